This design comes from an exercise in tuning for small area and a short achievable clock period on the open sky130 flow, not from production work.
Only simulation tests tie the RTL to the original design; equivalence was not proved.
Runs are listed by start time; runs that overlapped did not see each other's results, and the first one shown may already differ from the original design.
The series may have gaps, and a smaller design here may also do less where the tests do not look.
Power is estimated from default activity; no workload was simulated.

==> design/flow/run.sh <==
#!/bin/bash
# synth_recipe.tcl (not shown) runs the flow's synth.tcl, then flattens the netlist and writes it again
# the make line also repeats each setting of config.mk as NAME=value (left out here)
make -C /OpenROAD-flow-scripts/flow DESIGN_CONFIG=/design/flow/config.mk WORK_HOME=/design/flow/orfs CLKGATE_MAP_FILE= SYNTH_SCRIPT=/design/flow/synth_recipe.tcl finish
==> design/flow/config.mk <==
export PLATFORM = sky130hd
export DESIGN_NAME = wbm
export DESIGN_NICKNAME = wbm
export VERILOG_FILES = /design/flow/design.v
export SDC_FILE = /design/flow/constraint.sdc
export NUM_CORES = 8
export LEC_CHECK = 0
export CAP_MARGIN = 20
export CORE_MARGIN = 2
export CORE_UTILIZATION = 40
export SLEW_MARGIN = 20
==> design/flow/constraint.sdc <==
create_clock -name core_clock -period 18.0 [get_ports {clk}]
set_input_delay 3.6000 -clock core_clock [delete_from_list [all_inputs] [get_ports {clk}]]
set_output_delay 3.6000 -clock core_clock [all_outputs]
set_load 0.01 [all_outputs]
==> design/flow/design.v <==
module v24_mul (
    input  wire [23:0] a,
    input  wire [23:0] b,
    output reg  [23:0] y
);
    wire        sa = a[23];
    wire        sb = b[23];
    wire [7:0]  ea = a[22:15];
    wire [7:0]  eb = b[22:15];
    wire [15:0] ma = {1'b1, a[14:0]};
    wire [15:0] mb = {1'b1, b[14:0]};
    wire        sy = sa ^ sb;
    wire [31:0] prod = ma * mb;
    reg  [15:0] mant;
    reg         guard;
    reg         sticky;
    reg  [16:0] mant_r;
    reg  signed [10:0] exp_r;
    always @* begin
        if (prod[31]) begin
            mant   = prod[31:16];
            guard  = prod[15];
            sticky = |prod[14:0];
            exp_r  = $signed({3'b000, ea}) + $signed({3'b000, eb}) - 11'sd126;
        end else begin
            mant   = prod[30:15];
            guard  = prod[14];
            sticky = |prod[13:0];
            exp_r  = $signed({3'b000, ea}) + $signed({3'b000, eb}) - 11'sd127;
        end
        mant_r = {1'b0, mant} + {16'd0, guard & (sticky | mant[0])};
        if (mant_r[16]) begin
            mant_r = {2'b01, 15'd0};
            exp_r  = exp_r + 11'sd1;
        end
        if (ea == 8'd0 || eb == 8'd0)
            y = {sy, 23'd0};
        else if (exp_r < 11'sd1)
            y = {sy, 23'd0};
        else if (exp_r > 11'sd254)
            y = {sy, 8'd254, 15'h7fff};
        else
            y = {sy, exp_r[7:0], mant_r[14:0]};
    end
endmodule
module v24_add (
    input  wire [23:0] a,
    input  wire [23:0] b,
    output reg  [23:0] y
);
    wire a_zero = (a[22:15] == 8'd0);
    wire b_zero = (b[22:15] == 8'd0);
    wire        swap = (b[22:0] > a[22:0]);
    wire [23:0] big  = swap ? b : a;
    wire [23:0] sml  = swap ? a : b;
    wire [7:0]  d    = big[22:15] - sml[22:15];
    wire        sub  = big[23] ^ sml[23];
    wire [34:0] xb = {big[22:15] != 8'd0, big[14:0], 19'd0};
    wire [33:0] ys_full = {1'b1, sml[14:0], 18'd0};
    wire [33:0] ys_sh   = (d >= 8'd34) ? 34'd0 : (ys_full >> d);
    wire [33:0] ys_mask = (d >= 8'd34) ? {34{1'b1}} : ((34'd1 << d) - 34'd1);
    wire        ys_st   = |(ys_full & ys_mask);
    wire [34:0] xs = {ys_sh, ys_st};
    wire [35:0] sum = sub ? ({1'b0, xb} - {1'b0, xs}) : ({1'b0, xb} + {1'b0, xs});
    reg  [5:0]  lead;
    integer     i;
    always @* begin
        lead = 6'd0;
        for (i = 0; i < 36; i = i + 1)
            if (sum[i]) lead = i[5:0];
    end
    wire [35:0] norm = sum << (6'd35 - lead);
    wire [15:0] mant = norm[35:20];
    wire        guard = norm[19];
    wire        sticky = |norm[18:0];
    reg  [16:0] mant_r;
    reg  signed [10:0] exp_r;
    always @* begin
        mant_r = {1'b0, mant} + {16'd0, guard & (sticky | mant[0])};
        exp_r  = $signed({3'b000, big[22:15]}) + $signed({5'd0, lead}) - 11'sd34;
        if (mant_r[16]) begin
            mant_r = {2'b01, 15'd0};
            exp_r  = exp_r + 11'sd1;
        end
        if (a_zero && b_zero)
            y = {a[23] & b[23], 23'd0};
        else if (a_zero)
            y = b;
        else if (b_zero)
            y = a;
        else if (sum == 36'd0)
            y = 24'd0;
        else if (exp_r < 11'sd1)
            y = {big[23], 23'd0};
        else if (exp_r > 11'sd254)
            y = {big[23], 8'd254, 15'h7fff};
        else
            y = {big[23], exp_r[7:0], mant_r[14:0]};
    end
endmodule
module wbm (
    input  wire        clk,
    input  wire        rst,
    input  wire        cfg_we,
    input  wire [4:0]  cfg_addr,
    input  wire [31:0] cfg_wdata,
    input  wire        in_valid,
    input  wire [23:0] in_r,
    input  wire [23:0] in_g,
    input  wire [23:0] in_b,
    output reg         out_valid,
    output reg  [23:0] out_r,
    output reg  [23:0] out_g,
    output reg  [23:0] out_b
);
    localparam [23:0] ONE = 24'h3f8000;
    reg [23:0] wb [0:2];
    reg [23:0] cm [0:8];
    reg [23:0] co [0:2];
    reg        hl_en;
    reg [23:0] white;
    wire [4:0] cm_off = cfg_addr - 5'd4;
    wire [3:0] cm_idx = cm_off[3:0];
    integer n;
    always @(posedge clk) begin
        if (rst) begin
            for (n = 0; n < 3; n = n + 1) begin
                wb[n] <= ONE;
                co[n] <= 24'd0;
            end
            for (n = 0; n < 9; n = n + 1)
                cm[n] <= (n == 0 || n == 4 || n == 8) ? ONE : 24'd0;
            hl_en <= 1'b0;
            white <= ONE;
        end else if (cfg_we) begin
            case (cfg_addr)
                5'd0, 5'd1, 5'd2:
                    wb[cfg_addr[1:0]] <= cfg_wdata[23:0];
                5'd4, 5'd5, 5'd6, 5'd7, 5'd8, 5'd9, 5'd10, 5'd11, 5'd12:
                    cm[cm_idx] <= cfg_wdata[23:0];
                5'd16, 5'd17, 5'd18:
                    co[cfg_addr[1:0]] <= cfg_wdata[23:0];
                5'd20: begin
                    hl_en <= cfg_wdata[31];
                    white <= cfg_wdata[23:0];
                end
                default: ;
            endcase
        end
    end
    wire [23:0] rgb [0:2];
    assign rgb[0] = in_r;
    assign rgb[1] = in_g;
    assign rgb[2] = in_b;
    wire [23:0] wb_prod [0:2];
    reg  [23:0] s1_w [0:2];
    reg         s1_v;
    genvar k, j;
    generate
        for (k = 0; k < 3; k = k + 1) begin : g_wb
            v24_mul u_mul (.a(wb[k]), .b(rgb[k]), .y(wb_prod[k]));
        end
    endgenerate
    function automatic v24_gt(input [23:0] a, input [23:0] b);
        reg a_zero, b_zero;
        begin
            a_zero = (a[22:15] == 8'd0);
            b_zero = (b[22:15] == 8'd0);
            if (a_zero && b_zero)
                v24_gt = 1'b0;
            else if (a_zero)
                v24_gt = b[23];
            else if (b_zero)
                v24_gt = !a[23];
            else if (a[23] != b[23])
                v24_gt = !a[23];
            else if (!a[23])
                v24_gt = (a[22:0] > b[22:0]);
            else
                v24_gt = (a[22:0] < b[22:0]);
        end
    endfunction
    wire [23:0] w_cl [0:2];
    wire [23:0] cm_prod [0:8];
    reg  [23:0] s2_p [0:8];
    reg         s2_v;
    generate
        for (k = 0; k < 3; k = k + 1) begin : g_clamp
            assign w_cl[k] = (hl_en && v24_gt(s1_w[k], white)) ? white : s1_w[k];
        end
        for (j = 0; j < 3; j = j + 1) begin : g_row
            for (k = 0; k < 3; k = k + 1) begin : g_col
                v24_mul u_mul (.a(cm[3*j+k]), .b(w_cl[k]), .y(cm_prod[3*j+k]));
            end
        end
    endgenerate
    wire [23:0] sum01 [0:2];
    wire [23:0] sum012 [0:2];
    wire [23:0] sum_out [0:2];
    reg  [23:0] s3_s [0:2];
    reg  [23:0] s3_p2 [0:2];
    reg         s3_v;
    reg  [23:0] s4_s [0:2];
    reg         s4_v;
    generate
        for (j = 0; j < 3; j = j + 1) begin : g_sum
            v24_add u_add01  (.a(s2_p[3*j]), .b(s2_p[3*j+1]), .y(sum01[j]));
            v24_add u_add012 (.a(s3_s[j]),   .b(s3_p2[j]),    .y(sum012[j]));
            v24_add u_addco  (.a(s4_s[j]),   .b(co[j]),       .y(sum_out[j]));
        end
    endgenerate
    always @(posedge clk) begin
        if (rst) begin
            s1_v      <= 1'b0;
            s2_v      <= 1'b0;
            s3_v      <= 1'b0;
            s4_v      <= 1'b0;
            out_valid <= 1'b0;
        end else begin
            s1_v      <= in_valid;
            s2_v      <= s1_v;
            s3_v      <= s2_v;
            s4_v      <= s3_v;
            out_valid <= s4_v;
        end
    end
    always @(posedge clk) begin
        for (n = 0; n < 3; n = n + 1) begin
            s1_w[n]  <= wb_prod[n];
            s3_s[n]  <= sum01[n];
            s3_p2[n] <= s2_p[3*n+2];
            s4_s[n]  <= sum012[n];
        end
        for (n = 0; n < 9; n = n + 1)
            s2_p[n] <= cm_prod[n];
        out_r <= sum_out[0];
        out_g <= sum_out[1];
        out_b <= sum_out[2];
    end
endmodule
==> impl_metrics.ini, run 1 <==
[timing]
final-hold-violation-count = 0
setup_viol = 0
max_clock_freq_mhz = 59.4
holdWs_ps = 323
fin_ws_ps = 1160
slew_headroom_pct = 22.6
fin_crit_ps = 16840
drv_slew = 0
finalCritPeriodShare_pct = 93.6
setup_tns_ps = 0
finClkSkew_ps = 95.0
tightest_slew_ps = 1160

[clock_tree]
clkSinkCount = 966
ctsHoldBuffers = 0
cts_made_buffers = 123
clkLatencyLatePin_ps = 980
cts-htree-levels = 3
clkTransAtPathRegs_ps = 70
cts_resized = 0
cts.path.max_buffers = 4
post-cts-setup-buffers = 0
cts_root_buf = clkbuf_16
cts_tree = done

[synthesis]
synth_edf_count = 360
synthCells = 32000
yosys_warnings = 13
synth_seq_area_share_pct = 9.29
synth_cell_type_count = 147
synth_seq_cells = 966
async_flop_share_pct = 0
syn_area_per_cell_um2 = 7.73
synth_area_um2 = 247000
ys.flop_type = dfxtp_1

[floorplanning]
initial_utilization_pct = 40.1
core_um2 = 615000
ioPinCount = 186
die_w_um = 790
dieArea_um2 = 624000
die_h_um = 790
placementRows = 288

[drt]
vias = 241000
drc_errors = 0
routed_wl_um = 916000
drt_iter0_drc = 25200
routed_via_density = 6.06
postRouteAntennaNets = 0
drtPass1Iterations = 10
wl_per_cell_um = 23.0

[cells_and_area]
design_area_um2 = 263000
finalNetCount = 35900
layout_commonest_cell = inv_1
area_delta_synth_final_pct = 6.58
fillerInstances = 62200
mostFrequentLayoutCells = 4101 x inv_1, 3496 x nand2_1, 2358 x fa_1
drive_gt1_share_pct = 6.23

[global_route]
antenna_found_initial = 47
gr-usage-all-layers_pct = 28.3
grt_overflow = 0
grt_pass1_wl_um = 1400000
grt_pass1_vias = 231000
grt_start_max_net_pins = 82

[placement]
post-place-ws_ps = 659
place_area_um2 = 258000
numPortBuffers = 178
gp_congestion = 0.990
hpwlAfterDp_um = 716000

[setup_path]
cp.required_ps = 18760
cp_max_fo = 34
critPathMaxStageDelay_ps = 850
path_class = reg -> reg
slowest_stage = or4_1
startpoint_type = flip-flop
cp-end-kind = flip-flop
path_common_cell = a21oi_1
critical_path_arrival_ps = 17600

[worst_hold_path]
min_path_type = reg -> reg

[run]
cap_viol_max_count = 0

[status]
outcome = complete, no violations
## layer usage
metal	vias up	GRT usage, %	part of all wire, %
met4	4	12.3	4.7
met1	118000	38.1	42
met2	11300	44.5	44
met3	1851	4.81	8.7
li1	110000	-	-
met5	-	0	0.0023
## synth_stat cells, types with 99 or more instances
cell	number	share of area, %
o2111ai_1	106	0.38
a21oi_1	1967	4.0
dfxtp_1	606	4.9
xnor2_1	909	3.2
a22oi_1	222	0.67
ha_1	2070	10
nor3_1	697	1.4
inv_1	4101	6.2
nand4_1	343	0.87
or3_1	266	0.67
or4_1	127	0.39
nor2b_1	524	1.3
a31oi_1	355	0.90
nand3_1	714	1.4
xor2_1	385	1.4
buf_1	107	0.16
edfxtp_1	360	4.4
o21ai_0	1288	2.6
a2111oi_0	99	0.35
a211oi_1	425	1.3
a21o_1	326	0.99
mux4_2	104	0.95
nand2_1	3496	5.3
buf_2	223	0.45
clkbuf_1	1304	2.0
o21a_1	157	0.48
fa_1	2358	19
o21ai_1	108	0.22
a221oi_1	107	0.38
o31ai_1	192	0.58
and3_1	233	0.59
o21bai_1	383	1.2
nor2_1	1741	2.6
mux2i_1	516	2.1
nand2b_1	235	0.60
mux2_2	194	0.88
a211o_1	126	0.45
and2_1	1423	3.6
nor4_1	298	0.75
o22ai_1	210	0.53
or2_2	185	0.47
o211ai_1	350	1.1
## flip-flops by register name (all words and copies together), names as in the netlist
signal     cells
out_b         24
s3_s          72
s3_v           1
s3_p2         72
out_r         24
s2_v           1
cm           216
hl_en          1
white         24
out_g         24
s2_p         216
co            72
s1_w          72
s4_v           1
wb            72
s1_v           1
s4_s          72
out_valid      1
## worst max-delay path: cells and delay by family, from the launching register on
kind / cells / cell delay (ps)
flops: 1 / 350
xor+xnor: 1 / 130
buf+inv: 8 / 1770
fa+ha+maj: 9 / 3500
simple gates: 20 / 4040
compound gates: 33 / 6820
## layout make-up
cell class / instances / area [um^2] / area share (%)
flip-flops and latches: 966 / 22900 / 8.72
inverters: 4142 / 15500 / 5.91
clock inverters: 69 / 692 / 0.263
repair buffers: 908 / 7170 / 2.73
clock buffers: 159 / 3540 / 1.34
multi-input cells: 25200 / 203000 / 77.0
well taps: 8120 / 10200 / 3.86
diodes: 208 / 520 / 0.198
## path summary, 6_finish.rpt
check | start | end | slack [ps] | depth (start not counted)
worst min-delay path | s2_p[2][22] | s3_p2[0][22] | 320 | 0
worst min register to register | s2_p[2][22] | s3_p2[0][22] | 320 | 0
worst max-delay path | white[1] | s2_p[3][15] | 1160 | 71
worst max register to register | white[1] | s2_p[3][15] | 1160 | 71
## per-stage QoR
| step | cells | utilization (%) |
|---|---|---|
| floorplan | 32000 | - |
| CTS | 39500 | 42.7 |
| global placement | 39300 | 42.0 |
| finish | 39800 | 42.8 |
| global route | 39600 | 42.7 |
| detailed placement | 39300 | 42.0 |
## cell families after synthesis
logic type / Yosys count / synth area share [%]
DFF: 966 / 9.29
and+or+nand+nor: 10800 / 21.9
buffers and inverters: 5810 / 9.00
adders and majority gates: 4430 / 29.6
muxes: 815 / 3.93
AOI/OAI and AO/OA: 7873 / 21.7
xor gates and xnor gates: 1303 / 4.65
Power of run 1 is not shown: default switching activity piles up to over one toggle a cycle in this logic, so the estimate is an artifact.
==> inputs of run 2 (changes only) <==
==> design/flow/design.v (replaced) <==
module v24_mul (
    input  wire        clk,
    input  wire [23:0] a,
    input  wire [23:0] b,
    output reg  [23:0] y
);
    function automatic [3:0] tz15(input [14:0] v);
        integer i;
        begin
            tz15 = 4'd15;
            for (i = 14; i >= 0; i = i - 1)
                if (v[i]) tz15 = i[3:0];
        end
    endfunction
    wire [31:0] r0, r1;
    mul16_tree u_t (.x({1'b1, a[14:0]}), .y({1'b1, b[14:0]}), .r0(r0), .r1(r1));
    wire        z1   = (a[22:15] == 8'd0) || (b[22:15] == 8'd0);
    wire [9:0]  e0   = {2'b00, a[22:15]} + {2'b00, b[22:15]} - 10'd127;
    wire [4:0]  tzs  = {1'b0, tz15(a[14:0])} + {1'b0, tz15(b[14:0])};
    reg  [31:0] q_r0, q_r1;
    reg  [9:0]  q_e;       
    reg         q_sh, q_sl, q_s;
    always @(posedge clk) begin
        q_r0 <= r0;
        q_r1 <= r1;
        q_e  <= z1 ? 10'h200 : e0;
        q_sh <= (tzs < 5'd15);    
        q_sl <= (tzs < 5'd14);    
        q_s  <= a[23] ^ b[23];
    end
    wire [31:0] p     = q_r0 + q_r1;
    wire        n     = p[31];
    wire [15:0] mant  = n ? p[31:16] : p[30:15];
    wire        guard = n ? p[15] : p[14];
    wire        st    = n ? q_sh : q_sl;
    reg  [15:0] r_m;
    reg         r_rb, r_n, r_s;
    reg  [9:0]  r_e;
    always @(posedge clk) begin
        r_m  <= mant;
        r_rb <= guard & (st | mant[0]);
        r_n  <= n;
        r_e  <= q_e;
        r_s  <= q_s;
    end
    wire [16:0] mr = {1'b0, r_m} + {16'd0, r_rb};
    wire [9:0]  e1 = r_e + {9'd0, r_n | mr[16]};
    always @(posedge clk) begin
        if (e1[9] || e1 == 10'd0)
            y <= {r_s, 23'd0};
        else if (e1[8] || e1[7:0] == 8'd255)
            y <= {r_s, 8'd254, 15'h7fff};
        else
            y <= {r_s, e1[7:0], mr[14:0]};
    end
endmodule
module mul16_tree (input wire [15:0] x, input wire [15:0] y, output wire [31:0] r0, output wire [31:0] r1);
  wire pp_0_0 = x[0] & y[0];
  wire pp_0_1 = x[1] & y[0];
  wire pp_0_2 = x[2] & y[0];
  wire pp_0_3 = x[3] & y[0];
  wire pp_0_4 = x[4] & y[0];
  wire pp_0_5 = x[5] & y[0];
  wire pp_0_6 = x[6] & y[0];
  wire pp_0_7 = x[7] & y[0];
  wire pp_0_8 = x[8] & y[0];
  wire pp_0_9 = x[9] & y[0];
  wire pp_0_10 = x[10] & y[0];
  wire pp_0_11 = x[11] & y[0];
  wire pp_0_12 = x[12] & y[0];
  wire pp_0_13 = x[13] & y[0];
  wire pp_0_14 = x[14] & y[0];
  wire pp_0_15 = x[15] & y[0];
  wire pp_1_0 = x[0] & y[1];
  wire pp_1_1 = x[1] & y[1];
  wire pp_1_2 = x[2] & y[1];
  wire pp_1_3 = x[3] & y[1];
  wire pp_1_4 = x[4] & y[1];
  wire pp_1_5 = x[5] & y[1];
  wire pp_1_6 = x[6] & y[1];
  wire pp_1_7 = x[7] & y[1];
  wire pp_1_8 = x[8] & y[1];
  wire pp_1_9 = x[9] & y[1];
  wire pp_1_10 = x[10] & y[1];
  wire pp_1_11 = x[11] & y[1];
  wire pp_1_12 = x[12] & y[1];
  wire pp_1_13 = x[13] & y[1];
  wire pp_1_14 = x[14] & y[1];
  wire pp_1_15 = x[15] & y[1];
  wire pp_2_0 = x[0] & y[2];
  wire pp_2_1 = x[1] & y[2];
  wire pp_2_2 = x[2] & y[2];
  wire pp_2_3 = x[3] & y[2];
  wire pp_2_4 = x[4] & y[2];
  wire pp_2_5 = x[5] & y[2];
  wire pp_2_6 = x[6] & y[2];
  wire pp_2_7 = x[7] & y[2];
  wire pp_2_8 = x[8] & y[2];
  wire pp_2_9 = x[9] & y[2];
  wire pp_2_10 = x[10] & y[2];
  wire pp_2_11 = x[11] & y[2];
  wire pp_2_12 = x[12] & y[2];
  wire pp_2_13 = x[13] & y[2];
  wire pp_2_14 = x[14] & y[2];
  wire pp_2_15 = x[15] & y[2];
  wire pp_3_0 = x[0] & y[3];
  wire pp_3_1 = x[1] & y[3];
  wire pp_3_2 = x[2] & y[3];
  wire pp_3_3 = x[3] & y[3];
  wire pp_3_4 = x[4] & y[3];
  wire pp_3_5 = x[5] & y[3];
  wire pp_3_6 = x[6] & y[3];
  wire pp_3_7 = x[7] & y[3];
  wire pp_3_8 = x[8] & y[3];
  wire pp_3_9 = x[9] & y[3];
  wire pp_3_10 = x[10] & y[3];
  wire pp_3_11 = x[11] & y[3];
  wire pp_3_12 = x[12] & y[3];
  wire pp_3_13 = x[13] & y[3];
  wire pp_3_14 = x[14] & y[3];
  wire pp_3_15 = x[15] & y[3];
  wire pp_4_0 = x[0] & y[4];
  wire pp_4_1 = x[1] & y[4];
  wire pp_4_2 = x[2] & y[4];
  wire pp_4_3 = x[3] & y[4];
  wire pp_4_4 = x[4] & y[4];
  wire pp_4_5 = x[5] & y[4];
  wire pp_4_6 = x[6] & y[4];
  wire pp_4_7 = x[7] & y[4];
  wire pp_4_8 = x[8] & y[4];
  wire pp_4_9 = x[9] & y[4];
  wire pp_4_10 = x[10] & y[4];
  wire pp_4_11 = x[11] & y[4];
  wire pp_4_12 = x[12] & y[4];
  wire pp_4_13 = x[13] & y[4];
  wire pp_4_14 = x[14] & y[4];
  wire pp_4_15 = x[15] & y[4];
  wire pp_5_0 = x[0] & y[5];
  wire pp_5_1 = x[1] & y[5];
  wire pp_5_2 = x[2] & y[5];
  wire pp_5_3 = x[3] & y[5];
  wire pp_5_4 = x[4] & y[5];
  wire pp_5_5 = x[5] & y[5];
  wire pp_5_6 = x[6] & y[5];
  wire pp_5_7 = x[7] & y[5];
  wire pp_5_8 = x[8] & y[5];
  wire pp_5_9 = x[9] & y[5];
  wire pp_5_10 = x[10] & y[5];
  wire pp_5_11 = x[11] & y[5];
  wire pp_5_12 = x[12] & y[5];
  wire pp_5_13 = x[13] & y[5];
  wire pp_5_14 = x[14] & y[5];
  wire pp_5_15 = x[15] & y[5];
  wire pp_6_0 = x[0] & y[6];
  wire pp_6_1 = x[1] & y[6];
  wire pp_6_2 = x[2] & y[6];
  wire pp_6_3 = x[3] & y[6];
  wire pp_6_4 = x[4] & y[6];
  wire pp_6_5 = x[5] & y[6];
  wire pp_6_6 = x[6] & y[6];
  wire pp_6_7 = x[7] & y[6];
  wire pp_6_8 = x[8] & y[6];
  wire pp_6_9 = x[9] & y[6];
  wire pp_6_10 = x[10] & y[6];
  wire pp_6_11 = x[11] & y[6];
  wire pp_6_12 = x[12] & y[6];
  wire pp_6_13 = x[13] & y[6];
  wire pp_6_14 = x[14] & y[6];
  wire pp_6_15 = x[15] & y[6];
  wire pp_7_0 = x[0] & y[7];
  wire pp_7_1 = x[1] & y[7];
  wire pp_7_2 = x[2] & y[7];
  wire pp_7_3 = x[3] & y[7];
  wire pp_7_4 = x[4] & y[7];
  wire pp_7_5 = x[5] & y[7];
  wire pp_7_6 = x[6] & y[7];
  wire pp_7_7 = x[7] & y[7];
  wire pp_7_8 = x[8] & y[7];
  wire pp_7_9 = x[9] & y[7];
  wire pp_7_10 = x[10] & y[7];
  wire pp_7_11 = x[11] & y[7];
  wire pp_7_12 = x[12] & y[7];
  wire pp_7_13 = x[13] & y[7];
  wire pp_7_14 = x[14] & y[7];
  wire pp_7_15 = x[15] & y[7];
  wire pp_8_0 = x[0] & y[8];
  wire pp_8_1 = x[1] & y[8];
  wire pp_8_2 = x[2] & y[8];
  wire pp_8_3 = x[3] & y[8];
  wire pp_8_4 = x[4] & y[8];
  wire pp_8_5 = x[5] & y[8];
  wire pp_8_6 = x[6] & y[8];
  wire pp_8_7 = x[7] & y[8];
  wire pp_8_8 = x[8] & y[8];
  wire pp_8_9 = x[9] & y[8];
  wire pp_8_10 = x[10] & y[8];
  wire pp_8_11 = x[11] & y[8];
  wire pp_8_12 = x[12] & y[8];
  wire pp_8_13 = x[13] & y[8];
  wire pp_8_14 = x[14] & y[8];
  wire pp_8_15 = x[15] & y[8];
  wire pp_9_0 = x[0] & y[9];
  wire pp_9_1 = x[1] & y[9];
  wire pp_9_2 = x[2] & y[9];
  wire pp_9_3 = x[3] & y[9];
  wire pp_9_4 = x[4] & y[9];
  wire pp_9_5 = x[5] & y[9];
  wire pp_9_6 = x[6] & y[9];
  wire pp_9_7 = x[7] & y[9];
  wire pp_9_8 = x[8] & y[9];
  wire pp_9_9 = x[9] & y[9];
  wire pp_9_10 = x[10] & y[9];
  wire pp_9_11 = x[11] & y[9];
  wire pp_9_12 = x[12] & y[9];
  wire pp_9_13 = x[13] & y[9];
  wire pp_9_14 = x[14] & y[9];
  wire pp_9_15 = x[15] & y[9];
  wire pp_10_0 = x[0] & y[10];
  wire pp_10_1 = x[1] & y[10];
  wire pp_10_2 = x[2] & y[10];
  wire pp_10_3 = x[3] & y[10];
  wire pp_10_4 = x[4] & y[10];
  wire pp_10_5 = x[5] & y[10];
  wire pp_10_6 = x[6] & y[10];
  wire pp_10_7 = x[7] & y[10];
  wire pp_10_8 = x[8] & y[10];
  wire pp_10_9 = x[9] & y[10];
  wire pp_10_10 = x[10] & y[10];
  wire pp_10_11 = x[11] & y[10];
  wire pp_10_12 = x[12] & y[10];
  wire pp_10_13 = x[13] & y[10];
  wire pp_10_14 = x[14] & y[10];
  wire pp_10_15 = x[15] & y[10];
  wire pp_11_0 = x[0] & y[11];
  wire pp_11_1 = x[1] & y[11];
  wire pp_11_2 = x[2] & y[11];
  wire pp_11_3 = x[3] & y[11];
  wire pp_11_4 = x[4] & y[11];
  wire pp_11_5 = x[5] & y[11];
  wire pp_11_6 = x[6] & y[11];
  wire pp_11_7 = x[7] & y[11];
  wire pp_11_8 = x[8] & y[11];
  wire pp_11_9 = x[9] & y[11];
  wire pp_11_10 = x[10] & y[11];
  wire pp_11_11 = x[11] & y[11];
  wire pp_11_12 = x[12] & y[11];
  wire pp_11_13 = x[13] & y[11];
  wire pp_11_14 = x[14] & y[11];
  wire pp_11_15 = x[15] & y[11];
  wire pp_12_0 = x[0] & y[12];
  wire pp_12_1 = x[1] & y[12];
  wire pp_12_2 = x[2] & y[12];
  wire pp_12_3 = x[3] & y[12];
  wire pp_12_4 = x[4] & y[12];
  wire pp_12_5 = x[5] & y[12];
  wire pp_12_6 = x[6] & y[12];
  wire pp_12_7 = x[7] & y[12];
  wire pp_12_8 = x[8] & y[12];
  wire pp_12_9 = x[9] & y[12];
  wire pp_12_10 = x[10] & y[12];
  wire pp_12_11 = x[11] & y[12];
  wire pp_12_12 = x[12] & y[12];
  wire pp_12_13 = x[13] & y[12];
  wire pp_12_14 = x[14] & y[12];
  wire pp_12_15 = x[15] & y[12];
  wire pp_13_0 = x[0] & y[13];
  wire pp_13_1 = x[1] & y[13];
  wire pp_13_2 = x[2] & y[13];
  wire pp_13_3 = x[3] & y[13];
  wire pp_13_4 = x[4] & y[13];
  wire pp_13_5 = x[5] & y[13];
  wire pp_13_6 = x[6] & y[13];
  wire pp_13_7 = x[7] & y[13];
  wire pp_13_8 = x[8] & y[13];
  wire pp_13_9 = x[9] & y[13];
  wire pp_13_10 = x[10] & y[13];
  wire pp_13_11 = x[11] & y[13];
  wire pp_13_12 = x[12] & y[13];
  wire pp_13_13 = x[13] & y[13];
  wire pp_13_14 = x[14] & y[13];
  wire pp_13_15 = x[15] & y[13];
  wire pp_14_0 = x[0] & y[14];
  wire pp_14_1 = x[1] & y[14];
  wire pp_14_2 = x[2] & y[14];
  wire pp_14_3 = x[3] & y[14];
  wire pp_14_4 = x[4] & y[14];
  wire pp_14_5 = x[5] & y[14];
  wire pp_14_6 = x[6] & y[14];
  wire pp_14_7 = x[7] & y[14];
  wire pp_14_8 = x[8] & y[14];
  wire pp_14_9 = x[9] & y[14];
  wire pp_14_10 = x[10] & y[14];
  wire pp_14_11 = x[11] & y[14];
  wire pp_14_12 = x[12] & y[14];
  wire pp_14_13 = x[13] & y[14];
  wire pp_14_14 = x[14] & y[14];
  wire pp_14_15 = x[15] & y[14];
  wire pp_15_0 = x[0] & y[15];
  wire pp_15_1 = x[1] & y[15];
  wire pp_15_2 = x[2] & y[15];
  wire pp_15_3 = x[3] & y[15];
  wire pp_15_4 = x[4] & y[15];
  wire pp_15_5 = x[5] & y[15];
  wire pp_15_6 = x[6] & y[15];
  wire pp_15_7 = x[7] & y[15];
  wire pp_15_8 = x[8] & y[15];
  wire pp_15_9 = x[9] & y[15];
  wire pp_15_10 = x[10] & y[15];
  wire pp_15_11 = x[11] & y[15];
  wire pp_15_12 = x[12] & y[15];
  wire pp_15_13 = x[13] & y[15];
  wire pp_15_14 = x[14] & y[15];
  wire pp_15_15 = x[15] & y[15];
  wire hs0, hc0;
  assign {hc0, hs0} = pp_0_13 + pp_1_12;
  wire fs1, fc1;
  assign {fc1, fs1} = pp_0_14 + pp_1_13 + pp_2_12;
  wire hs2, hc2;
  assign {hc2, hs2} = pp_3_11 + pp_4_10;
  wire fs3, fc3;
  assign {fc3, fs3} = pp_0_15 + pp_1_14 + pp_2_13;
  wire fs4, fc4;
  assign {fc4, fs4} = pp_3_12 + pp_4_11 + pp_5_10;
  wire hs5, hc5;
  assign {hc5, hs5} = pp_6_9 + pp_7_8;
  wire fs6, fc6;
  assign {fc6, fs6} = pp_1_15 + pp_2_14 + pp_3_13;
  wire fs7, fc7;
  assign {fc7, fs7} = pp_4_12 + pp_5_11 + pp_6_10;
  wire hs8, hc8;
  assign {hc8, hs8} = pp_7_9 + pp_8_8;
  wire fs9, fc9;
  assign {fc9, fs9} = pp_2_15 + pp_3_14 + pp_4_13;
  wire fs10, fc10;
  assign {fc10, fs10} = pp_5_12 + pp_6_11 + pp_7_10;
  wire fs11, fc11;
  assign {fc11, fs11} = pp_3_15 + pp_4_14 + pp_5_13;
  wire hs12, hc12;
  assign {hc12, hs12} = pp_0_9 + pp_1_8;
  wire fs13, fc13;
  assign {fc13, fs13} = pp_0_10 + pp_1_9 + pp_2_8;
  wire hs14, hc14;
  assign {hc14, hs14} = pp_3_7 + pp_4_6;
  wire fs15, fc15;
  assign {fc15, fs15} = pp_0_11 + pp_1_10 + pp_2_9;
  wire fs16, fc16;
  assign {fc16, fs16} = pp_3_8 + pp_4_7 + pp_5_6;
  wire hs17, hc17;
  assign {hc17, hs17} = pp_6_5 + pp_7_4;
  wire fs18, fc18;
  assign {fc18, fs18} = pp_0_12 + pp_1_11 + pp_2_10;
  wire fs19, fc19;
  assign {fc19, fs19} = pp_3_9 + pp_4_8 + pp_5_7;
  wire fs20, fc20;
  assign {fc20, fs20} = pp_6_6 + pp_7_5 + pp_8_4;
  wire hs21, hc21;
  assign {hc21, hs21} = pp_9_3 + pp_10_2;
  wire fs22, fc22;
  assign {fc22, fs22} = pp_2_11 + pp_3_10 + pp_4_9;
  wire fs23, fc23;
  assign {fc23, fs23} = pp_5_8 + pp_6_7 + pp_7_6;
  wire fs24, fc24;
  assign {fc24, fs24} = pp_8_5 + pp_9_4 + pp_10_3;
  wire fs25, fc25;
  assign {fc25, fs25} = pp_11_2 + pp_12_1 + pp_13_0;
  wire fs26, fc26;
  assign {fc26, fs26} = pp_5_9 + pp_6_8 + pp_7_7;
  wire fs27, fc27;
  assign {fc27, fs27} = pp_8_6 + pp_9_5 + pp_10_4;
  wire fs28, fc28;
  assign {fc28, fs28} = pp_11_3 + pp_12_2 + pp_13_1;
  wire fs29, fc29;
  assign {fc29, fs29} = pp_14_0 + fs1 + hs2;
  wire fs30, fc30;
  assign {fc30, fs30} = pp_8_7 + pp_9_6 + pp_10_5;
  wire fs31, fc31;
  assign {fc31, fs31} = pp_11_4 + pp_12_3 + pp_13_2;
  wire fs32, fc32;
  assign {fc32, fs32} = pp_14_1 + pp_15_0 + fs3;
  wire fs33, fc33;
  assign {fc33, fs33} = fs4 + hs5 + fc1;
  wire fs34, fc34;
  assign {fc34, fs34} = pp_9_7 + pp_10_6 + pp_11_5;
  wire fs35, fc35;
  assign {fc35, fs35} = pp_12_4 + pp_13_3 + pp_14_2;
  wire fs36, fc36;
  assign {fc36, fs36} = pp_15_1 + fs6 + fs7;
  wire fs37, fc37;
  assign {fc37, fs37} = hs8 + fc3 + fc4;
  wire fs38, fc38;
  assign {fc38, fs38} = pp_8_9 + pp_9_8 + pp_10_7;
  wire fs39, fc39;
  assign {fc39, fs39} = pp_11_6 + pp_12_5 + pp_13_4;
  wire fs40, fc40;
  assign {fc40, fs40} = pp_14_3 + pp_15_2 + fs9;
  wire fs41, fc41;
  assign {fc41, fs41} = fs10 + fc6 + fc7;
  wire fs42, fc42;
  assign {fc42, fs42} = pp_6_12 + pp_7_11 + pp_8_10;
  wire fs43, fc43;
  assign {fc43, fs43} = pp_9_9 + pp_10_8 + pp_11_7;
  wire fs44, fc44;
  assign {fc44, fs44} = pp_12_6 + pp_13_5 + pp_14_4;
  wire fs45, fc45;
  assign {fc45, fs45} = pp_15_3 + fs11 + fc9;
  wire fs46, fc46;
  assign {fc46, fs46} = pp_4_15 + pp_5_14 + pp_6_13;
  wire fs47, fc47;
  assign {fc47, fs47} = pp_7_12 + pp_8_11 + pp_9_10;
  wire fs48, fc48;
  assign {fc48, fs48} = pp_10_9 + pp_11_8 + pp_12_7;
  wire fs49, fc49;
  assign {fc49, fs49} = pp_13_6 + pp_14_5 + pp_15_4;
  wire fs50, fc50;
  assign {fc50, fs50} = pp_5_15 + pp_6_14 + pp_7_13;
  wire fs51, fc51;
  assign {fc51, fs51} = pp_8_12 + pp_9_11 + pp_10_10;
  wire fs52, fc52;
  assign {fc52, fs52} = pp_11_9 + pp_12_8 + pp_13_7;
  wire fs53, fc53;
  assign {fc53, fs53} = pp_6_15 + pp_7_14 + pp_8_13;
  wire fs54, fc54;
  assign {fc54, fs54} = pp_9_12 + pp_10_11 + pp_11_10;
  wire fs55, fc55;
  assign {fc55, fs55} = pp_7_15 + pp_8_14 + pp_9_13;
  wire hs56, hc56;
  assign {hc56, hs56} = pp_0_6 + pp_1_5;
  wire fs57, fc57;
  assign {fc57, fs57} = pp_0_7 + pp_1_6 + pp_2_5;
  wire hs58, hc58;
  assign {hc58, hs58} = pp_3_4 + pp_4_3;
  wire fs59, fc59;
  assign {fc59, fs59} = pp_0_8 + pp_1_7 + pp_2_6;
  wire fs60, fc60;
  assign {fc60, fs60} = pp_3_5 + pp_4_4 + pp_5_3;
  wire hs61, hc61;
  assign {hc61, hs61} = pp_6_2 + pp_7_1;
  wire fs62, fc62;
  assign {fc62, fs62} = pp_2_7 + pp_3_6 + pp_4_5;
  wire fs63, fc63;
  assign {fc63, fs63} = pp_5_4 + pp_6_3 + pp_7_2;
  wire fs64, fc64;
  assign {fc64, fs64} = pp_8_1 + pp_9_0 + hs12;
  wire fs65, fc65;
  assign {fc65, fs65} = pp_5_5 + pp_6_4 + pp_7_3;
  wire fs66, fc66;
  assign {fc66, fs66} = pp_8_2 + pp_9_1 + pp_10_0;
  wire fs67, fc67;
  assign {fc67, fs67} = fs13 + hs14 + hc12;
  wire fs68, fc68;
  assign {fc68, fs68} = pp_8_3 + pp_9_2 + pp_10_1;
  wire fs69, fc69;
  assign {fc69, fs69} = pp_11_0 + fs15 + fs16;
  wire fs70, fc70;
  assign {fc70, fs70} = hs17 + fc13 + hc14;
  wire fs71, fc71;
  assign {fc71, fs71} = pp_11_1 + pp_12_0 + fs18;
  wire fs72, fc72;
  assign {fc72, fs72} = fs19 + fs20 + hs21;
  wire fs73, fc73;
  assign {fc73, fs73} = fc15 + fc16 + hc17;
  wire fs74, fc74;
  assign {fc74, fs74} = hs0 + fs22 + fs23;
  wire fs75, fc75;
  assign {fc75, fs75} = fs24 + fs25 + fc18;
  wire fs76, fc76;
  assign {fc76, fs76} = fc19 + fc20 + hc21;
  wire fs77, fc77;
  assign {fc77, fs77} = hc0 + fs26 + fs27;
  wire fs78, fc78;
  assign {fc78, fs78} = fs28 + fs29 + fc22;
  wire fs79, fc79;
  assign {fc79, fs79} = fc23 + fc24 + fc25;
  wire fs80, fc80;
  assign {fc80, fs80} = hc2 + fs30 + fs31;
  wire fs81, fc81;
  assign {fc81, fs81} = fs32 + fs33 + fc26;
  wire fs82, fc82;
  assign {fc82, fs82} = fc27 + fc28 + fc29;
  wire fs83, fc83;
  assign {fc83, fs83} = hc5 + fs34 + fs35;
  wire fs84, fc84;
  assign {fc84, fs84} = fs36 + fs37 + fc30;
  wire fs85, fc85;
  assign {fc85, fs85} = fc31 + fc32 + fc33;
  wire fs86, fc86;
  assign {fc86, fs86} = hc8 + fs38 + fs39;
  wire fs87, fc87;
  assign {fc87, fs87} = fs40 + fs41 + fc34;
  wire fs88, fc88;
  assign {fc88, fs88} = fc35 + fc36 + fc37;
  wire fs89, fc89;
  assign {fc89, fs89} = fc10 + fs42 + fs43;
  wire fs90, fc90;
  assign {fc90, fs90} = fs44 + fs45 + fc38;
  wire fs91, fc91;
  assign {fc91, fs91} = fc39 + fc40 + fc41;
  wire fs92, fc92;
  assign {fc92, fs92} = fc11 + fs46 + fs47;
  wire fs93, fc93;
  assign {fc93, fs93} = fs48 + fs49 + fc42;
  wire fs94, fc94;
  assign {fc94, fs94} = fc43 + fc44 + fc45;
  wire fs95, fc95;
  assign {fc95, fs95} = pp_14_6 + pp_15_5 + fs50;
  wire fs96, fc96;
  assign {fc96, fs96} = fs51 + fs52 + fc46;
  wire fs97, fc97;
  assign {fc97, fs97} = fc47 + fc48 + fc49;
  wire fs98, fc98;
  assign {fc98, fs98} = pp_12_9 + pp_13_8 + pp_14_7;
  wire fs99, fc99;
  assign {fc99, fs99} = pp_15_6 + fs53 + fs54;
  wire fs100, fc100;
  assign {fc100, fs100} = fc50 + fc51 + fc52;
  wire fs101, fc101;
  assign {fc101, fs101} = pp_10_12 + pp_11_11 + pp_12_10;
  wire fs102, fc102;
  assign {fc102, fs102} = pp_13_9 + pp_14_8 + pp_15_7;
  wire fs103, fc103;
  assign {fc103, fs103} = fs55 + fc53 + fc54;
  wire fs104, fc104;
  assign {fc104, fs104} = pp_8_15 + pp_9_14 + pp_10_13;
  wire fs105, fc105;
  assign {fc105, fs105} = pp_11_12 + pp_12_11 + pp_13_10;
  wire fs106, fc106;
  assign {fc106, fs106} = pp_14_9 + pp_15_8 + fc55;
  wire fs107, fc107;
  assign {fc107, fs107} = pp_9_15 + pp_10_14 + pp_11_13;
  wire fs108, fc108;
  assign {fc108, fs108} = pp_12_12 + pp_13_11 + pp_14_10;
  wire fs109, fc109;
  assign {fc109, fs109} = pp_10_15 + pp_11_14 + pp_12_13;
  wire hs110, hc110;
  assign {hc110, hs110} = pp_0_4 + pp_1_3;
  wire fs111, fc111;
  assign {fc111, fs111} = pp_0_5 + pp_1_4 + pp_2_3;
  wire hs112, hc112;
  assign {hc112, hs112} = pp_3_2 + pp_4_1;
  wire fs113, fc113;
  assign {fc113, fs113} = pp_2_4 + pp_3_3 + pp_4_2;
  wire fs114, fc114;
  assign {fc114, fs114} = pp_5_1 + pp_6_0 + hs56;
  wire fs115, fc115;
  assign {fc115, fs115} = pp_5_2 + pp_6_1 + pp_7_0;
  wire fs116, fc116;
  assign {fc116, fs116} = fs57 + hs58 + hc56;
  wire fs117, fc117;
  assign {fc117, fs117} = pp_8_0 + fs59 + fs60;
  wire fs118, fc118;
  assign {fc118, fs118} = hs61 + fc57 + hc58;
  wire fs119, fc119;
  assign {fc119, fs119} = fs62 + fs63 + fs64;
  wire fs120, fc120;
  assign {fc120, fs120} = fc59 + fc60 + hc61;
  wire fs121, fc121;
  assign {fc121, fs121} = fs65 + fs66 + fs67;
  wire fs122, fc122;
  assign {fc122, fs122} = fc62 + fc63 + fc64;
  wire fs123, fc123;
  assign {fc123, fs123} = fs68 + fs69 + fs70;
  wire fs124, fc124;
  assign {fc124, fs124} = fc65 + fc66 + fc67;
  wire fs125, fc125;
  assign {fc125, fs125} = fs71 + fs72 + fs73;
  wire fs126, fc126;
  assign {fc126, fs126} = fc68 + fc69 + fc70;
  wire fs127, fc127;
  assign {fc127, fs127} = fs74 + fs75 + fs76;
  wire fs128, fc128;
  assign {fc128, fs128} = fc71 + fc72 + fc73;
  wire fs129, fc129;
  assign {fc129, fs129} = fs77 + fs78 + fs79;
  wire fs130, fc130;
  assign {fc130, fs130} = fc74 + fc75 + fc76;
  wire fs131, fc131;
  assign {fc131, fs131} = fs80 + fs81 + fs82;
  wire fs132, fc132;
  assign {fc132, fs132} = fc77 + fc78 + fc79;
  wire fs133, fc133;
  assign {fc133, fs133} = fs83 + fs84 + fs85;
  wire fs134, fc134;
  assign {fc134, fs134} = fc80 + fc81 + fc82;
  wire fs135, fc135;
  assign {fc135, fs135} = fs86 + fs87 + fs88;
  wire fs136, fc136;
  assign {fc136, fs136} = fc83 + fc84 + fc85;
  wire fs137, fc137;
  assign {fc137, fs137} = fs89 + fs90 + fs91;
  wire fs138, fc138;
  assign {fc138, fs138} = fc86 + fc87 + fc88;
  wire fs139, fc139;
  assign {fc139, fs139} = fs92 + fs93 + fs94;
  wire fs140, fc140;
  assign {fc140, fs140} = fc89 + fc90 + fc91;
  wire fs141, fc141;
  assign {fc141, fs141} = fs95 + fs96 + fs97;
  wire fs142, fc142;
  assign {fc142, fs142} = fc92 + fc93 + fc94;
  wire fs143, fc143;
  assign {fc143, fs143} = fs98 + fs99 + fs100;
  wire fs144, fc144;
  assign {fc144, fs144} = fc95 + fc96 + fc97;
  wire fs145, fc145;
  assign {fc145, fs145} = fs101 + fs102 + fs103;
  wire fs146, fc146;
  assign {fc146, fs146} = fc98 + fc99 + fc100;
  wire fs147, fc147;
  assign {fc147, fs147} = fs104 + fs105 + fs106;
  wire fs148, fc148;
  assign {fc148, fs148} = fc101 + fc102 + fc103;
  wire fs149, fc149;
  assign {fc149, fs149} = pp_15_9 + fs107 + fs108;
  wire fs150, fc150;
  assign {fc150, fs150} = fc104 + fc105 + fc106;
  wire fs151, fc151;
  assign {fc151, fs151} = pp_13_12 + pp_14_11 + pp_15_10;
  wire fs152, fc152;
  assign {fc152, fs152} = fs109 + fc107 + fc108;
  wire fs153, fc153;
  assign {fc153, fs153} = pp_11_15 + pp_12_14 + pp_13_13;
  wire fs154, fc154;
  assign {fc154, fs154} = pp_14_12 + pp_15_11 + fc109;
  wire fs155, fc155;
  assign {fc155, fs155} = pp_12_15 + pp_13_14 + pp_14_13;
  wire hs156, hc156;
  assign {hc156, hs156} = pp_0_3 + pp_1_2;
  wire fs157, fc157;
  assign {fc157, fs157} = pp_2_2 + pp_3_1 + pp_4_0;
  wire fs158, fc158;
  assign {fc158, fs158} = pp_5_0 + fs111 + hs112;
  wire fs159, fc159;
  assign {fc159, fs159} = fs113 + fs114 + fc111;
  wire fs160, fc160;
  assign {fc160, fs160} = fs115 + fs116 + fc113;
  wire fs161, fc161;
  assign {fc161, fs161} = fs117 + fs118 + fc115;
  wire fs162, fc162;
  assign {fc162, fs162} = fs119 + fs120 + fc117;
  wire fs163, fc163;
  assign {fc163, fs163} = fs121 + fs122 + fc119;
  wire fs164, fc164;
  assign {fc164, fs164} = fs123 + fs124 + fc121;
  wire fs165, fc165;
  assign {fc165, fs165} = fs125 + fs126 + fc123;
  wire fs166, fc166;
  assign {fc166, fs166} = fs127 + fs128 + fc125;
  wire fs167, fc167;
  assign {fc167, fs167} = fs129 + fs130 + fc127;
  wire fs168, fc168;
  assign {fc168, fs168} = fs131 + fs132 + fc129;
  wire fs169, fc169;
  assign {fc169, fs169} = fs133 + fs134 + fc131;
  wire fs170, fc170;
  assign {fc170, fs170} = fs135 + fs136 + fc133;
  wire fs171, fc171;
  assign {fc171, fs171} = fs137 + fs138 + fc135;
  wire fs172, fc172;
  assign {fc172, fs172} = fs139 + fs140 + fc137;
  wire fs173, fc173;
  assign {fc173, fs173} = fs141 + fs142 + fc139;
  wire fs174, fc174;
  assign {fc174, fs174} = fs143 + fs144 + fc141;
  wire fs175, fc175;
  assign {fc175, fs175} = fs145 + fs146 + fc143;
  wire fs176, fc176;
  assign {fc176, fs176} = fs147 + fs148 + fc145;
  wire fs177, fc177;
  assign {fc177, fs177} = fs149 + fs150 + fc147;
  wire fs178, fc178;
  assign {fc178, fs178} = fs151 + fs152 + fc149;
  wire fs179, fc179;
  assign {fc179, fs179} = fs153 + fs154 + fc151;
  wire fs180, fc180;
  assign {fc180, fs180} = pp_15_12 + fs155 + fc153;
  wire fs181, fc181;
  assign {fc181, fs181} = pp_13_15 + pp_14_14 + pp_15_13;
  wire hs182, hc182;
  assign {hc182, hs182} = pp_0_2 + pp_1_1;
  wire fs183, fc183;
  assign {fc183, fs183} = pp_2_1 + pp_3_0 + hs156;
  wire fs184, fc184;
  assign {fc184, fs184} = hs110 + fs157 + hc156;
  wire fs185, fc185;
  assign {fc185, fs185} = hc110 + fs158 + fc157;
  wire fs186, fc186;
  assign {fc186, fs186} = hc112 + fs159 + fc158;
  wire fs187, fc187;
  assign {fc187, fs187} = fc114 + fs160 + fc159;
  wire fs188, fc188;
  assign {fc188, fs188} = fc116 + fs161 + fc160;
  wire fs189, fc189;
  assign {fc189, fs189} = fc118 + fs162 + fc161;
  wire fs190, fc190;
  assign {fc190, fs190} = fc120 + fs163 + fc162;
  wire fs191, fc191;
  assign {fc191, fs191} = fc122 + fs164 + fc163;
  wire fs192, fc192;
  assign {fc192, fs192} = fc124 + fs165 + fc164;
  wire fs193, fc193;
  assign {fc193, fs193} = fc126 + fs166 + fc165;
  wire fs194, fc194;
  assign {fc194, fs194} = fc128 + fs167 + fc166;
  wire fs195, fc195;
  assign {fc195, fs195} = fc130 + fs168 + fc167;
  wire fs196, fc196;
  assign {fc196, fs196} = fc132 + fs169 + fc168;
  wire fs197, fc197;
  assign {fc197, fs197} = fc134 + fs170 + fc169;
  wire fs198, fc198;
  assign {fc198, fs198} = fc136 + fs171 + fc170;
  wire fs199, fc199;
  assign {fc199, fs199} = fc138 + fs172 + fc171;
  wire fs200, fc200;
  assign {fc200, fs200} = fc140 + fs173 + fc172;
  wire fs201, fc201;
  assign {fc201, fs201} = fc142 + fs174 + fc173;
  wire fs202, fc202;
  assign {fc202, fs202} = fc144 + fs175 + fc174;
  wire fs203, fc203;
  assign {fc203, fs203} = fc146 + fs176 + fc175;
  wire fs204, fc204;
  assign {fc204, fs204} = fc148 + fs177 + fc176;
  wire fs205, fc205;
  assign {fc205, fs205} = fc150 + fs178 + fc177;
  wire fs206, fc206;
  assign {fc206, fs206} = fc152 + fs179 + fc178;
  wire fs207, fc207;
  assign {fc207, fs207} = fc154 + fs180 + fc179;
  wire fs208, fc208;
  assign {fc208, fs208} = fc155 + fs181 + fc180;
  wire fs209, fc209;
  assign {fc209, fs209} = pp_14_15 + pp_15_14 + fc181;
  assign r0 = {1'b0, pp_15_15, fs209, fs208, fs207, fs206, fs205, fs204, fs203, fs202, fs201, fs200, fs199, fs198, fs197, fs196, fs195, fs194, fs193, fs192, fs191, fs190, fs189, fs188, fs187, fs186, fs185, fs184, fs183, pp_2_0, pp_0_1, pp_0_0};
  assign r1 = {1'b0, fc209, fc208, fc207, fc206, fc205, fc204, fc203, fc202, fc201, fc200, fc199, fc198, fc197, fc196, fc195, fc194, fc193, fc192, fc191, fc190, fc189, fc188, fc187, fc186, fc185, fc184, fc183, hc182, hs182, pp_1_0, 1'b0};
endmodule
module v24_add (
    input  wire        clk,
    input  wire [23:0] a,
    input  wire [23:0] b,
    output reg  [23:0] y
);
    function automatic [4:0] tz16(input [14:0] v);
        integer i;
        begin
            tz16 = 5'd15;
            for (i = 14; i >= 0; i = i - 1)
                if (v[i]) tz16 = i[4:0];
        end
    endfunction
    wire        a_zero = (a[22:15] == 8'd0);
    wire        b_zero = (b[22:15] == 8'd0);
    wire        swap = (b[22:0] > a[22:0]);
    wire [23:0] big  = swap ? b : a;
    wire [23:0] sml  = swap ? a : b;
    wire [8:0]  dab  = {1'b0, a[22:15]} - {1'b0, b[22:15]};
    wire [8:0]  dba  = {1'b0, b[22:15]} - {1'b0, a[22:15]};
    wire [7:0]  d    = swap ? dba[7:0] : dab[7:0];
    wire [4:0]  tza  = tz16(a[14:0]);
    wire [4:0]  tzb  = tz16(b[14:0]);
    wire [4:0]  tzs  = swap ? tza : tzb;
    wire        sml_zero = swap ? a_zero : b_zero;
    wire [18:0] ys   = {1'b1, sml[14:0], 3'b000};
    wire [18:0] ysh  = (d >= 8'd19) ? 19'd0 : (ys >> d[4:0]);
    wire        st   = ({3'b000, d} > {3'b000, tzs} + 8'd3);
    wire [18:0] ya   = sml_zero ? 19'd0 : {ysh[18:1], ysh[0] | st};
    reg  [14:0] q_xm;
    reg  [18:0] q_ya;
    reg  [7:0]  q_e;
    reg         q_s, q_sub, q_z;
    always @(posedge clk) begin
        q_xm  <= big[14:0];
        q_ya  <= ya;
        q_e   <= big[22:15];
        q_s   <= (a_zero & b_zero) ? (a[23] & b[23]) : big[23];
        q_sub <= big[23] ^ sml[23];
        q_z   <= a_zero & b_zero;
    end
    wire [19:0] xb = {2'b01, q_xm, 3'b000};
    wire [19:0] s  = q_sub ? (xb - {1'b0, q_ya}) : (xb + {1'b0, q_ya});
    reg  [4:0]  lead;
    integer i;
    always @* begin
        lead = 5'd0;
        for (i = 0; i < 20; i = i + 1)
            if (s[i]) lead = i[4:0];
    end
    reg  [19:0] r_s;
    reg  [4:0]  r_l;
    reg  [7:0]  r_e;
    reg         r_sg, r_z;
    always @(posedge clk) begin
        r_s  <= s;
        r_l  <= lead;
        r_e  <= q_e;
        r_sg <= q_s;
        r_z  <= q_z;
    end
    wire [19:0] norm  = r_s << (5'd19 - r_l);
    wire [15:0] mant  = norm[19:4];
    wire        guard = norm[3];
    wire        stk   = |norm[2:0];
    wire [16:0] mr = {1'b0, mant} + {16'd0, guard & (stk | mant[0])};
    wire [9:0]  e1 = {2'b00, r_e} + {5'd0, r_l} - 10'd18 + {9'd0, mr[16]};
    always @(posedge clk) begin
        if (r_z)
            y <= {r_sg, 23'd0};
        else if (r_s == 20'd0)
            y <= 24'd0;
        else if (e1[9] || e1 == 10'd0)
            y <= {r_sg, 23'd0};
        else if (e1[8] || e1[7:0] == 8'd255)
            y <= {r_sg, 8'd254, 15'h7fff};
        else
            y <= {r_sg, e1[7:0], mr[14:0]};
    end
endmodule
module wbm (
    input  wire        clk,
    input  wire        rst,
    input  wire        cfg_we,
    input  wire [4:0]  cfg_addr,
    input  wire [31:0] cfg_wdata,
    input  wire        in_valid,
    input  wire [23:0] in_r,
    input  wire [23:0] in_g,
    input  wire [23:0] in_b,
    output wire        out_valid,
    output wire [23:0] out_r,
    output wire [23:0] out_g,
    output wire [23:0] out_b
);
    localparam [23:0] ONE = 24'h3f8000;
    localparam integer LAT = 17;
    reg        c_we;
    reg [4:0]  c_addr;
    reg [23:0] c_data;
    reg        c_en;
    always @(posedge clk) begin
        c_we   <= cfg_we & ~rst;
        c_addr <= cfg_addr;
        c_data <= cfg_wdata[23:0];
        c_en   <= cfg_wdata[31];
    end
    reg [23:0] wb [0:2];
    reg [23:0] cm [0:8];
    reg [23:0] co [0:2];
    reg        hl_en;
    reg [23:0] white;
    integer n;
    always @(posedge clk) begin
        if (rst) begin
            for (n = 0; n < 3; n = n + 1) begin
                wb[n] <= ONE;
                co[n] <= 24'd0;
            end
            for (n = 0; n < 9; n = n + 1)
                cm[n] <= (n == 0 || n == 4 || n == 8) ? ONE : 24'd0;
            hl_en <= 1'b0;
            white <= ONE;
        end else if (c_we) begin
            for (n = 0; n < 3; n = n + 1) begin
                if (c_addr == n)      wb[n] <= c_data;
                if (c_addr == 16 + n) co[n] <= c_data;
            end
            for (n = 0; n < 9; n = n + 1)
                if (c_addr == 4 + n)  cm[n] <= c_data;
            if (c_addr == 5'd20) begin
                hl_en <= c_en;
                white <= c_data;
            end
        end
    end
    reg        v_pipe [0:LAT-1];
    reg [23:0] px [0:2];
    always @(posedge clk) begin
        px[0] <= in_r;
        px[1] <= in_g;
        px[2] <= in_b;
    end
    always @(posedge clk) begin
        if (rst) begin
            for (n = 0; n < LAT; n = n + 1)
                v_pipe[n] <= 1'b0;
        end else begin
            v_pipe[0] <= in_valid;
            for (n = 1; n < LAT; n = n + 1)
                v_pipe[n] <= v_pipe[n-1];
        end
    end
    assign out_valid = v_pipe[LAT-1];
    function automatic v24_gt(input [23:0] a, input [23:0] b);
        reg a_zero, b_zero;
        begin
            a_zero = (a[22:15] == 8'd0);
            b_zero = (b[22:15] == 8'd0);
            if (a_zero && b_zero)
                v24_gt = 1'b0;
            else if (a_zero)
                v24_gt = b[23];
            else if (b_zero)
                v24_gt = !a[23];
            else if (a[23] != b[23])
                v24_gt = !a[23];
            else if (!a[23])
                v24_gt = (a[22:0] > b[22:0]);
            else
                v24_gt = (a[22:0] < b[22:0]);
        end
    endfunction
    wire [23:0] wbp [0:2];
    reg  [23:0] w [0:2];
    genvar k, j;
    generate
        for (k = 0; k < 3; k = k + 1) begin : g_wb
            v24_mul u_mul (.clk(clk), .a(wb[k]), .b(px[k]), .y(wbp[k]));
            always @(posedge clk)
                w[k] <= (hl_en && v24_gt(wbp[k], white)) ? white : wbp[k];
        end
    endgenerate
    reg [23:0] w2d [0:2];
    always @(posedge clk) begin
        w2d[0] <= w[2];
        w2d[1] <= w2d[0];
        w2d[2] <= w2d[1];
    end
    wire [23:0] p0 [0:2];
    wire [23:0] p1 [0:2];
    wire [23:0] p2 [0:2];
    wire [23:0] s01 [0:2];
    wire [23:0] s012 [0:2];
    wire [23:0] so [0:2];
    generate
        for (j = 0; j < 3; j = j + 1) begin : g_row
            v24_mul u_m0 (.clk(clk), .a(cm[3*j]),   .b(w[0]),   .y(p0[j]));
            v24_mul u_m1 (.clk(clk), .a(cm[3*j+1]), .b(w[1]),   .y(p1[j]));
            v24_mul u_m2 (.clk(clk), .a(cm[3*j+2]), .b(w2d[2]), .y(p2[j]));
            v24_add u_a0 (.clk(clk), .a(p0[j]),   .b(p1[j]),  .y(s01[j]));
            v24_add u_a1 (.clk(clk), .a(s01[j]),  .b(p2[j]),  .y(s012[j]));
            v24_add u_a2 (.clk(clk), .a(s012[j]), .b(co[j]),  .y(so[j]));
        end
    endgenerate
    assign out_r = so[0];
    assign out_g = so[1];
    assign out_b = so[2];
endmodule
==> run 2 against run 1 <==
  * Routed wire length decreased by 26%
  * Final cell count decreased by 13%
  * Synthesized cell count decreased by 17%
  * Sequential share of layout area increased by 15 points
  * Sequential cell count increased by 2119
  * First-iteration DRC count decreased by 48%
  * Fmax increased by 140%
  * Non-clock buffer count decreased by 446
  * Via count decreased by 25%
  * Clock skew decreased by 35 ps
  * Clock-buffer cell count increased by 289
  * Utilization increased by 1.1 points
  * Largest cell class unchanged
  * Highest routed layer unchanged
==> impl_metrics.ini, run 2 <==
[status]
outcome = complete, no violations

[timing]
finClkSkew_ps = 60.5
max_clock_freq_mhz = 143
slew_headroom_pct = 23.4
drv_slew = 0
rsz0062_at_grt = false
fin_crit_ps = 7000
final-hold-violation-count = 0
setup_tns_ps = 0
tightest_slew_ps = 1150
fin_ws_ps = 11000
setup_viol = 0
holdWs_ps = 290
finalCritPeriodShare_pct = 38.9

[synthesis]
syn_area_per_cell_um2 = 8.85
yosys.area.top_type_share_pct = 26.3
synth_seq_area_share_pct = 26.3
synth_area_um2 = 235000
async_flop_share_pct = 0
synth_commonest_cells = 3905 x inv_1, 3085 x dfxtp_1, 2400 x fa_1
synth.most_common_cell = inv_1
synth_cell_type_count = 115
synth_edf_count = 0
yosys_warnings = 17
synthTopCellsByArea = dfxtp_1 26%, fa_1 20%, ha_1 8.0%
ys.flop_type = dfxtp_1
synth_seq_cells = 3085
yosys.area.top_type = dfxtp_1
synthCells = 26600

[placement]
numPortBuffers = 178
post-place-ws_ps = 11090
place_area_um2 = 245000
dpl.cell_count = 33700
gp_congestion = 0.916
hpwlAfterDp_um = 496000

[power_and_ir_drop]
p_total_mw = 30.4
seq_power_share_pct = 31.3
vdd_drop_max_v = 0.000109
clkPwrFrac_pct = 25.2
p_sw_share_pct = 41.1
p_per_area_nw_per_um2 = 118
p_comb_share_pct = 43.4
power_leakage_nw = 112
internal_power_mw = 17.9
switching_power_mw = 12.5

[drt]
routed_wl_um = 677000
drc_errors = 0
drtPass1Iterations = 6
postRouteAntennaNets = 0
vias = 181000
routed_via_density = 5.26
drt_iter0_drc = 13000
wl_per_cell_um = 19.7

[floorplanning]
die_h_um = 771
ioPinCount = 186
placementRows = 281
initial_utilization_pct = 40.2
die_w_um = 771
core_um2 = 586000
dieArea_um2 = 594000

[setup_path]
rrSetupSlack_ps = 11000
crit_end = g_row[2].u_a1.y[15]
path_class = reg -> reg
critical_path_arrival_ps = 7860
reg2reg_depth = 23
cp.required_ps = 18850
startpoint_type = flip-flop
regToRegStartpoint = g_row[2].u_a1.r_l[2]
startpoint = g_row[2].u_a1.r_l[2]
cp_max_fo = 20
rr_endpoint = g_row[2].u_a1.y[15]
cp-end-kind = flip-flop

[global_route]
gr-usage-all-layers_pct = 22.4
grt_start_max_net_pins = 89
antenna_found_initial = 40
grt_pass1_vias = 183000
grt_overflow = 0
grt_pass1_wl_um = 1060000

[clock_tree]
clkTransAtPathRegs_ps = 60
cts_resized = 0
cts_made_buffers = 353
clkSinkCount = 3085
cts_root_buf = clkbuf_16
ctsHoldBuffers = 0
cts-htree-levels = 5
cts.path.max_buffers = 4
post-cts-setup-buffers = 0
clkLatencyLatePin_ps = 1020
cts_tree = done

[cells_and_area]
utilization_pct = 43.9
mostFrequentLayoutCells = 3905 x inv_1, 3028 x dfxtp_1, 2400 x fa_1
instances_no_fill = 34400
layout_commonest_cell = inv_1
drive_gt1_share_pct = 5.57
finalNetCount = 30300
largest_reg_flops = 216
top_register = cm
area_delta_synth_final_pct = 9.42
fillerInstances = 57200
design_area_um2 = 257000

[worst_hold_path]
min_path_type = reg -> reg

[run]
cap_viol_max_count = 0
run 2: cell type report:
cell class	instances	area [um^2]	share of cell area, %
flip-flops and latches	3085	61900	24.0
multi-input cells	18400	154000	59.9
diodes	91	228	0.0885
inverters	3965	14900	5.79
well taps	7782	9740	3.78
clock buffers	448	9730	3.78
clock inverters	206	2750	1.07
repair buffers	462	3930	1.53
run 2: power by group through the flow:
| stage | sequential [mW] | clock, mW | combinational [mW] |
|---|---|---|---|
| 4_1_cts | 9.52 | 7.86 | 13.1 |
| 2_1_floorplan | 9.08 | 0 | 9.84 |
| 3_5_place_dp | 9.67 | 0 | 13.1 |
| 5_1_grt | 9.68 | 8.12 | 14.7 |
| 3_3_place_gp | 9.64 | 0 | 12.9 |
| 6_report | 9.53 | 7.67 | 13.2 |
run 2: cells by family (layout without fill, tap and decap cells):
kind of cell,after synthesis,in the layout,synth area share (%)
AOI/OAI and AO/OA,4705,4705,12.4
xor gates and xnor gates,945,945,3.54
adders and majority gates,3903,3903,28.4
muxes,737,737,3.84
DFF,3085,3085,26.3
and+or+nand+nor,8079,8079,17.2
buffers and inverters,5128,5081,8.26
other,1,103,0.00159
run 2: worst min-delay path by stage:
| stage | start | endpoint | slack (ps) | depth (start not counted) |
|---|---|---|---|---|
| 4_1_cts | g_row[1].u_m0.r_s | g_row[1].u_m0.y[23] | 290 | 0 |
| 5_1_grt | g_row[1].u_m0.r_s | g_row[1].u_m0.y[23] | 290 | 0 |
| 3_3_place_gp | g_row[2].u_m2.q_e[7] | g_row[2].u_m2.r_e[7] | 310 | 0 |
| 6_report | g_row[1].u_m2.q_e[5] | g_row[1].u_m2.r_e[5] | 290 | 0 |
| 2_1_floorplan | g_row[0].u_a0.q_e[0] | g_row[0].u_a0.r_e[0] | 310 | 0 |
| 3_5_place_dp | g_wb[2].u_mul.r_s | g_wb[2].u_mul.y[23] | 310 | 0 |
run 2: worst max-delay path, stage by stage, from the launching register on:
cell and delay [ps]:
dfxtp_1 790, inv_1 420, ha_1 360, xnor2_1 160
buf_4 240, or2b_1 340, nor2_1 150, ha_1 210
nand3b_2 100, or3_4 410, or3_4 400, or3_4 430
nor3_4 210, and3_1 210, and3_2 200, ha_1 190
inv_1 50, ha_1 190, xnor2_1 160, or4b_2 610
or4_1 410, o21a_1 410, nand2_1 160, nor2_1 40
run 2: layer usage:
metal  up-vias  global-route usage, %  part of all wire [%]
met5         -                      0                0.0016
met4         2                   10.2                   4.8
met3      1259                   3.05                   6.1
met2      5418                   37.9                    47
met1     88400                   28.5                    42
li1      86000                      -                     -
==> inputs of run 3 (changes only) <==
--- a/design/flow/design.v
+++ b/design/flow/design.v
@@ -33,18 +33,17 @@
     wire [15:0] mant  = n ? p[31:16] : p[30:15];
     wire        guard = n ? p[15] : p[14];
     wire        st    = n ? q_sh : q_sl;
-    reg  [15:0] r_m;
-    reg         r_rb, r_n, r_s;
+    reg  [14:0] r_m;       
+    reg         r_rb, r_s;
     reg  [9:0]  r_e;
     always @(posedge clk) begin
-        r_m  <= mant;
+        r_m  <= mant[14:0];
         r_rb <= guard & (st | mant[0]);
-        r_n  <= n;
-        r_e  <= q_e;
+        r_e  <= q_e + {9'd0, n};
         r_s  <= q_s;
     end
-    wire [16:0] mr = {1'b0, r_m} + {16'd0, r_rb};
-    wire [9:0]  e1 = r_e + {9'd0, r_n | mr[16]};
+    wire [15:0] mr = {1'b0, r_m} + {15'd0, r_rb};
+    wire [9:0]  e1 = r_e + {9'd0, mr[15]};
     always @(posedge clk) begin
         if (e1[9] || e1 == 10'd0)
             y <= {r_s, 23'd0};
@@ -785,27 +784,26 @@
         for (i = 0; i < 20; i = i + 1)
             if (s[i]) lead = i[4:0];
     end
-    reg  [19:0] r_s;
-    reg  [4:0]  r_l;
-    reg  [7:0]  r_e;
+    wire [19:0] norm = s << (5'd19 - lead);
+    reg  [14:0] r_m;       
+    reg         r_g, r_st, r_nz;
+    reg  [9:0]  r_e;       
     reg         r_sg, r_z;
     always @(posedge clk) begin
-        r_s  <= s;
-        r_l  <= lead;
-        r_e  <= q_e;
+        r_m  <= norm[18:4];
+        r_g  <= norm[3];
+        r_st <= |norm[2:0];
+        r_nz <= norm[19];
+        r_e  <= {2'b00, q_e} + {5'd0, lead} - 10'd18;
         r_sg <= q_s;
         r_z  <= q_z;
     end
-    wire [19:0] norm  = r_s << (5'd19 - r_l);
-    wire [15:0] mant  = norm[19:4];
-    wire        guard = norm[3];
-    wire        stk   = |norm[2:0];
-    wire [16:0] mr = {1'b0, mant} + {16'd0, guard & (stk | mant[0])};
-    wire [9:0]  e1 = {2'b00, r_e} + {5'd0, r_l} - 10'd18 + {9'd0, mr[16]};
+    wire [15:0] mr = {1'b0, r_m} + {15'd0, r_g & (r_st | r_m[0])};
+    wire [9:0]  e1 = r_e + {9'd0, mr[15]};
     always @(posedge clk) begin
         if (r_z)
             y <= {r_sg, 23'd0};
-        else if (r_s == 20'd0)
+        else if (!r_nz)
             y <= 24'd0;
         else if (e1[9] || e1 == 10'd0)
             y <= {r_sg, 23'd0};
@@ -833,15 +831,21 @@
     localparam [23:0] ONE = 24'h3f8000;
     localparam integer LAT = 17;
     reg        c_we;
+    reg        c_rst;
     reg [4:0]  c_addr;
     reg [23:0] c_data;
     reg        c_en;
     always @(posedge clk) begin
         c_we   <= cfg_we & ~rst;
+        c_rst  <= rst;
         c_addr <= cfg_addr;
         c_data <= cfg_wdata[23:0];
         c_en   <= cfg_wdata[31];
     end
+    wire [23:0] d_zero = c_rst ? 24'd0 : c_data;
+    wire [23:0] d_one  = c_rst ? ONE   : c_data;
+    wire        d_en   = c_rst ? 1'b0  : c_en;
+    wire        wr     = c_we & ~c_rst;
     reg [23:0] wb [0:2];
     reg [23:0] cm [0:8];
     reg [23:0] co [0:2];
@@ -849,26 +853,16 @@
     reg [23:0] white;
     integer n;
     always @(posedge clk) begin
-        if (rst) begin
-            for (n = 0; n < 3; n = n + 1) begin
-                wb[n] <= ONE;
-                co[n] <= 24'd0;
-            end
-            for (n = 0; n < 9; n = n + 1)
-                cm[n] <= (n == 0 || n == 4 || n == 8) ? ONE : 24'd0;
-            hl_en <= 1'b0;
-            white <= ONE;
-        end else if (c_we) begin
-            for (n = 0; n < 3; n = n + 1) begin
-                if (c_addr == n)      wb[n] <= c_data;
-                if (c_addr == 16 + n) co[n] <= c_data;
-            end
-            for (n = 0; n < 9; n = n + 1)
-                if (c_addr == 4 + n)  cm[n] <= c_data;
-            if (c_addr == 5'd20) begin
-                hl_en <= c_en;
-                white <= c_data;
-            end
+        for (n = 0; n < 3; n = n + 1) begin
+            if (c_rst || (wr && c_addr == n))      wb[n] <= d_one;
+            if (c_rst || (wr && c_addr == 16 + n)) co[n] <= d_zero;
+        end
+        for (n = 0; n < 9; n = n + 1)
+            if (c_rst || (wr && c_addr == 4 + n))
+                cm[n] <= (n == 0 || n == 4 || n == 8) ? d_one : d_zero;
+        if (c_rst || (wr && c_addr == 5'd20)) begin
+            hl_en <= d_en;
+            white <= d_one;
         end
     end
     reg        v_pipe [0:LAT-1];
==> design/flow/flow/run.sh (new file) <==
#!/bin/bash
# Layout flow: the standard synthesis, then an inverter-polarity clean-up of
# the gate netlist around the full adders (flow/polarity.py; registers are not
# touched), then the standard ORFS flow from the synthesised netlist on, with
# timing repair aimed at a tighter setup margin than the 18 ns clock needs.
set -euo pipefail
MARGIN=${MARGIN:-12}
R=orfs/results/sky130hd/wbm/base
bash standard.sh synth > flow_synth.log 2>&1
cp $R/1_2_yosys.v $R/1_2_yosys_std.v
python3 flow/polarity.py $R/1_2_yosys_std.v $R/1_2_yosys_pol.v > flow_polarity.log 2>&1
sleep 1
cp $R/1_2_yosys_pol.v $R/1_2_yosys.v
touch $R/1_2_yosys.v
bash standard.sh SETUP_SLACK_MARGIN=$MARGIN finish > flow_finish.log 2>&1
==> design/flow/flow/polarity.py (new file) <==
#!/usr/bin/env python3
"""Inverter-polarity clean-up of a flat sky130hd gate netlist written by Yosys.

Full adders are self-dual: FA(~a,~b,~c) = (~cout, ~sum).  XOR2/XNOR2 can take
either polarity at each input and absorb it by swapping XOR2 <-> XNOR2.  This
pass removes the inverters between such cells by choosing, for every full
adder and XOR gate, whether its outputs carry the true or the complemented
signal, then re-creates only the inverters still needed (one per net).

usage: polarity.py in.v out.v
"""
import re, sys
from collections import defaultdict

OUTPINS = {'X', 'Y', 'Q', 'Q_N', 'SUM', 'COUT', 'HI', 'LO'}

def parse(path):
    txt = open(path).read()
    m = re.search(r'module\s+(\S+)\s*\((.*?)\);', txt, re.S)
    top = m.group(1)
    body_start = m.end()
    end = txt.rindex('endmodule')
    body = txt[body_start:end]
    decls = []   # input/output/wire declaration statements (kept verbatim)
    cells = []   # (type, name, [(pin, net)])
    for stmt in re.finditer(r'(\S+)\s+(\S+)\s*\((.*?)\)\s*;|((?:input|output|wire|inout)\b[^;]*;)', body, re.S):
        if stmt.group(4):
            decls.append(stmt.group(4).strip())
            continue
        typ, name, conn = stmt.group(1), stmt.group(2), stmt.group(3)
        pins = [(p, n.strip()) for p, n in re.findall(r'\.(\w+)\(\s*([^()]*?)\s*\)', conn)]
        cells.append([typ, name, pins])
    return txt[:body_start], top, decls, cells

def esc(n):
    return n + ' ' if n.startswith('\\') else n

def main():
    src, dst = sys.argv[1], sys.argv[2]
    head, top, decls, cells = parse(src)
    ports_out = set()
    for d in decls:
        if d.startswith('output'):
            for n in re.sub(r'^output\s*(\[[^\]]*\])?', '', d).rstrip(';').split(','):
                ports_out.add(n.strip())
    # expand output bus ports: nets referenced as name[i]
    def is_port_net(net):
        base = re.sub(r'\[\d+\]$', '', net)
        return net in ports_out or base in ports_out

    isinv = lambda t: re.match(r'sky130_fd_sc_hd__(clk)?inv_\d+$', t) is not None
    isfa = lambda t: re.match(r'sky130_fd_sc_hd__fa_\d+$', t) is not None
    isxor = lambda t: re.match(r'sky130_fd_sc_hd__x(n)?or2_\d+$', t) is not None

    driver = {}
    for ci, (t, nm, pins) in enumerate(cells):
        for p, n in pins:
            if p in OUTPINS:
                driver[n] = (ci, p)
    # inverters that may be removed: those not driving an output port
    removable = set()
    for ci, (t, nm, pins) in enumerate(cells):
        if isinv(t):
            y = dict(pins)['Y']
            if not is_port_net(y):
                removable.add(ci)
    def root(net):
        par = 0
        seen = 0
        while net in driver and driver[net][0] in removable and seen < 100:
            ci = driver[net][0]
            net = dict(cells[ci][2])['A']
            par ^= 1
            seen += 1
        return net, par
    # flippable cells: FA and XOR/XNOR
    flip = {}
    for ci, (t, nm, pins) in enumerate(cells):
        if isfa(t) or isxor(t):
            flip[ci] = 0
    # consumer pins: (cell, pin, root, parity)
    uses = []
    for ci, (t, nm, pins) in enumerate(cells):
        if ci in removable:
            continue
        for k, (p, n) in enumerate(pins):
            if p in OUTPINS:
                continue
            r, q = root(n)
            uses.append((ci, k, r, q))
    # also output ports driven via removable inverters cannot happen (kept)
    uses_by_root = defaultdict(list)
    for u in uses:
        uses_by_root[u[2]].append(u)
    # the flip of the cell driving a root net
    def src_flip(r):
        if r in driver and driver[r][0] in flip:
            return flip[driver[r][0]]
        return 0
    def need_inv(u):
        ci, k, r, q = u
        t = cells[ci][0]
        if isxor(t):
            return 0                # absorbed by the xor/xnor choice
        fin = flip.get(ci, 0) if isfa(t) else 0
        return q ^ fin ^ src_flip(r)
    def root_cost(r):
        return 1 if any(need_inv(u) for u in uses_by_root[r]) else 0
    # roots touched by a cell's flip: its output nets and its input roots
    cell_roots = defaultdict(set)
    for ci in flip:
        for p, n in cells[ci][2]:
            if p in OUTPINS:
                cell_roots[ci].add(n)
    for u in uses:
        if u[0] in flip:
            cell_roots[u[0]].add(u[2])
    before = sum(root_cost(r) for r in uses_by_root)
    for it in range(20):
        changed = 0
        for ci in flip:
            rs = cell_roots[ci]
            c0 = sum(root_cost(r) for r in rs)
            flip[ci] ^= 1
            c1 = sum(root_cost(r) for r in rs)
            if c1 < c0:
                changed += 1
            else:
                flip[ci] ^= 1
        if not changed:
            break
    after = sum(root_cost(r) for r in uses_by_root)
    ninv = len(removable)
    # emit: remove removable inverters, rewire uses, add one inverter per root needing it
    newinv = {}
    extra_wires = []
    def inv_net(r):
        if r not in newinv:
            nn = 'pol_n%d' % len(newinv)
            newinv[r] = nn
            extra_wires.append(nn)
        return newinv[r]
    for u in uses:
        ci, k, r, q = u
        p, n = cells[ci][2][k]
        cells[ci][2][k] = (p, inv_net(r) if need_inv(u) else r)
    # xor/xnor type selection: out = A' ^ B' ^ t, want orig ^ flip
    for ci in flip:
        t = cells[ci][0]
        if isxor(t):
            xnor = 'xnor' in t
            par = 0
            for (p, n) in cells[ci][2]:
                if p in OUTPINS:
                    continue
            # mismatch of each input: parity of the original requirement vs the
            # available signal (source flip)
            for u in uses:
                pass
    # compute xor mismatches efficiently
    umap = defaultdict(list)
    for u in uses:
        umap[u[0]].append(u)
    for ci in flip:
        t = cells[ci][0]
        if isxor(t):
            m = 0
            for (c, k, r, q) in umap[ci]:
                m ^= q ^ src_flip(r)
            xnor = ('xnor' in t) ^ m ^ flip[ci]
            size = re.search(r'_(\d+)$', t).group(1)
            cells[ci][0] = 'sky130_fd_sc_hd__%s2_%s' % ('xnor' if xnor else 'xor', size)
            cells[ci][2] = [(('Y' if xnor else 'X') if p in ('X', 'Y') else p, n) for p, n in cells[ci][2]]
    out = [head]
    for d in decls:
        out.append('  ' + d)
    for w in extra_wires:
        out.append('  wire %s;' % w)
    for ci, (t, nm, pins) in enumerate(cells):
        if ci in removable:
            continue
        out.append('  %s %s (%s);' % (t, nm, ', '.join('.%s(%s)' % (p, esc(n)) for p, n in pins)))
    for r, nn in newinv.items():
        out.append('  sky130_fd_sc_hd__inv_1 pol_inv_%s (.A(%s), .Y(%s));' % (nn[5:], esc(r), nn))
    out.append('endmodule')
    open(dst, 'w').write('\n'.join(out) + '\n')
    sys.stderr.write('inverters: %d removable, needed before %d, after %d, emitted %d; flipped %d of %d\n'
                     % (ninv, before, after, len(newinv), sum(flip.values()), len(flip)))

main()
==> design/flow/standard.sh (new file) <==
#!/bin/bash
# synth_recipe.tcl (not shown) runs the flow's synth.tcl, then flattens the netlist and writes it again
# the make line also repeats each setting of config.mk as NAME=value (left out here)
make -C /OpenROAD-flow-scripts/flow DESIGN_CONFIG=/design/flow/config.mk WORK_HOME=/design/flow/orfs CLKGATE_MAP_FILE= SYNTH_SCRIPT=/design/flow/synth_recipe.tcl "${@:-finish}"
removed: design/flow/run.sh
==> run 3 against run 2 <==
  * Non-clock buffer count decreased by 50
  * Clock-buffer cell count increased by 5
  * Sequential share of layout area is 1.7 points higher
  * Global-route usage decreased by 0.70 points
  * First-iteration DRC count down 7.3%
  * Via count fell by 6.2%
  * Sequential cell count shrank 68
  * Setup slack improved by 1300 ps
  * Now fails the layout checks on antenna violations
  * Area after synthesis fell by 3.0%
==> impl_metrics.ini, run 3 <==
[synthesis]
synthCells = 23300
yosys_warnings = 17
syn_area_per_cell_um2 = 9.81
synth_area_um2 = 228000

[timing]
slew_headroom_pct = 18.8
rsz0062_at_grt = true
final-hold-violation-count = 0
finClkSkew_ps = 69.4
setup_viol = 0
tightest_slew_ps = 1220
setup_tns_ps = 0
max_clock_freq_mhz = 174
finalCritPeriodShare_pct = 31.9
drv_slew = 0
fin_crit_ps = 5730

[setup_path]
critical_path_arrival_ps = 6610
reg2reg_depth = 17
cp_max_fo = 10
startpoint_type = flip-flop
path_buf_inv = 2
critPathMaxStageDelay_ps = 730
crit_chain = inv_1 > ha_1 > nor2b_1 > a2111oi_1 > o31ai_2 > a221o_1 > o221ai_1 > a21boi_1 > o221ai_1 > or4_4 > nor2_4 > clkinvlp_4 > ha_1 > or2_1 > a21oi_1 > o211ai_1 > o211ai_1
path_class = reg -> reg
cp_top_family = compound AO/OA/AOI/OAI gates
regToRegStartpoint = g_row[0].u_a1.q_ya[7]
crit_end = g_row[0].u_a1.r_m[12]
startpoint = g_row[0].u_a1.q_ya[7]
cp.depth = 17
cp.required_ps = 18870
slowest_stage = or4_4
rr_endpoint = g_row[0].u_a1.r_m[12]
rrSetupSlack_ps = 12270
cp-end-kind = flip-flop

[cells_and_area]
drive_gt1_share_pct = 6.44
largest_reg_flops = 216
top_register = cm
area_delta_synth_final_pct = 9.63
fillerInstances = 54100
layout_commonest_cell = dfxtp_1
multiInputGateArea_um2 = 156000
finalNetCount = 27000
regArea_um2 = 64300
mostFrequentLayoutCells = 2599 x dfxtp_1, 2400 x fa_1, 2283 x and2_1

[placement]
gp_congestion = 0.924
hpwlAfterDp_um = 473000
numPortBuffers = 178

[drt]
routed_via_density = 5.49
drt_iter0_drc = 12100
routed_wl_um = 644000
vias = 170000
drtPass1Iterations = 8
drc_errors = 0
wl_per_cell_um = 20.8
postRouteAntennaNets = 3

[global_route]
busiest_layer = met2
gr-usage-all-layers_pct = 21.7
grt_start_max_net_pins = 89
grt_overflow = 0
use_met1_pct = 27.8
antenna_found_initial = 54
met2_usage_pct = 36.8
grt_pass1_vias = 172000
use_met3_pct = 3.41
grt_pass1_wl_um = 997000

[floorplanning]
dieArea_um2 = 577000
core_um2 = 569000
die_w_um = 759
die_h_um = 759
placementRows = 277
ioPinCount = 186
initial_utilization_pct = 40.1

[clock_tree]
clkLatencyLatePin_ps = 990
cts-htree-levels = 5
clkTransAtPathRegs_ps = 60
cts_made_buffers = 342
ctsHoldBuffers = 0
cts.path.max_buffers = 4
cts_root_buf = clkbuf_16
cts_tree = done
clkSinkCount = 3017

[run]
cap_viol_max_count = 0

[status]
so_faults = antenna violations
outcome = failed layout checks

[worst_hold_path]
min_path_type = reg -> reg
==> run 3: what timing repair did <==
action,CTS,global route
setup buffers,7,31
gates resized for setup,28,92
setup endpoints to repair,72,173
cloned,0,4
pin swaps,3,7
==> run 3: worst min-delay path by stage <==
stage / start / end / slack, ps / depth (start not counted)
after detailed placement: g_row[1].u_a1.q_z / g_row[1].u_a1.r_z / 310 / 0
final: g_row[0].u_m2.r_s / g_row[0].u_m2.y[23] / 310 / 0
after global routing: g_row[0].u_a2.q_s / g_row[0].u_a2.r_sg / 320 / 0
after global placement: w2d[1][23] / w2d[2][23] / 310 / 0
after CTS: g_row[0].u_m2.r_s / g_row[0].u_m2.y[23] / 320 / 0
after floorplan: g_row[0].u_a0.q_s / g_row[0].u_a0.r_sg / 310 / 0
==> run 3: per-stage QoR <==
| step | setup slack (ps) | utilization [%] | instance area, um^2 | instances | hold slack (ps) |
|---|---|---|---|---|---|
| floorplan | 12600 | - | 228000 | 23300 | 310 |
| global placement | 11390 | 41.7 | 237000 | 30200 | 311 |
| finish | 12270 | 44.0 | 250000 | 30900 | 313 |
| detailed placement | 11380 | 41.7 | 237000 | 30200 | 312 |
| global route | 11960 | 44.0 | 250000 | 30900 | 325 |
| CTS | 11980 | 43.8 | 249000 | 30800 | 318 |
==> run 3: routing by layer <==
metal | wire [um] | share of wire [%]
met2 | 306000 | 48
met3 | 41000 | 6.4
met5 | 57 | 0.0089
met1 | 271000 | 42
met4 | 25800 | 4.0
==> run 3: layout make-up <==
class | instances | share of cell area (%)
Sequential cell | 3017 | 25.7
Antenna cell | 109 | 0.109
Clock buffer | 453 | 3.83
Inverter | 1394 | 2.11
Timing Repair Buffer | 412 | 1.42
Timing Repair inverter | 2 | 0.00400
Clock inverter | 175 | 0.854
Multi-Input combinational cell | 17800 | 62.2
Tap cell | 7533 | 3.77
Power of run 3 is not shown: default switching activity piles up to over one toggle a cycle in this logic, so the estimate is an artifact.
==> inputs of run 4 (changes only) <==
--- a/design/flow/design.v
+++ b/design/flow/design.v
@@ -17,40 +17,49 @@
     wire        z1   = (a[22:15] == 8'd0) || (b[22:15] == 8'd0);
     wire [9:0]  e0   = {2'b00, a[22:15]} + {2'b00, b[22:15]} - 10'd127;
     wire [4:0]  tzs  = {1'b0, tz15(a[14:0])} + {1'b0, tz15(b[14:0])};
-    reg  [31:0] q_r0, q_r1;
+    wire [14:0] lo = {1'b0, r0[13:0]} + {1'b0, r1[13:0]};
+    reg  [31:14] q_r0, q_r1;
+    reg         q_c;
     reg  [9:0]  q_e;       
     reg         q_sh, q_sl, q_s;
     always @(posedge clk) begin
-        q_r0 <= r0;
-        q_r1 <= r1;
+        q_r0 <= r0[31:14];
+        q_r1 <= r1[31:14];
+        q_c  <= lo[14];
         q_e  <= z1 ? 10'h200 : e0;
         q_sh <= (tzs < 5'd15);    
         q_sl <= (tzs < 5'd14);    
         q_s  <= a[23] ^ b[23];
     end
-    wire [31:0] p     = q_r0 + q_r1;
+    wire [31:14] p    = q_r0 + q_r1 + {17'd0, q_c};
     wire        n     = p[31];
     wire [15:0] mant  = n ? p[31:16] : p[30:15];
     wire        guard = n ? p[15] : p[14];
     wire        st    = n ? q_sh : q_sl;
+    wire [9:0]  q_e1  = q_e + 10'd1;
     reg  [14:0] r_m;       
     reg         r_rb, r_s;
     reg  [9:0]  r_e;
     always @(posedge clk) begin
         r_m  <= mant[14:0];
         r_rb <= guard & (st | mant[0]);
-        r_e  <= q_e + {9'd0, n};
+        r_e  <= n ? q_e1 : q_e;
         r_s  <= q_s;
     end
     wire [15:0] mr = {1'b0, r_m} + {15'd0, r_rb};
-    wire [9:0]  e1 = r_e + {9'd0, mr[15]};
+    wire [9:0]  e1  = r_e + 10'd1;
+    wire        uf0 = r_e[9] || r_e == 10'd0;
+    wire        of0 = !r_e[9] && (r_e[8] || r_e[7:0] == 8'd255);
+    wire        uf1 = e1[9] || e1 == 10'd0;
+    wire        of1 = !e1[9] && (e1[8] || e1[7:0] == 8'd255);
+    wire        ovf = mr[15];
     always @(posedge clk) begin
-        if (e1[9] || e1 == 10'd0)
+        if (ovf ? uf1 : uf0)
             y <= {r_s, 23'd0};
-        else if (e1[8] || e1[7:0] == 8'd255)
+        else if (ovf ? of1 : of0)
             y <= {r_s, 8'd254, 15'h7fff};
         else
-            y <= {r_s, e1[7:0], mr[14:0]};
+            y <= {r_s, ovf ? e1[7:0] : r_e[7:0], mr[14:0]};
     end
 endmodule
 module mul16_tree (input wire [15:0] x, input wire [15:0] y, output wire [31:0] r0, output wire [31:0] r1);
@@ -760,57 +769,81 @@
     wire [4:0]  tzs  = swap ? tza : tzb;
     wire        sml_zero = swap ? a_zero : b_zero;
     wire [18:0] ys   = {1'b1, sml[14:0], 3'b000};
-    wire [18:0] ysh  = (d >= 8'd19) ? 19'd0 : (ys >> d[4:0]);
-    wire        st   = ({3'b000, d} > {3'b000, tzs} + 8'd3);
-    wire [18:0] ya   = sml_zero ? 19'd0 : {ysh[18:1], ysh[0] | st};
+    wire [18:0] ysc  = (sml_zero || d >= 8'd20) ? 19'd0 : (ys >> {d[4:2], 2'b00});
+    wire        st   = !sml_zero && ({3'b000, d} > {3'b000, tzs} + 8'd3);
     reg  [14:0] q_xm;
-    reg  [18:0] q_ya;
+    reg  [18:0] q_ys;
+    reg  [1:0]  q_df;
+    reg         q_st;
     reg  [7:0]  q_e;
     reg         q_s, q_sub, q_z;
     always @(posedge clk) begin
         q_xm  <= big[14:0];
-        q_ya  <= ya;
+        q_ys  <= ysc;
+        q_df  <= (d >= 8'd20) ? 2'd0 : d[1:0];
+        q_st  <= st;
         q_e   <= big[22:15];
         q_s   <= (a_zero & b_zero) ? (a[23] & b[23]) : big[23];
         q_sub <= big[23] ^ sml[23];
         q_z   <= a_zero & b_zero;
     end
-    wire [19:0] xb = {2'b01, q_xm, 3'b000};
-    wire [19:0] s  = q_sub ? (xb - {1'b0, q_ya}) : (xb + {1'b0, q_ya});
-    reg  [4:0]  lead;
-    integer i;
+    wire [18:0] ysh = q_ys >> q_df;
+    wire [18:0] ya  = {ysh[18:1], ysh[0] | q_st};
+    wire [19:0] xb  = {2'b01, q_xm, 3'b000};
+    wire [19:0] s   = q_sub ? (xb - {1'b0, ya}) : (xb + {1'b0, ya});
+    reg  [2:0]  nz4;
     always @* begin
-        lead = 5'd0;
-        for (i = 0; i < 20; i = i + 1)
-            if (s[i]) lead = i[4:0];
+        if (s[19:16] != 4'd0)      nz4 = 3'd0;
+        else if (s[15:12] != 4'd0) nz4 = 3'd1;
+        else if (s[11:8] != 4'd0)  nz4 = 3'd2;
+        else if (s[7:4] != 4'd0)   nz4 = 3'd3;
+        else                       nz4 = 3'd4;
     end
-    wire [19:0] norm = s << (5'd19 - lead);
-    reg  [14:0] r_m;       
-    reg         r_g, r_st, r_nz;
-    reg  [9:0]  r_e;       
+    wire [19:0] sc = s << {nz4, 2'b00};
+    reg  [19:0] r_s;
+    reg  [2:0]  r_c;       
+    reg  [7:0]  r_e;       
     reg         r_sg, r_z;
     always @(posedge clk) begin
-        r_m  <= norm[18:4];
-        r_g  <= norm[3];
-        r_st <= |norm[2:0];
-        r_nz <= norm[19];
-        r_e  <= {2'b00, q_e} + {5'd0, lead} - 10'd18;
+        r_s  <= sc;
+        r_c  <= nz4;
+        r_e  <= q_e;
         r_sg <= q_s;
         r_z  <= q_z;
     end
-    wire [15:0] mr = {1'b0, r_m} + {15'd0, r_g & (r_st | r_m[0])};
-    wire [9:0]  e1 = r_e + {9'd0, mr[15]};
+    reg  [1:0]  f;
+    always @* begin
+        if (r_s[19])      f = 2'd0;
+        else if (r_s[18]) f = 2'd1;
+        else if (r_s[17]) f = 2'd2;
+        else              f = 2'd3;
+    end
+    wire [19:0] norm  = r_s << f;
+    wire [14:0] m     = norm[18:4];
+    wire        guard = norm[3];
+    wire        stk   = |norm[2:0];
+    wire [15:0] mr = {1'b0, m} + {15'd0, guard & (stk | m[0])};
+    wire [9:0]  e0 = {2'b00, r_e} + 10'd1 - {5'd0, r_c, f};
+    wire [9:0]  e1 = {2'b00, r_e} + 10'd2 - {5'd0, r_c, f};
+    wire        uf0 = e0[9] || e0 == 10'd0;
+    wire        of0 = !e0[9] && (e0[8] || e0[7:0] == 8'd255);
+    wire        uf1 = e1[9] || e1 == 10'd0;
+    wire        of1 = !e1[9] && (e1[8] || e1[7:0] == 8'd255);
+    wire        ovf = mr[15];
+    wire        uf  = ovf ? uf1 : uf0;
+    wire        of  = ovf ? of1 : of0;
+    wire [7:0]  eo  = ovf ? e1[7:0] : e0[7:0];
     always @(posedge clk) begin
         if (r_z)
             y <= {r_sg, 23'd0};
-        else if (!r_nz)
+        else if (!norm[19])
             y <= 24'd0;
-        else if (e1[9] || e1 == 10'd0)
+        else if (uf)
             y <= {r_sg, 23'd0};
-        else if (e1[8] || e1[7:0] == 8'd255)
+        else if (of)
             y <= {r_sg, 8'd254, 15'h7fff};
         else
-            y <= {r_sg, e1[7:0], mr[14:0]};
+            y <= {r_sg, eo, mr[14:0]};
     end
 endmodule
 module wbm (
==> design/flow/flow/run.sh (replaced) <==
#!/bin/bash
# Layout flow: the standard synthesis, then an inverter-polarity clean-up of
# the gate netlist around the full adders (flow/polarity.py; registers are not
# touched), then the standard ORFS flow from the synthesised netlist on, with
# timing repair aimed at a tighter setup margin than the 18 ns clock needs.
# Each step's full output goes to a log file in this folder.
set -euo pipefail
MARGIN=${MARGIN:-12.6}
R=orfs/results/sky130hd/wbm/base
bash standard.sh synth > flow_synth.log 2>&1
cp $R/1_2_yosys.v $R/1_2_yosys_std.v
python3 flow/polarity.py $R/1_2_yosys_std.v $R/1_2_yosys_pol.v > flow_polarity.log 2>&1
sleep 1
cp $R/1_2_yosys_pol.v $R/1_2_yosys.v
touch $R/1_2_yosys.v
bash standard.sh SETUP_SLACK_MARGIN=$MARGIN MAX_REPAIR_ANTENNAS_ITER_GRT=15 \
    MAX_REPAIR_ANTENNAS_ITER_DRT=15 finish > flow_finish.log 2>&1
==> design/flow/flow/polarity.py (replaced) <==
#!/usr/bin/env python3
"""Inverter-polarity clean-up of a flat sky130hd gate netlist written by Yosys.

Yosys maps full adders to sky130 fa cells with whatever input and output
polarity its generic mapping left, and joins them with inverters.  This pass
removes those inverters.  It chooses, for each cell of three kinds, whether
its output carries the original signal or its complement:
  - full adders, which are self-dual: FA(~a,~b,~c) = (~cout, ~sum);
  - XOR2/XNOR2, which take either polarity at each input and absorb it by
    swapping XOR2 <-> XNOR2;
  - gates with a complement of the same inputs (AND2 <-> NAND2, A21O <->
    A21OI, ...), at the difference of their areas.
Then it re-creates one inverter per net for the loads that still need the
complement.  Flip-flops and the ports keep their nets and polarity.  The
choice is a greedy local search on total cell area.

usage: polarity.py in.v out.v
"""
import re, sys
from collections import defaultdict

LIB = 'sky130_fd_sc_hd__'
OUTPINS = {'X', 'Y', 'Q', 'Q_N', 'SUM', 'COUT', 'HI', 'LO'}
AREA = {
    'inv_1': 3.7536, 'buf_1': 3.7536, 'clkbuf_1': 3.7536,
    'and2_0': 6.256, 'and2_1': 6.256, 'nand2_1': 3.7536, 'or2_0': 6.256, 'or2_1': 6.256,
    'nor2_1': 3.7536, 'and3_1': 6.256, 'nand3_1': 5.0048, 'or3_1': 6.256, 'nor3_1': 5.0048,
    'and4_1': 8.7584, 'nand4_1': 6.256, 'or4_1': 7.5072, 'nor4_1': 6.256,
    'a21o_1': 7.5072, 'a21oi_1': 5.0048, 'o21a_1': 7.5072, 'o21ai_0': 5.0048, 'o21ai_1': 5.0048,
    'a22o_1': 8.7584, 'a22oi_1': 7.5072, 'o22a_1': 8.7584, 'o22ai_1': 6.256,
    'a31o_1': 8.7584, 'a31oi_1': 6.256, 'o31a_1': 8.7584, 'o31ai_1': 7.5072,
    'a211o_1': 8.7584, 'a211oi_1': 7.5072, 'o211a_1': 10.0096, 'o211ai_1': 7.5072,
    'a32o_1': 10.0096, 'a32oi_1': 8.7584, 'o32a_1': 10.0096, 'o32ai_1': 8.7584,
    'a221o_1': 10.0096, 'a221oi_1': 8.7584, 'o221a_1': 11.2608, 'o221ai_1': 8.7584,
    'a311o_1': 10.0096, 'a311oi_1': 8.7584, 'o311a_1': 10.0096, 'o311ai_0': 8.7584, 'o311ai_1': 8.7584,
    'a41o_1': 10.0096, 'a41oi_1': 8.7584, 'o41a_1': 11.2608, 'o41ai_1': 8.7584,
    'nand2b_1': 6.256, 'and2b_1': 7.5072, 'nor2b_1': 6.256, 'or2b_1': 7.5072,
    'mux2_1': 11.2608, 'mux2i_1': 10.0096,
    'a2111o_1': 11.2608, 'a2111oi_0': 8.7584, 'o2111a_1': 11.2608, 'o2111ai_1': 8.7584,
    'and3b_1': 8.7584, 'nand3b_1': 7.5072, 'or3b_1': 8.7584, 'nor3b_1': 7.5072,
    'and4b_1': 10.0096, 'nand4b_1': 8.7584, 'or4b_1': 10.0096, 'nor4b_1': 8.7584,
    'a21bo_1': 10.0096, 'a21boi_0': 7.5072, 'o21ba_1': 10.0096, 'o21bai_1': 7.5072,
}
PAIRS = [('and2_1', 'nand2_1'), ('or2_1', 'nor2_1'), ('and3_1', 'nand3_1'), ('or3_1', 'nor3_1'),
         ('and4_1', 'nand4_1'), ('or4_1', 'nor4_1'), ('a21o_1', 'a21oi_1'), ('o21a_1', 'o21ai_0'),
         ('a22o_1', 'a22oi_1'), ('o22a_1', 'o22ai_1'), ('a31o_1', 'a31oi_1'), ('o31a_1', 'o31ai_1'),
         ('a211o_1', 'a211oi_1'), ('o211a_1', 'o211ai_1'), ('a32o_1', 'a32oi_1'), ('o32a_1', 'o32ai_1'),
         ('a221o_1', 'a221oi_1'), ('o221a_1', 'o221ai_1'), ('a311o_1', 'a311oi_1'),
         ('o311a_1', 'o311ai_0'), ('a41o_1', 'a41oi_1'), ('o41a_1', 'o41ai_1'),
         ('and2b_1', 'nand2b_1'), ('or2b_1', 'nor2b_1'), ('mux2_1', 'mux2i_1'),
         ('a2111o_1', 'a2111oi_0'), ('o2111a_1', 'o2111ai_1'), ('and3b_1', 'nand3b_1'),
         ('or3b_1', 'nor3b_1'), ('and4b_1', 'nand4b_1'), ('or4b_1', 'nor4b_1'),
         ('a21bo_1', 'a21boi_0'), ('o21ba_1', 'o21bai_1')]
COMP = {}
for a, b in PAIRS:
    COMP[a] = b
    COMP[b] = a
COMP.update({'and2_0': 'nand2_1', 'or2_0': 'nor2_1', 'o21ai_1': 'o21a_1', 'o311ai_1': 'o311a_1',
             'buf_1': 'inv_1', 'clkbuf_1': 'inv_1'})
INV_AREA = AREA['inv_1']

def outpin(cell):
    # single-output gates: X for non-inverting, Y for inverting
    if cell.startswith(('buf', 'clkbuf', 'and', 'or', 'mux2_', 'a2111o', 'o2111a')) and not cell.startswith(('or2b', 'or3b', 'or4b', 'and2b', 'and3b', 'and4b')):
        return 'X'
    if cell.startswith(('or2b', 'or3b', 'or4b', 'and2b', 'and3b', 'and4b')):
        return 'X'
    if re.match(r'(a|o)\d+(b)?[a-z]?_', cell):
        return 'Y' if re.match(r'(a|o)[0-9]+(b?)(oi|ai|boi|bai)_', cell) else 'X'
    return 'Y'

def esc(n):
    return n + ' ' if n.startswith('\\') else n

def parse(path):
    txt = open(path).read()
    m = re.search(r'module\s+(\S+)\s*\((.*?)\);', txt, re.S)
    body_start = m.end()
    end = txt.rindex('endmodule')
    body = txt[body_start:end]
    decls, cells = [], []
    for st in re.finditer(r'(\S+)\s+(\S+)\s*\((.*?)\)\s*;|((?:input|output|wire|inout)\b[^;]*;)', body, re.S):
        if st.group(4):
            decls.append(st.group(4).strip())
            continue
        pins = [(p, n.strip()) for p, n in re.findall(r'\.(\w+)\(\s*([^()]*?)\s*\)', st.group(3))]
        cells.append([st.group(1), st.group(2), pins])
    return txt[:body_start], decls, cells

def main():
    src, dst = sys.argv[1], sys.argv[2]
    head, decls, cells = parse(src)
    ports_out = set()
    for d in decls:
        if d.startswith('output'):
            for n in re.sub(r'^output\s*(\[[^\]]*\])?', '', d).rstrip(';').split(','):
                ports_out.add(n.strip())
    def is_port_net(net):
        return net in ports_out or re.sub(r'\[\d+\]$', '', net) in ports_out
    short = lambda t: t[len(LIB):] if t.startswith(LIB) else t
    isinv = lambda t: re.match(r'(clk)?inv_\d+$', short(t)) is not None
    isfa = lambda t: re.match(r'fa_\d+$', short(t)) is not None
    isxor = lambda t: re.match(r'x(n)?or2_\d+$', short(t)) is not None

    driver = {}
    for ci, (t, nm, pins) in enumerate(cells):
        for p, n in pins:
            if p in OUTPINS:
                driver[n] = (ci, p)
    removable = set()
    for ci, (t, nm, pins) in enumerate(cells):
        if isinv(t) and not is_port_net(dict(pins)['Y']):
            removable.add(ci)
    def root(net):
        par = 0
        for _ in range(100):
            if net in driver and driver[net][0] in removable:
                net = dict(cells[driver[net][0]][2])['A']
                par ^= 1
            else:
                break
        return net, par
    kind = {}
    for ci, (t, nm, pins) in enumerate(cells):
        s = short(t)
        if isfa(t):
            kind[ci] = 'fa'
        elif isxor(t):
            kind[ci] = 'xor'
        elif s in COMP and not any(is_port_net(n) for p, n in pins if p in OUTPINS):
            kind[ci] = 'comp'
    flip = {ci: 0 for ci in kind}
    darea = {}
    for ci, k in kind.items():
        if k == 'comp':
            s = short(cells[ci][0])
            darea[ci] = AREA[COMP[s]] - AREA[s]
        else:
            darea[ci] = 0.0
    uses = []
    for ci, (t, nm, pins) in enumerate(cells):
        if ci in removable:
            continue
        for k, (p, n) in enumerate(pins):
            if p not in OUTPINS:
                r, q = root(n)
                uses.append((ci, k, r, q))
    uses_by_root = defaultdict(list)
    for u in uses:
        uses_by_root[u[2]].append(u)
    def src_flip(r):
        d = driver.get(r)
        return flip[d[0]] if d and d[0] in flip else 0
    def need_inv(u):
        ci, k, r, q = u
        kd = kind.get(ci)
        if kd == 'xor':
            return 0
        fin = flip[ci] if kd == 'fa' else 0
        return q ^ fin ^ src_flip(r)
    def root_cost(r):
        return INV_AREA if any(need_inv(u) for u in uses_by_root[r]) else 0.0
    cell_roots = defaultdict(set)
    for ci in kind:
        for p, n in cells[ci][2]:
            if p in OUTPINS:
                cell_roots[ci].add(n)
    for u in uses:
        if kind.get(u[0]) == 'fa':
            cell_roots[u[0]].add(u[2])
    def total():
        return sum(root_cost(r) for r in uses_by_root) + sum(darea[c] for c in flip if flip[c])
    before = total()
    order = sorted(kind)
    for it in range(30):
        changed = 0
        for ci in order:
            rs = cell_roots[ci]
            c0 = sum(root_cost(r) for r in rs) + (darea[ci] if flip[ci] else 0)
            flip[ci] ^= 1
            c1 = sum(root_cost(r) for r in rs) + (darea[ci] if flip[ci] else 0)
            if c1 < c0 - 1e-9:
                changed += 1
            else:
                flip[ci] ^= 1
        if not changed:
            break
    # compound moves: a full adder together with the gates that drive it
    in_drv = defaultdict(set)
    for u in uses:
        if kind.get(u[0]) == 'fa':
            d = driver.get(u[2])
            if d and kind.get(d[0]) == 'comp':
                in_drv[u[0]].add(d[0])
    def local(cs):
        rs = set()
        for c in cs:
            rs |= cell_roots[c]
        return sum(root_cost(r) for r in rs) + sum(darea[c] for c in cs if flip[c])
    for it in range(30):
        changed = 0
        for ci in order:
            if kind[ci] != 'fa':
                continue
            grp = [ci] + sorted(in_drv[ci])
            c0 = local(grp)
            flip[ci] ^= 1
            done = [ci]
            for g in grp[1:]:
                a0 = local(grp)
                flip[g] ^= 1
                if local(grp) < a0 - 1e-9:
                    done.append(g)
                else:
                    flip[g] ^= 1
            if local(grp) < c0 - 1e-9:
                changed += 1
            else:
                for g in done:
                    flip[g] ^= 1
        for ci in order:
            rs = cell_roots[ci]
            c0 = sum(root_cost(r) for r in rs) + (darea[ci] if flip[ci] else 0)
            flip[ci] ^= 1
            c1 = sum(root_cost(r) for r in rs) + (darea[ci] if flip[ci] else 0)
            if c1 < c0 - 1e-9:
                changed += 1
            else:
                flip[ci] ^= 1
        if not changed:
            break
    after = total()
    # rewrite
    newinv = {}
    def inv_net(r):
        if r not in newinv:
            newinv[r] = 'pol_n%d' % len(newinv)
        return newinv[r]
    umap = defaultdict(list)
    for u in uses:
        umap[u[0]].append(u)
    # xor type from input mismatches, before rewiring
    xtype = {}
    for ci, kd in kind.items():
        if kd == 'xor' :
            m = 0
            for (c, k, r, q) in umap[ci]:
                m ^= q ^ src_flip(r)
            xtype[ci] = ('xnor' in cells[ci][0]) ^ m ^ flip[ci]
    for u in uses:
        ci, k, r, q = u
        p, n = cells[ci][2][k]
        cells[ci][2][k] = (p, inv_net(r) if need_inv(u) else r)
    nflip = defaultdict(int)
    for ci, kd in kind.items():
        t = cells[ci][0]
        if kd == 'xor':
            size = re.search(r'_(\d+)$', t).group(1)
            xn = xtype[ci]
            cells[ci][0] = LIB + '%s2_%s' % ('xnor' if xn else 'xor', size)
            cells[ci][2] = [(('Y' if xn else 'X') if p in ('X', 'Y') else p, n) for p, n in cells[ci][2]]
        elif kd == 'comp' and flip[ci]:
            s = short(t)
            c = COMP[s]
            nflip[s + '->' + c] += 1
            op_new = outpin(c)
            cells[ci][0] = LIB + c
            cells[ci][2] = [((op_new if p in ('X', 'Y') else p), n) for p, n in cells[ci][2]]
        elif kd == 'fa' and flip[ci]:
            nflip['fa'] += 1
    out = [head]
    out += ['  ' + d for d in decls]
    out += ['  wire %s;' % w for w in newinv.values()]
    for ci, (t, nm, pins) in enumerate(cells):
        if ci in removable:
            continue
        out.append('  %s %s (%s);' % (t, nm, ', '.join('.%s(%s)' % (p, esc(n)) for p, n in pins)))
    for r, nn in newinv.items():
        out.append('  %sinv_1 pol_inv_%s (.A(%s), .Y(%s));' % (LIB, nn[5:], esc(r), nn))
    out.append('endmodule')
    open(dst, 'w').write('\n'.join(out) + '\n')
    print('removable inverters %d; cost before %.1f um2, after %.1f um2; inverters emitted %d'
          % (len(removable), before, after, len(newinv)))
    for k, v in sorted(nflip.items(), key=lambda x: -x[1]):
        print('  flipped %-24s %d' % (k, v))

main()
--- a/design/flow/config.mk
+++ b/design/flow/config.mk
@@ -7,5 +7,8 @@
 export LEC_CHECK = 0
 export CAP_MARGIN = 20
 export CORE_MARGIN = 2
-export CORE_UTILIZATION = 40
+export CORE_UTILIZATION = 55
+export CTS_CLUSTER_DIAMETER = 100
+export CTS_CLUSTER_SIZE = 30
+export PLACE_DENSITY = 0.65
 export SLEW_MARGIN = 20
==> run 4 against run 3 <==
  * Clock skew is 21 ps higher
  * Cell area decreased by 5.3%
  * Now clean on timing, DRC and antenna
  * Fmax grew 8.8%
  * Critical path depth shrank 3
  * Final cell count fell by 8.0%
  * Critical endpoint is now g_row[0].u_m0.q_c
==> impl_metrics.ini, run 4 <==
[worst_hold_path]
min_path_type = reg -> reg
hold_start = g_row[0].u_a2.q_z
whs_path_depth = 0
holdPathEnd = g_row[0].u_a2.r_z

[timing]
slew_headroom_pct = 15.2
finalCritPeriodShare_pct = 29.3
max_clock_freq_mhz = 190
setup_viol = 0
tightest_slew_ps = 1270
drv_slew = 0
final-hold-violation-count = 0
rsz0062_at_grt = true
setup_tns_ps = 0
fin_crit_ps = 5270
finClkSkew_ps = 90.6
fin_ws_ps = 12730

[drt]
postRouteAntennaNets = 0
drc_errors = 0
routed_via_density = 5.89
vias = 168000
routed_wl_um = 615000
drtPass1Iterations = 6
wl_per_cell_um = 21.6
drt_iter0_drc = 14100

[global_route]
grt_start_max_net_pins = 100
grt_pass1_vias = 169000
antenna_found_initial = 44
grt_overflow = 0
gr-usage-all-layers_pct = 29.5
grt_pass1_wl_um = 966000

[run]
cap_viol_max_count = 0

[floorplanning]
core_um2 = 406000
dieArea_um2 = 414000
ioPinCount = 186
initial_utilization_pct = 55.3
placementRows = 234
die_h_um = 643
die_w_um = 643

[synthesis]
synth_area_um2 = 225000
syn_area_per_cell_um2 = 9.64
yosys_warnings = 17
synthCells = 23300

[cells_and_area]
layout_commonest_cell = fa_1
largest_reg_flops = 216
drive_gt1_share_pct = 5.22
finalNetCount = 27000
mostFrequentLayoutCells = 2433 x fa_1, 2426 x and2_1, 2349 x dfxtp_1
area_delta_synth_final_pct = 5.46
utilization_pct = 58.3
top_register = cm

[clock_tree]
cts_root_buf = clkbuf_16
cts_made_buffers = 143
clkSinkCount = 2771
clkLatencyLatePin_ps = 950
cts.path.max_buffers = 4
cts_tree = done
cts-htree-levels = 4
clkTransAtPathRegs_ps = 100

[setup_path]
path_class = reg -> reg
cp.required_ps = 18760
reg2reg_depth = 14
cp_max_fo = 33
startpoint_type = flip-flop
cp-end-kind = flip-flop
startpoint = w[0][9]
critical_path_arrival_ps = 6030
regToRegStartpoint = w[0][9]
rrSetupSlack_ps = 12730
rr_endpoint = g_row[0].u_m0.q_c

[placement]
hpwlAfterDp_um = 455000
post-place-ws_ps = 11930
numPortBuffers = 178
gp_congestion = 0.920

[status]
outcome = complete, no violations
-- run 4: cell types whose count changed in the layout (fill, tap and decap cells not counted), sizes merged, moves of 73 or more --
cell         previous run  this run
clkbuf                453       179
dfxtp                2632      2386
inv                  1413      1214
a21oi                1378      1561
o21ai                 781       950
mux2                  196       353
and2                 2287      2428
mux2i                 608       473
xnor2                 528       654
xor2                  565       678
o211ai                151        66
and3                  252       176
dlygate4sd2             0        73
-- run 4: worst max-delay path by stage --
stage | cells after the start | end
finish | 14 | g_row[0].u_m0.q_c
detailed placement | 20 | g_row[2].u_a0.r_s[12]
floorplan | 21 | g_row[0].u_a0.r_s[13]
global route | 20 | g_row[2].u_a0.r_s[12]
CTS | 17 | g_row[1].u_a1.r_s[15]
global placement | 20 | g_row[2].u_a0.r_s[12]
-- run 4: worst max-delay path, stage by stage, from the launching register on --
cell     delay [ps]
dfxtp_1         330
buf_4           480
inv_1           590
buf_4           380
nor2_1          150
fa_1            460
fa_1            530
fa_1            570
fa_1            440
ha_1            280
o21a_1          110
o21a_1          170
o21ai_0         130
a21oi_1          60
or2_2           280
-- run 4: final cells by class --
type	instances	area, um^2
inverter	1173	4410
tap	5428	6790
multi-input combinational	18300	158000
sequential	2771	59400
antenna	57	143
clock inverter	72	1050
clock buffer	177	3860
fill	35600	169000
timing repair buffer	420	3580
timing repair inverter	1	5.00
-- run 4: repair_timing --
item,CTS,global route
gates cloned,1,3
hold buffers,0,0
pin swaps,2,5
hold endpoints to repair,0,0
endpoints found under the setup margin,168,158
gates resized for setup,95,51
setup buffers,1,28
-- run 4: layer usage --
metal  vias to the layer above  wire length [um]  GRT usage [%]
li1                      78400                 -              -
met3                      1126             45700           4.94
met1                     82500            265000           39.6
met2                      5640            282000           48.2
met4                        14             22400           10.3
met5                         -                99              0
-- run 4: per-stage QoR --
| step | cells | instance area [um^2] | hold slack [ps] |
|---|---|---|---|
| floorplan | 23300 | 225000 | 310 |
| global route | 28400 | 237000 | 329 |
| CTS | 28400 | 236000 | 316 |
| global placement | 28100 | 231000 | 311 |
| finish | 28400 | 237000 | 315 |
| detailed placement | 28100 | 231000 | 312 |
Power of run 4 is left out for the same reason.
==> inputs of run 5 (changes only) <==
--- a/design/flow/design.v
+++ b/design/flow/design.v
@@ -14,19 +14,17 @@
     endfunction
     wire [31:0] r0, r1;
     mul16_tree u_t (.x({1'b1, a[14:0]}), .y({1'b1, b[14:0]}), .r0(r0), .r1(r1));
-    wire        z1   = (a[22:15] == 8'd0) || (b[22:15] == 8'd0);
-    wire [9:0]  e0   = {2'b00, a[22:15]} + {2'b00, b[22:15]} - 10'd127;
     wire [4:0]  tzs  = {1'b0, tz15(a[14:0])} + {1'b0, tz15(b[14:0])};
     wire [14:0] lo = {1'b0, r0[13:0]} + {1'b0, r1[13:0]};
     reg  [31:14] q_r0, q_r1;
     reg         q_c;
-    reg  [9:0]  q_e;       
+    reg  [7:0]  q_eb;      
     reg         q_sh, q_sl, q_s;
     always @(posedge clk) begin
         q_r0 <= r0[31:14];
         q_r1 <= r1[31:14];
         q_c  <= lo[14];
-        q_e  <= z1 ? 10'h200 : e0;
+        q_eb <= b[22:15];
         q_sh <= (tzs < 5'd15);    
         q_sl <= (tzs < 5'd14);    
         q_s  <= a[23] ^ b[23];
@@ -36,20 +34,22 @@
     wire [15:0] mant  = n ? p[31:16] : p[30:15];
     wire        guard = n ? p[15] : p[14];
     wire        st    = n ? q_sh : q_sl;
-    wire [9:0]  q_e1  = q_e + 10'd1;
     reg  [14:0] r_m;       
-    reg         r_rb, r_s;
-    reg  [9:0]  r_e;
+    reg         r_rb, r_s, r_n;
+    reg  [7:0]  r_eb;
     always @(posedge clk) begin
         r_m  <= mant[14:0];
         r_rb <= guard & (st | mant[0]);
-        r_e  <= n ? q_e1 : q_e;
+        r_n  <= n;
+        r_eb <= q_eb;
         r_s  <= q_s;
     end
     wire [15:0] mr = {1'b0, r_m} + {15'd0, r_rb};
-    wire [9:0]  e1  = r_e + 10'd1;
-    wire        uf0 = r_e[9] || r_e == 10'd0;
-    wire        of0 = !r_e[9] && (r_e[8] || r_e[7:0] == 8'd255);
+    wire        z  = (a[22:15] == 8'd0) || (r_eb == 8'd0);
+    wire [9:0]  e0 = z ? 10'h200 : ({2'b00, a[22:15]} + {2'b00, r_eb} - 10'd127 + {9'd0, r_n});
+    wire [9:0]  e1  = e0 + 10'd1;
+    wire        uf0 = e0[9] || e0 == 10'd0;
+    wire        of0 = !e0[9] && (e0[8] || e0[7:0] == 8'd255);
     wire        uf1 = e1[9] || e1 == 10'd0;
     wire        of1 = !e1[9] && (e1[8] || e1[7:0] == 8'd255);
     wire        ovf = mr[15];
@@ -59,7 +59,7 @@
         else if (ovf ? of1 : of0)
             y <= {r_s, 8'd254, 15'h7fff};
         else
-            y <= {r_s, ovf ? e1[7:0] : r_e[7:0], mr[14:0]};
+            y <= {r_s, ovf ? e1[7:0] : e0[7:0], mr[14:0]};
     end
 endmodule
 module mul16_tree (input wire [15:0] x, input wire [15:0] y, output wire [31:0] r0, output wire [31:0] r1);
@@ -766,11 +766,12 @@
     wire [7:0]  d    = swap ? dba[7:0] : dab[7:0];
     wire [4:0]  tza  = tz16(a[14:0]);
     wire [4:0]  tzb  = tz16(b[14:0]);
-    wire [4:0]  tzs  = swap ? tza : tzb;
     wire        sml_zero = swap ? a_zero : b_zero;
     wire [18:0] ys   = {1'b1, sml[14:0], 3'b000};
     wire [18:0] ysc  = (sml_zero || d >= 8'd20) ? 19'd0 : (ys >> {d[4:2], 2'b00});
-    wire        st   = !sml_zero && ({3'b000, d} > {3'b000, tzs} + 8'd3);
+    wire        st_a = !a_zero && (dba[7:0] > {3'b000, tza} + 8'd3);
+    wire        st_b = !b_zero && (dab[7:0] > {3'b000, tzb} + 8'd3);
+    wire        st   = swap ? st_a : st_b;
     reg  [14:0] q_xm;
     reg  [18:0] q_ys;
     reg  [1:0]  q_df;
==> design/flow/flow/run.sh (replaced) <==
#!/bin/bash
# Layout flow: the standard synthesis, then an inverter-polarity clean-up of
# the gate netlist around the full adders (flow/polarity.py; registers are not
# touched; if the cleaned netlist does not elaborate against the cell library,
# the standard netlist is kept), then the standard ORFS flow from the
# synthesised netlist on, with timing repair aimed at a tighter setup margin
# than the 18 ns clock needs, plain port buffers and no dummy clock loads.
# Each step's full output goes to a log file in this folder.
set -euo pipefail
MARGIN=${MARGIN:-13.0}
R=orfs/results/sky130hd/wbm/base
LIB=$FLOW_HOME/platforms/sky130hd/lib/sky130_fd_sc_hd__tt_025C_1v80.lib
bash standard.sh synth > flow_synth.log 2>&1
cp $R/1_2_yosys.v $R/1_2_yosys_std.v
if python3 flow/polarity.py $R/1_2_yosys_std.v $R/1_2_yosys_pol.v > flow_polarity.log 2>&1 &&
   yosys -p "read_liberty -lib $LIB; read_verilog $R/1_2_yosys_pol.v; hierarchy -check -top $FLOW_TOP" \
       > flow_polarity_check.log 2>&1; then
    sleep 1
    cp $R/1_2_yosys_pol.v $R/1_2_yosys.v
    touch $R/1_2_yosys.v
else
    echo "polarity clean-up not used" >> flow_polarity.log
fi
bash standard.sh SETUP_SLACK_MARGIN=$MARGIN MAX_REPAIR_ANTENNAS_ITER_GRT=15 \
    MAX_REPAIR_ANTENNAS_ITER_DRT=15 \
    "BUFFER_PORTS_ARGS=-buffer_cell sky130_fd_sc_hd__buf_2" \
    "CTS_ARGS=-sink_clustering_enable -repair_clock_nets -dont_use_dummy_load -sink_clustering_size 30 -sink_clustering_max_diameter 100 -buf_list sky130_fd_sc_hd__clkbuf_16" \
    finish > flow_finish.log 2>&1
--- a/design/flow/flow/polarity.py
+++ b/design/flow/flow/polarity.py
@@ -58,16 +58,16 @@
 COMP.update({'and2_0': 'nand2_1', 'or2_0': 'nor2_1', 'o21ai_1': 'o21a_1', 'o311ai_1': 'o311a_1',
              'buf_1': 'inv_1', 'clkbuf_1': 'inv_1'})
 INV_AREA = AREA['inv_1']
+# whole-tree flips save little area and put inverters on the high-fanout
+# operand nets at the start of the multiplier paths; off by default
+COMPONENT_MOVES = False
 
 def outpin(cell):
-    # single-output gates: X for non-inverting, Y for inverting
-    if cell.startswith(('buf', 'clkbuf', 'and', 'or', 'mux2_', 'a2111o', 'o2111a')) and not cell.startswith(('or2b', 'or3b', 'or4b', 'and2b', 'and3b', 'and4b')):
-        return 'X'
-    if cell.startswith(('or2b', 'or3b', 'or4b', 'and2b', 'and3b', 'and4b')):
-        return 'X'
-    if re.match(r'(a|o)\d+(b)?[a-z]?_', cell):
-        return 'Y' if re.match(r'(a|o)[0-9]+(b?)(oi|ai|boi|bai)_', cell) else 'X'
-    return 'Y'
+    # single-output gates: Y for the inverting ones, X for the others
+    base = cell.rsplit('_', 1)[0]
+    if base.startswith(('nand', 'nor', 'inv', 'clkinv', 'xnor', 'mux2i')) or base.endswith(('oi', 'ai')):
+        return 'Y'
+    return 'X'
 
 def esc(n):
     return n + ' ' if n.startswith('\\') else n
@@ -185,6 +185,54 @@
                 flip[ci] ^= 1
         if not changed:
             break
+    # whole-component moves: flip every full adder of a connected group of
+    # full adders (a multiplier tree) at once, then let the single moves
+    # settle; keep the result if the total went down
+    parent = {c: c for c in kind if kind[c] == 'fa'}
+    def find(c):
+        while parent[c] != c:
+            parent[c] = parent[parent[c]]
+            c = parent[c]
+        return c
+    for u in uses:
+        if kind.get(u[0]) == 'fa':
+            d = driver.get(u[2])
+            if d and kind.get(d[0]) == 'fa':
+                ra, rb = find(u[0]), find(d[0])
+                if ra != rb:
+                    parent[ra] = rb
+    comps = defaultdict(list)
+    for c in parent:
+        comps[find(c)].append(c)
+    def settle():
+        for it in range(30):
+            changed = 0
+            for ci in order:
+                rs = cell_roots[ci]
+                c0 = sum(root_cost(r) for r in rs) + (darea[ci] if flip[ci] else 0)
+                flip[ci] ^= 1
+                c1 = sum(root_cost(r) for r in rs) + (darea[ci] if flip[ci] else 0)
+                if c1 < c0 - 1e-9:
+                    changed += 1
+                else:
+                    flip[ci] ^= 1
+            if not changed:
+                break
+    ncomp = 0
+    for key, members in sorted(comps.items(), key=lambda kv: -len(kv[1])):
+        if not COMPONENT_MOVES or len(members) < 20:
+            continue
+        t0 = total()
+        saved = dict(flip)
+        for c in members:
+            flip[c] ^= 1
+        settle()
+        if total() < t0 - 1e-9:
+            ncomp += 1
+        else:
+            flip.clear()
+            flip.update(saved)
+    print('component moves kept: %d of %d' % (ncomp, sum(1 for m in comps.values() if len(m) >= 20)))
     # compound moves: a full adder together with the gates that drive it
     in_drv = defaultdict(set)
     for u in uses:
@@ -275,8 +323,17 @@
         if ci in removable:
             continue
         out.append('  %s %s (%s);' % (t, nm, ', '.join('.%s(%s)' % (p, esc(n)) for p, n in pins)))
+    # inverter size by the number of loads (inv_2 has the area of inv_1)
+    nload = defaultdict(int)
+    for ci, (t, nm, pins) in enumerate(cells):
+        if ci in removable:
+            continue
+        for p, n in pins:
+            if p not in OUTPINS and n.startswith('pol_n'):
+                nload[n] += 1
     for r, nn in newinv.items():
-        out.append('  %sinv_1 pol_inv_%s (.A(%s), .Y(%s));' % (LIB, nn[5:], esc(r), nn))
+        size = 4 if nload[nn] > 8 else 2
+        out.append('  %sinv_%d pol_inv_%s (.A(%s), .Y(%s));' % (LIB, size, nn[5:], esc(r), nn))
     out.append('endmodule')
     open(dst, 'w').write('\n'.join(out) + '\n')
     print('removable inverters %d; cost before %.1f um2, after %.1f um2; inverters emitted %d'
==> design/flow/config.mk (replaced) <==
export PLATFORM = sky130hd
export DESIGN_NAME = wbm
export DESIGN_NICKNAME = wbm
export VERILOG_FILES = /design/flow/design.v
export SDC_FILE = /design/flow/constraint.sdc
export NUM_CORES = 8
export LEC_CHECK = 0
export CAP_MARGIN = 20
export CORE_MARGIN = 2
export CORE_UTILIZATION = 60
export PLACE_DENSITY = 0.7
export SLEW_MARGIN = 20
==> run 5 against run 4 <==
  * Still clean on timing, DRC and antenna
  * Cell area down 0.40%
  * Setup slack improved by 280 ps
  * First-iteration DRC count decreased by 2.4%
  * Clock-buffer cell count decreased by 35
  * Via count increased by 2.9%
  * Sequential share of layout area shrank 1.0 points
  * Synthesized cell count is 1.1% higher
  * Fmax up 5.7%
  * Sequential cell count shrank 132
  * Area after synthesis up 0.32%
  * Hold slack got worse by 27 ps
  * Clock skew up 20 ps
  * Critical path type is now reg -> out
==> impl_metrics.ini, run 5 <==
[status]
outcome = complete, no violations

[floorplanning]
die_w_um = 617
initial_utilization_pct = 60.1
core_um2 = 375000
dieArea_um2 = 380000
die_h_um = 617
placementRows = 225
ioPinCount = 186

[timing]
setup_viol = 0
rsz0062_at_grt = true
setup_tns_ps = 0
max_clock_freq_mhz = 201
final-hold-violation-count = 0
fin_crit_ps = 4990
drv_slew = 0
finalCritPeriodShare_pct = 27.7
finClkSkew_ps = 110
tightest_slew_ps = 1200
slew_headroom_pct = 19.7

[cells_and_area]
drive_gt1_share_pct = 11.8
largest_reg_flops = 216
top_register = cm
finalNetCount = 27300
mostFrequentLayoutCells = 2433 x fa_1, 2347 x and2_1, 2203 x dfxtp_1
layout_commonest_cell = fa_1
area_delta_synth_final_pct = 4.70

[clock_tree]
cts-htree-levels = 4
clkTransAtPathRegs_ps = 110
clkSinkCount = 2639
cts.path.max_buffers = 4
cts_tree = done
clkLatencyLatePin_ps = 950
cts_root_buf = clkbuf_16
cts_made_buffers = 142
ctsHoldBuffers = 0

[setup_path]
reg2reg_depth = 12
regToRegStartpoint = cm[6][7]
critical_path_arrival_ps = 1390
cp.depth = 1
path_buf_inv = 1
cp_max_fo = 1
slowest_stage = dfxtp_1
critPathMaxStageDelay_ps = 320
cp_top_family = flip-flops
cp.required_ps = 14400
startpoint = g_row[2].u_a2.y[23]
rr_endpoint = g_row[2].u_m0.q_c
crit_end = out_b[23]
path_class = reg -> out
rrSetupSlack_ps = 13100
crit_chain = buf_2
startpoint_type = flip-flop
cp-end-kind = output port

[global_route]
gr-usage-all-layers_pct = 31.9
antenna_found_initial = 46
grt_overflow = 0
grt_pass1_wl_um = 963000
grt_pass1_vias = 171000
grt_start_max_net_pins = 95

[worst_hold_path]
min_path_type = reg -> reg

[drt]
wl_per_cell_um = 21.7
routed_via_density = 6.10
drtPass1Iterations = 6
drc_errors = 0
vias = 173000
drt_iter0_drc = 13800
postRouteAntennaNets = 0
routed_wl_um = 615000

[synthesis]
synth_area_um2 = 225000
synthCells = 23500
yosys_warnings = 17
syn_area_per_cell_um2 = 9.57

[placement]
gp_congestion = 0.958
numPortBuffers = 178
hpwlAfterDp_um = 453000

[run]
cap_viol_max_count = 0
[run 5: stage by stage]
stage	cells	hold WS, ps	setup WS [ps]	cell area (um^2)	util, %
2_1_floorplan	23500	310	13060	225000	-
3_3_place_gp	27900	310	12280	231000	61.6
3_5_place_dp	27900	312	12200	231000	61.6
4_1_cts	28100	293	12920	235000	62.6
5_1_grt	28200	286	12900	236000	62.9
6_report	28300	288	13010	236000	63.0
[run 5: layout make-up]
cell class / count / area [um^2]
Sequential cell: 2639 / 56800
Fill cell: 31400 / 139000
Antenna cell: 136 / 340
Timing Repair Buffer: 436 / 3050
Multi-Input combinational cell: 18700 / 161000
Inverter: 1259 / 4780
Tap cell: 4994 / 6250
Clock buffer: 142 / 3550
[run 5: worst min path at each step]
stage	start	end	slack [ps]	cells past startpoint
2_1_floorplan	g_row[0].u_a0.q_e[0]	g_row[0].u_a0.r_e[0]	310	0
3_3_place_gp	g_row[0].u_a1.q_e[5]	g_row[0].u_a1.r_e[5]	310	0
3_5_place_dp	g_row[0].u_a2.q_e[0]	g_row[0].u_a2.r_e[0]	310	0
4_1_cts	g_row[2].u_a2.q_s	g_row[2].u_a2.r_sg	290	0
5_1_grt	w2d[1][3]	w2d[2][3]	290	0
6_report	g_row[2].u_a2.q_s	g_row[2].u_a2.r_sg	290	0
[run 5: what timing repair did]
| item | CTS | global route |
|---|---|---|
| setup buffers | 8 | 47 |
| pin swaps | 6 | 13 |
| gates resized for setup | 73 | 124 |
| cloned | 4 | 4 |
| endpoints found under the setup margin | 313 | 410 |
[run 5: per-layer routing]
| layer | wire [um] | vias to the layer above | track usage (%) |
|---|---|---|---|
| met5 | 78 | - | 0 |
| li1 | - | 80300 | - |
| met4 | 30100 | 10 | 15.7 |
| met1 | 251000 | 84200 | 40.8 |
| met2 | 290000 | 6655 | 53.0 |
| met3 | 43500 | 1422 | 4.80 |
Power of run 5 is left out for the same reason.
==> inputs of run 6 (changes only) <==
--- a/design/flow/design.v
+++ b/design/flow/design.v
@@ -777,7 +777,7 @@
     reg  [1:0]  q_df;
     reg         q_st;
     reg  [7:0]  q_e;
-    reg         q_s, q_sub, q_z;
+    reg         q_s, q_sub;
     always @(posedge clk) begin
         q_xm  <= big[14:0];
         q_ys  <= ysc;
@@ -786,7 +786,6 @@
         q_e   <= big[22:15];
         q_s   <= (a_zero & b_zero) ? (a[23] & b[23]) : big[23];
         q_sub <= big[23] ^ sml[23];
-        q_z   <= a_zero & b_zero;
     end
     wire [18:0] ysh = q_ys >> q_df;
     wire [18:0] ya  = {ysh[18:1], ysh[0] | q_st};
@@ -804,13 +803,12 @@
     reg  [19:0] r_s;
     reg  [2:0]  r_c;       
     reg  [7:0]  r_e;       
-    reg         r_sg, r_z;
+    reg         r_sg;
     always @(posedge clk) begin
         r_s  <= sc;
         r_c  <= nz4;
         r_e  <= q_e;
         r_sg <= q_s;
-        r_z  <= q_z;
     end
     reg  [1:0]  f;
     always @* begin
@@ -835,7 +833,7 @@
     wire        of  = ovf ? of1 : of0;
     wire [7:0]  eo  = ovf ? e1[7:0] : e0[7:0];
     always @(posedge clk) begin
-        if (r_z)
+        if (r_e == 8'd0)           
             y <= {r_sg, 23'd0};
         else if (!norm[19])
             y <= 24'd0;
@@ -864,22 +862,11 @@
 );
     localparam [23:0] ONE = 24'h3f8000;
     localparam integer LAT = 17;
-    reg        c_we;
-    reg        c_rst;
-    reg [4:0]  c_addr;
-    reg [23:0] c_data;
-    reg        c_en;
-    always @(posedge clk) begin
-        c_we   <= cfg_we & ~rst;
-        c_rst  <= rst;
-        c_addr <= cfg_addr;
-        c_data <= cfg_wdata[23:0];
-        c_en   <= cfg_wdata[31];
-    end
-    wire [23:0] d_zero = c_rst ? 24'd0 : c_data;
-    wire [23:0] d_one  = c_rst ? ONE   : c_data;
-    wire        d_en   = c_rst ? 1'b0  : c_en;
-    wire        wr     = c_we & ~c_rst;
+    wire [23:0] d_zero = rst ? 24'd0 : cfg_wdata[23:0];
+    wire [23:0] d_one  = rst ? ONE   : cfg_wdata[23:0];
+    wire        d_en   = rst ? 1'b0  : cfg_wdata[31];
+    wire        wr     = cfg_we & ~rst;
+    wire [4:0]  c_addr = cfg_addr;
     reg [23:0] wb [0:2];
     reg [23:0] cm [0:8];
     reg [23:0] co [0:2];
@@ -888,13 +875,13 @@
     integer n;
     always @(posedge clk) begin
         for (n = 0; n < 3; n = n + 1) begin
-            if (c_rst || (wr && c_addr == n))      wb[n] <= d_one;
-            if (c_rst || (wr && c_addr == 16 + n)) co[n] <= d_zero;
+            if (rst || (wr && c_addr == n))      wb[n] <= d_one;
+            if (rst || (wr && c_addr == 16 + n)) co[n] <= d_zero;
         end
         for (n = 0; n < 9; n = n + 1)
-            if (c_rst || (wr && c_addr == 4 + n))
+            if (rst || (wr && c_addr == 4 + n))
                 cm[n] <= (n == 0 || n == 4 || n == 8) ? d_one : d_zero;
-        if (c_rst || (wr && c_addr == 5'd20)) begin
+        if (rst || (wr && c_addr == 5'd20)) begin
             hl_en <= d_en;
             white <= d_one;
         end
==> run 6 against run 5 <==
  * Clock-buffer cell count grew 1
  * Synthesized cell count down 0.90%
  * Sequential share of layout area down 0.28 points
  * Utilization rose by 0.10 points
  * Area after synthesis decreased by 0.55%
  * Non-clock buffer count decreased by 13
  * Setup slack improved by 13 ps
  * Routed wire length up 1.9%
  * Global-route usage increased by 0.74 points
  * Die area is 0.55% lower
  * Critical path type is now in -> reg
  * Critical endpoint is now cm[5][14]
==> impl_metrics.ini, run 6 <==
[setup_path]
critical_path_arrival_ps = 5440
cp-end-kind = flip-flop
rrSetupSlack_ps = 13150
startpoint_type = primary input
reg2reg_depth = 12
cp_max_fo = 24
cp.required_ps = 18460
path_class = in -> reg

[cells_and_area]
area_delta_synth_final_pct = 4.67
top_register = cm
mostFrequentLayoutCells = 2433 x fa_1, 2321 x and2_1, 2146 x dfxtp_1
largest_reg_flops = 216
layout_commonest_cell = fa_1
finalNetCount = 27100
drive_gt1_share_pct = 12.3

[timing]
setup_tns_ps = 0
final-hold-violation-count = 0
finalCritPeriodShare_pct = 27.6
holdWs_ps = 308
drv_slew = 0
max_clock_freq_mhz = 201
slew_headroom_pct = 24.8
tightest_slew_ps = 1120
fin_crit_ps = 4970
setup_viol = 0
rsz0062_at_grt = true
finClkSkew_ps = 98.2

[synthesis]
syn_area_per_cell_um2 = 9.60
synth_area_um2 = 224000
synthCells = 23300
yosys_warnings = 17

[floorplanning]
die_w_um = 615
placementRows = 224
dieArea_um2 = 378000
ioPinCount = 186
initial_utilization_pct = 60.3
core_um2 = 372000
die_h_um = 615

[clock_tree]
cts_made_buffers = 143
cts_root_buf = clkbuf_16
clkSinkCount = 2589
cts.path.max_buffers = 4
clkTransAtPathRegs_ps = 100
ctsHoldBuffers = 0
cts_tree = done
clkLatencyLatePin_ps = 940
cts-htree-levels = 4

[drt]
wl_per_cell_um = 22.4
postRouteAntennaNets = 0
routed_via_density = 6.11
routed_wl_um = 627000
drt_iter0_drc = 14200
drc_errors = 0
vias = 171000
drtPass1Iterations = 9

[global_route]
antenna_found_initial = 55
grt_overflow = 0
grt_pass1_wl_um = 976000
grt_start_max_net_pins = 91
grt_pass1_vias = 172000
gr-usage-all-layers_pct = 32.7

[status]
outcome = complete, no violations

[placement]
numPortBuffers = 178
gp_congestion = 0.970
hpwlAfterDp_um = 465000

[run]
cap_viol_max_count = 0

[worst_hold_path]
whs_path_depth = 0
min_path_type = reg -> reg
==> run 6: path summary, 6_finish.rpt <==
check                                  startpoint                 to
worst min-delay path            g_row[1].u_m0.q_s  g_row[1].u_m0.r_s
worst max-delay path                          rst          cm[5][14]
worst max register to register           cm[6][7]  g_row[2].u_m0.q_c
worst min register to register  g_row[1].u_m0.q_s  g_row[1].u_m0.r_s
==> run 6: metrics by stage <==
step           setup WS, ps  instance area (um^2)  instances  utilization [%]
2_1_floorplan         12850                224000      23300                -
3_3_place_gp          12060                229000      27700             61.7
3_5_place_dp          11990                229000      27700             61.7
4_1_cts               12960                233000      27900             62.7
5_1_grt               12940                234000      28000             63.0
6_report              13030                235000      28000             63.1
==> run 6: what timing repair did <==
item | CTS | global route
gates resized for setup | 94 | 131
pin swaps | 5 | 17
setup endpoints to repair | 260 | 428
cloned | 2 | 5
setup buffers | 6 | 45
==> run 6: layout make-up <==
cell class / count / area (um^2)
Fill cell: 31600 / 137000
Timing Repair Buffer: 423 / 2960
Clock buffer: 143 / 3580
Inverter: 1266 / 4800
Multi-Input combinational cell: 18500 / 161000
Antenna cell: 94 / 235
Sequential cell: 2589 / 55800
Tap cell: 4972 / 6220
==> run 6: metal layers <==
metal	part of all wire, %	track usage [%]	vias to the layer above
met5	0.011	0	-
met4	5.8	18.1	8
met3	6.9	5.01	1511
met2	47	54.1	6600
met1	40	41.0	83500
li1	-	-	79400
==> run 6: critical path, cell delays in order <==
cell      delay [ps]
buf_4            180
nor3b_1          410
nand3_1          320
o21bai_4         890
Power of run 6 is left out for the same reason.
==> inputs of run 7 (changes only) <==
--- a/design/flow/design.v
+++ b/design/flow/design.v
@@ -748,34 +748,38 @@
     input  wire [23:0] b,
     output reg  [23:0] y
 );
-    function automatic [4:0] tz16(input [14:0] v);
-        integer i;
+    function automatic lost4(input [14:0] m, input [2:0] c);
         begin
-            tz16 = 5'd15;
-            for (i = 14; i >= 0; i = i - 1)
-                if (v[i]) tz16 = i[4:0];
+            case (c)
+                3'd0:    lost4 = 1'b0;
+                3'd1:    lost4 = m[0];
+                3'd2:    lost4 = |m[4:0];
+                3'd3:    lost4 = |m[8:0];
+                3'd4:    lost4 = |m[12:0];
+                default: lost4 = 1'b1;
+            endcase
         end
     endfunction
     wire        a_zero = (a[22:15] == 8'd0);
     wire        b_zero = (b[22:15] == 8'd0);
-    wire        swap = (b[22:0] > a[22:0]);
-    wire [23:0] big  = swap ? b : a;
-    wire [23:0] sml  = swap ? a : b;
     wire [8:0]  dab  = {1'b0, a[22:15]} - {1'b0, b[22:15]};
     wire [8:0]  dba  = {1'b0, b[22:15]} - {1'b0, a[22:15]};
+    wire        swap = dab[8] || (dab[7:0] == 8'd0 && b[14:0] > a[14:0]);
     wire [7:0]  d    = swap ? dba[7:0] : dab[7:0];
-    wire [4:0]  tza  = tz16(a[14:0]);
-    wire [4:0]  tzb  = tz16(b[14:0]);
+    wire [23:0] big  = swap ? b : a;
+    wire [23:0] sml  = swap ? a : b;
     wire        sml_zero = swap ? a_zero : b_zero;
     wire [18:0] ys   = {1'b1, sml[14:0], 3'b000};
     wire [18:0] ysc  = (sml_zero || d >= 8'd20) ? 19'd0 : (ys >> {d[4:2], 2'b00});
-    wire        st_a = !a_zero && (dba[7:0] > {3'b000, tza} + 8'd3);
-    wire        st_b = !b_zero && (dab[7:0] > {3'b000, tzb} + 8'd3);
+    wire [2:0]  ca   = (dba[7:0] >= 8'd20) ? 3'd5 : dba[4:2];
+    wire [2:0]  cb   = (dab[7:0] >= 8'd20) ? 3'd5 : dab[4:2];
+    wire        st_a = !a_zero && lost4(a[14:0], ca);
+    wire        st_b = !b_zero && lost4(b[14:0], cb);
     wire        st   = swap ? st_a : st_b;
     reg  [14:0] q_xm;
     reg  [18:0] q_ys;
     reg  [1:0]  q_df;
-    reg         q_st;
+    reg         q_st;      
     reg  [7:0]  q_e;
     reg         q_s, q_sub;
     always @(posedge clk) begin
@@ -788,7 +792,10 @@
         q_sub <= big[23] ^ sml[23];
     end
     wire [18:0] ysh = q_ys >> q_df;
-    wire [18:0] ya  = {ysh[18:1], ysh[0] | q_st};
+    wire        stf = (q_df == 2'd1) ? q_ys[0] :
+                      (q_df == 2'd2) ? |q_ys[1:0] :
+                      (q_df == 2'd3) ? |q_ys[2:0] : 1'b0;
+    wire [18:0] ya  = {ysh[18:1], ysh[0] | q_st | stf};
     wire [19:0] xb  = {2'b01, q_xm, 3'b000};
     wire [19:0] s   = q_sub ? (xb - {1'b0, ya}) : (xb + {1'b0, ya});
     reg  [2:0]  nz4;
@@ -862,11 +869,22 @@
 );
     localparam [23:0] ONE = 24'h3f8000;
     localparam integer LAT = 17;
-    wire [23:0] d_zero = rst ? 24'd0 : cfg_wdata[23:0];
-    wire [23:0] d_one  = rst ? ONE   : cfg_wdata[23:0];
-    wire        d_en   = rst ? 1'b0  : cfg_wdata[31];
-    wire        wr     = cfg_we & ~rst;
-    wire [4:0]  c_addr = cfg_addr;
+    reg        c_we;
+    reg        c_rst;
+    reg [4:0]  c_addr;
+    reg [23:0] c_data;
+    reg        c_en;
+    always @(posedge clk) begin
+        c_we   <= cfg_we & ~rst;
+        c_rst  <= rst;
+        c_addr <= cfg_addr;
+        c_data <= cfg_wdata[23:0];
+        c_en   <= cfg_wdata[31];
+    end
+    wire [23:0] d_zero = c_rst ? 24'd0 : c_data;
+    wire [23:0] d_one  = c_rst ? ONE   : c_data;
+    wire        d_en   = c_rst ? 1'b0  : c_en;
+    wire        wr     = c_we & ~c_rst;
     reg [23:0] wb [0:2];
     reg [23:0] cm [0:8];
     reg [23:0] co [0:2];
@@ -875,13 +893,13 @@
     integer n;
     always @(posedge clk) begin
         for (n = 0; n < 3; n = n + 1) begin
-            if (rst || (wr && c_addr == n))      wb[n] <= d_one;
-            if (rst || (wr && c_addr == 16 + n)) co[n] <= d_zero;
+            if (c_rst || (wr && c_addr == n))      wb[n] <= d_one;
+            if (c_rst || (wr && c_addr == 16 + n)) co[n] <= d_zero;
         end
         for (n = 0; n < 9; n = n + 1)
-            if (rst || (wr && c_addr == 4 + n))
+            if (c_rst || (wr && c_addr == 4 + n))
                 cm[n] <= (n == 0 || n == 4 || n == 8) ? d_one : d_zero;
-        if (rst || (wr && c_addr == 5'd20)) begin
+        if (c_rst || (wr && c_addr == 5'd20)) begin
             hl_en <= d_en;
             white <= d_one;
         end
@@ -905,10 +923,12 @@
     end
     assign out_valid = v_pipe[LAT-1];
     function automatic v24_gt(input [23:0] a, input [23:0] b);
-        reg a_zero, b_zero;
+        reg a_zero, b_zero, mgt, meq;
         begin
             a_zero = (a[22:15] == 8'd0);
             b_zero = (b[22:15] == 8'd0);
+            mgt    = (a[22:0] > b[22:0]);
+            meq    = (a[22:0] == b[22:0]);
             if (a_zero && b_zero)
                 v24_gt = 1'b0;
             else if (a_zero)
@@ -918,9 +938,9 @@
             else if (a[23] != b[23])
                 v24_gt = !a[23];
             else if (!a[23])
-                v24_gt = (a[22:0] > b[22:0]);
+                v24_gt = mgt;
             else
-                v24_gt = (a[22:0] < b[22:0]);
+                v24_gt = !mgt && !meq;
         end
     endfunction
     wire [23:0] wbp [0:2];
--- a/design/flow/flow/run.sh
+++ b/design/flow/flow/run.sh
@@ -7,7 +7,7 @@
 # than the 18 ns clock needs, plain port buffers and no dummy clock loads.
 # Each step's full output goes to a log file in this folder.
 set -euo pipefail
-MARGIN=${MARGIN:-13.0}
+MARGIN=${MARGIN:-13.2}
 R=orfs/results/sky130hd/wbm/base
 LIB=$FLOW_HOME/platforms/sky130hd/lib/sky130_fd_sc_hd__tt_025C_1v80.lib
 bash standard.sh synth > flow_synth.log 2>&1
@@ -24,5 +24,5 @@
 bash standard.sh SETUP_SLACK_MARGIN=$MARGIN MAX_REPAIR_ANTENNAS_ITER_GRT=15 \
     MAX_REPAIR_ANTENNAS_ITER_DRT=15 \
     "BUFFER_PORTS_ARGS=-buffer_cell sky130_fd_sc_hd__buf_2" \
-    "CTS_ARGS=-sink_clustering_enable -repair_clock_nets -dont_use_dummy_load -sink_clustering_size 30 -sink_clustering_max_diameter 100 -buf_list sky130_fd_sc_hd__clkbuf_16" \
+    "CTS_ARGS=-sink_clustering_enable -repair_clock_nets -dont_use_dummy_load -sink_clustering_size 30 -sink_clustering_max_diameter 100 -wire_unit 5 -buf_list sky130_fd_sc_hd__clkbuf_16" \
     finish > flow_finish.log 2>&1
==> run 7 against run 6 <==
  * Register-to-register slack gained 140 ps
  * Non-clock buffer count increased by 90
  * Largest cell class unchanged
  * Clock skew is 15 ps higher
  * Cell area decreased by 1.6%
  * Synthesized cell count fell by 2.1%
  * Clock-buffer cell count down 9
  * Final cell count down 1.9%
  * Global-route usage is 0.25 points lower
==> impl_metrics.ini, run 7 <==
[status]
outcome = complete, no violations

[setup_path]
cp-end-kind = output port
startpoint_type = flip-flop
cp_max_fo = 1
startpoint = g_row[1].u_a2.y[12]
rr_endpoint = g_row[0].u_a1.r_s[12]
path_class = reg -> out
path_buf_inv = 1
regToRegStartpoint = g_row[0].u_a1.q_df[0]
reg2reg_depth = 18
critPathMaxStageDelay_ps = 340
critical_path_arrival_ps = 1220
rrSetupSlack_ps = 13290
crit_chain = buf_6
cp.depth = 1
cp_top_family = flip-flops
slowest_stage = dfxtp_2
crit_end = out_g[12]
cp.required_ps = 14400

[placement]
place_area_um2 = 224000
gp_congestion = 0.972
numPortBuffers = 178
hpwlAfterDp_um = 448000

[global_route]
gr-usage-all-layers_pct = 32.4
grt_pass1_wl_um = 946000
antenna_found_initial = 39
grt_pass1_vias = 166000
grt_overflow = 0
grt_start_max_net_pins = 83

[timing]
setup_tns_ps = 0
setup_viol = 0
fin_crit_ps = 4820
drv_slew = 0
max_clock_freq_mhz = 207
rsz0062_at_grt = true
tightest_slew_ps = 1230
final-hold-violation-count = 0
finClkSkew_ps = 113
finalCritPeriodShare_pct = 26.8
slew_headroom_pct = 17.4

[clock_tree]
cts-htree-levels = 4
cts_tree = done
clkLatencyLatePin_ps = 790
ctsHoldBuffers = 0
cts_root_buf = clkbuf_16
cts_made_buffers = 134
cts.path.max_buffers = 3
clkSinkCount = 2621
clkTransAtPathRegs_ps = 110

[drt]
drc_errors = 0
routed_wl_um = 611000
drt_iter0_drc = 13600
vias = 167000
routed_via_density = 6.07
wl_per_cell_um = 22.3
drtPass1Iterations = 6
postRouteAntennaNets = 0

[cells_and_area]
mostFrequentLayoutCells = 2429 x fa_1, 2265 x and2_1, 2145 x dfxtp_1
top_register = cm
area_delta_synth_final_pct = 5.40
drive_gt1_share_pct = 13.3
finalNetCount = 26600
utilization_pct = 63.6
design_area_um2 = 231000
largest_reg_flops = 216
layout_commonest_cell = fa_1

[synthesis]
synthCells = 22800
yosys_warnings = 17
synth_area_um2 = 219000
syn_area_per_cell_um2 = 9.59

[run]
cap_viol_max_count = 0

[floorplanning]
initial_utilization_pct = 60.4
ioPinCount = 186
dieArea_um2 = 370000
die_h_um = 608
placementRows = 221
core_um2 = 363000
die_w_um = 608

[worst_hold_path]
min_path_type = reg -> reg
==> run 7: changes by cell type in the layout (fill, tap and decap cells not counted), sizes merged, moves of 41 or more <==
cell    before   now
o21bai     152    99
buf        422   509
nand2     1305  1537
and2      2326  2271
or3        122    62
nor2      1632  1591
ha        1626  1518
a21o       390   305
a21oi     1495  1363
diode       94   150
nand2b     234   190
o21a       191   145
o21ai      979  1079
==> run 7: layout make-up <==
class                           instances  area [um^2]
Multi-Input combinational cell      18000       156000
Inverter                             1294         4890
Fill cell                           30400       132000
Tap cell                             4794         6000
Timing Repair Buffer                  513         3770
Clock buffer                          134         3350
Sequential cell                      2621        56500
Antenna cell                          150          375
==> run 7: worst min path at each step <==
stage                         start              endpoint  cells past startpoint
4_1_cts        g_row[2].u_a2.q_e[4]  g_row[2].u_a2.r_e[4]                      0
5_1_grt        g_row[2].u_a2.q_e[4]  g_row[2].u_a2.r_e[4]                      0
3_3_place_gp              w2d[1][7]             w2d[2][7]                      0
3_5_place_dp             w2d[1][10]            w2d[2][10]                      0
2_1_floorplan  g_row[0].u_a0.q_e[0]  g_row[0].u_a0.r_e[0]                      0
6_report       g_row[2].u_a2.q_e[4]  g_row[2].u_a2.r_e[4]                      0
==> run 7: metrics by stage <==
stage	setup WS, ps	std cells	hold WS, ps
floorplan	13210	22800	310
global placement	11540	27000	310
detailed placement	11420	27000	312
CTS	13120	27200	244
global route	13080	27400	242
finish	13180	27500	239
==> run 7: what timing repair did <==
action | CTS | global route
cloned | 8 | 8
endpoints found under the setup margin | 436 | 615
pin swaps | 20 | 63
gates resized for setup | 169 | 276
endpoints found under the hold margin | 0 | 0
setup buffers | 46 | 99
==> run 7: routing by layer <==
metal / part of all wire [%] / GRT usage [%] / routed length, um
met1: 40 / 40.8 / 244000
met2: 48 / 54.0 / 291000
met3: 7.7 / 5.63 / 47200
met4: 4.8 / 15.8 / 29500
met5: 0.029 / 0 / 180
Power of run 7 is left out for the same reason.
==> inputs of run 8 (changes only) <==
--- a/design/flow/flow/run.sh
+++ b/design/flow/flow/run.sh
@@ -7,7 +7,7 @@
 # than the 18 ns clock needs, plain port buffers and no dummy clock loads.
 # Each step's full output goes to a log file in this folder.
 set -euo pipefail
-MARGIN=${MARGIN:-13.2}
+MARGIN=${MARGIN:-13.4}
 R=orfs/results/sky130hd/wbm/base
 LIB=$FLOW_HOME/platforms/sky130hd/lib/sky130_fd_sc_hd__tt_025C_1v80.lib
 bash standard.sh synth > flow_synth.log 2>&1
==> run 8 against run 7 <==
  * Global-route usage rose by 0.20 points
  * Largest cell class unchanged
  * Sequential share of layout area fell by 0.35 points
  * First-iteration DRC count fell by 1.7%
  * Area after synthesis did not move
  * Sequential cell count did not move
  * Clock-buffer cell count did not move
  * Setup slack improved by 34 ps
  * Fmax rose by 0.70%
  * Highest routed layer unchanged
  * Still clean on timing, DRC and antenna
==> impl_metrics.ini, run 8 <==
[status]
outcome = complete, no violations

[drt]
wl_per_cell_um = 22.3
postRouteAntennaNets = 0
routed_wl_um = 618000
vias = 168000
drc_errors = 0
drtPass1Iterations = 8
routed_via_density = 6.06
drt_iter0_drc = 13300

[floorplanning]
die_h_um = 608
initial_utilization_pct = 60.4
dieArea_um2 = 370000
placementRows = 221
ioPinCount = 186
die_w_um = 608
core_um2 = 363000

[setup_path]
slowest_stage = dfxtp_2
cp-end-kind = output port
cp_max_fo = 1
cp_top_family = flip-flops
path_buf_inv = 1
startpoint_type = flip-flop
path_class = reg -> out
critical_path_arrival_ps = 1190
critPathMaxStageDelay_ps = 330
crit_chain = buf_6
cp.required_ps = 14400

[global_route]
grt_start_max_net_pins = 92
grt_pass1_vias = 167000
antenna_found_initial = 41
gr-usage-all-layers_pct = 32.6
grt_overflow = 0
grt_pass1_wl_um = 950000

[cells_and_area]
drive_gt1_share_pct = 15.2
top_register = cm
layout_commonest_cell = fa_1
finalNetCount = 26800
area_delta_synth_final_pct = 7.01
regArea_um2 = 56500
fillerInstances = 29900
largest_reg_flops = 216
multiInputGateArea_um2 = 157000
mostFrequentLayoutCells = 2426 x fa_1, 2263 x and2_1, 2117 x dfxtp_1

[timing]
holdWs_ps = 241
final-hold-violation-count = 0
fin_crit_ps = 4790
setup_viol = 0
finClkSkew_ps = 124
slew_headroom_pct = 22.0
finalCritPeriodShare_pct = 26.6
max_clock_freq_mhz = 209
tightest_slew_ps = 1170
setup_tns_ps = 0
rsz0062_at_grt = true
drv_slew = 0

[placement]
gp_congestion = 0.943
numPortBuffers = 178
hpwlAfterDp_um = 449000

[clock_tree]
cts_made_buffers = 134
ctsHoldBuffers = 0
clkSinkCount = 2621
clkLatencyLatePin_ps = 780
clkTransAtPathRegs_ps = 100
cts-htree-levels = 4
cts_root_buf = clkbuf_16
cts.path.max_buffers = 3
cts_tree = done

[synthesis]
syn_area_per_cell_um2 = 9.59
synthCells = 22800
yosys_warnings = 17
synth_area_um2 = 219000

[run]
cap_viol_max_count = 0

[worst_hold_path]
min_path_type = reg -> reg
## run 8: final timing paths
| check | start | to | slack (ps) | depth (start not counted) |
|---|---|---|---|---|
| worst max register to register | cm[5][15] | g_row[1].u_m2.y[22] | 13370 | 22 |
| worst min register to register | w[2][6] | w2d[0][6] | 240 | 0 |
| worst max-delay path | g_row[2].u_a2.y[5] | out_b[5] | 13210 | 1 |
| worst min-delay path | w[2][6] | w2d[0][6] | 240 | 0 |
## run 8: through the flow
step	utilization, %	instances	instance area (um^2)	setup slack, ps
after CTS	63.3	27300	230000	13160
after detailed placement	61.8	27000	224000	11470
after global routing	64.6	27600	234000	13170
final	64.6	27700	234000	13210
after global placement	61.8	27000	224000	11540
after floorplan	-	22800	219000	13410
## run 8: what timing repair did
item / CTS / global route
pin swaps: 59 / 144
resized for setup: 309 / 554
gates cloned: 14 / 12
setup buffers: 114 / 253
setup endpoints to repair: 624 / 718
## run 8: cell type report
| cell class | count | share of cell area [%] |
|---|---|---|
| antenna | 112 | 0.120 |
| clock buffer | 134 | 1.43 |
| inverter | 1294 | 2.09 |
| multi-input combinational | 18000 | 67.1 |
| sequential | 2621 | 24.1 |
| tap | 4794 | 2.56 |
| timing repair buffer | 746 | 2.55 |
## run 8: metal layers
metal	track usage, %	part of all wire, %	vias to the layer above
li1	-	-	77600
met1	40.8	40	82200
met2	54.3	48	6400
met3	5.81	7.5	1438
met4	16.2	5.1	12
met5	0	0.014	-
Power of run 8 is left out for the same reason.
==> inputs of run 9 (changes only) <==
--- a/design/flow/design.v
+++ b/design/flow/design.v
@@ -45,21 +45,20 @@
         r_s  <= q_s;
     end
     wire [15:0] mr = {1'b0, r_m} + {15'd0, r_rb};
-    wire        z  = (a[22:15] == 8'd0) || (r_eb == 8'd0);
-    wire [9:0]  e0 = z ? 10'h200 : ({2'b00, a[22:15]} + {2'b00, r_eb} - 10'd127 + {9'd0, r_n});
-    wire [9:0]  e1  = e0 + 10'd1;
-    wire        uf0 = e0[9] || e0 == 10'd0;
-    wire        of0 = !e0[9] && (e0[8] || e0[7:0] == 8'd255);
-    wire        uf1 = e1[9] || e1 == 10'd0;
-    wire        of1 = !e1[9] && (e1[8] || e1[7:0] == 8'd255);
-    wire        ovf = mr[15];
+    wire        z    = (a[22:15] == 8'd0) || (r_eb == 8'd0);
+    wire [9:0]  base = z ? 10'h200 : ({2'b00, a[22:15]} + {2'b00, r_eb} - 10'd127);
+    wire        ovf  = mr[15];
+    wire        k    = r_n | ovf;
+    wire        uf   = base[9] || (base == 10'd0 && !k);
+    wire        of   = !base[9] && (base[8] || base[7:0] == 8'd255 || (base[7:0] == 8'd254 && k));
+    wire [7:0]  eo   = base[7:0] + {7'd0, k};
     always @(posedge clk) begin
-        if (ovf ? uf1 : uf0)
+        if (uf)
             y <= {r_s, 23'd0};
-        else if (ovf ? of1 : of0)
+        else if (of)
             y <= {r_s, 8'd254, 15'h7fff};
         else
-            y <= {r_s, ovf ? e1[7:0] : e0[7:0], mr[14:0]};
+            y <= {r_s, eo, mr[14:0]};
     end
 endmodule
 module mul16_tree (input wire [15:0] x, input wire [15:0] y, output wire [31:0] r0, output wire [31:0] r1);
@@ -829,16 +828,11 @@
     wire        guard = norm[3];
     wire        stk   = |norm[2:0];
     wire [15:0] mr = {1'b0, m} + {15'd0, guard & (stk | m[0])};
-    wire [9:0]  e0 = {2'b00, r_e} + 10'd1 - {5'd0, r_c, f};
-    wire [9:0]  e1 = {2'b00, r_e} + 10'd2 - {5'd0, r_c, f};
-    wire        uf0 = e0[9] || e0 == 10'd0;
-    wire        of0 = !e0[9] && (e0[8] || e0[7:0] == 8'd255);
-    wire        uf1 = e1[9] || e1 == 10'd0;
-    wire        of1 = !e1[9] && (e1[8] || e1[7:0] == 8'd255);
-    wire        ovf = mr[15];
-    wire        uf  = ovf ? uf1 : uf0;
-    wire        of  = ovf ? of1 : of0;
-    wire [7:0]  eo  = ovf ? e1[7:0] : e0[7:0];
+    wire [9:0]  base = {2'b00, r_e} + 10'd1 - {5'd0, r_c, f};
+    wire        ovf  = mr[15];
+    wire        uf   = base[9] || (base == 10'd0 && !ovf);
+    wire        of   = !base[9] && (base[8] || base[7:0] == 8'd255 || (base[7:0] == 8'd254 && ovf));
+    wire [7:0]  eo   = base[7:0] + {7'd0, ovf};
     always @(posedge clk) begin
         if (r_e == 8'd0)           
             y <= {r_sg, 23'd0};
--- a/design/flow/flow/run.sh
+++ b/design/flow/flow/run.sh
@@ -7,7 +7,7 @@
 # than the 18 ns clock needs, plain port buffers and no dummy clock loads.
 # Each step's full output goes to a log file in this folder.
 set -euo pipefail
-MARGIN=${MARGIN:-13.4}
+MARGIN=${MARGIN:-13.2}
 R=orfs/results/sky130hd/wbm/base
 LIB=$FLOW_HOME/platforms/sky130hd/lib/sky130_fd_sc_hd__tt_025C_1v80.lib
 bash standard.sh synth > flow_synth.log 2>&1
==> run 9 against run 8 <==
  * Still clean on timing, DRC and antenna
  * First-iteration DRC count decreased by 0.36%
  * Hold slack improved by 32 ps
  * Clock skew increased by 12 ps
  * Final cell count decreased by 3.0%
  * Area after synthesis decreased by 2.5%
  * Sequential share of layout area increased by 0.88 points
  * Via count decreased by 4.0%
  * Cell area decreased by 3.6%
  * Critical endpoint is now out_r[23]
==> impl_metrics.ini, run 9 <==
[status]
outcome = complete, no violations

[timing]
fin_crit_ps = 4840
finClkSkew_ps = 136
setup_viol = 0
final-hold-violation-count = 0
finalCritPeriodShare_pct = 26.9
max_clock_freq_mhz = 207
slew_headroom_pct = 21.2
rsz0062_at_grt = true
setup_tns_ps = 0
tightest_slew_ps = 1150
drv_slew = 0

[drt]
drc_errors = 0
postRouteAntennaNets = 0
routed_via_density = 6.00
routed_wl_um = 588000
vias = 161000
wl_per_cell_um = 21.9
drtPass1Iterations = 6
drt_iter0_drc = 13300

[cells_and_area]
top_register = cm
layout_commonest_cell = fa_1
area_delta_synth_final_pct = 5.74
drive_gt1_share_pct = 13.2
mostFrequentLayoutCells = 2421 x fa_1, 2224 x and2_1, 2162 x dfxtp_1
largest_reg_flops = 216
finalNetCount = 26000

[clock_tree]
cts_root_buf = clkbuf_16
clkSinkCount = 2621
cts.path.max_buffers = 3
clkLatencyLatePin_ps = 780
cts-htree-levels = 4
cts_tree = done
ctsHoldBuffers = 0
clkTransAtPathRegs_ps = 110
cts_made_buffers = 134

[synthesis]
yosys_warnings = 17
synth_area_um2 = 214000
syn_area_per_cell_um2 = 9.64
synthCells = 22200

[setup_path]
critPathMaxStageDelay_ps = 370
crit_chain = buf_6
cp-end-kind = output port
cp_top_family = flip-flops
path_buf_inv = 1
cp_max_fo = 1
critical_path_arrival_ps = 1240
startpoint = g_row[0].u_a2.y[23]
slowest_stage = dfxtp_2
cp.required_ps = 14400
regToRegStartpoint = w2d[2][9]
path_class = reg -> out
startpoint_type = flip-flop

[global_route]
antenna_found_initial = 37
grt_overflow = 0
gr-usage-all-layers_pct = 32.1
grt_pass1_vias = 161000
grt_pass1_wl_um = 916000
grt_start_max_net_pins = 92

[floorplanning]
die_h_um = 601
dieArea_um2 = 361000
initial_utilization_pct = 60.1
core_um2 = 355000
die_w_um = 601
ioPinCount = 186
placementRows = 219

[worst_hold_path]
hold_start = px[2][15]
min_path_type = reg -> reg

[placement]
hpwlAfterDp_um = 430000
gp_congestion = 0.976
numPortBuffers = 178

[run]
cap_viol_max_count = 0
## run 9: cell count changes in the layout (fill, tap and decap cells not counted), sizes merged, moves of 46 or more
cell	before	now
buf	737	610
mux2	442	357
ha	1518	1446
nand2	1538	1476
nor2b	315	259
a31oi	189	143
nor2	1591	1545
xnor2	629	583
## run 9: metal layers
metal  global-route usage [%]  part of all wire, %  up-vias
met4                     15.5                  5.0       16
met2                     52.6                   47     5952
li1                         -                    -    75000
met3                     4.60                  7.1     1278
met5                        0                0.018        -
met1                     42.0                   41    78800
## run 9: cell type report
class / instances / area (um^2)
clock buffer: 134 / 3350
antenna: 96 / 240
tap: 4751 / 5940
inverter: 1267 / 4780
fill: 29800 / 129000
timing repair buffer: 619 / 4670
sequential: 2621 / 56500
multi-input combinational: 17400 / 150000
## run 9: stage by stage
step / utilization [%] / hold slack (ps) / cell area (um^2) / setup WS (ps) / std cells
floorplan: - / 310 / 214000 / 13210 / 22200
global placement: 61.6 / 310 / 219000 / 11960 / 26400
detailed placement: 61.6 / 312 / 219000 / 11900 / 26400
CTS: 62.9 / 273 / 223000 / 13120 / 26600
global route: 63.5 / 280 / 226000 / 13110 / 26800
finish: 63.6 / 273 / 226000 / 13160 / 26900
## run 9: path summary, 6_finish.rpt
kind / end / slack, ps / depth (start not counted)
setup / recovery: out_r[23] / 13160 / 1
hold / removal: g_wb[2].u_mul.q_eb[0] / 270 / 0
setup reg to reg: g_row[1].u_m2.q_c / 13280 / 13
hold reg to reg: g_wb[2].u_mul.q_eb[0] / 270 / 0
## run 9: what timing repair did
| action | CTS | global route |
|---|---|---|
| setup endpoints to repair | 281 | 288 |
| setup buffers | 60 | 174 |
| gates resized for setup | 143 | 245 |
| gates cloned | 6 | 4 |
| pin swaps | 16 | 36 |
Power of run 9 is left out for the same reason.
==> inputs of run 10 (changes only) <==
==> design/flow/config.mk (replaced) <==
export PLATFORM = sky130hd
export DESIGN_NAME = wbm
export DESIGN_NICKNAME = wbm
export VERILOG_FILES = /design/flow/design.v
export SDC_FILE = /design/flow/constraint.sdc
export NUM_CORES = 8
export LEC_CHECK = 0
export CAP_MARGIN = 10
export CORE_MARGIN = 2
export CORE_UTILIZATION = 70
export PLACE_DENSITY = 0.8
export SLEW_MARGIN = 10
==> run 10 against run 9 <==
  * Non-clock buffer count is 66 lower
  * Die area decreased by 14%
  * Register-to-register slack improved by 20 ps
  * Utilization rose by 10 points
  * Cell area down 0.61%
  * Critical path type unchanged
  * Largest cell class unchanged
==> impl_metrics.ini, run 10 <==
[status]
outcome = complete, no violations

[setup_path]
cp-end-kind = output port
cp.required_ps = 14400
crit_chain = buf_6
cp_max_fo = 1
path_buf_inv = 1
slowest_stage = dfxtp_2
path_class = reg -> out
critPathMaxStageDelay_ps = 340
critical_path_arrival_ps = 1240
cp_top_family = flip-flops
startpoint_type = flip-flop

[placement]
gp_congestion = 0.998
numPortBuffers = 178
hpwlAfterDp_um = 427000

[floorplanning]
placementRows = 202
core_um2 = 303000
initial_utilization_pct = 70.4
die_w_um = 556
ioPinCount = 186
dieArea_um2 = 310000
die_h_um = 556

[drt]
routed_wl_um = 588000
drc_errors = 0
met1_length_um = 222000
top_layer_used = met5
postRouteAntennaNets = 0
vias = 165000
routed_via_density = 6.33
drt_iter0_drc = 15300
wl_per_cell_um = 22.6
wl_met3_um = 56000
drtPass1Iterations = 9
met2_length_um = 273000

[clock_tree]
clkTransAtPathRegs_ps = 100
clkSinkCount = 2621
cts_made_buffers = 136
cts.path.max_buffers = 3
cts_root_buf = clkbuf_16
ctsHoldBuffers = 0
cts-htree-levels = 4
clkLatencyLatePin_ps = 790
cts_tree = done

[timing]
finalCritPeriodShare_pct = 26.9
fin_crit_ps = 4840
max_clock_freq_mhz = 207
rsz0062_at_grt = true
drv_slew = 0
setup_tns_ps = 0
setup_viol = 0
tightest_slew_ps = 1340
slew_headroom_pct = 10.3
final-hold-violation-count = 0
finClkSkew_ps = 128

[cells_and_area]
layout_commonest_cell = fa_1
fillerInstances = 22000
top_register = cm
drive_gt1_share_pct = 12.8
mostFrequentLayoutCells = 2423 x fa_1, 2224 x and2_1, 2157 x dfxtp_1
finalNetCount = 25900
regArea_um2 = 56500
multiInputGateArea_um2 = 150000
largest_reg_flops = 216
area_delta_synth_final_pct = 5.09

[global_route]
grt_start_max_net_pins = 70
gr-usage-all-layers_pct = 37.5
grt_pass1_wl_um = 911000
grt_overflow = 0
grt_pass1_vias = 164000
antenna_found_initial = 47

[run]
cap_viol_max_count = 0

[worst_hold_path]
min_path_type = reg -> reg

[synthesis]
syn_area_per_cell_um2 = 9.64
synth_area_um2 = 214000
yosys_warnings = 17
synthCells = 22200
==> run 10: cell count changes in the layout (fill, tap and decap cells not counted), sizes merged <==
cell           previous run  this run
a21boi                   59        60
and4                     18        19
buf                     610       546
clkbuf                  142       143
clkdlybuf4s15             1         0
diode                    96       114
nand4                   151       152
o21ai                  1103      1105
==> run 10: path summary, 6_finish.rpt <==
check / start / end / slack (ps) / depth (start not counted)
max reg2reg: g_row[1].u_a0.q_df[1] / g_row[1].u_a0.r_s[15] / 13300 / 18
max: g_row[2].u_a2.y[1] / out_b[1] / 13160 / 1
min: g_row[1].u_a0.q_e[5] / g_row[1].u_a0.r_e[5] / 230 / 0
min reg2reg: g_row[1].u_a0.q_e[5] / g_row[1].u_a0.r_e[5] / 230 / 0
==> run 10: layout make-up <==
class | count | area share, %
Antenna cell | 114 | 0.127
Clock buffer | 136 | 1.52
Inverter | 1267 | 2.13
Multi-Input combinational cell | 17400 | 66.9
Sequential cell | 2621 | 25.2
Tap cell | 3978 | 2.22
Timing Repair Buffer | 553 | 1.94
==> run 10: layer usage <==
metal	vias up	track usage, %
met1	79500	46.4
met3	2036	7.58
met2	8309	61.3
li1	74900	-
met5	-	0
met4	14	21.5
==> run 10: timing repair <==
action                                  in CTS  in global routing
cloned                                       7                 10
pin swaps                                   16                 30
setup buffers                               69                114
endpoints found under the setup margin     286                358
resized for setup                          127                243
==> run 10: metrics by stage <==
step / area (um^2) / setup WS (ps) / hold WS [ps] / util [%] / std cells
floorplan: 214000 / 13210 / 310 / - / 22200
global placement: 218000 / 11820 / 310 / 71.8 / 25600
detailed placement: 218000 / 11710 / 312 / 71.8 / 25600
CTS: 222000 / 13130 / 237 / 73.3 / 25800
global route: 224000 / 13110 / 241 / 74.0 / 26000
finish: 224000 / 13160 / 231 / 74.0 / 26000
Power of run 10 is left out for the same reason.
==> inputs of run 11 (changes only) <==
--- a/design/flow/flow/run.sh
+++ b/design/flow/flow/run.sh
@@ -7,7 +7,7 @@
 # than the 18 ns clock needs, plain port buffers and no dummy clock loads.
 # Each step's full output goes to a log file in this folder.
 set -euo pipefail
-MARGIN=${MARGIN:-13.2}
+MARGIN=${MARGIN:-13.05}
 R=orfs/results/sky130hd/wbm/base
 LIB=$FLOW_HOME/platforms/sky130hd/lib/sky130_fd_sc_hd__tt_025C_1v80.lib
 bash standard.sh synth > flow_synth.log 2>&1
==> design/flow/config.mk (replaced) <==
export PLATFORM = sky130hd
export DESIGN_NAME = wbm
export DESIGN_NICKNAME = wbm
export VERILOG_FILES = /design/flow/design.v
export SDC_FILE = /design/flow/constraint.sdc
export NUM_CORES = 8
export LEC_CHECK = 0
export CAP_MARGIN = 20
export CORE_MARGIN = 2
export CORE_UTILIZATION = 60
export PLACE_DENSITY = 0.7
export SLEW_MARGIN = 20
==> run 11 against run 10 <==
  * Sequential share of layout area hardly changed
  * Setup slack worse by 5.5 ps
  * Final cell count grew 2.6%
  * Area after synthesis unchanged
  * Routed wire length is 1.1% higher
  * Synthesized cell count unchanged
  * Largest cell class unchanged
  * Global-route usage fell by 5.1 points
  * Die area is 17% higher
  * Sequential cell count unchanged
  * Clock skew up 3.3 ps
  * Critical path type unchanged
  * First-iteration DRC count down 12%
==> impl_metrics.ini, run 11 <==
[setup_path]
cp.depth = 1
path_class = reg -> out
crit_chain = buf_2
startpoint_type = flip-flop
cp-end-kind = output port
reg2reg_depth = 12
cp.required_ps = 14400
path_buf_inv = 1
slowest_stage = dfxtp_1
critical_path_arrival_ps = 1250
cp_top_family = flip-flops
critPathMaxStageDelay_ps = 340
cp_max_fo = 1

[drt]
drtPass1Iterations = 6
wl_per_cell_um = 22.3
vias = 161000
routed_via_density = 6.04
drt_iter0_drc = 13400
drc_errors = 0
routed_wl_um = 595000
postRouteAntennaNets = 0

[global_route]
use_met3_pct = 5.43
grt_pass1_wl_um = 921000
grt_pass1_vias = 160000
met2_usage_pct = 53.2
gr-usage-all-layers_pct = 32.4
use_met1_pct = 41.4
grt_start_max_net_pins = 66
grt_overflow = 0
antenna_found_initial = 48
busiest_layer = met2

[floorplanning]
core_um2 = 355000
initial_utilization_pct = 60.1
die_w_um = 601
die_h_um = 601
dieArea_um2 = 361000
placementRows = 219
ioPinCount = 186

[status]
outcome = complete, no violations

[timing]
finalCritPeriodShare_pct = 26.9
fin_crit_ps = 4850
tightest_slew_ps = 1320
final-hold-violation-count = 0
finClkSkew_ps = 131
setup_viol = 0
setup_tns_ps = 0
drv_slew = 0
fin_ws_ps = 13150
slew_headroom_pct = 11.4
rsz0062_at_grt = true
max_clock_freq_mhz = 206
holdWs_ps = 215

[clock_tree]
cts_tree = done
cts_root_buf = clkbuf_16
clkTransAtPathRegs_ps = 100
ctsHoldBuffers = 0
cts-htree-levels = 4
clkLatencyLatePin_ps = 770
cts.path.max_buffers = 3
clkSinkCount = 2621
cts_made_buffers = 137

[cells_and_area]
drive_gt1_share_pct = 12.3
area_delta_synth_final_pct = 4.89
largest_reg_flops = 216
finalNetCount = 25900
layout_commonest_cell = fa_1
mostFrequentLayoutCells = 2424 x fa_1, 2224 x and2_1, 2190 x dfxtp_1
design_area_um2 = 224000
top_register = cm

[placement]
gp_congestion = 0.969
place_area_um2 = 219000
numPortBuffers = 178
hpwlAfterDp_um = 437000
post-place-ws_ps = 11690

[synthesis]
synth_area_um2 = 214000
synthCells = 22200
yosys_warnings = 17
syn_area_per_cell_um2 = 9.64

[worst_hold_path]
min_path_type = reg -> reg
whs_path_depth = 0

[run]
cap_viol_max_count = 0
-- run 11: cell type report --
| type | count | area (um^2) |
|---|---|---|
| Tap cell | 4751 | 5940 |
| Inverter | 1267 | 4770 |
| Multi-Input combinational cell | 17400 | 150000 |
| Fill cell | 30100 | 131000 |
| Timing Repair Buffer | 473 | 3230 |
| Clock buffer | 137 | 3430 |
| Sequential cell | 2621 | 56400 |
| Antenna cell | 99 | 248 |
-- run 11: path summary, 6_finish.rpt --
kind | from | to | slack [ps]
setup reg to reg | w2d[2][8] | g_row[1].u_m2.q_c | 13160
setup / recovery | g_row[1].u_a2.y[23] | out_g[23] | 13150
hold reg to reg | g_row[0].u_a2.q_e[3] | g_row[0].u_a2.r_e[3] | 210
hold / removal | g_row[0].u_a2.q_e[3] | g_row[0].u_a2.r_e[3] | 210
-- run 11: what timing repair did --
| item | CTS | global route |
|---|---|---|
| setup endpoints to repair | 217 | 299 |
| setup buffers | 23 | 78 |
| gates resized for setup | 71 | 117 |
| pin swaps | 8 | 18 |
| cloned | 4 | 5 |
-- run 11: per-stage QoR --
step,std cells,utilization [%]
finish,26700,63.1
global route,26700,63.0
CTS,26500,62.7
detailed placement,26400,61.6
global placement,26400,61.6
floorplan,22200,-
-- run 11: layer usage --
metal  part of all wire, %  wire length, um
met2                    47           279000
met3                   7.8            46500
met4                   5.4            31900
met5                 0.016               96
met1                    40           237000
Power of run 11 is left out for the same reason.
==> inputs of run 12 (changes only) <==
--- a/design/flow/flow/run.sh
+++ b/design/flow/flow/run.sh
@@ -7,7 +7,7 @@
 # than the 18 ns clock needs, plain port buffers and no dummy clock loads.
 # Each step's full output goes to a log file in this folder.
 set -euo pipefail
-MARGIN=${MARGIN:-13.05}
+MARGIN=${MARGIN:-13.1}
 R=orfs/results/sky130hd/wbm/base
 LIB=$FLOW_HOME/platforms/sky130hd/lib/sky130_fd_sc_hd__tt_025C_1v80.lib
 bash standard.sh synth > flow_synth.log 2>&1
==> design/flow/config.mk (replaced) <==
export PLATFORM = sky130hd
export DESIGN_NAME = wbm
export DESIGN_NICKNAME = wbm
export VERILOG_FILES = /design/flow/design.v
export SDC_FILE = /design/flow/constraint.sdc
export NUM_CORES = 8
export LEC_CHECK = 0
export CAP_MARGIN = 10
export CORE_MARGIN = 2
export CORE_UTILIZATION = 70
export PLACE_DENSITY = 0.8
export SLEW_MARGIN = 10
==> run 12 against run 11 <==
  * Cell area shrank 0.38%
  * Synthesized cell count is the same
  * Critical path depth grew 12
  * Critical path type is now reg -> reg
  * Critical endpoint is now g_row[1].u_m1.q_c
==> impl_metrics.ini, run 12 <==
[setup_path]
reg2reg_depth = 13
critical_path_arrival_ps = 5470
slowest_stage = buf_4
regToRegStartpoint = w[1][7]
cp.required_ps = 18610
path_common_cell = fa_1
rrSetupSlack_ps = 13150
crit_chain = buf_4 > and2_1 > fa_1 > fa_1 > fa_1 > inv_2 > fa_1 > fa_1 > inv_2 > ha_1 > nor4_1 > a21oi_1 > or2_2
cp_max_fo = 51
startpoint_type = flip-flop
cp-end-kind = flip-flop
path_class = reg -> reg
critPathMaxStageDelay_ps = 630
rr_endpoint = g_row[1].u_m1.q_c

[timing]
slew_headroom_pct = 13.5
setup_viol = 0
setup_tns_ps = 0
tightest_slew_ps = 1300
rsz0062_at_grt = false
finalCritPeriodShare_pct = 27.0
fin_crit_ps = 4850
max_clock_freq_mhz = 206
final-hold-violation-count = 0
drv_slew = 0
finClkSkew_ps = 132

[synthesis]
synthCells = 22200
yosys_warnings = 17
synth_area_um2 = 214000
syn_area_per_cell_um2 = 9.64

[global_route]
grt_overflow = 0
grt_start_max_net_pins = 91
grt_pass1_vias = 164000
gr-usage-all-layers_pct = 37.5
grt_pass1_wl_um = 912000
antenna_found_initial = 50

[worst_hold_path]
whs_path_depth = 0
holdPathEnd = g_row[1].u_m0.y[23]
hold_start = g_row[1].u_m0.r_s
min_path_type = reg -> reg

[status]
outcome = complete, no violations

[placement]
numPortBuffers = 178
hpwlAfterDp_um = 429000
gp_congestion = 0.995

[floorplanning]
ioPinCount = 186
initial_utilization_pct = 70.4
dieArea_um2 = 310000
die_w_um = 556
placementRows = 202
core_um2 = 303000
die_h_um = 556

[cells_and_area]
area_delta_synth_final_pct = 4.50
largest_reg_flops = 216
top_register = cm
drive_gt1_share_pct = 12.2
mostFrequentLayoutCells = 2424 x fa_1, 2224 x and2_1, 2191 x dfxtp_1
layout_commonest_cell = fa_1
finalNetCount = 25800

[drt]
routed_via_density = 6.33
vias = 164000
drt_iter0_drc = 14700
routed_wl_um = 586000
drc_errors = 0
drtPass1Iterations = 8
postRouteAntennaNets = 0
wl_per_cell_um = 22.5

[clock_tree]
clkSinkCount = 2621
cts-htree-levels = 4
cts_made_buffers = 134
cts.path.max_buffers = 3
clkLatencyLatePin_ps = 790
cts_root_buf = clkbuf_16
clkTransAtPathRegs_ps = 100
cts_tree = done

[run]
cap_viol_max_count = 0
==> run 12: worst max-delay path, delay by kind of cell (launching register included) <==
family	cells	cell delay, ps
adder cells (fa/ha/maj)	6	2670
buffers and inverters	3	710
AND/OR/NAND/NOR	3	840
AO/OA/AOI/OAI	1	130
flip-flops	1	320
==> run 12: through the flow <==
stage | instances | setup WS, ps | util (%) | area, um^2 | hold WS, ps
after global placement | 25600 | 12030 | 71.8 | 218000 | 310
after detailed placement | 25600 | 12010 | 71.8 | 218000 | 312
final | 26000 | 13150 | 73.6 | 223000 | 226
after CTS | 25800 | 13100 | 73.1 | 222000 | 221
after floorplan | 22200 | 13110 | - | 214000 | 310
after global routing | 25900 | 13040 | 73.5 | 223000 | 240
==> run 12: per-layer routing <==
layer  global-route usage, %  vias up  share of wire, %
met5                       0        -             0.033
met4                    20.8       26               5.9
met3                    7.62     1887               9.2
met2                    61.4     8208                47
met1                    46.5    79600                38
li1                        -    74800                 -
==> run 12: layout make-up <==
cell class | count | area (um^2)
Tap cell | 3978 | 4980
Sequential cell | 2621 | 56400
Multi-Input combinational cell | 17400 | 150000
Fill cell | 22300 | 80100
Antenna cell | 134 | 335
Clock buffer | 134 | 3350
Timing Repair Buffer | 471 | 3310
Inverter | 1267 | 4770
==> run 12: worst max-delay path by stage <==
stage,startpoint,to,slack (ps),cells past startpoint
final,w[1][7],g_row[1].u_m1.q_c,13150,13
after global routing,g_row[0].u_a0.q_df[1],g_row[0].u_a0.r_s[16],13040,19
after CTS,g_row[0].u_a1.q_df[1],g_row[0].u_a1.r_s[12],13100,17
after detailed placement,g_row[1].u_a1.q_df[1],g_row[1].u_a1.r_s[18],12010,17
after global placement,g_row[1].u_a1.q_df[1],g_row[1].u_a1.r_s[18],12030,17
after floorplan,g_row[2].u_a1.q_df[1],g_row[2].u_a1.r_s[16],13110,21
==> run 12: timing repair <==
action                     in CTS  in global routing
hold buffers                    0                  0
gates cloned                    4                  3
gates resized for setup        72                151
setup buffers                  29                 80
setup endpoints to repair     206                274
pin swaps                      13                 24
Power of run 12 is left out for the same reason.
==> inputs of run 13 (changes only) <==
--- a/design/flow/flow/run.sh
+++ b/design/flow/flow/run.sh
@@ -7,7 +7,7 @@
 # than the 18 ns clock needs, plain port buffers and no dummy clock loads.
 # Each step's full output goes to a log file in this folder.
 set -euo pipefail
-MARGIN=${MARGIN:-13.1}
+MARGIN=${MARGIN:-13.2}
 R=orfs/results/sky130hd/wbm/base
 LIB=$FLOW_HOME/platforms/sky130hd/lib/sky130_fd_sc_hd__tt_025C_1v80.lib
 bash standard.sh synth > flow_synth.log 2>&1
@@ -24,5 +24,5 @@
 bash standard.sh SETUP_SLACK_MARGIN=$MARGIN MAX_REPAIR_ANTENNAS_ITER_GRT=15 \
     MAX_REPAIR_ANTENNAS_ITER_DRT=15 \
     "BUFFER_PORTS_ARGS=-buffer_cell sky130_fd_sc_hd__buf_2" \
-    "CTS_ARGS=-sink_clustering_enable -repair_clock_nets -dont_use_dummy_load -sink_clustering_size 30 -sink_clustering_max_diameter 100 -wire_unit 5 -buf_list sky130_fd_sc_hd__clkbuf_16" \
+    "CTS_ARGS=-sink_clustering_enable -repair_clock_nets -dont_use_dummy_load -sink_clustering_size 30 -sink_clustering_max_diameter 100 -wire_unit 5 -clustering_exponent 6 -buf_list sky130_fd_sc_hd__clkbuf_16" \
     finish > flow_finish.log 2>&1
==> run 13 against run 12 <==
  * Still clean
  * Clock-buffer cell count increased by 2
  * Via count rose by 0.34%
  * Sequential share of layout area down 0.14 points
  * First-iteration DRC count is 7.5% higher
  * Cell area increased by 0.66%
  * Setup slack better by 14 ps
  * Global-route usage is essentially flat
  * Largest cell class unchanged
==> impl_metrics.ini, run 13 <==
[status]
outcome = complete, no violations

[worst_hold_path]
hold_start = g_row[2].u_m1.r_s
min_path_type = reg -> reg
holdPathEnd = g_row[2].u_m1.y[23]
whs_path_depth = 0

[synthesis]
yosys_warnings = 17
synth_area_um2 = 214000
syn_area_per_cell_um2 = 9.64
synthCells = 22200

[cells_and_area]
largest_reg_flops = 216
top_register = cm
drive_gt1_share_pct = 12.9
design_area_um2 = 225000
multiInputGateArea_um2 = 150000
mostFrequentLayoutCells = 2423 x fa_1, 2224 x and2_1, 2156 x dfxtp_1
regArea_um2 = 56500
fillerInstances = 21900
finalNetCount = 26000
instances_no_fill = 26000
area_delta_synth_final_pct = 5.19
layout_commonest_cell = fa_1

[setup_path]
rrSetupSlack_ps = 13270
cp-end-kind = output port
cp_max_fo = 1
startpoint_type = flip-flop
path_class = reg -> out
critPathMaxStageDelay_ps = 330
startpoint = v_pipe[16]
rr_endpoint = g_row[1].u_m2.q_c
path_buf_inv = 1
slowest_stage = dfxtp_2
critical_path_arrival_ps = 1240
regToRegStartpoint = w2d[2][8]
cp_top_family = flip-flops
crit_chain = buf_6
reg2reg_depth = 12
cp.required_ps = 14400

[placement]
numPortBuffers = 178
post-place-ws_ps = 11710
place_area_um2 = 218000
hpwlAfterDp_um = 427000
dpl.cell_count = 25600
gp_congestion = 0.998

[drt]
routed_wl_um = 590000
vias = 165000
routed_via_density = 6.34
drc_errors = 0
drt_iter0_drc = 15800
drtPass1Iterations = 7
postRouteAntennaNets = 0
wl_per_cell_um = 22.6

[timing]
finClkSkew_ps = 163
drv_slew = 0
final-hold-violation-count = 0
setup_viol = 0
rsz0062_at_grt = true
finalCritPeriodShare_pct = 26.9
fin_crit_ps = 4840
max_clock_freq_mhz = 207
slew_headroom_pct = 17.3
setup_tns_ps = 0
fin_ws_ps = 13160
tightest_slew_ps = 1230

[clock_tree]
cts_made_buffers = 136
clkLatencyLatePin_ps = 800
cts-htree-levels = 4
ctsHoldBuffers = 0
clkTransAtPathRegs_ps = 110
cts_root_buf = clkbuf_16
clkSinkCount = 2621
cts.path.max_buffers = 3
cts_tree = done

[floorplanning]
dieArea_um2 = 310000
placementRows = 202
initial_utilization_pct = 70.4
die_w_um = 556
core_um2 = 303000
die_h_um = 556
ioPinCount = 186

[global_route]
grt_pass1_wl_um = 911000
grt_overflow = 0
antenna_found_initial = 45
grt_start_max_net_pins = 70
grt_pass1_vias = 164000
gr-usage-all-layers_pct = 37.5

[run]
cap_viol_max_count = 0
[run 13: how the worst max path moves through the flow]
stage,endpoint,cells after the start
final,out_valid,1
after CTS,out_valid,1
after global placement,g_row[2].u_a1.r_s[13],16
after global routing,g_row[0].u_a0.r_s[16],20
after detailed placement,g_row[2].u_a1.r_s[13],17
after floorplan,g_row[1].u_a0.r_s[19],19
[run 13: timing repair]
item,4_1_cts,5_1_grt
pin swaps,17,29
endpoints found under the setup margin,294,337
resized for setup,138,245
gates cloned,7,13
setup buffers,76,122
[run 13: per-layer routing]
metal / up-vias / track usage [%] / part of all wire, %
met2: 8223 / 61.3 / 46
li1: 74900 / - / -
met1: 79800 / 46.5 / 38
met5: - / 0 / 0.025
met4: 22 / 21.5 / 6.4
met3: 2002 / 7.45 / 9.3
[run 13: final cells by class]
cell class	count	share of cell area, %
inverters	1267	2.13
multi-input cells	17400	66.9
repair buffers	572	2.03
well taps	3978	2.22
diodes	104	0.116
flip-flops and latches	2621	25.1
clock buffers	136	1.52
[run 13: through the flow]
step	hold WS (ps)	utilization, %
2_1_floorplan	310	-
3_3_place_gp	310	71.8
3_5_place_dp	312	71.8
4_1_cts	176	73.3
5_1_grt	190	74.0
6_report	189	74.1
Power of run 13 is left out for the same reason.
==> inputs of run 14 (changes only) <==
--- a/design/flow/flow/run.sh
+++ b/design/flow/flow/run.sh
@@ -24,5 +24,5 @@
 bash standard.sh SETUP_SLACK_MARGIN=$MARGIN MAX_REPAIR_ANTENNAS_ITER_GRT=15 \
     MAX_REPAIR_ANTENNAS_ITER_DRT=15 \
     "BUFFER_PORTS_ARGS=-buffer_cell sky130_fd_sc_hd__buf_2" \
-    "CTS_ARGS=-sink_clustering_enable -repair_clock_nets -dont_use_dummy_load -sink_clustering_size 30 -sink_clustering_max_diameter 100 -wire_unit 5 -clustering_exponent 6 -buf_list sky130_fd_sc_hd__clkbuf_16" \
+    "CTS_ARGS=-sink_clustering_enable -repair_clock_nets -dont_use_dummy_load -sink_clustering_size 30 -sink_clustering_max_diameter 100 -wire_unit 5 -buf_list sky130_fd_sc_hd__clkbuf_16" \
     finish > flow_finish.log 2>&1
--- a/design/flow/config.mk
+++ b/design/flow/config.mk
@@ -8,5 +8,6 @@
 export CAP_MARGIN = 10
 export CORE_MARGIN = 2
 export CORE_UTILIZATION = 70
+export GPL_TIMING_DRIVEN = 0
 export PLACE_DENSITY = 0.8
 export SLEW_MARGIN = 10
==> run 14 against run 13 <==
  * Final cell count increased by 2.8%
  * Utilization increased by 1.2 points
  * Clock-buffer cell count decreased by 16
  * Via count increased by 4.1%
==> impl_metrics.ini, run 14 <==
[clock_tree]
cts_tree = done
clkSinkCount = 2621
clkTransAtPathRegs_ps = 110
cts_root_buf = clkbuf_16
ctsHoldBuffers = 0
cts-htree-levels = 3
cts.path.max_buffers = 3
clkLatencyLatePin_ps = 790
cts_made_buffers = 120

[setup_path]
rrSetupSlack_ps = 13080
cp.required_ps = 18610
startpoint_type = flip-flop
path_common_cell = fa_1
path_class = reg -> reg
critical_path_arrival_ps = 5530
cp-end-kind = flip-flop
regToRegStartpoint = w2d[2][14]
crit_chain = clkbuf_1 > clkbuf_1 > and2_1 > fa_1 > fa_1 > fa_1 > fa_1 > fa_1
cp_max_fo = 11
critPathMaxStageDelay_ps = 790
slowest_stage = clkbuf_1
startpoint = w2d[2][14]

[timing]
drv_slew = 0
fin_crit_ps = 4920
finClkSkew_ps = 121
setup_viol = 0
finalCritPeriodShare_pct = 27.3
holdWs_ps = 257
max_clock_freq_mhz = 203
rsz0062_at_grt = true
final-hold-violation-count = 0
setup_tns_ps = 0
slew_headroom_pct = 8.17
tightest_slew_ps = 1380

[global_route]
grt_pass1_vias = 172000
grt_start_max_net_pins = 31
gr-usage-all-layers_pct = 41.8
grt_overflow = 0
grt_pass1_wl_um = 996000
antenna_found_initial = 86

[synthesis]
synth_area_um2 = 214000
syn_area_per_cell_um2 = 9.64
yosys_warnings = 17
synthCells = 22200

[drt]
postRouteAntennaNets = 0
routed_wl_um = 657000
wl_per_cell_um = 24.5
routed_via_density = 6.42
drc_errors = 0
drt_iter0_drc = 17800
drtPass1Iterations = 9
vias = 172000

[cells_and_area]
mostFrequentLayoutCells = 2418 x fa_1, 2222 x and2_1, 2153 x dfxtp_1
drive_gt1_share_pct = 13.7
layout_commonest_cell = fa_1
top_register = cm
largest_reg_flops = 216
finalNetCount = 26700
utilization_pct = 75.2
area_delta_synth_final_pct = 6.84

[floorplanning]
dieArea_um2 = 310000
initial_utilization_pct = 70.4
die_w_um = 556
die_h_um = 556
ioPinCount = 186
core_um2 = 303000
placementRows = 202

[placement]
numPortBuffers = 178
hpwlAfterDp_um = 515000
gp_congestion = 1.04

[status]
outcome = complete, no violations

[worst_hold_path]
min_path_type = reg -> reg
hold_start = g_row[1].u_a2.q_s

[run]
cap_viol_max_count = 0
[run 14: routing by layer]
metal  wire length [um]  GRT usage (%)
met1             243000           51.9
met2             289000           65.0
met3              73600           10.6
met4              51800           27.1
met5                356              0
[run 14: timing repair]
item                       CTS  global route
setup buffers               45           156
resized for setup          499           737
pin swaps                   29            70
setup endpoints to repair  443           640
[run 14: metrics by stage]
stage	instances	area (um^2)	setup slack [ps]
floorplan	22200	214000	13210
global placement	26300	219000	11040
detailed placement	26400	221000	11870
CTS	26500	225000	13120
global route	26700	228000	13000
finish	26800	228000	13080
[run 14: critical path, delay by kind of cell (launching register included)]
| family | cells | cell delay, ps |
|---|---|---|
| adder cells (fa/ha/maj) | 5 | 2380 |
| buffers and inverters | 2 | 1510 |
| flip-flops | 1 | 600 |
| AND/OR/NAND/NOR | 1 | 270 |
[run 14: final timing paths]
| path | endpoint | depth (start not counted) |
|---|---|---|
| worst max-delay path | g_row[0].u_m2.q_r0[14] | 8 |
| worst min-delay path | g_row[1].u_a2.r_sg | 0 |
| worst max register to register | g_row[0].u_m2.q_r0[14] | 8 |
| worst min register to register | g_row[1].u_a2.r_sg | 0 |
[run 14: final cells by class]
class | count | area [um^2]
Antenna cell | 84 | 210
Fill cell | 21700 | 75100
Buffer | 911 | 4450
Tap cell | 3978 | 4980
Sequential cell | 2621 | 56500
Multi-Input combinational cell | 17400 | 151000
Timing Repair Buffer | 426 | 3610
Clock buffer | 120 | 3000
Inverter | 1267 | 4770
Power of run 14 is left out for the same reason.
==> inputs of run 15 (changes only) <==
--- a/design/flow/flow/run.sh
+++ b/design/flow/flow/run.sh
@@ -7,7 +7,7 @@
 # than the 18 ns clock needs, plain port buffers and no dummy clock loads.
 # Each step's full output goes to a log file in this folder.
 set -euo pipefail
-MARGIN=${MARGIN:-13.2}
+MARGIN=${MARGIN:-13.27}
 R=orfs/results/sky130hd/wbm/base
 LIB=$FLOW_HOME/platforms/sky130hd/lib/sky130_fd_sc_hd__tt_025C_1v80.lib
 bash standard.sh synth > flow_synth.log 2>&1
--- a/design/flow/config.mk
+++ b/design/flow/config.mk
@@ -8,6 +8,5 @@
 export CAP_MARGIN = 10
 export CORE_MARGIN = 2
 export CORE_UTILIZATION = 70
-export GPL_TIMING_DRIVEN = 0
 export PLACE_DENSITY = 0.8
 export SLEW_MARGIN = 10
==> run 15 against run 14 <==
  * Synthesized cell count stayed put
  * Highest routed layer unchanged
  * Clock-buffer cell count up 19
  * Hold slack lost 0.90 ps
  * Largest cell class unchanged
  * Non-clock buffer count decreased by 677
  * Still clean on timing, DRC and antenna
  * Final cell count fell by 2.3%
  * Cell area decreased by 1.0%
  * Utilization fell by 0.78 points
  * Routed wire length is 9.9% lower
==> impl_metrics.ini, run 15 <==
[status]
outcome = complete, no violations

[worst_hold_path]
min_path_type = reg -> reg
hold_start = w2d[1][0]
whs_path_depth = 0

[timing]
setup_tns_ps = 0
fin_crit_ps = 4820
finalCritPeriodShare_pct = 26.8
holdWs_ps = 256
final-hold-violation-count = 0
rsz0062_at_grt = true
finClkSkew_ps = 128
setup_viol = 0
tightest_slew_ps = 1280
max_clock_freq_mhz = 207
slew_headroom_pct = 14.2
drv_slew = 0

[clock_tree]
cts_tree = done
cts.path.max_buffers = 3
cts_root_buf = clkbuf_16
clkTransAtPathRegs_ps = 110
clkSinkCount = 2621
cts_made_buffers = 139
cts-htree-levels = 4
clkLatencyLatePin_ps = 790

[synthesis]
synthCells = 22200
yosys_warnings = 17
synth_area_um2 = 214000
syn_area_per_cell_um2 = 9.64

[setup_path]
path_class = reg -> out
cp.required_ps = 14400
regToRegStartpoint = w[1][13]
cp.depth = 1
cp_max_fo = 1
rrSetupSlack_ps = 13330
critical_path_arrival_ps = 1220
startpoint_type = flip-flop
startpoint = g_row[2].u_a2.y[21]
path_buf_inv = 1
crit_chain = buf_6
slowest_stage = dfxtp_2
critPathMaxStageDelay_ps = 330
reg2reg_depth = 12
cp-end-kind = output port
cp_top_family = flip-flops

[run]
cap_viol_max_count = 0

[drt]
drt_iter0_drc = 14900
routed_via_density = 6.34
wl_per_cell_um = 22.6
vias = 166000
drc_errors = 0
postRouteAntennaNets = 0
drtPass1Iterations = 6
routed_wl_um = 592000

[floorplanning]
die_w_um = 556
die_h_um = 556
core_um2 = 303000
dieArea_um2 = 310000
ioPinCount = 186
placementRows = 202
initial_utilization_pct = 70.4

[cells_and_area]
layout_commonest_cell = fa_1
fillerInstances = 21900
mostFrequentLayoutCells = 2422 x fa_1, 2224 x and2_1, 2145 x dfxtp_1
utilization_pct = 74.4
instances_no_fill = 26100
drive_gt1_share_pct = 13.6
top_register = cm
area_delta_synth_final_pct = 5.72
largest_reg_flops = 216
finalNetCount = 26000

[placement]
numPortBuffers = 178
dpl.cell_count = 25600
gp_congestion = 1.01
hpwlAfterDp_um = 428000

[global_route]
grt_overflow = 0
antenna_found_initial = 48
grt_pass1_vias = 166000
grt_start_max_net_pins = 71
grt_pass1_wl_um = 914000
gr-usage-all-layers_pct = 37.6
==> run 15: cell count changes in the layout (fill, tap and decap cells not counted), moves of 14 or more <==
cell and change:
clkbuf_1 -494, clkbuf_2 -211, buf_4 +210, clkbuf_4 -76, buf_1 -42, buf_2 -37, diode_2 +29, clkbuf_16 +26
buf_12 -18, dfxtp_2 +14
==> run 15: worst paths after layout <==
| kind | endpoint |
|---|---|
| worst max-delay path | out_b[21] |
| worst min-delay path | w2d[2][0] |
| worst max register to register | g_row[1].u_m1.q_c |
| worst min register to register | w2d[2][0] |
==> run 15: cell type report <==
class,instances,area [um^2],share of cell area (%)
multi-input cells,17400,151000,66.7
flip-flops and latches,2621,56500,25.0
repair buffers,660,5240,2.32
well taps,3978,4980,2.20
inverters,1267,4790,2.12
clock buffers,139,3480,1.54
diodes,113,283,0.125
==> run 15: timing repair <==
action,4_1_cts,5_1_grt
setup buffers,87,211
pin swaps,26,54
gates cloned,8,11
setup endpoints to repair,344,439
endpoints found under the hold margin,0,0
resized for setup,155,344
hold buffers,0,0
==> run 15: per-stage QoR <==
step | worst slack (ps) | cell area [um^2]
global route | 13140 | 226000
detailed placement | 11840 | 218000
global placement | 11870 | 218000
finish | 13180 | 226000
CTS | 13150 | 222000
floorplan | 13270 | 214000
==> run 15: per-layer routing <==
metal	track usage, %	up-vias	share of wire, %
met5	0	-	0.014
met4	22.1	14	6.5
met3	8.04	2116	9.5
met2	61.3	8391	47
met1	46.0	80100	37
li1	-	75100	-
Power of run 15 is left out for the same reason.

==> separate check: timing with driven ports <==
The results above use ideal ports. As a check the final layouts listed here were re-extracted and re-timed, cells and wires unchanged.
Step 1 (the two cells are an assumption about what drives the block):
set clk [get_ports {clk}]
set_driving_cell -lib_cell sky130_fd_sc_hd__clkbuf_16 $clk
set_driving_cell -lib_cell sky130_fd_sc_hd__buf_2 [delete_from_list [all_inputs] $clk]
Step 2 moves the port delays by t, midway between the first and last clock arrival at a register: inputs arrive t later, outputs are due t later. That takes back most of the time a late clock gives input paths.
Slacks: ideal ports / drivers / drivers and shift; pairs: ideal ports / drivers.
run | t, ns | setup WS [ns] | latest minus earliest clock arrival (ns) | worst register clock-pin slew, ns
run 1 | 1.062 | 1.159 / 1.159 / 1.106 | 0.108 / 0.108 | 0.08 / 0.08
run 2 | 1.117 | 10.997 / 10.997 / 10.997 | 0.077 / 0.077 | 0.07 / 0.07
run 3 | 1.103 | 12.266 / 12.266 / 12.266 | 0.093 / 0.094 | 0.07 / 0.07
run 4 | 1.028 | 12.731 / 12.685 / 12.731 | 0.099 / 0.099 | 0.12 / 0.12
run 5 | 1.004 | 13.013 / 12.900 / 13.099 | 0.122 / 0.122 | 0.12 / 0.12
run 6 | 1.014 | 13.026 / 12.915 / 12.023 | 0.105 / 0.105 | 0.12 / 0.12
run 7 | 0.841 | 13.176 / 13.059 / 13.291 | 0.160 / 0.160 | 0.11 / 0.11
run 8 | 0.839 | 13.209 / 13.085 / 13.347 | 0.130 / 0.130 | 0.12 / 0.12
run 9 | 0.823 | 13.160 / 13.054 / 13.280 | 0.139 / 0.139 | 0.11 / 0.11
run 10 | 0.852 | 13.160 / 13.041 / 13.298 | 0.146 / 0.146 | 0.12 / 0.12
run 11 | 0.820 | 13.154 / 13.044 / 13.161 | 0.153 / 0.152 | 0.12 / 0.12
run 12 | 0.826 | 13.148 / 13.069 / 13.148 | 0.164 / 0.164 | 0.12 / 0.12
run 13 | 0.837 | 13.162 / 13.041 / 13.273 | 0.163 / 0.163 | 0.11 / 0.11
run 14 | 0.853 | 13.085 / 13.047 / 13.085 | 0.138 / 0.137 | 0.12 / 0.12
run 15 | 0.838 | 13.180 / 13.067 / 13.334 | 0.142 / 0.141 | 0.12 / 0.12
For run 6, which loses most, drivers alone change the setup slack by -0.111 ns; drivers and shift together by -1.003 ns.
